Source: an optimization exercise on an open RTL-to-GDS flow (aim: small area, a short achievable clock period and few clock cycles per item). Production flows keep margins and buffers that such runs may drop. Where RTL was checked, it was by simulation tests only, not by an equivalence proof against the original. The runs stand in the order in which they began. Some may have run side by side, so a run need not build on the results above it, and the first need not be the original design. The series may have gaps, and a smaller design here may also do less where the tests do not look. Function not checked in runs 3, 4, 8, 9 and 14: the RTL went through the layout flow alone. Power is estimated from default activity; no workload was simulated.

### run.sh
#!/bin/bash
# synth_recipe.tcl (not shown) runs the flow's synth.tcl, then flattens the netlist and writes it again
# the make line also repeats each setting of config.mk as NAME=value (left out here)
make -C /OpenROAD-flow-scripts/flow DESIGN_CONFIG=/design/flow/config.mk WORK_HOME=/design/flow/orfs CLKGATE_MAP_FILE= SYNTH_SCRIPT=/design/flow/synth_recipe.tcl finish
### config.mk
export PLATFORM = sky130hd
export DESIGN_NAME = cry_sha256
export DESIGN_NICKNAME = cry_sha256
export VERILOG_FILES = /design/flow/design.v
export SDC_FILE = /design/flow/constraint.sdc
export NUM_CORES = 4
export LEC_CHECK = 0
export CAP_MARGIN = 20
export CORE_MARGIN = 2
export CORE_UTILIZATION = 40
export PLACE_DENSITY = 0.6
export SLEW_MARGIN = 20
### constraint.sdc
create_clock -name core_clock -period 10.0 [get_ports {clk}]
set_input_delay 2.0000 -clock core_clock [delete_from_list [all_inputs] [get_ports {clk}]]
set_output_delay 2.0000 -clock core_clock [all_outputs]
set_load 0.01 [all_outputs]
### design.v
module cry_sha256 (
    input  wire         clk,
    input  wire         rst,
    input  wire         in_valid,
    output wire         in_ready,
    input  wire         in_first,
    input  wire [31:0]  in_data,
    output wire         out_valid,
    output wire [255:0] digest
);
    localparam [1:0] S_LOAD  = 2'd0,
                     S_ROUND = 2'd1,
                     S_FINAL = 2'd2;
    localparam [255:0] IV = {32'h6a09e667, 32'hbb67ae85, 32'h3c6ef372, 32'ha54ff53a,
                             32'h510e527f, 32'h9b05688c, 32'h1f83d9ab, 32'h5be0cd19};
    reg  [1:0]   state;
    reg  [3:0]   wcnt;         
    reg  [5:0]   t;            
    reg  [511:0] w;            
    reg  [31:0]  a, b, c, d, e, f, g, h;
    reg  [255:0] hv;           
    reg          out_valid_r;
    reg [31:0] kt;
    always @* begin
        case (t)
            6'd0: kt = 32'h428a2f98;
            6'd1: kt = 32'h71374491;
            6'd2: kt = 32'hb5c0fbcf;
            6'd3: kt = 32'he9b5dba5;
            6'd4: kt = 32'h3956c25b;
            6'd5: kt = 32'h59f111f1;
            6'd6: kt = 32'h923f82a4;
            6'd7: kt = 32'hab1c5ed5;
            6'd8: kt = 32'hd807aa98;
            6'd9: kt = 32'h12835b01;
            6'd10: kt = 32'h243185be;
            6'd11: kt = 32'h550c7dc3;
            6'd12: kt = 32'h72be5d74;
            6'd13: kt = 32'h80deb1fe;
            6'd14: kt = 32'h9bdc06a7;
            6'd15: kt = 32'hc19bf174;
            6'd16: kt = 32'he49b69c1;
            6'd17: kt = 32'hefbe4786;
            6'd18: kt = 32'h0fc19dc6;
            6'd19: kt = 32'h240ca1cc;
            6'd20: kt = 32'h2de92c6f;
            6'd21: kt = 32'h4a7484aa;
            6'd22: kt = 32'h5cb0a9dc;
            6'd23: kt = 32'h76f988da;
            6'd24: kt = 32'h983e5152;
            6'd25: kt = 32'ha831c66d;
            6'd26: kt = 32'hb00327c8;
            6'd27: kt = 32'hbf597fc7;
            6'd28: kt = 32'hc6e00bf3;
            6'd29: kt = 32'hd5a79147;
            6'd30: kt = 32'h06ca6351;
            6'd31: kt = 32'h14292967;
            6'd32: kt = 32'h27b70a85;
            6'd33: kt = 32'h2e1b2138;
            6'd34: kt = 32'h4d2c6dfc;
            6'd35: kt = 32'h53380d13;
            6'd36: kt = 32'h650a7354;
            6'd37: kt = 32'h766a0abb;
            6'd38: kt = 32'h81c2c92e;
            6'd39: kt = 32'h92722c85;
            6'd40: kt = 32'ha2bfe8a1;
            6'd41: kt = 32'ha81a664b;
            6'd42: kt = 32'hc24b8b70;
            6'd43: kt = 32'hc76c51a3;
            6'd44: kt = 32'hd192e819;
            6'd45: kt = 32'hd6990624;
            6'd46: kt = 32'hf40e3585;
            6'd47: kt = 32'h106aa070;
            6'd48: kt = 32'h19a4c116;
            6'd49: kt = 32'h1e376c08;
            6'd50: kt = 32'h2748774c;
            6'd51: kt = 32'h34b0bcb5;
            6'd52: kt = 32'h391c0cb3;
            6'd53: kt = 32'h4ed8aa4a;
            6'd54: kt = 32'h5b9cca4f;
            6'd55: kt = 32'h682e6ff3;
            6'd56: kt = 32'h748f82ee;
            6'd57: kt = 32'h78a5636f;
            6'd58: kt = 32'h84c87814;
            6'd59: kt = 32'h8cc70208;
            6'd60: kt = 32'h90befffa;
            6'd61: kt = 32'ha4506ceb;
            6'd62: kt = 32'hbef9a3f7;
            6'd63: kt = 32'hc67178f2;
            default: kt = 32'h0;
        endcase
    end
    assign in_ready  = (state == S_LOAD);
    assign out_valid = out_valid_r;
    assign digest    = hv;
    wire in_fire = in_valid && in_ready;
    wire [31:0] wt   = w[511:480];
    wire [31:0] s1e  = {e[5:0], e[31:6]} ^ {e[10:0], e[31:11]} ^ {e[24:0], e[31:25]};
    wire [31:0] ch   = (e & f) ^ (~e & g);
    wire [31:0] t1   = h + s1e + ch + kt + wt;
    wire [31:0] s0a  = {a[1:0], a[31:2]} ^ {a[12:0], a[31:13]} ^ {a[21:0], a[31:22]};
    wire [31:0] maj  = (a & b) ^ (a & c) ^ (b & c);
    wire [31:0] t2   = s0a + maj;
    wire [31:0] w1   = w[479:448];
    wire [31:0] w9   = w[223:192];
    wire [31:0] w14  = w[63:32];
    wire [31:0] sg0  = {w1[6:0], w1[31:7]} ^ {w1[17:0], w1[31:18]} ^ (w1 >> 3);
    wire [31:0] sg1  = {w14[16:0], w14[31:17]} ^ {w14[18:0], w14[31:19]} ^ (w14 >> 10);
    wire [31:0] wnew = sg1 + w9 + sg0 + wt;
    always @(posedge clk) begin
        if (rst) begin
            state       <= S_LOAD;
            wcnt        <= 4'd0;
            t           <= 6'd0;
            w           <= 512'd0;
            {a, b, c, d, e, f, g, h} <= 256'd0;
            hv          <= IV;
            out_valid_r <= 1'b0;
        end else begin
            out_valid_r <= 1'b0;
            case (state)
                S_LOAD: begin
                    if (in_fire) begin
                        w    <= {w[479:0], in_data};
                        wcnt <= wcnt + 4'd1;
                        if (wcnt == 4'd0 && in_first)
                            hv <= IV;
                        if (wcnt == 4'd15) begin
                            state <= S_ROUND;
                            t     <= 6'd0;
                            {a, b, c, d, e, f, g, h} <= hv;
                        end
                    end
                end
                S_ROUND: begin
                    {a, b, c, d, e, f, g, h} <= {t1 + t2, a, b, c, d + t1, e, f, g};
                    w <= {w[479:0], wnew};
                    t <= t + 6'd1;
                    if (t == 6'd63)
                        state <= S_FINAL;
                end
                S_FINAL: begin
                    hv <= {hv[255:224] + a, hv[223:192] + b, hv[191:160] + c, hv[159:128] + d,
                           hv[127:96]  + e, hv[95:64]   + f, hv[63:32]   + g, hv[31:0]    + h};
                    out_valid_r <= 1'b1;
                    wcnt  <= 4'd0;
                    state <= S_LOAD;
                end
                default: state <= S_LOAD;
            endcase
        end
    end
endmodule
==> run notes, run 1 <==
LEAKAGE about 0.03 uW; Cell Area, Synth 0.0662 sq mm; FF+latch count, synth between 1k and 1.5k; cell area after layout 0.0747 sq mm; TritonCTS clock tree built; syn nets 9129; HPWL Detailed 191 mm; initial antenna violation count 5; sequential cell area 0.0214 sq mm; yosys synthesis warning count 1; Post-DRT Antenna Nets 0; first-pass GRT wire length 380 mm; Clk Latency, worst-skew pair just over 0.8 ns; WL per Instance between 20 and 25 microns; Req. time, crit path approximately 11 ns; DR vias 61.3k; EDFF count, synth 0; final WL 259 mm; clock skew roughly 0.08 ns; Inserted Clock Buffers approximately 120; multi-input logic area between 0.04 and 0.05 sq mm; initial drt markers 6431; Cells after Synth 8507; period utilisation layout 0.814; Setup crit end kind flip-flop; FF-to-FF setup slack between 1.5 and 2 ns; largest net degree at the start of global routing 244; GRT Resource Usage Total 0.297; reg2reg end a[31]; min Tclk post-route a little over 8 ns; DRC violations left 0; Fillers about 17k; Layout Nets 9048; Setup crit end a[31]; VDD IR max about 0.17 mV; Area Overhead vs Synth 12.9%; full die area between 0.15 and 0.2 sq mm; reg2reg path depth 32; Final Power around 9400 uW; PortBufs a little under 300; Slowest cell on crit path dfxtp_1; Initial Util 0.402; 1st-pass router iterations 6; share of layout cells above drive strength 1 0.0378; post-synth cell types a little under 90; crit-path max cell delay just over 0.6 ns; CTS Sinks between 1k and 1.5k; clk buf depth 3; H-Tree Level Count 3; Fmax between 0.1 and 0.15 GHz; utilization after layout 0.454; max_cap viols 0; Slew HR 0.214; worst slew pin tran approximately 1.2 ns; RSZ-0062 raised after global routing no; crit-path max FO 7; Pins Over Slew Limit 0; Post-CTS Setup Bufs 0; clock root cell clkbuf_16; worst setup margin ~1.9 ns; FFs w/ async S/R, synth 0; final hold violation count 0; Rows 149; CP arrival slightly below 9 ns; post_cts resized 0; register area share after synthesis 0.323; I/O Pins slightly below 300; Worst R2R Start e[27]; outcome complete, no violations; pwr/cell area between 100 and 150 mW/mm^2; Placer Congestion roughly 0.97; setup violators final 0; vias in the first global route between 50k and 60k; Die W roughly 400 microns; Worst setup SP type flip-flop; Hold Path Class reg2reg; clk slew on worst S/H paths ~0.07 ns; worst slack at placement between 2 and 2.5 ns; TNS Setup 0 ns; Setup CP Type reg2reg; cts hold-fix bufs 0; average size of a mapped cell 7.78 sq um; Post-synth top flop dfxtp_1; Placed Area 0.0705 sq mm; Vias/cell approximately 5.7; Worst Setup SP e[27]; Core ar. 0.165 sq mm; GR Overflow Total 0; Die Height between 400 and 500 microns
## worst max-delay path, delay by kind of cell, from the launching register on
family,cells,cell delay (ns)
and+or+nand+nor,4,0.34
xor gates and xnor gates,4,1.30
DFF,1,0.61
AOI/OAI and AO/OA,15,3.38
buffers and inverters,4,0.31
adders and majority gates,5,2.03
## cell usage after synthesis, drive strengths merged (196+ instances only)
master / instances / share of area
a21o: 196 / 0.022
a21oi: 912 / 0.069
a311oi: 250 / 0.033
clkbuf: 515 / 0.029
dfxtp: 1069 / 0.32
ha: 391 / 0.074
inv: 511 / 0.029
nand2: 1707 / 0.097
nor2: 639 / 0.036
o21ai: 328 / 0.025
xnor2: 348 / 0.046
xor2: 207 / 0.027
## registers in the layout, indices dropped and copies added, names as in the netlist
register,cells
a,32
b,32
c,32
d,32
e,32
f,32
g,32
h,32
hv,256
kt,32
out_valid_r,1
state,2
t,6
w,512
wcnt,4
## per-stage QoR
stage / std cells / hold WS [ns]
after floorplan: 8507 / 0.429
after CTS: 10716 / 0.417
after global routing: 10717 / 0.444
after detailed placement: 10494 / 0.441
final: 10720 / 0.408
after global placement: 10494 / 0.436
## cells by family after synthesis
| kind of cell | Yosys count | share of synthesized area |
|---|---|---|
| buffers and inverters | 1075 | 0.0611 |
| AO/OA/AOI/OAI | 2312 | 0.222 |
| AND/OR/NAND/NOR | 2860 | 0.179 |
| multiplexers | 47 | 0.00745 |
| adder cells (fa/ha/maj) | 588 | 0.133 |
| flip-flops | 1069 | 0.323 |
| XOR/XNOR | 556 | 0.0740 |
## how the worst min path moves through the flow
| stage | start | endpoint | slack (ns) | cells after the start |
|---|---|---|---|---|
| global placement | w[344] | w[376] | 0.44 | 2 |
| floorplan | w[5] | w[37] | 0.43 | 2 |
| global route | w[384] | w[416] | 0.44 | 2 |
| detailed placement | w[429] | w[461] | 0.44 | 2 |
| finish | w[384] | w[416] | 0.41 | 2 |
| CTS | w[384] | w[416] | 0.42 | 2 |
## layer usage
layer | vias up | routed length (microns) | track usage
li1 | 28921 | - | -
met1 | 29622 | 113000 | 0.401
met2 | 2301 | 116000 | 0.469
met3 | 485 | 17800 | 0.0473
met4 | 4 | 12900 | 0.128
met5 | - | 26 | 0
## report_power, final
group	total [uW]	switching [uW]	internal [uW]
clock	4790	1960	2840
combinational	335	254	81.1
sequential	4300	21.7	4280
## placed cells by master, fill, tap and decap left out, drive strengths merged, types with 19 or more instances in the layout
| cell type | instances |
|---|---|
| o22ai | 107 |
| nor3 | 80 |
| a211oi | 68 |
| buf | 70 |
| and3 | 42 |
| mux2i | 38 |
| nand3 | 82 |
| a22oi | 68 |
| o211ai | 28 |
| or3 | 39 |
| fa | 195 |
| dfxtp | 1069 |
| a31oi | 46 |
| nor2b | 43 |
| nor2 | 639 |
| xnor2 | 348 |
| o21a | 63 |
| ha | 391 |
| clkdlybuf4s50 | 292 |
| a21oi | 912 |
| o31ai | 28 |
| clkbuf | 167 |
| a311oi | 250 |
| o21ai | 328 |
| bufinv | 19 |
| o21bai | 42 |
| xor2 | 207 |
| nand2b | 128 |
| inv | 515 |
| a21o | 196 |
| nand2 | 1707 |
| clkinv | 27 |
## layout make-up
cell class              instances  area share
diodes                          3    0.000100
clock buffers                 166      0.0449
flip-flops and latches       1069       0.286
clock inverters                56      0.0121
multi-input cells            6363       0.547
inverters                     511      0.0257
well taps                    2189      0.0366
repair buffers                363      0.0476
Testbench counts, summed over its fixed seeds: cycles 103,688, blocks 1,280.
==> run 2: changes to the inputs <==
==> design.v (replaced) <==
module cry_sha256 (
    input  wire         clk,
    input  wire         rst,
    input  wire         in_valid,
    output wire         in_ready,
    input  wire         in_first,
    input  wire [31:0]  in_data,
    output wire         out_valid,
    output wire [255:0] digest
);
    localparam [31:0] IV0 = 32'h6a09e667, IV1 = 32'hbb67ae85,
                      IV2 = 32'h3c6ef372, IV3 = 32'ha54ff53a,
                      IV4 = 32'h510e527f, IV5 = 32'h9b05688c,
                      IV6 = 32'h1f83d9ab, IV7 = 32'h5be0cd19;
    reg         act;           
    reg  [5:0]  k;             
    reg         nw;            
    reg         nf;            
    reg         fst;           
    reg         ov;
    reg  [31:0] sr [0:15];     
    reg  [31:0] a, b, c, d, e, f, g;
    reg  [31:0] p;             
    reg  [31:0] h0, h1, h2, h3, h4, h5, h6, h7;    
    reg [31:0] kn;
    always @* begin
        case (k)
            6'd63: kn = 32'h428a2f98;
            6'd0:  kn = 32'h71374491;
            6'd1:  kn = 32'hb5c0fbcf;
            6'd2:  kn = 32'he9b5dba5;
            6'd3:  kn = 32'h3956c25b;
            6'd4:  kn = 32'h59f111f1;
            6'd5:  kn = 32'h923f82a4;
            6'd6:  kn = 32'hab1c5ed5;
            6'd7:  kn = 32'hd807aa98;
            6'd8:  kn = 32'h12835b01;
            6'd9:  kn = 32'h243185be;
            6'd10: kn = 32'h550c7dc3;
            6'd11: kn = 32'h72be5d74;
            6'd12: kn = 32'h80deb1fe;
            6'd13: kn = 32'h9bdc06a7;
            6'd14: kn = 32'hc19bf174;
            6'd15: kn = 32'he49b69c1;
            6'd16: kn = 32'hefbe4786;
            6'd17: kn = 32'h0fc19dc6;
            6'd18: kn = 32'h240ca1cc;
            6'd19: kn = 32'h2de92c6f;
            6'd20: kn = 32'h4a7484aa;
            6'd21: kn = 32'h5cb0a9dc;
            6'd22: kn = 32'h76f988da;
            6'd23: kn = 32'h983e5152;
            6'd24: kn = 32'ha831c66d;
            6'd25: kn = 32'hb00327c8;
            6'd26: kn = 32'hbf597fc7;
            6'd27: kn = 32'hc6e00bf3;
            6'd28: kn = 32'hd5a79147;
            6'd29: kn = 32'h06ca6351;
            6'd30: kn = 32'h14292967;
            6'd31: kn = 32'h27b70a85;
            6'd32: kn = 32'h2e1b2138;
            6'd33: kn = 32'h4d2c6dfc;
            6'd34: kn = 32'h53380d13;
            6'd35: kn = 32'h650a7354;
            6'd36: kn = 32'h766a0abb;
            6'd37: kn = 32'h81c2c92e;
            6'd38: kn = 32'h92722c85;
            6'd39: kn = 32'ha2bfe8a1;
            6'd40: kn = 32'ha81a664b;
            6'd41: kn = 32'hc24b8b70;
            6'd42: kn = 32'hc76c51a3;
            6'd43: kn = 32'hd192e819;
            6'd44: kn = 32'hd6990624;
            6'd45: kn = 32'hf40e3585;
            6'd46: kn = 32'h106aa070;
            6'd47: kn = 32'h19a4c116;
            6'd48: kn = 32'h1e376c08;
            6'd49: kn = 32'h2748774c;
            6'd50: kn = 32'h34b0bcb5;
            6'd51: kn = 32'h391c0cb3;
            6'd52: kn = 32'h4ed8aa4a;
            6'd53: kn = 32'h5b9cca4f;
            6'd54: kn = 32'h682e6ff3;
            6'd55: kn = 32'h748f82ee;
            6'd56: kn = 32'h78a5636f;
            6'd57: kn = 32'h84c87814;
            6'd58: kn = 32'h8cc70208;
            6'd59: kn = 32'h90befffa;
            6'd60: kn = 32'ha4506ceb;
            6'd61: kn = 32'hbef9a3f7;
            default: kn = 32'hc67178f2;
        endcase
    end
    wire k_lo   = (k <= 6'd13);                
    wire k_61   = (k == 6'd61);
    wire k_62   = (k == 6'd62);
    wire k_63   = (k == 6'd63);
    wire k_sch  = (k >= 6'd14) && (k <= 6'd61);   
    wire k_fin  = (k >= 6'd61);                
    assign in_ready  = !act || k_lo || k >= 6'd62;
    assign out_valid = ov;
    assign digest    = {h0, h1, h2, h3, h4, h5, h6, h7};
    wire take = in_valid && in_ready;
    wire go   = act && (!k_lo || in_valid);    
    wire nxt  = take && nw;                    
    wire iv   = nf && nw && k_63;              
    function [63:0] csa;
        input [31:0] x, y, z;
        csa = {x ^ y ^ z, ((x & y) | (x & z) | (y & z)) << 1};
    endfunction
    wire [31:0] s1e = {e[5:0], e[31:6]} ^ {e[10:0], e[31:11]} ^ {e[24:0], e[31:25]};
    wire [31:0] ch  = (e & f) ^ (~e & g);
    wire [31:0] s0a = {a[1:0], a[31:2]} ^ {a[12:0], a[31:13]} ^ {a[21:0], a[31:22]};
    wire [31:0] maj = (a & b) | (a & c) | (b & c);
    wire [31:0] b0  = !k_63 ? 32'd0 : fst ? IV0 : h0;
    wire [31:0] b4  = !k_63 ? 32'd0 : fst ? IV4 : h4;
    wire [63:0] l1a = csa(s1e, ch, p);
    wire [63:0] l1b = csa(s0a, maj, b0);
    wire [63:0] l2a = csa(l1a[63:32], l1a[31:0], l1b[63:32]);
    wire [63:0] l3a = csa(l2a[63:32], l2a[31:0], l1b[31:0]);
    wire [31:0] an  = l3a[63:32] + l3a[31:0];    
    wire [63:0] l2e = csa(l1a[63:32], l1a[31:0], d);
    wire [63:0] l3e = csa(l2e[63:32], l2e[31:0], b4);
    wire [31:0] en  = l3e[63:32] + l3e[31:0];    
    wire [31:0] ba  = fst ? (k_61 ? IV3 : k_62 ? IV2 : IV1) : h3;
    wire [31:0] be  = fst ? (k_61 ? IV7 : k_62 ? IV6 : IV5) : h7;
    wire [31:0] sa  = ba + a;
    wire [31:0] se  = be + e;
    wire [31:0] hn  = iv ? IV7 : !act ? h7 : k_63 ? h6 : g;
    wire [63:0] lp  = csa(hn, kn, sr[15]);
    wire [31:0] pn  = lp[63:32] + lp[31:0];
    wire [31:0] w1  = sr[1];
    wire [31:0] w14 = sr[14];
    wire [31:0] sg0 = {w1[6:0], w1[31:7]} ^ {w1[17:0], w1[31:18]} ^ (w1 >> 3);
    wire [31:0] sg1 = {w14[16:0], w14[31:17]} ^ {w14[18:0], w14[31:19]} ^ (w14 >> 10);
    wire [63:0] lw1 = csa(sg1, sg0, sr[9]);
    wire [63:0] lw2 = csa(lw1[63:32], lw1[31:0], sr[0]);
    wire [31:0] wn  = lw2[63:32] + lw2[31:0];
    wire shift = take || (act && k_sch);
    integer i;
    always @(posedge clk) begin
        if (shift) begin
            for (i = 0; i < 15; i = i + 1)
                sr[i] <= sr[i + 1];
            sr[15] <= take ? in_data : wn;
        end
    end
    always @(posedge clk) begin
        if (iv) begin
            {a, b, c, d, e, f, g} <= {IV0, IV1, IV2, IV3, IV4, IV5, IV6};
        end else if (go) begin
            if (k_63)
                {a, b, c, d, e, f, g} <= {an, sa, h1, h2, en, se, h5};
            else
                {a, b, c, d, e, f, g} <= {an, a, b, c, en, e, f};
        end
        if (go || (!act && nw))
            p <= pn;
    end
    always @(posedge clk) begin
        if (go && k_fin) begin
            {h1, h2, h3} <= {sa, h1, h2};
            {h5, h6, h7} <= {se, h5, h6};
            if (k_63) begin
                h0 <= an;
                h4 <= en;
            end
        end
    end
    always @(posedge clk) begin
        if (rst) begin
            act <= 1'b0;
            k   <= 6'd63;
            nw  <= 1'b0;
            ov  <= 1'b0;
        end else begin
            ov <= go && k_63;
            if (take && !nw)
                nf <= in_first;
            if (!act) begin
                if (take) begin
                    nw <= !nw;
                    if (nw) begin
                        act <= 1'b1;
                        k   <= 6'd0;
                        fst <= nf;
                    end
                end
            end else if (go) begin
                if (k_63) begin
                    if (nxt) begin
                        k   <= 6'd0;
                        fst <= nf;
                        nw  <= 1'b0;
                    end else begin
                        act <= 1'b0;
                        nw  <= nw || take;
                    end
                end else begin
                    k  <= k + 6'd1;
                    if (k_62)
                        nw <= take;
                end
            end
        end
    end
endmodule
==> run notes, run 2 <==
outcome complete, no violations (unchanged); most common cell after layout, fill and taps aside edfxtp_1 (was nand2_1); first-pass GRT wire length 287 mm (was 380 mm); final hold violation count 0 (unchanged); share of layout cells above drive strength 1 0.0591 (was 0.0378); Placer Congestion 0.950 (was 0.974); sequential cell area 0.0294 sq mm (was 0.0214 sq mm); RSZ-0062 raised after global routing no (unchanged); cts hold-fix bufs 0 (unchanged); Vias/cell 5.60 (was 5.72); WL per Instance 26.2 microns (was 24.2 microns); Cell Area, Synth 0.0582 sq mm (was 0.0662 sq mm); Inserted Clock Buffers 116 (was 118); TritonCTS clock tree built (unchanged); yosys synthesis warning count 2 (was 1); worst slack at placement 3.06 ns (was 2.08 ns); Die W 386 microns (was 411 microns); Setup crit end kind flip-flop (unchanged); Worst setup SP type flip-flop (unchanged); Initial Util 0.402 (about the same); FFs w/ async S/R, synth 0 (unchanged); largest cells by area after synthesis edfxtp_1 41%, dfxtp_1 9.1%, fa_1 8.8% (was dfxtp_1 32%, nand2_1 9.7%, ha_1 7.4%); Commonest cells post-synth 802 x edfxtp_1, 713 x nand2_1, 404 x inv_1, 401 x a21oi_1, 321 x xnor2_1 (was 1707 x nand2_1, 1069 x dfxtp_1, 912 x a21oi_1, 639 x nor2_1, 514 x clkbuf_1); DRC violations left 0 (unchanged); Setup CP Type reg2reg (unchanged); DR vias 42.6k (was 61.3k); Die Height 386 microns (was 411 microns); syn nets 5905 (was 9129); leading cell type by number of instances after synthesis edfxtp_1 (was nand2_1); Rows 140 (was 149); initial antenna violation count 4 (was 5); CTS Sinks 1067 (was 1069); average size of a mapped cell 10.8 sq um (was 7.78 sq um); max_cap viols 0 (unchanged); most frequent cells in the layout 802 x edfxtp_1, 710 x nand2_1, 403 x inv_1 (was 1706 x nand2_1, 1069 x dfxtp_1, 910 x a21oi_1); most flop-heavy register sr (was w); register area share after synthesis 0.505 (was 0.323); FF+latch count, synth 1067 (was 1069); largest net degree at the start of global routing 181 (was 244); crit-path max FO 20 (was 7); EDFF count, synth 802 (was 0); setup violators final 0 (unchanged); GR Overflow Total 0 (unchanged); clock skew 0.0683 ns (was 0.0823 ns); Req. time, crit path 10.66 ns (was 10.60 ns); clock root cell clkbuf_16 (unchanged); min Tclk post-route 6.99 ns (was 8.14 ns); period utilisation layout 0.699 (was 0.814); post_cts resized 0 (unchanged); Core ar. 0.145 sq mm (was 0.165 sq mm); I/O Pins 294 (unchanged); Post-synth top flop edfxtp_1 (was dfxtp_1); clk slew on worst S/H paths 0.06 ns (was 0.07 ns); Layout Nets 6088 (was 9048); Slew HR 0.234 (was 0.214); Clk Latency, worst-skew pair 0.77 ns (was 0.83 ns); post-synth cell types 95 (was 87); Post-DRT Antenna Nets 0 (unchanged); Synth area leader edfxtp_1 (was dfxtp_1); initial drt markers 4835 (was 6431); PortBufs 293 (unchanged); GRT Resource Usage Total 0.265 (was 0.297); HPWL Detailed 148 mm (was 191 mm); post-synth top area share 0.414 (was 0.323); max reg flops 512 (unchanged); multi-input logic area 0.0263 sq mm (was 0.0409 sq mm); Hold Path Class reg2reg (unchanged); 1st-pass router iterations 5 (was 6); Pins Over Slew Limit 0 (unchanged); vias in the first global route 40.6k (was 57.2k); Cells after Synth 5403 (was 8507); worst slew pin tran 1.15 ns (was 1.18 ns); CP arrival 7.65 ns (was 8.75 ns); final WL 199 mm (was 259 mm); Post-CTS Setup Bufs 0 (unchanged); TNS Setup 0 ns (unchanged); full die area 0.149 sq mm (was 0.169 sq mm); Area Overhead vs Synth 15.2% (was 12.9%); Fmax 0.143 GHz (was 0.123 GHz); Fillers 13.6k (was 16.5k); worst setup margin 3.01 ns (was 1.86 ns); clk buf depth 3 (unchanged); H-Tree Level Count 3 (unchanged)
run 2: cell families (layout without fill, tap and decap cells):
logic type	after synthesis	count (layout)	synth area share
muxes	55	55	0.00999
xor gates and xnor gates	462	462	0.0695
AOI/OAI and AO/OA	1234	1234	0.132
and+or+nand+nor	1395	1395	0.102
buffers and inverters	712	993	0.0467
other	0	1	0
DFF	1067	1067	0.505
adders and majority gates	478	478	0.135
run 2: through the flow:
stage	util	hold slack [ns]	instances	cell area (sq um)
after CTS	0.462	0.392	7601	67100
after global routing	0.462	0.398	7601	67100
after floorplan	-	0.400	5403	58300
after global placement	0.435	0.400	7384	63200
after detailed placement	0.436	0.405	7385	63200
final	0.463	0.404	7602	67100
run 2: cell type report:
cell class / count / share of cell area
Timing Repair Buffer: 369 / 0.0535
Inverter: 408 / 0.0228
Antenna cell: 1 / 0.0000373
Sequential cell: 1067 / 0.438
Tap cell: 1917 / 0.0358
Clock inverter: 63 / 0.0103
Clock buffer: 153 / 0.0480
Multi-Input combinational cell: 3624 / 0.391
run 2: final timing paths:
check             startpoint          to  slack, ns  cells past startpoint
hold / removal    sr[12][15]  sr[11][15]       0.40                      0
hold reg to reg   sr[12][15]  sr[11][15]       0.40                      0
setup reg to reg        k[4]       a[30]       3.01                     21
setup / recovery        k[4]       a[30]       3.01                     21
run 2: worst max-delay path, cell delays in order (launching register included):
cell and delay [ns]:
dfxtp_1 0.59, nand4_1 0.45, nor2_4 0.73, o21ai_0 0.28, fa_1 0.57, fa_1 0.58, fa_1 0.42, inv_1 0.07
ha_1 0.19, inv_1 0.07, fa_1 0.46, nor2b_1 0.13, o21ai_1 0.08, a21bo_1 0.23, a2111o_1 0.45, o22ai_2 0.24
a221oi_2 0.13, nand3b_1 0.20, a31o_1 0.26, o2111a_1 0.26, a311o_1 0.34, a21o_1 0.16
run 2: routing by layer:
| metal | GRT usage | share of wire |
|---|---|---|
| met4 | 0.0632 | 0.024 |
| met5 | 0 | 0 |
| met3 | 0.0446 | 0.082 |
| met1 | 0.404 | 0.46 |
| met2 | 0.389 | 0.43 |
Testbench counts for the RTL of run 2, summed over its fixed seeds: cycles 81,944, blocks 1,280.
Power of run 2 is left out: the tool's default activity adds up to more than one toggle a clock period on the data nets, which glitch-free logic cannot reach.
==> run 3: changes to the inputs <==
--- a/design.v
+++ b/design.v
@@ -93,9 +93,4 @@
     end
-    wire k_lo   = (k <= 6'd13);                
-    wire k_61   = (k == 6'd61);
-    wire k_62   = (k == 6'd62);
-    wire k_63   = (k == 6'd63);
-    wire k_sch  = (k >= 6'd14) && (k <= 6'd61);   
-    wire k_fin  = (k >= 6'd61);                
-    assign in_ready  = !act || k_lo || k >= 6'd62;
+    reg k_lo, k_61, k_62, k_63, k_sch, k_hi;    
+    assign in_ready  = !act || k_lo || k_hi;
     assign out_valid = ov;
@@ -106,2 +101,24 @@
     wire iv   = nf && nw && k_63;              
+    reg [5:0] kx;                              
+    always @* begin
+        kx = k;
+        if (rst)
+            kx = 6'd63;
+        else if (!act) begin
+            if (take && nw) kx = 6'd0;
+        end else if (go) begin
+            if (k_63) kx = nxt ? 6'd0 : 6'd63;
+            else      kx = k + 6'd1;
+        end
+    end
+    always @(posedge clk) begin
+        k     <= kx;
+        k_lo  <= (kx <= 6'd13);                
+        k_61  <= (kx == 6'd61);
+        k_62  <= (kx == 6'd62);
+        k_63  <= (kx == 6'd63);
+        k_sch <= (kx >= 6'd14) && (kx <= 6'd61);   
+        k_hi  <= (kx >= 6'd62);                
+    end
+    wire k_fin = k_61 || k_62 || k_63;         
     function [63:0] csa;
@@ -172,3 +189,2 @@
             act <= 1'b0;
-            k   <= 6'd63;
             nw  <= 1'b0;
@@ -184,3 +200,2 @@
                         act <= 1'b1;
-                        k   <= 6'd0;
                         fst <= nf;
@@ -191,3 +206,2 @@
                     if (nxt) begin
-                        k   <= 6'd0;
                         fst <= nf;
@@ -199,3 +213,2 @@
                 end else begin
-                    k  <= k + 6'd1;
                     if (k_62)
--- a/config.mk
+++ b/config.mk
@@ -7,2 +7,3 @@
 export LEC_CHECK = 0
+export ABC_CLOCK_PERIOD_IN_PS = 3500
 export CAP_MARGIN = 20
@@ -11,2 +12,3 @@
 export PLACE_DENSITY = 0.6
+export SETUP_SLACK_MARGIN = 5
 export SLEW_MARGIN = 20
==> run notes, run 3 <==
outcome complete, no violations (unchanged); Worst Hold End sr[10][28] (was sr[11][15]); worst setup margin 4.78 ns (was 3.01 ns); average size of a mapped cell 11.4 sq um (was 10.8 sq um); Setup crit end kind flip-flop (unchanged); clock root cell clkbuf_16 (unchanged); clock skew 0.0883 ns (was 0.0683 ns); Area Overhead vs Synth 20.3% (was 15.2%); Setup CP Type reg2reg (unchanged); cts hold-fix bufs 0 (unchanged); met2 global-route usage 0.397 (was 0.389); most used routing layer met2 (was met1); post-synth top area share 0.416 (was 0.414); GRT Resource Usage Total 0.260 (was 0.265); most common cell after layout, fill and taps aside edfxtp_1 (unchanged); Inserted Clock Buffers 118 (was 116); Clk Latency, worst-skew pair 0.79 ns (was 0.77 ns); HPWL Detailed 139 mm (was 148 mm); TNS Setup 0 ns (unchanged); WHS Path Cells 0 (unchanged); Rows 139 (was 140); share of layout cells above drive strength 1 0.119 (was 0.0591); largest net degree at the start of global routing 210 (was 181); reg2reg path depth 22 (was 21); yosys synthesis warning count 2 (unchanged); syn nets 5591 (was 5905); reg2reg end e[31] (was a[30]); first-pass GRT wire length 278 mm (was 287 mm); hold_ws 0.410 ns (was 0.404 ns); Cell Area, Synth 0.0579 sq mm (was 0.0582 sq mm); EDFF count, synth 802 (unchanged); Layout Nets 5899 (was 6088); Placer Congestion 0.960 (was 0.950); leading cell type by number of instances after synthesis edfxtp_1 (unchanged); Worst setup SP type flip-flop (unchanged); grt met1 use 0.366 (was 0.404); Cells after Synth 5091 (was 5403); full die area 0.148 sq mm (was 0.149 sq mm); initial antenna violation count 4 (unchanged); worst slack at placement 2.69 ns (was 3.06 ns); number of diodes 0 (was 1); Pins Over Slew Limit 0 (unchanged); most flop-heavy register sr (unchanged); post-synth cell types 85 (was 95); DR vias 41.5k (was 42.6k); DRC violations left 0 (unchanged); crit-path max FO 4 (was 20); hold wc startpoint sr[11][28] (was sr[12][15]); Post-synth top flop edfxtp_1 (unchanged); initial drt markers 4532 (was 4835); vias in the first global route 39.5k (was 40.6k); GR Overflow Total 0 (unchanged); Initial Util 0.403 (was 0.402); FFs w/ async S/R, synth 0 (unchanged); Hold Path Class reg2reg (unchanged); CTS Sinks 1073 (was 1067); max reg flops 512 (unchanged); FF+latch count, synth 1073 (was 1067); worst slew pin tran 1.08 ns (was 1.15 ns); PortBufs 293 (unchanged); 1st-pass router iterations 17 (was 5); Slew HR 0.283 (was 0.234); Core ar. 0.144 sq mm (was 0.145 sq mm); CP arrival 5.87 ns (was 7.65 ns); FF-to-FF setup slack 4.78 ns (was 3.01 ns); Vias/cell 5.61 (was 5.60); met3 GRT Util 0.0550 (was 0.0446); Die Height 385 microns (was 386 microns); Req. time, crit path 10.64 ns (was 10.66 ns); most frequent cells in the layout 802 x edfxtp_1, 435 x inv_1, 430 x nand2_1 (was 802 x edfxtp_1, 710 x nand2_1, 403 x inv_1); Synth area leader edfxtp_1 (unchanged); Post-DRT Antenna Nets 0 (unchanged); I/O Pins 294 (unchanged); Die W 385 microns (was 386 microns); Commonest cells post-synth 802 x edfxtp_1, 441 x inv_1, 439 x nand2_1, 317 x xnor2_1, 314 x nor2_1 (was 802 x edfxtp_1, 713 x nand2_1, 404 x inv_1, 401 x a21oi_1, 321 x xnor2_1); TritonCTS clock tree built (unchanged); clk slew on worst S/H paths 0.06 ns (about the same); clk buf depth 3 (unchanged); max_cap viols 0 (unchanged); RSZ-0062 raised after global routing yes (was no); setup violators final 0 (unchanged); register area share after synthesis 0.509 (was 0.505); period utilisation layout 0.522 (was 0.699); min Tclk post-route 5.22 ns (was 6.99 ns); Fillers 13.0k (was 13.6k); WL per Instance 26.7 microns (was 26.2 microns); final hold violation count 0 (unchanged); H-Tree Level Count 3 (unchanged); Worst R2R Start e[26] (was k[4]); Fmax 0.191 GHz (was 0.143 GHz); final WL 198 mm (was 199 mm); largest cells by area after synthesis edfxtp_1 42%, dfxtp_1 9.4%, fa_1 8.8% (was edfxtp_1 41%, dfxtp_1 9.1%, fa_1 8.8%)
[run 3: how the worst max path moves through the flow]
stage | depth (start not counted) | startpoint | endpoint
after global routing | 22 | e[26] | e[31]
after floorplan | 6 | in_valid | h1[0]
after detailed placement | 17 | in_valid | kn[18]
after CTS | 22 | e[26] | e[31]
after global placement | 17 | in_valid | kn[18]
final | 22 | e[26] | e[31]
[run 3: routing by layer]
| metal | vias up | routed length (microns) |
|---|---|---|
| li1 | 18614 | - |
| met1 | 20882 | 84300 |
| met2 | 1705 | 88300 |
| met3 | 320 | 17100 |
| met4 | 0 | 7860 |
| met5 | - | 0 |
[run 3: repair_timing]
item / in CTS / in global routing
setup buffers: 41 / 48
gates resized for setup: 214 / 187
gates cloned: 7 / 4
endpoints found under the hold margin: 0 / 0
setup endpoints to repair: 180 / 109
pin swaps: 42 / 89
[run 3: critical path, stage by stage, from the launching register on]
cell and delay [ns]:
dfxtp_2 0.32, buf_6 0.14, xnor2_4 0.20, xnor2_2 0.16, fa_2 0.51, fa_1 0.52, inv_1 0.06, fa_1 0.48
inv_1 0.05, ha_2 0.19, inv_2 0.06, fa_2 0.20, nor2b_2 0.05, o31a_1 0.30, o211ai_1 0.37, o211ai_1 0.13
buf_4 0.18, o211ai_1 0.28, a311oi_2 0.17, a21bo_2 0.25, a21oi_4 0.15, xnor2_2 0.11, a22o_1 0.22
[run 3: cell families (layout without fill, tap and decap cells)]
logic type,after synthesis,after routing,synth area share
XOR/XNOR,461,461,0.0697
flip-flops,1073,1073,0.509
multiplexers,185,185,0.0323
buffers and inverters,709,1119,0.0460
AND/OR/NAND/NOR,1049,1051,0.0788
adder cells (fa/ha/maj),469,469,0.134
AO/OA/AOI/OAI,1145,1145,0.130
[run 3: metrics by stage]
stage | utilization | cells | cell area (sq um)
final | 0.485 | 7406 | 69700
after global routing | 0.485 | 7406 | 69700
after CTS | 0.476 | 7353 | 68400
after detailed placement | 0.438 | 7081 | 62900
after global placement | 0.438 | 7081 | 62900
after floorplan | - | 5091 | 58100
[run 3: area by class of cell]
class	count	area, sq um	share of cell area
flip-flops and latches	1073	29600	0.425
multi-input cells	3311	27200	0.390
repair buffers	447	4700	0.0674
clock buffers	142	3140	0.0451
well taps	1903	2380	0.0341
inverters	448	1760	0.0252
clock inverters	82	978	0.0140
Power of run 3 is left out for the same reason.
==> run 4: changes to the inputs <==
--- a/config.mk
+++ b/config.mk
@@ -7,3 +7,2 @@
 export LEC_CHECK = 0
-export ABC_CLOCK_PERIOD_IN_PS = 3500
 export CAP_MARGIN = 20
@@ -12,3 +11,2 @@
 export PLACE_DENSITY = 0.6
-export SETUP_SLACK_MARGIN = 5
 export SLEW_MARGIN = 20
==> run notes, run 4 <==
most flop-heavy register sr (unchanged); Crit path max-delay family buffers and inverters (was adder cells); Post-synth top flop edfxtp_1 (unchanged); vias in the first global route 38.8k (was 39.5k); yosys synthesis warning count 2 (unchanged); Rows 139 (unchanged); Slowest cell on crit path ha_1 (was fa_1); utilization after layout 0.466 (was 0.485); Setup crit end kind flip-flop (unchanged); leading cell type by number of instances after synthesis edfxtp_1 (unchanged); Buf/Inv on CP 5 (unchanged); Synth area leader edfxtp_1 (unchanged); Cells after Synth 5091 (unchanged); outcome complete, no violations (unchanged); fin cells 7305 (was 7406); Hold Path Class reg2reg (unchanged); H-Tree Level Count 3 (unchanged); DR vias 40.8k (was 41.5k); Placed Area 0.0628 sq mm (was 0.0629 sq mm); Slew HR 0.188 (was 0.283); post-synth cell types 85 (unchanged); register area share after synthesis 0.509 (unchanged); Worst R2R Start k_63 (was e[26]); PortBufs 293 (unchanged); clk buf depth 3 (unchanged); period utilisation layout 0.650 (was 0.522); most common cell after layout, fill and taps aside edfxtp_1 (unchanged); max_cap viols 0 (unchanged); DRC violations left 0 (unchanged); TritonCTS clock tree built (unchanged); average size of a mapped cell 11.4 sq um (unchanged); Req. time, crit path 10.65 ns (was 10.64 ns); TNS Setup 0 ns (unchanged); Inserted Clock Buffers 119 (was 118); Post-DRT Antenna Nets 0 (unchanged); GR Overflow Total 0 (unchanged); Post-CTS Setup Bufs 0 (was 41); Die W 385 microns (unchanged); hold wc startpoint sr[5][30] (was sr[11][28]); Setup CP Type in2reg (was reg2reg); GRT Resource Usage Total 0.254 (was 0.260); clock root cell clkbuf_16 (unchanged); Vias/cell 5.58 (was 5.61); Worst Setup SP in_valid (was e[26]); HPWL Detailed 140 mm (was 139 mm); cell area after layout 0.0669 sq mm (was 0.0697 sq mm); post_cts resized 0 (was 214); clock skew 0.0674 ns (was 0.0883 ns); initial antenna violation count 10 (was 4); Cell Area, Synth 0.0579 sq mm (unchanged); final WL 191 mm (was 198 mm); Fmax 0.154 GHz (was 0.191 GHz); Commonest cells post-synth 802 x edfxtp_1, 441 x inv_1, 439 x nand2_1, 317 x xnor2_1, 314 x nor2_1 (unchanged); FF+latch count, synth 1073 (unchanged); max reg flops 512 (unchanged); CP arrival 7.14 ns (was 5.87 ns); most frequent cells in the layout 802 x edfxtp_1, 439 x inv_1, 437 x nand2_1 (was 802 x edfxtp_1, 435 x inv_1, 430 x nand2_1); initial drt markers 4486 (was 4532); Core ar. 0.144 sq mm (unchanged); clk slew on worst S/H paths 0.06 ns (about the same); largest net degree at the start of global routing 203 (was 210); EDFF count, synth 802 (unchanged); crit-path max cell delay 0.62 ns (was 0.52 ns); crit-path max FO 38 (was 4); first-pass GRT wire length 272 mm (was 278 mm); Placer Congestion 0.950 (was 0.960); share of layout cells above drive strength 1 0.0578 (was 0.119); WL per Instance 26.1 microns (was 26.7 microns); Worst setup SP type input pin (was flip-flop); setup violators final 0 (unchanged); Die Height 385 microns (unchanged); RSZ-0062 raised after global routing no (was yes); FFs w/ async S/R, synth 0 (unchanged); 1st-pass router iterations 21 (was 17); I/O Pins 294 (unchanged); number of instances in the placed design 7077 (was 7081); final hold violation count 0 (unchanged); largest cells by area after synthesis edfxtp_1 42%, dfxtp_1 9.4%, fa_1 8.8% (unchanged); full die area 0.148 sq mm (unchanged); worst slew pin tran 1.21 ns (was 1.08 ns); Pins Over Slew Limit 0 (unchanged); syn nets 5591 (unchanged); Layout Nets 5796 (was 5899); cts hold-fix bufs 0 (unchanged); worst-path cell chain clkdlybuf4s50_1, nand2_1, buf_4, clkinv_1, ha_1, nand2_1, and3_1, a221o_1, buf_4, clkinv_1, ha_1, or3_1, o21ai_0, nor2_1, a311oi_1, a31oi_1, o221ai_1 (was buf_6, xnor2_4, xnor2_2, fa_2, fa_1, inv_1, fa_1, inv_1, ha_2, inv_2, fa_2, nor2b_2, o31a_1, o211ai_1, o211ai_1, buf_4, o211ai_1, a311oi_2, a21bo_2, a21oi_4, xnor2_2, a22o_1); Initial Util 0.403 (unchanged); min Tclk post-route 6.50 ns (was 5.22 ns); post-synth top area share 0.416 (unchanged); CTS Sinks 1073 (unchanged); Area Overhead vs Synth 15.4% (was 20.3%); Clk Latency, worst-skew pair 0.79 ns (about the same); Fillers 13.4k (was 13.0k)
## run 4: cell counts after synthesis
No cell type changed its count.
## run 4: layer usage
| layer | vias up | part of all wire | track usage |
|---|---|---|---|
| met3 | 286 | 0.084 | 0.0514 |
| met1 | 20362 | 0.43 | 0.357 |
| met5 | - | 0.00022 | 0 |
| met4 | 6 | 0.039 | 0.0948 |
| met2 | 1715 | 0.45 | 0.385 |
| li1 | 18397 | - | - |
## run 4: metrics by stage
| step | setup WS (ns) | hold slack, ns |
|---|---|---|
| detailed placement | 2.83 | 0.405 |
| floorplan | 0.643 | 0.400 |
| CTS | 3.60 | 0.373 |
| finish | 3.50 | 0.379 |
| global placement | 2.86 | 0.401 |
| global route | 3.21 | 0.386 |
## run 4: cell type report
type                       count  area (sq um)  area share
sequential                  1073         29500       0.441
tap                         1903          2380      0.0356
clock buffer                 151          3200      0.0478
clock inverter                75           835      0.0125
inverter                     448          1680      0.0251
timing repair buffer         345          3410      0.0509
multi-input combinational   3309         25900       0.387
antenna                        1          2.50   0.0000374
## run 4: path summary, 6_finish.rpt
path | depth (start not counted) | to | slack, ns
hold / removal | 0 | sr[4][30] | 0.38
setup / recovery | 17 | kn[14] | 3.50
setup reg to reg | 17 | a[31] | 3.55
hold reg to reg | 0 | sr[4][30] | 0.38
## run 4: kinds of logic (layout without fill, tap and decap cells)
logic type	after synthesis	after routing	synth area share
and+or+nand+nor	1049	1049	0.0788
AOI/OAI and AO/OA	1145	1145	0.130
other	0	1	0
xor gates and xnor gates	461	461	0.0697
DFF	1073	1073	0.509
buffers and inverters	709	1019	0.0460
adders and majority gates	469	469	0.134
muxes	185	185	0.0323
## run 4: worst register-to-register path, cell delays in order (launching register included)
cell and delay, ns:
dfxtp_4 0.80, buf_12 0.55, o21ai_0 0.55, fa_1 0.60
inv_1 0.07, fa_1 0.57, fa_1 0.42, ha_1 0.45
and3_1 0.25, nand3_1 0.19, nor3_1 0.23, a31oi_1 0.21
a31o_2 0.35, o31a_1 0.37, o21ai_0 0.28, xnor2_1 0.21
nand2_1 0.09, a21oi_1 0.14
Power of run 4 is left out for the same reason.
==> run 5: changes to the inputs <==
--- a/design.v
+++ b/design.v
@@ -127,2 +127,20 @@
     endfunction
+    function [31:0] add;
+        input [31:0] x, y;
+        reg [31:0] gg, pp, g2, p2;
+        integer s, j;
+        begin
+            gg = x & y;
+            pp = x ^ y;
+            g2 = gg;
+            p2 = pp;
+            for (s = 1; s < 32; s = s * 2) begin
+                for (j = 31; j >= s; j = j - 1) begin
+                    g2[j] = g2[j] | (p2[j] & g2[j - s]);
+                    p2[j] = p2[j] & p2[j - s];
+                end
+            end
+            add = pp ^ {g2[30:0], 1'b0};
+        end
+    endfunction
     wire [31:0] s1e = {e[5:0], e[31:6]} ^ {e[10:0], e[31:11]} ^ {e[24:0], e[31:25]};
@@ -137,6 +155,6 @@
     wire [63:0] l3a = csa(l2a[63:32], l2a[31:0], l1b[31:0]);
-    wire [31:0] an  = l3a[63:32] + l3a[31:0];    
+    wire [31:0] an  = add(l3a[63:32], l3a[31:0]);    
     wire [63:0] l2e = csa(l1a[63:32], l1a[31:0], d);
     wire [63:0] l3e = csa(l2e[63:32], l2e[31:0], b4);
-    wire [31:0] en  = l3e[63:32] + l3e[31:0];    
+    wire [31:0] en  = add(l3e[63:32], l3e[31:0]);    
     wire [31:0] ba  = fst ? (k_61 ? IV3 : k_62 ? IV2 : IV1) : h3;
--- a/config.mk
+++ b/config.mk
@@ -11,2 +11,3 @@
 export PLACE_DENSITY = 0.6
+export SETUP_SLACK_MARGIN = 5
 export SLEW_MARGIN = 20
==> run notes, run 5 <==
worst slew pin tran 1.12 ns (was 1.21 ns); fin cells 7418 (was 7305); Req. time, crit path 10.66 ns (was 10.65 ns); Commonest cells post-synth 802 x edfxtp_1, 478 x inv_1, 362 x nand2_1, 325 x nor2_1, 301 x xnor2_1 (was 802 x edfxtp_1, 441 x inv_1, 439 x nand2_1, 317 x xnor2_1, 314 x nor2_1); EDFF count, synth 802 (unchanged); post-synth cell types 81 (was 85); Buf/Inv on CP 6 (was 5); Cells after Synth 5064 (was 5091); H-Tree Level Count 3 (unchanged); Setup CP Type reg2reg (was in2reg); first-pass GRT wire length 293 mm (was 272 mm); number of instances in the placed design 7051 (was 7077); Hold Path Class reg2reg (unchanged); CTS Sinks 1073 (unchanged); max reg flops 512 (unchanged); 1st-pass router iterations 8 (was 21); clock skew 0.0581 ns (was 0.0674 ns); most common cell after layout, fill and taps aside edfxtp_1 (unchanged); initial antenna violation count 10 (unchanged); syn nets 5586 (was 5591); vias in the first global route 40.5k (was 38.8k); largest net degree at the start of global routing 212 (was 203); FF+latch count, synth 1073 (unchanged); Crit path max-delay family compound AO/OA/AOI/OAI gates (was buffers and inverters); Worst setup SP type flip-flop (was input pin); share of layout cells above drive strength 1 0.130 (was 0.0578); Fillers 12.9k (was 13.4k); Inserted Clock Buffers 118 (was 119); Cell Area, Synth 0.0582 sq mm (was 0.0579 sq mm); GRT Resource Usage Total 0.277 (was 0.254); max_cap viols 0 (unchanged); register area share after synthesis 0.507 (was 0.509); min Tclk post-route 5.22 ns (was 6.50 ns); clk slew on worst S/H paths 0.07 ns (was 0.06 ns); CP arrival 5.87 ns (was 7.14 ns); crit-path max FO 3 (was 38); crit-path max cell delay 0.54 ns (was 0.62 ns); largest cells by area after synthesis edfxtp_1 41%, fa_1 9.6%, dfxtp_1 9.3% (was edfxtp_1 42%, dfxtp_1 9.4%, fa_1 8.8%); average size of a mapped cell 11.5 sq um (was 11.4 sq um); FF-to-FF setup slack 4.78 ns (was 3.55 ns); initial drt markers 4422 (was 4486); Rows 139 (unchanged); Post-DRT Antenna Nets 0 (unchanged); Initial Util 0.404 (was 0.403); cell depth of the worst setup path 22 (was 17); Post-synth top flop edfxtp_1 (unchanged); utilization after layout 0.488 (was 0.466); clock root cell clkbuf_16 (unchanged); RSZ-0062 raised after global routing yes (was no); most flop-heavy register sr (unchanged); Critical Path Most Common Cell inv_2; Area Overhead vs Synth 20.8% (was 15.4%); clk buf depth 3 (unchanged); Slew HR 0.252 (was 0.188); Die Height 385 microns (about the same); Pins Over Slew Limit 0 (unchanged); reg2reg path depth 22 (was 17); period utilisation layout 0.522 (was 0.650); Setup crit end kind flip-flop (unchanged); full die area 0.148 sq mm (about the same); WHS Path Cells 0 (unchanged); leading cell type by number of instances after synthesis edfxtp_1 (unchanged); worst-path cell chain buf_8, xnor2_4, xnor2_2, fa_1, inv_2, buf_4, fa_1, inv_2, fa_2, inv_2, fa_2, nor2b_2, o21ai_2, a21oi_2, o41a_1, buf_6, a22oi_2, a21oi_2, a21o_1, a221o_1, xor2_2, o21a_1 (was clkdlybuf4s50_1, nand2_1, buf_4, clkinv_1, ha_1, nand2_1, and3_1, a221o_1, buf_4, clkinv_1, ha_1, or3_1, o21ai_0, nor2_1, a311oi_1, a31oi_1, o221ai_1); setup violators final 0 (unchanged); worst slack at placement 3.10 ns (was 2.83 ns); I/O Pins 294 (unchanged); Core ar. 0.144 sq mm (about the same); Clk Latency, worst-skew pair 0.79 ns (about the same); final WL 210 mm (was 191 mm); FFs w/ async S/R, synth 0 (unchanged); PortBufs 293 (unchanged); TNS Setup 0 ns (unchanged); Synth area leader edfxtp_1 (unchanged); final hold violation count 0 (unchanged); DR vias 41.7k (was 40.8k); outcome complete, no violations (unchanged); yosys synthesis warning count 2 (unchanged); GR Overflow Total 0 (unchanged); Placer Congestion 0.938 (was 0.950); Slowest cell on crit path fa_1 (was ha_1); HPWL Detailed 145 mm (was 140 mm); most frequent cells in the layout 802 x edfxtp_1, 469 x inv_1, 357 x nand2_1 (was 802 x edfxtp_1, 439 x inv_1, 437 x nand2_1); Die W 385 microns (about the same); WL per Instance 28.3 microns (was 26.1 microns); Layout Nets 5931 (was 5796); DRC violations left 0 (unchanged); worst setup margin 4.78 ns (was 3.50 ns); TritonCTS clock tree built (unchanged); Fmax 0.192 GHz (was 0.154 GHz); Vias/cell 5.62 (was 5.58); post-synth top area share 0.414 (was 0.416)
-- run 5: changes by cell type in the layout (fill, tap and decap cells not counted), sizes merged, moves of 20 or more --
cell,delta
buf,+126
nand2,-77
inv,+40
a21o,+38
fa,+22
o21ai,-20
-- run 5: stage by stage --
stage                     instance area, sq um  hold slack, ns
final                                    70300           0.382
after global routing                     70200           0.396
after CTS                                69200           0.371
after detailed placement                 63100           0.405
after global placement                   63100           0.400
after floorplan                          58300           0.400
-- run 5: worst reg2reg max path, delay by kind of cell, from the launching register on --
kind	cells	cell delay (ns)
compound gates	8	1.85
fa+ha+maj	4	1.75
buf+inv	6	0.64
xor+xnor	3	0.49
flops	1	0.33
simple gates	1	0.05
-- run 5: worst paths after layout --
kind / end / startpoint
max: e[31] / e[27]
min: sr[6][0] / sr[7][0]
max reg2reg: e[31] / e[27]
min reg2reg: sr[6][0] / sr[7][0]
-- run 5: cell type report --
class	count	area (sq um)	share of cell area
inverter	482	1840	0.0261
antenna	2	5.00	0.0000712
tap	1903	2380	0.0339
timing repair buffer	486	5040	0.0717
sequential	1073	29600	0.422
clock buffer	152	3170	0.0451
clock inverter	72	808	0.0115
multi-input combinational	3248	27400	0.390
-- run 5: logic make-up (layout without fill, tap and decap cells) --
logic type	Yosys count	after routing	share of synthesized area
adder cells (fa/ha/maj)	490	490	0.141
flip-flops	1073	1073	0.507
AND/OR/NAND/NOR	993	999	0.0756
AO/OA/AOI/OAI	1140	1140	0.130
other	0	2	0
buffers and inverters	749	1192	0.0486
multiplexers	188	188	0.0329
XOR/XNOR	431	431	0.0649
-- run 5: per-layer routing --
metal / global-route usage / up-vias / wire [microns]
li1: - / 18554 / -
met1: 0.379 / 21058 / 87900
met2: 0.431 / 1766 / 95500
met3: 0.0562 / 324 / 16900
met4: 0.109 / 2 / 9400
met5: 0 / - / 12
-- run 5: what timing repair did --
action / 4_1_cts / 5_1_grt
resized for setup: 273 / 114
setup buffers: 78 / 42
gates cloned: 15 / 4
endpoints found under the setup margin: 176 / 82
hold buffers: 0 / 0
pin swaps: 67 / 58
Testbench counts for the RTL of run 5, summed over its fixed seeds: cycles 81,944, blocks 1,280.
Power of run 5 is left out for the same reason.
==> run 6: changes to the inputs <==
--- a/design.v
+++ b/design.v
@@ -20,2 +20,4 @@
     reg         ov;
+    reg  [3:0]  sc;            
+    reg         ok;            
     reg  [31:0] sr [0:15];     
@@ -23,3 +25,5 @@
     reg  [31:0] p;             
-    reg  [31:0] h0, h1, h2, h3, h4, h5, h6, h7;    
+    reg  [31:0] ra0, ra1, ra2, ra3, re0, re1, re2, re3;
+    reg  [1:0]  ph;
+    reg         ov1;
     reg [31:0] kn;
@@ -94,7 +98,10 @@
     reg k_lo, k_61, k_62, k_63, k_sch, k_hi;    
-    assign in_ready  = !act || k_lo || k_hi;
+    reg sel_h, sel_iv;         
+    wire al = (sc == 4'd0);                    
+    assign in_ready  = al && (act ? (!ok || k_lo || k_62 || (k_63 && nw)) : (nw || ph == 2'd1));
     assign out_valid = ov;
-    assign digest    = {h0, h1, h2, h3, h4, h5, h6, h7};
+    assign digest    = {ra0, ra1, ra2, ra3, re0, re1, re2, re3};
     wire take = in_valid && in_ready;
-    wire go   = act && (!k_lo || in_valid);    
+    wire go   = act && ok;                     
+    wire stall = al && !in_valid && (act ? (!ok || k_lo || (k_63 && nw)) : nw);
     wire nxt  = take && nw;                    
@@ -121,2 +128,4 @@
         k_hi  <= (kx >= 6'd62);                
+        sel_h  <= (kx == 6'd63) && !fst;       
+        sel_iv <= (kx == 6'd63) && fst;
     end
@@ -149,4 +158,4 @@
     wire [31:0] maj = (a & b) | (a & c) | (b & c);
-    wire [31:0] b0  = !k_63 ? 32'd0 : fst ? IV0 : h0;
-    wire [31:0] b4  = !k_63 ? 32'd0 : fst ? IV4 : h4;
+    wire [31:0] b0  = ({32{sel_h}} & ra2) | ({32{sel_iv}} & IV0);
+    wire [31:0] b4  = ({32{sel_h}} & re2) | ({32{sel_iv}} & IV4);
     wire [63:0] l1a = csa(s1e, ch, p);
@@ -159,7 +168,8 @@
     wire [31:0] en  = add(l3e[63:32], l3e[31:0]);    
-    wire [31:0] ba  = fst ? (k_61 ? IV3 : k_62 ? IV2 : IV1) : h3;
-    wire [31:0] be  = fst ? (k_61 ? IV7 : k_62 ? IV6 : IV5) : h7;
-    wire [31:0] sa  = ba + a;
-    wire [31:0] se  = be + e;
-    wire [31:0] hn  = iv ? IV7 : !act ? h7 : k_63 ? h6 : g;
+    wire        fin = go && k_fin;
+    wire [31:0] ba  = (fin && fst) ? (k_61 ? IV3 : k_62 ? IV2 : IV1) : ra3;
+    wire [31:0] be  = (fin && fst) ? (k_61 ? IV7 : k_62 ? IV6 : IV5) : re3;
+    wire [31:0] sa  = ba + (fin ? a : 32'd0);
+    wire [31:0] se  = be + (fin ? e : 32'd0);
+    wire [31:0] hn  = iv ? IV7 : k_63 ? re1 : g;
     wire [63:0] lp  = csa(hn, kn, sr[15]);
@@ -173,10 +183,7 @@
     wire [31:0] wn  = lw2[63:32] + lw2[31:0];
-    wire shift = take || (act && k_sch);
     integer i;
     always @(posedge clk) begin
-        if (shift) begin
-            for (i = 0; i < 15; i = i + 1)
-                sr[i] <= sr[i + 1];
-            sr[15] <= take ? in_data : wn;
-        end
+        for (i = 0; i < 15; i = i + 1)
+            sr[i] <= sr[i + 1];
+        sr[15] <= take ? in_data : (go && k_sch) ? wn : sr[0];
     end
@@ -187,3 +194,3 @@
             if (k_63)
-                {a, b, c, d, e, f, g} <= {an, sa, h1, h2, en, se, h5};
+                {a, b, c, d, e, f, g} <= {an, sa, ra0, ra1, en, se, re0};
             else
@@ -191,3 +198,3 @@
         end
-        if (go || (!act && nw))
+        if (go || (!act && nw && al))
             p <= pn;
@@ -195,10 +202,6 @@
     always @(posedge clk) begin
-        if (go && k_fin) begin
-            {h1, h2, h3} <= {sa, h1, h2};
-            {h5, h6, h7} <= {se, h5, h6};
-            if (k_63) begin
-                h0 <= an;
-                h4 <= en;
-            end
-        end
+        {ra0, ra1, ra2} <= {sa, ra0, ra1};
+        {re0, re1, re2} <= {se, re0, re1};
+        ra3 <= (go && k_63) ? an : ra2;
+        re3 <= (go && k_63) ? en : re2;
     end
@@ -209,4 +212,13 @@
             ov  <= 1'b0;
+            ov1 <= 1'b0;
+            sc  <= 4'd0;
+            ph  <= 2'd0;
+            ok  <= 1'b0;
         end else begin
-            ov <= go && k_63;
+            ok <= !act ? nxt : !ok ? take : k_lo ? take : k_63 ? nxt : 1'b1;
+            ph <= ph + 2'd1;
+            if (!al || stall)
+                sc <= sc + 4'd1;
+            ov1 <= go && k_63;
+            ov  <= ov1;
             if (take && !nw)
==> run notes, run 6 <==
largest cells by area after synthesis dfxtp_1 41%, fa_1 11%, ha_1 5.1% (was edfxtp_1 41%, fa_1 9.6%, dfxtp_1 9.3%); worst slack at placement 3.36 ns (was 3.10 ns); Fmax 0.199 GHz (was 0.192 GHz); 1st-pass router iterations 5 (was 8); Slew HR 0.304 (was 0.252); outcome complete, no violations (unchanged); CTS Sinks 1082 (was 1073); Commonest cells post-synth 1048 x dfxtp_1, 478 x nand2_1, 380 x inv_1, 313 x nor2_1, 306 x a21oi_1 (was 802 x edfxtp_1, 478 x inv_1, 362 x nand2_1, 325 x nor2_1, 301 x xnor2_1); crit-path max FO 7 (was 3); Slowest cell on crit path fa_2 (was fa_1); FF+latch count, synth 1082 (was 1073); most flop-heavy register sr (unchanged); Critical Path Most Common Cell fa_1 (was inv_2); min Tclk post-route 5.02 ns (was 5.22 ns); first-pass GRT wire length 259 mm (was 293 mm); register area share after synthesis 0.425 (was 0.507); worst-path cell chain xnor2_4, xnor2_2, fa_2, inv_2, fa_1, inv_1, fa_1, ha_4, a211oi_2, o21bai_2, a22oi_2, nor3_4, nor2_4, o211ai_1, a21oi_2, o31ai_2, mux2i_1, o221ai_1 (was buf_8, xnor2_4, xnor2_2, fa_1, inv_2, buf_4, fa_1, inv_2, fa_2, inv_2, fa_2, nor2b_2, o21ai_2, a21oi_2, o41a_1, buf_6, a22oi_2, a21oi_2, a21o_1, a221o_1, xor2_2, o21a_1); Placer Congestion 0.936 (was 0.938); post-synth top area share 0.405 (was 0.414); syn nets 5820 (was 5586); Die Height 364 microns (was 385 microns); Cell Area, Synth 0.0518 sq mm (was 0.0582 sq mm); max reg flops 512 (unchanged); max_cap viols 0 (unchanged); Vias/cell 5.43 (was 5.62); clk buf depth 3 (unchanged); full die area 0.132 sq mm (was 0.148 sq mm); Cells after Synth 5295 (was 5064); I/O Pins 294 (unchanged); Setup crit end kind flip-flop (unchanged); largest net degree at the start of global routing 168 (was 212); Req. time, crit path 10.58 ns (was 10.66 ns); final hold violation count 0 (unchanged); Fillers 11.8k (was 12.9k); clk slew on worst S/H paths 0.07 ns (about the same); FFs w/ async S/R, synth 0 (unchanged); worst setup margin 4.98 ns (was 4.78 ns); TNS Setup 0 ns (unchanged); Buf/Inv on CP 2 (was 6); CP arrival 5.60 ns (was 5.87 ns); Hold Path Class reg2reg (unchanged); post-synth cell types 87 (was 81); PortBufs 293 (unchanged); DR vias 39.9k (was 41.7k); crit-path max cell delay 0.60 ns (was 0.54 ns); Crit path max-delay family adder cells (was compound AO/OA/AOI/OAI gates); DRC violations left 0 (unchanged); clock root cell clkbuf_16 (unchanged); WL per Instance 24.6 microns (was 28.3 microns); Rows 131 (was 139); initial antenna violation count 10 (unchanged); vias in the first global route 38.3k (was 40.5k); RSZ-0062 raised after global routing yes (unchanged); Die W 364 microns (was 385 microns); setup violators final 0 (unchanged); EDFF count, synth 34 (was 802); clock skew 0.0920 ns (was 0.0581 ns); most common cell after layout, fill and taps aside dfxtp_1 (was edfxtp_1); most frequent cells in the layout 983 x dfxtp_1, 469 x nand2_1, 376 x inv_1 (was 802 x edfxtp_1, 469 x inv_1, 357 x nand2_1); Post-DRT Antenna Nets 0 (unchanged); Clk Latency, worst-skew pair 0.79 ns (about the same); leading cell type by number of instances after synthesis dfxtp_1 (was edfxtp_1); Post-synth top flop dfxtp_1 (was edfxtp_1); HPWL Detailed 134 mm (was 145 mm); cts hold-fix bufs 0 (unchanged); yosys synthesis warning count 2 (unchanged); utilization after layout 0.486 (was 0.488); Area Overhead vs Synth 20.3% (was 20.8%); period utilisation layout 0.502 (was 0.522); Setup CP Type reg2reg (unchanged); average size of a mapped cell 9.77 sq um (was 11.5 sq um); Core ar. 0.128 sq mm (was 0.144 sq mm); GR Overflow Total 0 (unchanged); TritonCTS clock tree built (unchanged); GRT Resource Usage Total 0.267 (was 0.277); Layout Nets 6049 (was 5931); Initial Util 0.404 (about the same); worst slew pin tran 1.04 ns (was 1.12 ns); share of layout cells above drive strength 1 0.107 (was 0.130); Worst setup SP type flip-flop (unchanged); Pins Over Slew Limit 0 (unchanged); Synth area leader dfxtp_1 (was edfxtp_1); initial drt markers 3769 (was 4422); Inserted Clock Buffers 113 (was 118); final WL 181 mm (was 210 mm); H-Tree Level Count 3 (unchanged)
[run 6: logic make-up (layout without fill, tap and decap cells)]
| family | Yosys count | count (layout) | synth area share |
|---|---|---|---|
| xor+xnor | 419 | 419 | 0.0709 |
| compound gates | 1241 | 1241 | 0.155 |
| simple gates | 1206 | 1207 | 0.105 |
| other cells | 0 | 2 | 0 |
| mux | 180 | 180 | 0.0358 |
| flops | 1082 | 1082 | 0.425 |
| fa+ha+maj | 490 | 490 | 0.159 |
| buf+inv | 677 | 1001 | 0.0497 |
[run 6: worst paths after layout]
| check | depth (start not counted) | slack, ns | start | to |
|---|---|---|---|---|
| setup / recovery | 18 | 4.98 | e[27] | e[30] |
| hold / removal | 0 | 0.31 | sr[11][2] | sr[10][2] |
| setup reg to reg | 18 | 4.98 | e[27] | e[30] |
| hold reg to reg | 0 | 0.31 | sr[11][2] | sr[10][2] |
[run 6: through the flow]
step | instance area [sq um] | std cells | hold slack [ns]
2_1_floorplan | 51800 | 5295 | 0.310
3_3_place_gp | 56300 | 7077 | 0.310
3_5_place_dp | 56300 | 7078 | 0.312
4_1_cts | 61100 | 7301 | 0.296
5_1_grt | 62200 | 7349 | 0.309
6_report | 62200 | 7351 | 0.306
[run 6: per-layer routing]
metal,part of all wire,up-vias,global-route usage,wire length [microns]
met5,0.00015,-,0,28
met4,0.034,4,0.0866,6160
met3,0.085,254,0.0580,15300
met2,0.44,1580,0.405,79100
met1,0.44,19668,0.377,80100
li1,-,18414,-,-
[run 6: area by class of cell]
type | count | area (sq um) | share of cell area
antenna | 2 | 5.00 | 0.0000804
multi-input combinational | 3537 | 28300 | 0.454
clock inverter | 63 | 922 | 0.0148
clock buffer | 148 | 3160 | 0.0508
timing repair buffer | 405 | 4080 | 0.0655
inverter | 385 | 1470 | 0.0236
tap | 1729 | 2160 | 0.0348
sequential | 1082 | 22200 | 0.356
[run 6: repair_timing]
action	in CTS	in global routing
pin swaps	12	46
endpoints found under the setup margin	223	124
gates cloned	0	3
resized for setup	165	185
setup buffers	12	45
Testbench counts for the RTL of run 6, summed over its fixed seeds: cycles 81,960, blocks 1,280.
Power of run 6 is left out for the same reason.
==> run 7: changes to the inputs <==
--- a/config.mk
+++ b/config.mk
@@ -9,4 +9,6 @@
 export CORE_MARGIN = 2
-export CORE_UTILIZATION = 40
-export PLACE_DENSITY = 0.6
+export CORE_UTILIZATION = 60
+export CTS_CLUSTER_DIAMETER = 70
+export CTS_CLUSTER_SIZE = 25
+export PLACE_DENSITY = 0.75
 export SETUP_SLACK_MARGIN = 5
==> run notes, run 7 <==
sequential cell area 0.0222 sq mm (about the same); RSZ-0062 raised after global routing yes (unchanged); Hold Path Class reg2reg (unchanged); Placer Congestion 0.981 (was 0.936); most used routing layer met2 (unchanged); clock root cell clkbuf_16 (unchanged); I/O Pins 294 (unchanged); Worst Hold End sr[5][26] (was sr[10][2]); post-synth cell types 87 (unchanged); PortBufs 293 (unchanged); Initial Util 0.607 (was 0.404); vias in the first global route 38.3k (about the same); Clk Latency, worst-skew pair 0.71 ns (was 0.79 ns); Cell Area, Synth 0.0518 sq mm (unchanged); TritonCTS clock tree built (unchanged); Slew HR 0.205 (was 0.304); Post-synth top flop dfxtp_1 (unchanged); GR Overflow Total 0 (unchanged); H-Tree Level Count 2 (was 3); setup violators final 0 (unchanged); Post-DRT Antenna Nets 0 (unchanged); HPWL Detailed 123 mm (was 134 mm); Inserted Clock Buffers 61 (was 113); multi-input logic area 0.0283 sq mm (about the same); FFs w/ async S/R, synth 0 (unchanged); worst slew pin tran 1.19 ns (was 1.04 ns); Setup crit end kind flip-flop (unchanged); Layout Nets 6011 (was 6049); Fmax 0.200 GHz (was 0.199 GHz); post-synth top area share 0.405 (unchanged); initial antenna violation count 9 (was 10); Pins Over Slew Limit 0 (unchanged); clk buf depth 3 (unchanged); full die area 0.0886 sq mm (was 0.132 sq mm); FF-to-FF setup slack 5.01 ns (was 4.98 ns); most flop-heavy register sr (unchanged); period utilisation layout 0.499 (was 0.502); GRT Resource Usage Total 0.371 (was 0.267); Worst Setup SP e[17] (was e[27]); clock skew 0.0576 ns (was 0.0920 ns); met2 global-route usage 0.534 (was 0.405); leading cell type by number of instances after synthesis dfxtp_1 (unchanged); syn nets 5820 (unchanged); crit-path max FO 7 (unchanged); Vias/cell 6.08 (was 5.43); WHS Path Cells 0 (unchanged); first-pass GRT wire length 246 mm (was 259 mm); hold wc startpoint sr[6][26] (was sr[11][2]); 1st-pass router iterations 5 (unchanged); Synth area leader dfxtp_1 (unchanged); largest cells by area after synthesis dfxtp_1 41%, fa_1 11%, ha_1 5.1% (unchanged); Rows 107 (was 131); max_cap viols 0 (unchanged); Worst R2R Start e[17] (was e[27]); final hold violation count 0 (unchanged); EDFF count, synth 34 (unchanged); outcome complete, no violations (unchanged); Die Height 298 microns (was 364 microns); Setup CP Type reg2reg (unchanged); WL per Instance 25.6 microns (was 24.6 microns); largest net degree at the start of global routing 116 (was 168); Fillers 6434 (was 11.8k); grt met1 use 0.529 (was 0.377); most common cell after layout, fill and taps aside dfxtp_1 (unchanged); final WL 171 mm (was 181 mm); reg2reg end e[30] (unchanged); DRC violations left 0 (unchanged); TNS Setup 0 ns (unchanged); cts hold-fix bufs 0 (unchanged); Core ar. 0.0853 sq mm (was 0.128 sq mm); yosys synthesis warning count 2 (unchanged); DR vias 40.5k (was 39.9k); Worst setup SP type flip-flop (unchanged); share of layout cells above drive strength 1 0.0952 (was 0.107); register area share after synthesis 0.425 (unchanged); max reg flops 512 (unchanged); initial drt markers 4531 (was 3769); reg2reg path depth 19 (was 18); Cells after Synth 5295 (unchanged); Area Overhead vs Synth 15.3% (was 20.3%); Die W 298 microns (was 364 microns); most frequent cells in the layout 977 x dfxtp_1, 471 x nand2_1, 376 x inv_1 (was 983 x dfxtp_1, 469 x nand2_1, 376 x inv_1); Req. time, crit path 10.53 ns (was 10.58 ns); CTS Sinks 1082 (unchanged); min Tclk post-route 4.99 ns (was 5.02 ns); CP arrival 5.52 ns (was 5.60 ns); Commonest cells post-synth 1048 x dfxtp_1, 478 x nand2_1, 380 x inv_1, 313 x nor2_1, 306 x a21oi_1 (unchanged); clk slew on worst S/H paths 0.10 ns (was 0.07 ns); met3 GRT Util 0.108 (was 0.0580); FF+latch count, synth 1082 (unchanged); average size of a mapped cell 9.77 sq um (unchanged)
run 7: changes by cell type in the layout (fill, tap and decap cells not counted), sizes merged, moves of 4 or more:
cell / delta
buf: +8
bufinv: -11
clkbuf: -77
clkinv: -20
clkinvlp: -4
inv: +5
run 7: logic make-up after synthesis:
logic type      count (synthesis)  share of synthesized area
compound gates               1241                      0.155
xor+xnor                      419                     0.0709
fa+ha+maj                     490                      0.159
buf+inv                       677                     0.0497
flops                        1082                      0.425
mux                           180                     0.0358
simple gates                 1206                      0.105
run 7: layer usage:
metal | vias up | routed length, microns
met2 | 2213 | 71800
met3 | 372 | 20600
met1 | 19676 | 71100
met5 | - | 107
li1 | 18266 | -
met4 | 16 | 6990
run 7: area by class of cell:
type	count	area share
Timing Repair Buffer	417	0.0698
Multi-Input combinational cell	3539	0.475
Sequential cell	1082	0.372
Clock buffer	68	0.0262
Clock inverter	33	0.00908
Inverter	385	0.0244
Antenna cell	3	0.000126
Tap cell	1144	0.0240
run 7: how the worst max path moves through the flow:
stage,endpoint,slack [ns],depth (start not counted)
finish,e[30],5.01,19
global route,e[30],4.86,19
CTS,b[30],4.94,20
detailed placement,kn[9],3.38,16
global placement,kn[9],3.39,16
floorplan,a[28],5.02,19
run 7: stage by stage:
stage / setup WS [ns] / utilization / hold slack, ns / std cells / cell area, sq um
floorplan: 5.02 / - / 0.310 / 5295 / 51800
detailed placement: 3.38 / 0.651 / 0.312 / 6491 / 55500
CTS: 4.94 / 0.684 / 0.304 / 6608 / 58300
global placement: 3.39 / 0.651 / 0.309 / 6491 / 55500
global route: 4.86 / 0.700 / 0.320 / 6668 / 59700
finish: 5.01 / 0.700 / 0.302 / 6671 / 59700
run 7: what timing repair did:
action | CTS | global route
setup buffers | 12 | 54
pin swaps | 13 | 59
gates cloned | 4 | 6
hold endpoints to repair | 0 | 0
gates resized for setup | 168 | 197
setup endpoints to repair | 187 | 119
run 7: critical path: stages, from the launching register on:
cell and delay [ns]:
dfxtp_4 0.39, buf_4 0.15, xnor2_2 0.21, xnor2_1 0.12, fa_2 0.60, inv_1 0.07, fa_1 0.48, inv_1 0.05
fa_1 0.48, ha_4 0.33, a21oi_1 0.08, o21ai_1 0.17, a21oi_1 0.12, o21ai_2 0.29, nor2_4 0.07, o211ai_1 0.40
a21oi_2 0.14, o31ai_2 0.30, mux2i_1 0.28, o221ai_1 0.13
Power of run 7 is left out for the same reason.
==> run 8: changes to the inputs <==
--- a/design.v
+++ b/design.v
@@ -26,73 +26,69 @@
     reg  [31:0] ra0, ra1, ra2, ra3, re0, re1, re2, re3;
-    reg  [1:0]  ph;
+    reg  [2:0]  ph;
     reg         ov1;
-    reg [31:0] kn;
-    always @* begin
-        case (k)
-            6'd63: kn = 32'h428a2f98;
-            6'd0:  kn = 32'h71374491;
-            6'd1:  kn = 32'hb5c0fbcf;
-            6'd2:  kn = 32'he9b5dba5;
-            6'd3:  kn = 32'h3956c25b;
-            6'd4:  kn = 32'h59f111f1;
-            6'd5:  kn = 32'h923f82a4;
-            6'd6:  kn = 32'hab1c5ed5;
-            6'd7:  kn = 32'hd807aa98;
-            6'd8:  kn = 32'h12835b01;
-            6'd9:  kn = 32'h243185be;
-            6'd10: kn = 32'h550c7dc3;
-            6'd11: kn = 32'h72be5d74;
-            6'd12: kn = 32'h80deb1fe;
-            6'd13: kn = 32'h9bdc06a7;
-            6'd14: kn = 32'hc19bf174;
-            6'd15: kn = 32'he49b69c1;
-            6'd16: kn = 32'hefbe4786;
-            6'd17: kn = 32'h0fc19dc6;
-            6'd18: kn = 32'h240ca1cc;
-            6'd19: kn = 32'h2de92c6f;
-            6'd20: kn = 32'h4a7484aa;
-            6'd21: kn = 32'h5cb0a9dc;
-            6'd22: kn = 32'h76f988da;
-            6'd23: kn = 32'h983e5152;
-            6'd24: kn = 32'ha831c66d;
-            6'd25: kn = 32'hb00327c8;
-            6'd26: kn = 32'hbf597fc7;
-            6'd27: kn = 32'hc6e00bf3;
-            6'd28: kn = 32'hd5a79147;
-            6'd29: kn = 32'h06ca6351;
-            6'd30: kn = 32'h14292967;
-            6'd31: kn = 32'h27b70a85;
-            6'd32: kn = 32'h2e1b2138;
-            6'd33: kn = 32'h4d2c6dfc;
-            6'd34: kn = 32'h53380d13;
-            6'd35: kn = 32'h650a7354;
-            6'd36: kn = 32'h766a0abb;
-            6'd37: kn = 32'h81c2c92e;
-            6'd38: kn = 32'h92722c85;
-            6'd39: kn = 32'ha2bfe8a1;
-            6'd40: kn = 32'ha81a664b;
-            6'd41: kn = 32'hc24b8b70;
-            6'd42: kn = 32'hc76c51a3;
-            6'd43: kn = 32'hd192e819;
-            6'd44: kn = 32'hd6990624;
-            6'd45: kn = 32'hf40e3585;
-            6'd46: kn = 32'h106aa070;
-            6'd47: kn = 32'h19a4c116;
-            6'd48: kn = 32'h1e376c08;
-            6'd49: kn = 32'h2748774c;
-            6'd50: kn = 32'h34b0bcb5;
-            6'd51: kn = 32'h391c0cb3;
-            6'd52: kn = 32'h4ed8aa4a;
-            6'd53: kn = 32'h5b9cca4f;
-            6'd54: kn = 32'h682e6ff3;
-            6'd55: kn = 32'h748f82ee;
-            6'd56: kn = 32'h78a5636f;
-            6'd57: kn = 32'h84c87814;
-            6'd58: kn = 32'h8cc70208;
-            6'd59: kn = 32'h90befffa;
-            6'd60: kn = 32'ha4506ceb;
-            6'd61: kn = 32'hbef9a3f7;
-            default: kn = 32'hc67178f2;
-        endcase
-    end
+    wire [31:0] kn =
+        ({32{k == 6'd0}} & 32'h71374491) |
+        ({32{k == 6'd1}} & 32'hb5c0fbcf) |
+        ({32{k == 6'd2}} & 32'he9b5dba5) |
+        ({32{k == 6'd3}} & 32'h3956c25b) |
+        ({32{k == 6'd4}} & 32'h59f111f1) |
+        ({32{k == 6'd5}} & 32'h923f82a4) |
+        ({32{k == 6'd6}} & 32'hab1c5ed5) |
+        ({32{k == 6'd7}} & 32'hd807aa98) |
+        ({32{k == 6'd8}} & 32'h12835b01) |
+        ({32{k == 6'd9}} & 32'h243185be) |
+        ({32{k == 6'd10}} & 32'h550c7dc3) |
+        ({32{k == 6'd11}} & 32'h72be5d74) |
+        ({32{k == 6'd12}} & 32'h80deb1fe) |
+        ({32{k == 6'd13}} & 32'h9bdc06a7) |
+        ({32{k == 6'd14}} & 32'hc19bf174) |
+        ({32{k == 6'd15}} & 32'he49b69c1) |
+        ({32{k == 6'd16}} & 32'hefbe4786) |
+        ({32{k == 6'd17}} & 32'h0fc19dc6) |
+        ({32{k == 6'd18}} & 32'h240ca1cc) |
+        ({32{k == 6'd19}} & 32'h2de92c6f) |
+        ({32{k == 6'd20}} & 32'h4a7484aa) |
+        ({32{k == 6'd21}} & 32'h5cb0a9dc) |
+        ({32{k == 6'd22}} & 32'h76f988da) |
+        ({32{k == 6'd23}} & 32'h983e5152) |
+        ({32{k == 6'd24}} & 32'ha831c66d) |
+        ({32{k == 6'd25}} & 32'hb00327c8) |
+        ({32{k == 6'd26}} & 32'hbf597fc7) |
+        ({32{k == 6'd27}} & 32'hc6e00bf3) |
+        ({32{k == 6'd28}} & 32'hd5a79147) |
+        ({32{k == 6'd29}} & 32'h06ca6351) |
+        ({32{k == 6'd30}} & 32'h14292967) |
+        ({32{k == 6'd31}} & 32'h27b70a85) |
+        ({32{k == 6'd32}} & 32'h2e1b2138) |
+        ({32{k == 6'd33}} & 32'h4d2c6dfc) |
+        ({32{k == 6'd34}} & 32'h53380d13) |
+        ({32{k == 6'd35}} & 32'h650a7354) |
+        ({32{k == 6'd36}} & 32'h766a0abb) |
+        ({32{k == 6'd37}} & 32'h81c2c92e) |
+        ({32{k == 6'd38}} & 32'h92722c85) |
+        ({32{k == 6'd39}} & 32'ha2bfe8a1) |
+        ({32{k == 6'd40}} & 32'ha81a664b) |
+        ({32{k == 6'd41}} & 32'hc24b8b70) |
+        ({32{k == 6'd42}} & 32'hc76c51a3) |
+        ({32{k == 6'd43}} & 32'hd192e819) |
+        ({32{k == 6'd44}} & 32'hd6990624) |
+        ({32{k == 6'd45}} & 32'hf40e3585) |
+        ({32{k == 6'd46}} & 32'h106aa070) |
+        ({32{k == 6'd47}} & 32'h19a4c116) |
+        ({32{k == 6'd48}} & 32'h1e376c08) |
+        ({32{k == 6'd49}} & 32'h2748774c) |
+        ({32{k == 6'd50}} & 32'h34b0bcb5) |
+        ({32{k == 6'd51}} & 32'h391c0cb3) |
+        ({32{k == 6'd52}} & 32'h4ed8aa4a) |
+        ({32{k == 6'd53}} & 32'h5b9cca4f) |
+        ({32{k == 6'd54}} & 32'h682e6ff3) |
+        ({32{k == 6'd55}} & 32'h748f82ee) |
+        ({32{k == 6'd56}} & 32'h78a5636f) |
+        ({32{k == 6'd57}} & 32'h84c87814) |
+        ({32{k == 6'd58}} & 32'h8cc70208) |
+        ({32{k == 6'd59}} & 32'h90befffa) |
+        ({32{k == 6'd60}} & 32'ha4506ceb) |
+        ({32{k == 6'd61}} & 32'hbef9a3f7) |
+        ({32{k == 6'd62}} & 32'hc67178f2) |
+        ({32{k == 6'd63}} & 32'h428a2f98);
     reg k_lo, k_61, k_62, k_63, k_sch, k_hi;    
@@ -100,3 +96,3 @@
     wire al = (sc == 4'd0);                    
-    assign in_ready  = al && (act ? (!ok || k_lo || k_62 || (k_63 && nw)) : (nw || ph == 2'd1));
+    assign in_ready  = al && (act ? (!ok || k_lo || k_62 || (k_63 && nw)) : (nw || ph == 3'd5));
     assign out_valid = ov;
@@ -107,3 +103,4 @@
     wire nxt  = take && nw;                    
-    wire iv   = nf && nw && k_63;              
+    wire iv   = nf && nw && k_63 && al;        
+    wire pre  = !act && nw && al;              
     reg [5:0] kx;                              
@@ -197,5 +194,6 @@
                 {a, b, c, d, e, f, g} <= {an, a, b, c, en, e, f};
-        end
-        if (go || (!act && nw && al))
-            p <= pn;
+        end else begin
+            {a, b, c, d, e, f, g} <= {p, a, b, c, d, e, f};
+        end
+        p <= (go || pre) ? pn : g;
     end
@@ -214,3 +212,3 @@
             sc  <= 4'd0;
-            ph  <= 2'd0;
+            ph  <= 3'd5;                       
             ok  <= 1'b0;
@@ -218,3 +216,3 @@
             ok <= !act ? nxt : !ok ? take : k_lo ? take : k_63 ? nxt : 1'b1;
-            ph <= ph + 2'd1;
+            ph <= ph + 3'd1;
             if (!al || stall)
==> flow/run.sh (new file) <==
#!/bin/bash
# The standard layout (ORFS, standard synthesis), except that the port
# buffers are plain sky130_fd_sc_hd__buf_1 cells rather than the delay
# buffers buffer_ports picks by default. make's output goes to
# flow_standard.log; each ORFS step keeps its own log under orfs/logs/.
set -euo pipefail
bash standard.sh "BUFFER_PORTS_ARGS=-buffer_cell sky130_fd_sc_hd__buf_1" finish > flow_standard.log 2>&1
==> standard.sh (new file) <==
#!/bin/bash
# synth_recipe.tcl (not shown) runs the flow's synth.tcl, then flattens the netlist and writes it again
# the make line also repeats each setting of config.mk as NAME=value (left out here)
make -C /OpenROAD-flow-scripts/flow DESIGN_CONFIG=/design/flow/config.mk WORK_HOME=/design/flow/orfs CLKGATE_MAP_FILE= SYNTH_SCRIPT=/design/flow/synth_recipe.tcl "${@:-finish}"
removed: run.sh
==> run notes, run 8 <==
Area Overhead vs Synth 15.4% (was 15.3%); initial drt markers 4540 (was 4531); Initial Util 0.607 (about the same); Core ar. 0.0822 sq mm (was 0.0853 sq mm); utilization after layout 0.700 (about the same); yosys synthesis warning count 2 (unchanged); average size of a mapped cell 9.39 sq um (was 9.77 sq um); Synth area leader dfxtp_1 (unchanged); DR vias 41.2k (was 40.5k); outcome complete, no violations (unchanged); Post-DRT Antenna Nets 0 (unchanged); cell depth of the worst setup path 23 (was 19); Slowest cell on crit path o211ai_1 (was fa_2); worst-path cell chain inv_2, ha_4, buf_4, bufbuf_16, o21ai_0, o211ai_1, o21ai_1, o21ai_2, nor2_4, fa_1, inv_1, ha_1, a211oi_2, o21bai_1, a31o_2, a31o_2, a221o_2, a21oi_4, buf_6, buf_6, o21bai_1, o41a_1, o211ai_1 (was buf_4, xnor2_2, xnor2_1, fa_2, inv_1, fa_1, inv_1, fa_1, ha_4, a21oi_1, o21ai_1, a21oi_1, o21ai_2, nor2_4, o211ai_1, a21oi_2, o31ai_2, mux2i_1, o221ai_1); Die W 292 microns (was 298 microns); cts hold-fix bufs 0 (unchanged); Setup CP Type reg2reg (unchanged); hold_ws 0.261 ns (was 0.302 ns); clock skew 0.0937 ns (was 0.0576 ns); largest net degree at the start of global routing 137 (was 116); Vias/cell 6.17 (was 6.08); HPWL Detailed 128 mm (was 123 mm); CTS Sinks 1051 (was 1082); Clk Latency, worst-skew pair 0.72 ns (was 0.71 ns); Buf/Inv on CP 6 (was 3); TritonCTS clock tree built (unchanged); Post-synth top flop dfxtp_1 (unchanged); TNS Setup 0 ns (unchanged); worst slew pin tran 1.17 ns (was 1.19 ns); final hold violation count 0 (unchanged); 1st-pass router iterations 6 (was 5); Hold Path Class reg2reg (unchanged); max_cap viols 0 (unchanged); Fmax 0.193 GHz (was 0.200 GHz); crit-path max FO 13 (was 7); WL per Instance 26.2 microns (was 25.6 microns); Rows 105 (was 107); GRT Resource Usage Total 0.392 (was 0.371); clock root cell clkbuf_16 (unchanged); Placer Congestion 1.04 (was 0.981); worst slack at placement 3.47 ns (was 3.38 ns); post-synth top area share 0.421 (was 0.405); CP arrival 5.74 ns (was 5.52 ns); most flop-heavy register sr (unchanged); Die Height 292 microns (was 298 microns); initial antenna violation count 10 (was 9); RSZ-0062 raised after global routing yes (unchanged); worst setup margin 4.83 ns (was 5.01 ns); final WL 174 mm (was 171 mm); Cell Area, Synth 0.0499 sq mm (was 0.0518 sq mm); Commonest cells post-synth 1049 x dfxtp_1, 718 x nand2_1, 386 x a21oi_1, 356 x inv_1, 295 x xnor2_1 (was 1048 x dfxtp_1, 478 x nand2_1, 380 x inv_1, 313 x nor2_1, 306 x a21oi_1); syn nets 5822 (was 5820); clk buf depth 3 (unchanged); Req. time, crit path 10.57 ns (was 10.53 ns); H-Tree Level Count 2 (unchanged); share of layout cells above drive strength 1 0.128 (was 0.0952); clk slew on worst S/H paths 0.09 ns (was 0.10 ns); register area share after synthesis 0.422 (was 0.425); EDFF count, synth 2 (was 34); vias in the first global route 38.3k (about the same); GR Overflow Total 0 (unchanged); Cells after Synth 5311 (was 5295); first-pass GRT wire length 249 mm (was 246 mm); PortBufs 293 (unchanged); WHS Path Cells 0 (unchanged); Pins Over Slew Limit 0 (unchanged); FF+latch count, synth 1051 (was 1082); reg2reg path depth 23 (was 19); min Tclk post-route 5.17 ns (was 4.99 ns); Inserted Clock Buffers 55 (was 61); I/O Pins 294 (unchanged); Setup crit end kind flip-flop (unchanged); Worst setup SP type flip-flop (unchanged); most frequent cells in the layout 973 x dfxtp_1, 693 x nand2_1, 358 x a21oi_1 (was 977 x dfxtp_1, 471 x nand2_1, 376 x inv_1); Crit path max-delay family compound AO/OA/AOI/OAI gates (was adder cells); max reg flops 512 (unchanged); full die area 0.0855 sq mm (was 0.0886 sq mm); FFs w/ async S/R, synth 0 (unchanged); most common cell after layout, fill and taps aside dfxtp_1 (unchanged); DRC violations left 0 (unchanged); largest cells by area after synthesis dfxtp_1 42%, fa_1 11%, nand2_1 5.4% (was dfxtp_1 41%, fa_1 11%, ha_1 5.1%); post-synth cell types 82 (was 87); period utilisation layout 0.517 (was 0.499); crit-path max cell delay 0.52 ns (was 0.60 ns); setup violators final 0 (unchanged); leading cell type by number of instances after synthesis dfxtp_1 (unchanged); Slew HR 0.219 (was 0.205); Layout Nets 6080 (was 6011)
## run 8: what timing repair did
action                     CTS  global route
cloned                       6             5
gates resized for setup    359           269
setup endpoints to repair  135            83
pin swaps                   88           106
setup buffers               75            57
## run 8: through the flow
stage / cells / cell area, sq um
after floorplan: 5311 / 49900
after global placement: 6439 / 51700
after detailed placement: 6439 / 51700
after CTS: 6603 / 55700
after global routing: 6665 / 57500
final: 6666 / 57500
## run 8: final timing paths
path                   from        end  slack, ns
setup / recovery       k[1]      p[28]       4.83
hold / removal    sr[8][25]  sr[7][25]       0.26
setup reg to reg       k[1]      p[28]       4.83
hold reg to reg   sr[8][25]  sr[7][25]       0.26
## run 8: cells by family (layout without fill, tap and decap cells)
kind of cell,Yosys count,in the layout,share of synthesized area
other cells,0,1,0
mux,78,78,0.0161
buf+inv,647,931,0.0488
simple gates,1482,1482,0.133
flops,1051,1051,0.422
xor+xnor,420,420,0.0737
fa+ha+maj,489,489,0.164
compound gates,1144,1144,0.142
## run 8: cell type report
class	count	area (sq um)
Timing Repair Buffer	491	3190
Fill cell	6284	24700
Clock inverter	24	403
Tap cell	1070	1340
Antenna cell	1	2.50
Sequential cell	1051	21200
Inverter	357	1350
Multi-Input combinational cell	3613	28600
Clock buffer	59	1410
## run 8: metal layers
layer / GRT usage / vias up / wire length [microns] / share of wire
met2: 0.563 / 2606 / 72200 / 0.41
met5: 0 / - / 38 / 0.00022
met4: 0.149 / 8 / 8060 / 0.046
met3: 0.0999 / 493 / 22600 / 0.13
li1: - / 18190 / - / -
met1: 0.568 / 19863 / 71600 / 0.41
Power of run 8 is left out for the same reason.
==> run 9: changes to the inputs <==
==> run.sh (new file) <==
#!/bin/bash
# synth_recipe.tcl (not shown) runs the flow's synth.tcl, then flattens the netlist and writes it again
# the make line also repeats each setting of config.mk as NAME=value (left out here)
make -C /OpenROAD-flow-scripts/flow DESIGN_CONFIG=/design/flow/config.mk WORK_HOME=/design/flow/orfs CLKGATE_MAP_FILE= SYNTH_SCRIPT=/design/flow/synth_recipe.tcl finish
removed: flow/run.sh
removed: standard.sh
==> run notes, run 9 <==
DRC violations left 0 (unchanged); Slowest cell on crit path a31oi_1 (was o211ai_1); max reg flops 512 (unchanged); CTS Sinks 1051 (unchanged); WL per Instance 27.7 microns (was 26.2 microns); clk buf depth 3 (unchanged); clock skew 0.0730 ns (was 0.0937 ns); Critical Path Most Common Cell buf_4; Worst Hold End sr[1][25] (was sr[7][25]); setup violators final 0 (unchanged); crit-path max FO 8 (was 13); Fmax 0.192 GHz (was 0.193 GHz); most flop-heavy register sr (unchanged); Setup CP Type reg2reg (unchanged); outcome complete, no violations (unchanged); Die Height 292 microns (unchanged); Req. time, crit path 10.59 ns (was 10.57 ns); first-pass GRT wire length 262 mm (was 249 mm); max_cap viols 0 (unchanged); Setup crit end kind flip-flop (unchanged); TritonCTS clock tree built (unchanged); Initial Util 0.607 (unchanged); Cell Area, Synth 0.0499 sq mm (unchanged); Pins Over Slew Limit 0 (unchanged); Post-DRT Antenna Nets 0 (unchanged); Synth area leader dfxtp_1 (unchanged); final WL 185 mm (was 174 mm); Post-synth top flop dfxtp_1 (unchanged); H-Tree Level Count 2 (unchanged); crit-path max cell delay 0.50 ns (was 0.52 ns); register area share after synthesis 0.422 (unchanged); TNS Setup 0 ns (unchanged); uppermost layer routed met5 (unchanged); Clk Latency, worst-skew pair 0.71 ns (was 0.72 ns); GR Overflow Total 0 (unchanged); RSZ-0062 raised after global routing yes (unchanged); share of layout cells above drive strength 1 0.134 (was 0.128); CP arrival 5.79 ns (was 5.74 ns); Met3 Wirelength 25.0 mm (was 22.6 mm); FF+latch count, synth 1051 (unchanged); Die W 292 microns (unchanged); Hold Path Class reg2reg (unchanged); Worst setup SP type flip-flop (unchanged); most common cell after layout, fill and taps aside dfxtp_1 (unchanged); FFs w/ async S/R, synth 0 (unchanged); worst slew pin tran 1.09 ns (was 1.17 ns); DR vias 42.0k (was 41.2k); Placer Congestion 1.02 (was 1.04); Area Overhead vs Synth 19.2% (was 15.4%); vias in the first global route 39.9k (was 38.3k); initial drt markers 5609 (was 4540); Core ar. 0.0822 sq mm (unchanged); Worst R2R Start k[1] (unchanged); largest net degree at the start of global routing 106 (was 137); worst-path cell chain buf_4, ha_4, buf_12, buf_4, nand3_4, nor2_1, a21oi_1, and3_1, a31oi_1, a2111oi_0, buf_4, fa_1, inv_1, ha_1, and2_1, and3_1, a221o_2, a21oi_4, o22ai_2, or4b_1, nand3_1 (was inv_2, ha_4, buf_4, bufbuf_16, o21ai_0, o211ai_1, o21ai_1, o21ai_2, nor2_4, fa_1, inv_1, ha_1, a211oi_2, o21bai_1, a31o_2, a31o_2, a221o_2, a21oi_4, buf_6, buf_6, o21bai_1, o41a_1, o211ai_1); yosys synthesis warning count 2 (unchanged); post-synth top area share 0.421 (unchanged); Commonest cells post-synth 1049 x dfxtp_1, 718 x nand2_1, 386 x a21oi_1, 356 x inv_1, 295 x xnor2_1 (unchanged); clock root cell clkbuf_16 (unchanged); hold_ws 0.309 ns (was 0.261 ns); Cells after Synth 5311 (unchanged); 1st-pass router iterations 6 (unchanged); utilization after layout 0.723 (was 0.700); full die area 0.0855 sq mm (unchanged); post-synth cell types 82 (unchanged); met1 wire length 73.9 mm (was 71.6 mm); min Tclk post-route 5.20 ns (was 5.17 ns); reg2reg end p[30] (was p[28]); average size of a mapped cell 9.39 sq um (unchanged); final hold violation count 0 (unchanged); I/O Pins 294 (unchanged); most frequent cells in the layout 960 x dfxtp_1, 688 x nand2_1, 351 x a21oi_1 (was 973 x dfxtp_1, 693 x nand2_1, 358 x a21oi_1); WHS Path Cells 0 (unchanged); EDFF count, synth 2 (unchanged); leading cell type by number of instances after synthesis dfxtp_1 (unchanged); Rows 105 (unchanged); clk slew on worst S/H paths 0.10 ns (was 0.09 ns); HPWL Detailed 135 mm (was 128 mm); syn nets 5822 (unchanged); largest cells by area after synthesis dfxtp_1 42%, fa_1 11%, nand2_1 5.4% (unchanged); GRT Resource Usage Total 0.417 (was 0.392); Inserted Clock Buffers 55 (unchanged); FF-to-FF setup slack 4.80 ns (was 4.83 ns); initial antenna violation count 7 (was 10); PortBufs 293 (unchanged); hold wc startpoint sr[2][25] (was sr[8][25]); period utilisation layout 0.520 (was 0.517); Layout Nets 6096 (was 6080); Vias/cell 6.29 (was 6.17); reg2reg path depth 21 (was 23); met2 wire length 76.8 mm (was 72.2 mm); Slew HR 0.272 (was 0.219)
-- run 9: cell types whose count changed in the layout (fill, tap and decap cells not counted), moves of 11 or more --
cell,delta
buf_1,-293
buf_4,+14
buf_6,-11
clkdlybuf4s50_1,+293
dfxtp_1,-13
dfxtp_2,+11
-- run 9: logic make-up after synthesis --
logic type | share of synthesized area
muxes | 0.0161
adders and majority gates | 0.164
xor gates and xnor gates | 0.0737
AOI/OAI and AO/OA | 0.142
buffers and inverters | 0.0488
DFF | 0.422
and+or+nand+nor | 0.133
-- run 9: per-layer routing --
layer,track usage,vias to the layer above
li1,-,18206
met1,0.590,20408
met2,0.606,2863
met3,0.112,532
met4,0.165,2
met5,0,-
-- run 9: worst max-delay path, delay by kind of cell, from the launching register on --
family                     cells  cell delay, ns
AOI/OAI and AO/OA              6            1.47
buffers and inverters          5            0.65
DFF                            1            0.39
adders and majority gates      3            1.02
and+or+nand+nor                7            1.61
-- run 9: area by class of cell --
cell class              instances  area (sq um)
flip-flops and latches       1051         21300
multi-input cells            3614         28500
fillers                      5964         22800
clock buffers                  58          1420
well taps                    1070          1340
repair buffers                506          5220
diodes                          2          5.00
inverters                     357          1350
clock inverters                22           325
-- run 9: timing repair --
action	4_1_cts	5_1_grt
cloned	8	7
resized for setup	413	260
pin swaps	88	108
hold buffers	0	0
setup endpoints to repair	203	95
setup buffers	78	69
hold endpoints to repair	0	0
-- run 9: stage by stage --
stage | setup slack, ns | instance area (sq um) | std cells
finish | 4.80 | 59500 | 6680
global route | 4.69 | 59500 | 6678
CTS | 4.84 | 57700 | 6602
detailed placement | 3.38 | 53500 | 6436
global placement | 3.55 | 53500 | 6436
floorplan | 5.01 | 49900 | 5311
-- run 9: worst max-delay path by stage --
stage,startpoint,end
CTS,e[8],a[30]
global route,e[10],a[30]
global placement,k[2],p[31]
detailed placement,k_63,b[30]
floorplan,k[0],p[30]
finish,k[1],p[30]
Power of run 9 is left out for the same reason.
==> run 10: changes to the inputs <==
--- a/design.v
+++ b/design.v
@@ -28,67 +28,71 @@
     reg         ov1;
-    wire [31:0] kn =
-        ({32{k == 6'd0}} & 32'h71374491) |
-        ({32{k == 6'd1}} & 32'hb5c0fbcf) |
-        ({32{k == 6'd2}} & 32'he9b5dba5) |
-        ({32{k == 6'd3}} & 32'h3956c25b) |
-        ({32{k == 6'd4}} & 32'h59f111f1) |
-        ({32{k == 6'd5}} & 32'h923f82a4) |
-        ({32{k == 6'd6}} & 32'hab1c5ed5) |
-        ({32{k == 6'd7}} & 32'hd807aa98) |
-        ({32{k == 6'd8}} & 32'h12835b01) |
-        ({32{k == 6'd9}} & 32'h243185be) |
-        ({32{k == 6'd10}} & 32'h550c7dc3) |
-        ({32{k == 6'd11}} & 32'h72be5d74) |
-        ({32{k == 6'd12}} & 32'h80deb1fe) |
-        ({32{k == 6'd13}} & 32'h9bdc06a7) |
-        ({32{k == 6'd14}} & 32'hc19bf174) |
-        ({32{k == 6'd15}} & 32'he49b69c1) |
-        ({32{k == 6'd16}} & 32'hefbe4786) |
-        ({32{k == 6'd17}} & 32'h0fc19dc6) |
-        ({32{k == 6'd18}} & 32'h240ca1cc) |
-        ({32{k == 6'd19}} & 32'h2de92c6f) |
-        ({32{k == 6'd20}} & 32'h4a7484aa) |
-        ({32{k == 6'd21}} & 32'h5cb0a9dc) |
-        ({32{k == 6'd22}} & 32'h76f988da) |
-        ({32{k == 6'd23}} & 32'h983e5152) |
-        ({32{k == 6'd24}} & 32'ha831c66d) |
-        ({32{k == 6'd25}} & 32'hb00327c8) |
-        ({32{k == 6'd26}} & 32'hbf597fc7) |
-        ({32{k == 6'd27}} & 32'hc6e00bf3) |
-        ({32{k == 6'd28}} & 32'hd5a79147) |
-        ({32{k == 6'd29}} & 32'h06ca6351) |
-        ({32{k == 6'd30}} & 32'h14292967) |
-        ({32{k == 6'd31}} & 32'h27b70a85) |
-        ({32{k == 6'd32}} & 32'h2e1b2138) |
-        ({32{k == 6'd33}} & 32'h4d2c6dfc) |
-        ({32{k == 6'd34}} & 32'h53380d13) |
-        ({32{k == 6'd35}} & 32'h650a7354) |
-        ({32{k == 6'd36}} & 32'h766a0abb) |
-        ({32{k == 6'd37}} & 32'h81c2c92e) |
-        ({32{k == 6'd38}} & 32'h92722c85) |
-        ({32{k == 6'd39}} & 32'ha2bfe8a1) |
-        ({32{k == 6'd40}} & 32'ha81a664b) |
-        ({32{k == 6'd41}} & 32'hc24b8b70) |
-        ({32{k == 6'd42}} & 32'hc76c51a3) |
-        ({32{k == 6'd43}} & 32'hd192e819) |
-        ({32{k == 6'd44}} & 32'hd6990624) |
-        ({32{k == 6'd45}} & 32'hf40e3585) |
-        ({32{k == 6'd46}} & 32'h106aa070) |
-        ({32{k == 6'd47}} & 32'h19a4c116) |
-        ({32{k == 6'd48}} & 32'h1e376c08) |
-        ({32{k == 6'd49}} & 32'h2748774c) |
-        ({32{k == 6'd50}} & 32'h34b0bcb5) |
-        ({32{k == 6'd51}} & 32'h391c0cb3) |
-        ({32{k == 6'd52}} & 32'h4ed8aa4a) |
-        ({32{k == 6'd53}} & 32'h5b9cca4f) |
-        ({32{k == 6'd54}} & 32'h682e6ff3) |
-        ({32{k == 6'd55}} & 32'h748f82ee) |
-        ({32{k == 6'd56}} & 32'h78a5636f) |
-        ({32{k == 6'd57}} & 32'h84c87814) |
-        ({32{k == 6'd58}} & 32'h8cc70208) |
-        ({32{k == 6'd59}} & 32'h90befffa) |
-        ({32{k == 6'd60}} & 32'ha4506ceb) |
-        ({32{k == 6'd61}} & 32'hbef9a3f7) |
-        ({32{k == 6'd62}} & 32'hc67178f2) |
-        ({32{k == 6'd63}} & 32'h428a2f98);
+    reg [31:0] kn;
+    always @* begin
+        case (k)
+            6'd63: kn = 32'h428a2f98;
+            6'd0:  kn = 32'h71374491;
+            6'd1:  kn = 32'hb5c0fbcf;
+            6'd2:  kn = 32'he9b5dba5;
+            6'd3:  kn = 32'h3956c25b;
+            6'd4:  kn = 32'h59f111f1;
+            6'd5:  kn = 32'h923f82a4;
+            6'd6:  kn = 32'hab1c5ed5;
+            6'd7:  kn = 32'hd807aa98;
+            6'd8:  kn = 32'h12835b01;
+            6'd9:  kn = 32'h243185be;
+            6'd10: kn = 32'h550c7dc3;
+            6'd11: kn = 32'h72be5d74;
+            6'd12: kn = 32'h80deb1fe;
+            6'd13: kn = 32'h9bdc06a7;
+            6'd14: kn = 32'hc19bf174;
+            6'd15: kn = 32'he49b69c1;
+            6'd16: kn = 32'hefbe4786;
+            6'd17: kn = 32'h0fc19dc6;
+            6'd18: kn = 32'h240ca1cc;
+            6'd19: kn = 32'h2de92c6f;
+            6'd20: kn = 32'h4a7484aa;
+            6'd21: kn = 32'h5cb0a9dc;
+            6'd22: kn = 32'h76f988da;
+            6'd23: kn = 32'h983e5152;
+            6'd24: kn = 32'ha831c66d;
+            6'd25: kn = 32'hb00327c8;
+            6'd26: kn = 32'hbf597fc7;
+            6'd27: kn = 32'hc6e00bf3;
+            6'd28: kn = 32'hd5a79147;
+            6'd29: kn = 32'h06ca6351;
+            6'd30: kn = 32'h14292967;
+            6'd31: kn = 32'h27b70a85;
+            6'd32: kn = 32'h2e1b2138;
+            6'd33: kn = 32'h4d2c6dfc;
+            6'd34: kn = 32'h53380d13;
+            6'd35: kn = 32'h650a7354;
+            6'd36: kn = 32'h766a0abb;
+            6'd37: kn = 32'h81c2c92e;
+            6'd38: kn = 32'h92722c85;
+            6'd39: kn = 32'ha2bfe8a1;
+            6'd40: kn = 32'ha81a664b;
+            6'd41: kn = 32'hc24b8b70;
+            6'd42: kn = 32'hc76c51a3;
+            6'd43: kn = 32'hd192e819;
+            6'd44: kn = 32'hd6990624;
+            6'd45: kn = 32'hf40e3585;
+            6'd46: kn = 32'h106aa070;
+            6'd47: kn = 32'h19a4c116;
+            6'd48: kn = 32'h1e376c08;
+            6'd49: kn = 32'h2748774c;
+            6'd50: kn = 32'h34b0bcb5;
+            6'd51: kn = 32'h391c0cb3;
+            6'd52: kn = 32'h4ed8aa4a;
+            6'd53: kn = 32'h5b9cca4f;
+            6'd54: kn = 32'h682e6ff3;
+            6'd55: kn = 32'h748f82ee;
+            6'd56: kn = 32'h78a5636f;
+            6'd57: kn = 32'h84c87814;
+            6'd58: kn = 32'h8cc70208;
+            6'd59: kn = 32'h90befffa;
+            6'd60: kn = 32'ha4506ceb;
+            6'd61: kn = 32'hbef9a3f7;
+            default: kn = 32'hc67178f2;
+        endcase
+    end
     reg k_lo, k_61, k_62, k_63, k_sch, k_hi;    
==> flow/run.sh (new file) <==
#!/bin/bash
# The standard layout (ORFS, standard synthesis), except that the port
# buffers are plain sky130_fd_sc_hd__buf_1 cells rather than the delay
# buffers buffer_ports picks by default. make's output goes to
# flow_standard.log; each ORFS step keeps its own log under orfs/logs/.
set -euo pipefail
bash standard.sh "BUFFER_PORTS_ARGS=-buffer_cell sky130_fd_sc_hd__buf_1" finish > flow_standard.log 2>&1
==> standard.sh (new file) <==
#!/bin/bash
# synth_recipe.tcl (not shown) runs the flow's synth.tcl, then flattens the netlist and writes it again
# the make line also repeats each setting of config.mk as NAME=value (left out here)
make -C /OpenROAD-flow-scripts/flow DESIGN_CONFIG=/design/flow/config.mk WORK_HOME=/design/flow/orfs CLKGATE_MAP_FILE= SYNTH_SCRIPT=/design/flow/synth_recipe.tcl "${@:-finish}"
removed: run.sh
==> run notes, run 10 <==
outcome complete, no violations (unchanged); Pins Over Slew Limit 0 (unchanged); PortBufs 293 (unchanged); Rows 106 (was 105); post-synth top area share 0.430 (was 0.421); H-Tree Level Count 2 (unchanged); Layout Nets 6008 (was 6096); full die area 0.0861 sq mm (was 0.0855 sq mm); clk buf depth 3 (unchanged); final hold violation count 0 (unchanged); HPWL Detailed 121 mm (was 135 mm); Crit path max-delay family compound AO/OA/AOI/OAI gates (was simple AND/OR/NAND/NOR gates); Req. time, crit path 10.60 ns (was 10.59 ns); DRC violations left 0 (unchanged); TNS Setup 0 ns (unchanged); TritonCTS clock tree built (unchanged); Slowest cell on crit path fa_1 (was a31oi_1); FFs w/ async S/R, synth 0 (unchanged); Fmax 0.199 GHz (was 0.192 GHz); most common cell after layout, fill and taps aside dfxtp_1 (unchanged); Worst setup SP type flip-flop (unchanged); Cell Area, Synth 0.0503 sq mm (was 0.0499 sq mm); Fillers 6656 (was 5964); Die W 293 microns (was 292 microns); setup violators final 0 (unchanged); Clk Latency, worst-skew pair 0.71 ns (about the same); Commonest cells post-synth 1081 x dfxtp_1, 653 x nand2_1, 385 x a21oi_1, 354 x inv_1, 316 x xnor2_1 (was 1049 x dfxtp_1, 718 x nand2_1, 386 x a21oi_1, 356 x inv_1, 295 x xnor2_1); leading cell type by number of instances after synthesis dfxtp_1 (unchanged); Setup CP Type reg2reg (unchanged); Synth area leader dfxtp_1 (unchanged); worst-path cell chain inv_2, ha_4, nor3b_4, nand3_1, buf_12, and3_1, a21oi_2, fa_1, inv_1, ha_1, inv_1, fa_2, nor2b_4, o31a_1, o41a_1, a31oi_4, o21ai_4, a221o_1, a311oi_2, xnor2_2, buf_4, xor2_1, o311ai_1 (was buf_4, ha_4, buf_12, buf_4, nand3_4, nor2_1, a21oi_1, and3_1, a31oi_1, a2111oi_0, buf_4, fa_1, inv_1, ha_1, and2_1, and3_1, a221o_2, a21oi_4, o22ai_2, or4b_1, nand3_1); share of layout cells above drive strength 1 0.0883 (was 0.134); Core ar. 0.0833 sq mm (was 0.0822 sq mm); register area share after synthesis 0.432 (was 0.422); syn nets 5822 (unchanged); most flop-heavy register sr (unchanged); EDFF count, synth 2 (unchanged); worst slew pin tran 1.14 ns (was 1.09 ns); yosys synthesis warning count 2 (unchanged); FF+latch count, synth 1083 (was 1051); initial antenna violation count 5 (was 7); largest net degree at the start of global routing 165 (was 106); GR Overflow Total 0 (unchanged); Setup crit end kind flip-flop (unchanged); largest cells by area after synthesis dfxtp_1 43%, fa_1 10%, xnor2_1 5.5% (was dfxtp_1 42%, fa_1 11%, nand2_1 5.4%); Initial Util 0.604 (was 0.607); Slew HR 0.240 (was 0.272); initial drt markers 4211 (was 5609); Buf/Inv on CP 5 (unchanged); 1st-pass router iterations 6 (unchanged); Vias/cell 5.99 (was 6.29); max reg flops 512 (unchanged); CP arrival 5.63 ns (was 5.79 ns); most frequent cells in the layout 1017 x dfxtp_1, 646 x nand2_1, 370 x a21oi_1 (was 960 x dfxtp_1, 688 x nand2_1, 351 x a21oi_1); Placer Congestion 0.994 (was 1.02); DR vias 39.6k (was 42.0k); Hold Path Class reg2reg (unchanged); I/O Pins 294 (unchanged); Die Height 293 microns (was 292 microns); RSZ-0062 raised after global routing yes (unchanged); cts hold-fix bufs 0 (unchanged); Critical Path Most Common Cell inv_1 (was buf_4); final WL 163 mm (was 185 mm); clk slew on worst S/H paths 0.09 ns (was 0.10 ns); Area Overhead vs Synth 11.8% (was 19.2%); vias in the first global route 37.3k (was 39.9k); crit-path max FO 10 (was 8); Inserted Clock Buffers 59 (was 55); clock root cell clkbuf_16 (unchanged); number of diodes 0 (was 2); CTS Sinks 1083 (was 1051); period utilisation layout 0.503 (was 0.520); crit-path max cell delay 0.48 ns (was 0.50 ns); first-pass GRT wire length 235 mm (was 262 mm); Cells after Synth 5320 (was 5311); Post-synth top flop dfxtp_1 (unchanged); WL per Instance 24.6 microns (was 27.7 microns); min Tclk post-route 5.03 ns (was 5.20 ns); Post-DRT Antenna Nets 0 (unchanged); average size of a mapped cell 9.45 sq um (was 9.39 sq um); max_cap viols 0 (unchanged); GRT Resource Usage Total 0.367 (was 0.417); post-synth cell types 75 (was 82); clock skew 0.0706 ns (was 0.0730 ns)
## run 10: cell type report
| class | instances | area (sq um) | area share |
|---|---|---|---|
| multi-input combinational | 3598 | 27600 | 0.490 |
| sequential | 1083 | 21900 | 0.389 |
| timing repair buffer | 407 | 2110 | 0.0376 |
| clock buffer | 64 | 1510 | 0.0268 |
| tap | 1080 | 1350 | 0.0240 |
| inverter | 356 | 1350 | 0.0239 |
| clock inverter | 29 | 489 | 0.00870 |
| timing repair inverter | 1 | 5.00 | 0.0000890 |
## run 10: worst paths after layout
check	to	startpoint	cells after the start	slack [ns]
max	p[31]	sc[0]	23	4.97
min	sr[4][30]	sr[5][30]	0	0.28
max reg2reg	p[31]	sc[0]	23	4.97
min reg2reg	sr[4][30]	sr[5][30]	0	0.28
## run 10: worst reg2reg max path, stage by stage, from the launching register on
cell and delay, ns:
dfxtp_2 0.35, inv_2 0.04, ha_4 0.15, nor3b_4 0.16, nand3_1 0.15, buf_12 0.17
and3_1 0.21, a21oi_2 0.06, fa_1 0.48, inv_1 0.04, ha_1 0.21, inv_1 0.09
fa_2 0.25, nor2b_4 0.05, o31a_1 0.32, o41a_1 0.48, a31oi_4 0.29, o21ai_4 0.10
a221o_1 0.37, a311oi_2 0.33, xnor2_2 0.09, buf_4 0.17, xor2_1 0.15, o311ai_1 0.26
## run 10: cells by family (layout without fill, tap and decap cells)
| kind of cell | count (synthesis) | after routing | synth area share |
|---|---|---|---|
| muxes | 41 | 41 | 0.00856 |
| AOI/OAI and AO/OA | 1188 | 1188 | 0.146 |
| and+or+nand+nor | 1408 | 1408 | 0.125 |
| DFF | 1083 | 1083 | 0.432 |
| buffers and inverters | 639 | 857 | 0.0479 |
| adders and majority gates | 496 | 496 | 0.160 |
| xor gates and xnor gates | 465 | 465 | 0.0810 |
## run 10: what timing repair did
item,4_1_cts,5_1_grt
resized for setup,146,217
gates cloned,1,1
hold endpoints to repair,0,0
pin swaps,27,84
setup endpoints to repair,128,107
setup buffers,18,46
## run 10: stage by stage
stage | util | instance area [sq um] | std cells | setup WS [ns] | hold WS, ns
6_report | 0.675 | 56200 | 6618 | 4.97 | 0.277
5_1_grt | 0.675 | 56200 | 6618 | 4.85 | 0.274
4_1_cts | 0.657 | 54700 | 6571 | 4.93 | 0.272
3_5_place_dp | 0.625 | 52100 | 6459 | 3.44 | 0.312
3_3_place_gp | 0.625 | 52100 | 6459 | 3.55 | 0.310
2_1_floorplan | - | 50300 | 5320 | 5.02 | 0.310
## run 10: layer usage
layer  part of all wire  global-route usage  wire [microns]
met1               0.42               0.524           69200
met2               0.43               0.543           69700
met3               0.11              0.0849           17400
met4              0.041               0.135            6690
met5            0.00048                   0              78
Testbench counts for the RTL of run 10, summed over its fixed seeds: cycles 81,952, blocks 1,280.
Power of run 10 is left out for the same reason.
==> run 11: changes to the inputs <==
==> run.sh (new file) <==
#!/bin/bash
# synth_recipe.tcl (not shown) runs the flow's synth.tcl, then flattens the netlist and writes it again
# the make line also repeats each setting of config.mk as NAME=value (left out here)
make -C /OpenROAD-flow-scripts/flow DESIGN_CONFIG=/design/flow/config.mk WORK_HOME=/design/flow/orfs CLKGATE_MAP_FILE= SYNTH_SCRIPT=/design/flow/synth_recipe.tcl finish
removed: flow/run.sh
removed: standard.sh
==> run notes, run 11 <==
Setup CP Type reg2reg (unchanged); full die area 0.0861 sq mm (unchanged); Area Overhead vs Synth 15.9% (was 11.8%); Placer Congestion 1.01 (was 0.994); DRC violations left 0 (unchanged); syn nets 5822 (unchanged); Worst setup SP type flip-flop (unchanged); CTS Sinks 1083 (unchanged); Cell Area, Synth 0.0503 sq mm (unchanged); crit-path max cell delay 0.58 ns (was 0.48 ns); worst-path cell chain xor2_4, xnor2_2, fa_2, xor2_2, buf_4, xor2_2, fa_1, inv_2, ha_4, a21oi_4, o2111ai_4, or2_4, a21oi_4, o211ai_1, a21oi_2, buf_4, o21ai_0, a21oi_1, xor2_1, o21ai_0 (was inv_2, ha_4, nor3b_4, nand3_1, buf_12, and3_1, a21oi_2, fa_1, inv_1, ha_1, inv_1, fa_2, nor2b_4, o31a_1, o41a_1, a31oi_4, o21ai_4, a221o_1, a311oi_2, xnor2_2, buf_4, xor2_1, o311ai_1); most flop-heavy register sr (unchanged); worst slew pin tran 0.986 ns (was 1.14 ns); TritonCTS clock tree built (unchanged); share of layout cells above drive strength 1 0.0945 (was 0.0883); min Tclk post-route 5.17 ns (was 5.03 ns); largest cells by area after synthesis dfxtp_1 43%, fa_1 10%, xnor2_1 5.5% (unchanged); GR Overflow Total 0 (unchanged); Commonest cells post-synth 1081 x dfxtp_1, 653 x nand2_1, 385 x a21oi_1, 354 x inv_1, 316 x xnor2_1 (unchanged); clk buf depth 3 (unchanged); initial drt markers 4373 (was 4211); outcome complete, no violations (unchanged); first-pass GRT wire length 236 mm (was 235 mm); fin cells 6629 (was 6618); HPWL Detailed 120 mm (was 121 mm); leading cell type by number of instances after synthesis dfxtp_1 (unchanged); Fmax 0.194 GHz (was 0.199 GHz); DR vias 39.5k (was 39.6k); post-synth top area share 0.430 (unchanged); final WL 164 mm (was 163 mm); EDFF count, synth 2 (unchanged); largest net degree at the start of global routing 165 (unchanged); Buf/Inv on CP 3 (was 5); vias in the first global route 37.7k (was 37.3k); most common cell after layout, fill and taps aside dfxtp_1 (unchanged); Slew HR 0.343 (was 0.240); Layout Nets 6018 (was 6008); max reg flops 512 (unchanged); Clk Latency, worst-skew pair 0.72 ns (was 0.71 ns); initial antenna violation count 4 (was 5); Setup crit end kind flip-flop (unchanged); TNS Setup 0 ns (unchanged); CP arrival 5.73 ns (was 5.63 ns); setup violators final 0 (unchanged); RSZ-0062 raised after global routing yes (unchanged); post-synth cell types 75 (unchanged); Pins Over Slew Limit 0 (unchanged); PortBufs 293 (unchanged); Vias/cell 5.96 (was 5.99); WL per Instance 24.8 microns (was 24.6 microns); Core ar. 0.0833 sq mm (unchanged); number of instances in the placed design 6459 (unchanged); final hold violation count 0 (unchanged); clock skew 0.0515 ns (was 0.0706 ns); FF+latch count, synth 1083 (unchanged); max_cap viols 0 (unchanged); worst slack at placement 3.00 ns (was 3.44 ns); average size of a mapped cell 9.45 sq um (unchanged); utilization after layout 0.699 (was 0.675); Die Height 293 microns (unchanged); Inserted Clock Buffers 59 (unchanged); Post-DRT Antenna Nets 0 (unchanged); 1st-pass router iterations 6 (unchanged); Crit path max-delay family compound AO/OA/AOI/OAI gates (unchanged); register area share after synthesis 0.432 (unchanged); Hold Path Class reg2reg (unchanged); Synth area leader dfxtp_1 (unchanged); I/O Pins 294 (unchanged); H-Tree Level Count 2 (unchanged); clk slew on worst S/H paths 0.11 ns (was 0.09 ns); Slowest cell on crit path fa_1 (unchanged); Initial Util 0.604 (unchanged); Rows 106 (unchanged); period utilisation layout 0.517 (was 0.503); most frequent cells in the layout 1017 x dfxtp_1, 642 x nand2_1, 371 x a21oi_1 (was 1017 x dfxtp_1, 646 x nand2_1, 370 x a21oi_1); Req. time, crit path 10.57 ns (was 10.60 ns); GRT Resource Usage Total 0.368 (was 0.367); clock root cell clkbuf_16 (unchanged); crit-path max FO 4 (was 10); worst setup margin 4.83 ns (was 4.97 ns); FFs w/ async S/R, synth 0 (unchanged); Die W 293 microns (unchanged); Cells after Synth 5320 (unchanged); yosys synthesis warning count 2 (unchanged); Post-synth top flop dfxtp_1 (unchanged)
-- run 11: cell counts after synthesis --
No cell type changed its count.
-- run 11: path summary, 6_finish.rpt --
check,startpoint,cells after the start,slack [ns],to
max,e[13],20,4.83,e[26]
min,sr[11][31],0,0.30,sr[10][31]
max reg2reg,e[13],20,4.83,e[26]
min reg2reg,sr[11][31],0,0.30,sr[10][31]
-- run 11: through the flow --
stage / instance area, sq um / hold WS (ns)
6_report: 58200 / 0.298
5_1_grt: 58200 / 0.283
4_1_cts: 56800 / 0.292
3_5_place_dp: 53900 / 0.312
3_3_place_gp: 53900 / 0.310
2_1_floorplan: 50300 / 0.310
-- run 11: cell type report --
class	count	area, sq um
inverter	356	1350
sequential	1083	21800
antenna	2	5.00
clock buffer	63	1500
multi-input combinational	3599	27600
clock inverter	29	457
tap	1080	1350
timing repair buffer	417	4150
fill	6397	25000
-- run 11: worst register-to-register path, cell delays in order, from the launching register on --
cell	delay, ns
dfxtp_4	0.40
xor2_4	0.21
xnor2_2	0.22
fa_2	0.52
xor2_2	0.18
buf_4	0.16
xor2_2	0.15
fa_1	0.58
inv_2	0.07
ha_4	0.22
a21oi_4	0.20
o2111ai_4	0.16
or2_4	0.31
a21oi_4	0.21
o211ai_1	0.17
a21oi_2	0.31
buf_4	0.20
o21ai_0	0.13
a21oi_1	0.25
xor2_1	0.23
o21ai_0	0.13
-- run 11: timing repair --
item	4_1_cts	5_1_grt
endpoints found under the setup margin	152	122
cloned	0	6
resized for setup	183	229
pin swaps	40	78
setup buffers	31	39
hold buffers	0	0
-- run 11: cell families (layout without fill, tap and decap cells) --
kind of cell | count (synthesis) | in the layout | synth area share
buf+inv | 639 | 865 | 0.0479
xor+xnor | 465 | 465 | 0.0810
fa+ha+maj | 496 | 496 | 0.160
mux | 41 | 41 | 0.00856
flops | 1083 | 1083 | 0.432
other cells | 0 | 2 | 0
compound gates | 1188 | 1188 | 0.146
simple gates | 1408 | 1409 | 0.125
-- run 11: routing by layer --
layer  vias up  wire, microns  track usage
met4         4           5530        0.116
met5         -             20            0
met2      1943          71300        0.556
li1      18065              -            -
met3       273          20000        0.119
met1     19245          67600        0.502
Power of run 11 is left out for the same reason.
==> run 12: changes to the inputs <==
==> flow/run.sh (new file) <==
#!/bin/bash
# The standard layout (ORFS, standard synthesis), except that the port
# buffers are plain sky130_fd_sc_hd__buf_1 cells rather than the delay
# buffers buffer_ports picks by default. make's output goes to
# flow_standard.log; each ORFS step keeps its own log under orfs/logs/.
set -euo pipefail
bash standard.sh "BUFFER_PORTS_ARGS=-buffer_cell sky130_fd_sc_hd__buf_1" finish > flow_standard.log 2>&1
==> standard.sh (new file) <==
#!/bin/bash
# synth_recipe.tcl (not shown) runs the flow's synth.tcl, then flattens the netlist and writes it again
# the make line also repeats each setting of config.mk as NAME=value (left out here)
make -C /OpenROAD-flow-scripts/flow DESIGN_CONFIG=/design/flow/config.mk WORK_HOME=/design/flow/orfs CLKGATE_MAP_FILE= SYNTH_SCRIPT=/design/flow/synth_recipe.tcl "${@:-finish}"
--- a/config.mk
+++ b/config.mk
@@ -15 +15,2 @@
 export SLEW_MARGIN = 20
+export TNS_END_PERCENT = 0
removed: run.sh
==> run notes, run 12 <==
clock skew 0.0612 ns (was 0.0515 ns); DRC violations left 0 (unchanged); Area Overhead vs Synth 10.3% (was 15.9%); hold wc startpoint sr[13][23] (was sr[11][31]); most flop-heavy register sr (unchanged); Worst setup SP type flip-flop (unchanged); TNS Setup 0 ns (unchanged); GRT Resource Usage Total 0.367 (was 0.368); FF+latch count, synth 1083 (unchanged); GR Overflow Total 0 (unchanged); Slew HR 0.277 (was 0.343); syn nets 5822 (unchanged); Commonest cells post-synth 1081 x dfxtp_1, 653 x nand2_1, 385 x a21oi_1, 354 x inv_1, 316 x xnor2_1 (unchanged); Worst R2R Start sc[0] (was e[13]); average size of a mapped cell 9.45 sq um (unchanged); RSZ-0062 raised after global routing yes (unchanged); FFs w/ async S/R, synth 0 (unchanged); most common cell after layout, fill and taps aside dfxtp_1 (unchanged); max_cap viols 0 (unchanged); period utilisation layout 0.507 (was 0.517); first-pass GRT wire length 235 mm (was 236 mm); CP arrival 5.62 ns (was 5.73 ns); leading cell type by number of instances after synthesis dfxtp_1 (unchanged); final WL 163 mm (was 164 mm); Core ar. 0.0833 sq mm (unchanged); Die Height 293 microns (unchanged); final hold violation count 0 (unchanged); Post-synth top flop dfxtp_1 (unchanged); Die W 293 microns (unchanged); setup violators final 0 (unchanged); reg2reg end p[31] (was e[26]); PortBufs 293 (unchanged); most frequent cells in the layout 1025 x dfxtp_1, 645 x nand2_1, 374 x a21oi_1 (was 1017 x dfxtp_1, 642 x nand2_1, 371 x a21oi_1); full die area 0.0861 sq mm (unchanged); max reg flops 512 (unchanged); Setup CP Type reg2reg (unchanged); Post-DRT Antenna Nets 0 (unchanged); Hold Path Class reg2reg (unchanged); Req. time, crit path 10.55 ns (was 10.57 ns); min Tclk post-route 5.07 ns (was 5.17 ns); clock root cell clkbuf_16 (unchanged); largest net degree at the start of global routing 180 (was 165); Rows 106 (unchanged); HPWL Detailed 122 mm (was 120 mm); WL per Instance 24.7 microns (was 24.8 microns); register area share after synthesis 0.432 (unchanged); cts hold-fix bufs 0 (unchanged); Met3 Wirelength 19.0 mm (was 20.0 mm); Fillers 6767 (was 6397); yosys synthesis warning count 2 (unchanged); worst slew pin tran 1.09 ns (was 0.986 ns); Initial Util 0.604 (unchanged); utilization after layout 0.666 (was 0.699); largest cells by area after synthesis dfxtp_1 43%, fa_1 10%, xnor2_1 5.5% (unchanged); Setup crit end kind flip-flop (unchanged); crit-path max FO 20 (was 4); Pins Over Slew Limit 0 (unchanged); initial drt markers 4154 (was 4373); Vias/cell 5.95 (was 5.96); uppermost layer routed met5 (unchanged); DR vias 39.2k (was 39.5k); Placer Congestion 0.980 (was 1.01); clk buf depth 3 (unchanged); EDFF count, synth 2 (unchanged); met1 wire length 68.3 mm (was 67.6 mm); WHS Path Cells 0 (unchanged); CTS Sinks 1083 (unchanged); post-synth top area share 0.430 (unchanged); Layout Nets 5979 (was 6018); post-synth cell types 75 (unchanged); share of layout cells above drive strength 1 0.0741 (was 0.0945); Fmax 0.197 GHz (was 0.194 GHz); Cell Area, Synth 0.0503 sq mm (unchanged); TritonCTS clock tree built (unchanged); reg2reg path depth 20 (unchanged); I/O Pins 294 (unchanged); outcome complete, no violations (unchanged); Clk Latency, worst-skew pair 0.70 ns (was 0.72 ns); met2 wire length 69.9 mm (was 71.3 mm); sequential cell area 0.0218 sq mm (about the same); FF-to-FF setup slack 4.93 ns (was 4.83 ns); initial antenna violation count 7 (was 4); Worst Hold End sr[12][23] (was sr[10][31]); Cells after Synth 5320 (unchanged); multi-input logic area 0.0271 sq mm (was 0.0276 sq mm); vias in the first global route 37.0k (was 37.7k); Synth area leader dfxtp_1 (unchanged); H-Tree Level Count 2 (unchanged); Inserted Clock Buffers 59 (unchanged); clk slew on worst S/H paths 0.10 ns (was 0.11 ns); 1st-pass router iterations 8 (was 6)
[run 12: cell counts after synthesis]
Identical to the previous run, type by type.
[run 12: kinds of logic (layout without fill, tap and decap cells)]
| logic type | count (synthesis) | in the layout | synth area share |
|---|---|---|---|
| other | 0 | 2 | 0 |
| XOR/XNOR | 465 | 465 | 0.0810 |
| AND/OR/NAND/NOR | 1408 | 1408 | 0.125 |
| AO/OA/AOI/OAI | 1188 | 1188 | 0.146 |
| multiplexers | 41 | 41 | 0.00856 |
| buffers and inverters | 639 | 824 | 0.0479 |
| flip-flops | 1083 | 1083 | 0.432 |
| adder cells (fa/ha/maj) | 496 | 496 | 0.160 |
[run 12: how the worst max path moves through the flow]
stage,cells after the start,endpoint,start,slack (ns)
final,20,p[31],sc[0],4.93
after global routing,18,ra3[30],e[13],4.81
after CTS,18,ra3[30],a[23],4.94
after detailed placement,16,kn[6],in_valid,3.55
after global placement,16,kn[6],in_valid,3.60
after floorplan,20,kn[22],in_valid,4.97
[run 12: layout make-up]
type / instances / area share
clock buffer: 64 / 0.0271
timing repair buffer: 378 / 0.0344
sequential: 1083 / 0.394
antenna: 2 / 0.0000902
inverter: 356 / 0.0243
clock inverter: 25 / 0.00735
multi-input combinational: 3598 / 0.489
timing repair inverter: 1 / 0.0000902
tap: 1080 / 0.0244
[run 12: repair_timing]
item / CTS / global route
pin swaps: 26 / 43
cloned: 1 / 2
endpoints found under the setup margin: 188 / 112
setup buffers: 14 / 22
resized for setup: 148 / 135
[run 12: layer usage]
layer	track usage	vias to the layer above
li1	-	17971
met1	0.525	19043
met2	0.549	1918
met3	0.0961	260
met4	0.104	10
met5	0	-
[run 12: through the flow]
step	setup WS [ns]	hold slack (ns)	instances	cell area [sq um]
2_1_floorplan	4.97	0.310	5320	50300
3_5_place_dp	3.55	0.312	6457	52100
6_report	4.93	0.318	6587	55500
3_3_place_gp	3.60	0.310	6457	52100
5_1_grt	4.81	0.326	6585	55500
4_1_cts	4.94	0.321	6561	54700
[run 12: worst max-delay path, stage by stage, from the launching register on]
cell      delay [ns]
dfxtp_2         0.35
inv_1           0.04
ha_1            0.18
nor3b_4         0.16
and3_4          0.19
buf_12          0.15
or3_1           0.34
o21ai_2         0.10
fa_1            0.43
inv_1           0.07
ha_2            0.30
o211a_1         0.24
o31a_1          0.13
o41a_1          0.47
a31oi_4         0.29
o21ai_4         0.11
a221o_1         0.36
a311oi_2        0.32
xnor2_2         0.21
mux2i_1         0.31
o311ai_2        0.15
Power of run 12 is left out for the same reason.
==> run 13: changes to the inputs <==
--- a/config.mk
+++ b/config.mk
@@ -9,8 +9,7 @@
 export CORE_MARGIN = 2
-export CORE_UTILIZATION = 60
+export CORE_UTILIZATION = 70
 export CTS_CLUSTER_DIAMETER = 70
 export CTS_CLUSTER_SIZE = 25
-export PLACE_DENSITY = 0.75
+export PLACE_DENSITY = 0.85
 export SETUP_SLACK_MARGIN = 5
 export SLEW_MARGIN = 20
-export TNS_END_PERCENT = 0
==> run notes, run 13 <==
Hold Path Class reg2reg (unchanged); PortBufs 293 (unchanged); worst slew pin tran 1.23 ns (was 1.09 ns); CTS Sinks 1083 (unchanged); final WL 182 mm (was 163 mm); WL per Instance 28.0 microns (was 24.7 microns); clock root cell clkbuf_16 (unchanged); GR Overflow Total 0 (unchanged); EDFF count, synth 2 (unchanged); clock skew 0.0693 ns (was 0.0612 ns); full die area 0.0740 sq mm (was 0.0861 sq mm); Area Overhead vs Synth 11.3% (was 10.3%); most common cell after layout, fill and taps aside dfxtp_1 (unchanged); FF-to-FF setup slack 4.73 ns (was 4.93 ns); most flop-heavy register sr (unchanged); DRC violations left 0 (unchanged); Placed Area 0.0519 sq mm (was 0.0521 sq mm); hold_ws 0.292 ns (was 0.318 ns); Core ar. 0.0712 sq mm (was 0.0833 sq mm); Worst setup SP type flip-flop (unchanged); max_cap viols 0 (unchanged); setup violators final 0 (unchanged); final hold violation count 0 (unchanged); period utilisation layout 0.527 (was 0.507); Vias/cell 6.62 (was 5.95); FFs w/ async S/R, synth 0 (unchanged); Synth area leader dfxtp_1 (unchanged); H-Tree Level Count 2 (unchanged); Rows 98 (was 106); average size of a mapped cell 9.45 sq um (unchanged); Req. time, crit path 10.59 ns (was 10.55 ns); first-pass GRT wire length 251 mm (was 235 mm); Setup crit end kind flip-flop (unchanged); Post-synth top flop dfxtp_1 (unchanged); Commonest cells post-synth 1081 x dfxtp_1, 653 x nand2_1, 385 x a21oi_1, 354 x inv_1, 316 x xnor2_1 (unchanged); Slew HR 0.178 (was 0.277); TNS Setup 0 ns (unchanged); FF+latch count, synth 1083 (unchanged); RSZ-0062 raised after global routing yes (unchanged); Cell Area, Synth 0.0503 sq mm (unchanged); Cells after Synth 5320 (unchanged); Die W 272 microns (was 293 microns); crit-path max FO 6 (was 20); Inserted Clock Buffers 58 (was 59); Layout Nets 6004 (was 5979); clk buf depth 3 (unchanged); max reg flops 512 (unchanged); 1st-pass router iterations 13 (was 8); most frequent cells in the layout 1007 x dfxtp_1, 644 x nand2_1, 372 x a21oi_1 (was 1025 x dfxtp_1, 645 x nand2_1, 374 x a21oi_1); cell area after layout 0.0559 sq mm (was 0.0555 sq mm); Post-DRT Antenna Nets 0 (unchanged); largest net degree at the start of global routing 165 (was 180); HPWL Detailed 123 mm (was 122 mm); Fillers 4350 (was 6767); syn nets 5822 (unchanged); Placer Congestion 1.02 (was 0.980); register area share after synthesis 0.432 (unchanged); Fmax 0.190 GHz (was 0.197 GHz); outcome complete, no violations (unchanged); clk slew on worst S/H paths 0.10 ns (about the same); Pins Over Slew Limit 0 (unchanged); min Tclk post-route 5.27 ns (was 5.07 ns); Clk Latency, worst-skew pair 0.73 ns (was 0.70 ns); share of layout cells above drive strength 1 0.0890 (was 0.0741); sequential cell area 0.0219 sq mm (was 0.0218 sq mm); TritonCTS clock tree built (unchanged); GRT Resource Usage Total 0.455 (was 0.367); Die Height 272 microns (was 293 microns); yosys synthesis warning count 2 (unchanged); Setup CP Type reg2reg (unchanged); worst setup margin 4.73 ns (was 4.93 ns); post-synth cell types 75 (unchanged); worst slack at placement 3.82 ns (was 3.55 ns); DR vias 42.9k (was 39.2k); multi-input logic area 0.0275 sq mm (was 0.0271 sq mm); leading cell type by number of instances after synthesis dfxtp_1 (unchanged); Initial Util 0.706 (was 0.604); initial drt markers 6132 (was 4154); initial antenna violation count 16 (was 7); CP arrival 5.85 ns (was 5.62 ns); vias in the first global route 40.3k (was 37.0k); post-synth top area share 0.430 (unchanged); largest cells by area after synthesis dfxtp_1 43%, fa_1 10%, xnor2_1 5.5% (unchanged); I/O Pins 294 (unchanged)
[run 13: cell count changes in the layout (fill, tap and decap cells not counted), moves of 4 or more]
cell,before,now
buf_4,65,86
diode_2,2,8
o21ai_0,283,275
xor2_2,9,13
dfxtp_1,1025,1007
o21ai_1,12,18
clkbuf_8,1,5
xnor2_1,286,281
inv_8,4,0
xor2_1,136,132
dfxtp_2,33,48
[run 13: path summary, 6_finish.rpt]
path                    from         end  depth (start not counted)
setup / recovery        e[2]     ra3[30]                         18
hold / removal    sr[13][13]  sr[12][13]                          0
setup reg to reg        e[2]     ra3[30]                         18
hold reg to reg   sr[13][13]  sr[12][13]                          0
[run 13: layout make-up]
type                    count  area share
diodes                      8    0.000358
clock buffers              64      0.0272
clock inverters            22     0.00684
inverters                 356      0.0241
multi-input cells        3600       0.492
flip-flops and latches   1083       0.391
well taps                 950      0.0212
repair buffers            403      0.0380
[run 13: cells by family (layout without fill, tap and decap cells)]
kind of cell,Yosys count,in the layout,share of synthesized area
buf+inv,639,845,0.0479
simple gates,1408,1409,0.125
fa+ha+maj,496,496,0.160
mux,41,41,0.00856
xor+xnor,465,465,0.0810
flops,1083,1083,0.432
compound gates,1188,1189,0.146
other cells,0,8,0
[run 13: critical path: stages, from the launching register on]
cell and delay (ns):
dfxtp_1 0.33, buf_4 0.25, mux2i_4 0.46, fa_2 0.59
xor2_4 0.23, xnor2_2 0.14, fa_1 0.45, ha_2 0.22
fa_2 0.36, a21o_1 0.20, a31oi_1 0.23, o21ai_2 0.14
a21oi_4 0.22, o31a_1 0.30, o21ai_2 0.11, or4_4 0.44
a31oi_4 0.21, xor2_1 0.16, o21ai_0 0.08
[run 13: per-layer routing]
metal | global-route usage | routed length [microns] | up-vias
met3 | 0.155 | 27100 | 942
met1 | 0.590 | 64500 | 20501
met4 | 0.226 | 12600 | 26
li1 | - | - | 18018
met2 | 0.681 | 77000 | 3434
met5 | 0 | 542 | -
[run 13: what timing repair did]
| item | 4_1_cts | 5_1_grt |
|---|---|---|
| hold buffers | 0 | 0 |
| pin swaps | 41 | 75 |
| gates cloned | 1 | 4 |
| setup buffers | 27 | 33 |
| gates resized for setup | 175 | 208 |
| setup endpoints to repair | 165 | 122 |
[run 13: metrics by stage]
step            util  instances
2_1_floorplan      -       5320
3_3_place_gp   0.729       6327
3_5_place_dp   0.729       6327
4_1_cts        0.767       6441
5_1_grt        0.785       6480
6_report       0.785       6486
Power of run 13 is left out for the same reason.
==> run 14: changes to the inputs <==
--- a/design.v
+++ b/design.v
@@ -99,3 +99,5 @@
     reg sel_h, sel_iv;         
-    wire al = (sc == 4'd0);                    
+    reg  al;                   
+    reg  iv;                   
+    reg  pre;                  
     assign in_ready  = al && (act ? (!ok || k_lo || k_62 || (k_63 && nw)) : (nw || ph == 3'd5));
@@ -107,4 +109,7 @@
     wire nxt  = take && nw;                    
-    wire iv   = nf && nw && k_63 && al;        
-    wire pre  = !act && nw && al;              
+    wire       act_n = rst ? 1'b0 : !act ? (take && nw) : (go && k_63) ? nxt : act;
+    wire       nw_n  = rst ? 1'b0 : !act ? (nw ^ take) :
+                       (go && k_63) ? (!nxt && (nw || take)) : (go && k_62) ? take : nw;
+    wire       nf_n  = (take && !nw) ? in_first : nf;
+    wire [3:0] sc_n  = rst ? 4'd0 : (!al || stall) ? sc + 4'd1 : sc;
     reg [5:0] kx;                              
@@ -131,2 +136,9 @@
         sel_iv <= (kx == 6'd63) && fst;
+        act    <= act_n;
+        nw     <= nw_n;
+        nf     <= nf_n;
+        sc     <= sc_n;
+        al     <= (sc_n == 4'd0);
+        iv     <= nf_n && nw_n && (kx == 6'd63) && (sc_n == 4'd0);
+        pre    <= !act_n && nw_n && (sc_n == 4'd0);
     end
@@ -211,7 +223,4 @@
         if (rst) begin
-            act <= 1'b0;
-            nw  <= 1'b0;
             ov  <= 1'b0;
             ov1 <= 1'b0;
-            sc  <= 4'd0;
             ph  <= 3'd5;                       
@@ -221,30 +230,6 @@
             ph <= ph + 3'd1;
-            if (!al || stall)
-                sc <= sc + 4'd1;
             ov1 <= go && k_63;
             ov  <= ov1;
-            if (take && !nw)
-                nf <= in_first;
-            if (!act) begin
-                if (take) begin
-                    nw <= !nw;
-                    if (nw) begin
-                        act <= 1'b1;
-                        fst <= nf;
-                    end
-                end
-            end else if (go) begin
-                if (k_63) begin
-                    if (nxt) begin
-                        fst <= nf;
-                        nw  <= 1'b0;
-                    end else begin
-                        act <= 1'b0;
-                        nw  <= nw || take;
-                    end
-                end else begin
-                    if (k_62)
-                        nw <= take;
-                end
-            end
+            if ((!act && nxt) || (go && k_63 && nxt))
+                fst <= nf;
         end
--- a/config.mk
+++ b/config.mk
@@ -9,6 +9,6 @@
 export CORE_MARGIN = 2
-export CORE_UTILIZATION = 70
+export CORE_UTILIZATION = 60
 export CTS_CLUSTER_DIAMETER = 70
 export CTS_CLUSTER_SIZE = 25
-export PLACE_DENSITY = 0.85
+export PLACE_DENSITY = 0.75
 export SETUP_SLACK_MARGIN = 5
==> run notes, run 14 <==
worst setup margin 4.83 ns (was 4.73 ns); RSZ-0062 raised after global routing yes (unchanged); FF+latch count, synth 1086 (was 1083); clock skew 0.0370 ns (was 0.0693 ns); cts hold-fix bufs 0 (unchanged); register area share after synthesis 0.431 (was 0.432); outcome complete, no violations (unchanged); hold_ws 0.323 ns (was 0.292 ns); Die Height 294 microns (was 272 microns); Crit path max-delay family compound AO/OA/AOI/OAI gates (was adder cells); Synth area leader dfxtp_1 (unchanged); Worst Hold End sr[12][21] (was sr[12][13]); WL per Instance 27.0 microns (was 28.0 microns); CTS Sinks 1086 (was 1083); FF-to-FF setup slack 4.83 ns (was 4.73 ns); Clk Latency, worst-skew pair 0.69 ns (was 0.73 ns); worst slack at placement 3.41 ns (was 3.82 ns); syn nets 5829 (was 5822); DRC violations left 0 (unchanged); TritonCTS clock tree built (unchanged); FFs w/ async S/R, synth 0 (unchanged); Setup CP Type reg2reg (unchanged); DR vias 40.4k (was 42.9k); setup violators final 0 (unchanged); Commonest cells post-synth 1085 x dfxtp_1, 665 x nand2_1, 379 x a21oi_1, 356 x inv_1, 313 x xnor2_1 (was 1081 x dfxtp_1, 653 x nand2_1, 385 x a21oi_1, 354 x inv_1, 316 x xnor2_1); cell area after layout 0.0563 sq mm (was 0.0559 sq mm); min Tclk post-route 5.17 ns (was 5.27 ns); TNS Setup 0 ns (unchanged); Setup crit end kind flip-flop (unchanged); most flop-heavy register sr (unchanged); reg2reg path depth 16 (was 18); sequential cell area 0.0219 sq mm (about the same); Area Overhead vs Synth 11.5% (was 11.3%); Slew HR 0.256 (was 0.178); initial antenna violation count 6 (was 16); final WL 179 mm (was 182 mm); most common cell after layout, fill and taps aside dfxtp_1 (unchanged); Placed Area 0.0522 sq mm (was 0.0519 sq mm); CP arrival 5.65 ns (was 5.85 ns); WHS Path Cells 0 (unchanged); Fillers 6608 (was 4350); H-Tree Level Count 3 (was 2); 1st-pass router iterations 6 (was 13); Core ar. 0.0834 sq mm (was 0.0712 sq mm); worst-path cell chain xor2_2, xnor2_2, fa_2, maj3_1, fa_1, inv_1, ha_1, a211oi_4, o21ai_1, o211ai_1, o21ai_0, a31oi_1, nand2b_1, a21oi_1, o31ai_2, o21ai_0 (was buf_4, mux2i_4, fa_2, xor2_4, xnor2_2, fa_1, ha_2, fa_2, a21o_1, a31oi_1, o21ai_2, a21oi_4, o31a_1, o21ai_2, or4_4, a31oi_4, xor2_1, o21ai_0); clk buf depth 3 (unchanged); Post-DRT Antenna Nets 0 (unchanged); most frequent cells in the layout 1013 x dfxtp_1, 659 x nand2_1, 363 x a21oi_1 (was 1007 x dfxtp_1, 644 x nand2_1, 372 x a21oi_1); vias in the first global route 38.4k (was 40.3k); initial drt markers 4642 (was 6132); Inserted Clock Buffers 66 (was 58); Buf/Inv on CP 1 (unchanged); Rows 106 (was 98); Critical Path Most Common Cell o21ai_0; period utilisation layout 0.517 (was 0.527); GR Overflow Total 0 (unchanged); clock root cell clkbuf_16 (unchanged); crit-path max FO 7 (was 6); GRT Resource Usage Total 0.408 (was 0.455); full die area 0.0864 sq mm (was 0.0740 sq mm); largest net degree at the start of global routing 136 (was 165); Cells after Synth 5328 (was 5320); Slowest cell on crit path fa_2 (unchanged); post-synth cell types 88 (was 75); Post-synth top flop dfxtp_1 (unchanged); largest cells by area after synthesis dfxtp_1 43%, fa_1 10%, xnor2_1 5.4% (was dfxtp_1 43%, fa_1 10%, xnor2_1 5.5%); Hold Path Class reg2reg (unchanged); multi-input logic area 0.0273 sq mm (was 0.0275 sq mm); hold wc startpoint sr[13][21] (was sr[13][13]); first-pass GRT wire length 257 mm (was 251 mm); Placer Congestion 0.998 (was 1.02); Cell Area, Synth 0.0505 sq mm (was 0.0503 sq mm); average size of a mapped cell 9.47 sq um (was 9.45 sq um); post-synth top area share 0.430 (about the same); max_cap viols 0 (unchanged); Die W 294 microns (was 272 microns); Worst R2R Start e[28] (was e[2]); worst slew pin tran 1.12 ns (was 1.23 ns); max reg flops 512 (unchanged); Layout Nets 6007 (was 6004); reg2reg end ra3[18] (was ra3[30]); yosys synthesis warning count 2 (unchanged); final hold violation count 0 (unchanged); Vias/cell 6.09 (was 6.62); crit-path max cell delay 0.56 ns (was 0.59 ns); I/O Pins 294 (unchanged); Fmax 0.193 GHz (was 0.190 GHz); HPWL Detailed 133 mm (was 123 mm); PortBufs 293 (unchanged); Pins Over Slew Limit 0 (unchanged); clk slew on worst S/H paths 0.10 ns (about the same); EDFF count, synth 1 (was 2); leading cell type by number of instances after synthesis dfxtp_1 (unchanged); Initial Util 0.605 (was 0.706); Worst setup SP type flip-flop (unchanged); Req. time, crit path 10.47 ns (was 10.59 ns); share of layout cells above drive strength 1 0.0898 (was 0.0890)
-- run 14: cell types whose count changed in the layout (fill, tap and decap cells not counted), moves of 8 or more --
cell,change
a21oi_1,-9
and3_1,-17
mux2_2,+17
nand2_1,+15
a211oi_1,+11
nand4_1,+8
buf_4,-16
or3_1,-13
a21o_1,-17
dfxtp_2,-9
a31oi_1,+9
o21ai_0,-20
nor2_1,+11
-- run 14: repair_timing --
| action | in CTS | in global routing |
|---|---|---|
| setup buffers | 33 | 22 |
| resized for setup | 175 | 163 |
| cloned | 3 | 1 |
| pin swaps | 28 | 44 |
| setup endpoints to repair | 227 | 112 |
-- run 14: through the flow --
| stage | util | std cells |
|---|---|---|
| after floorplan | - | 5328 |
| after global placement | 0.626 | 6459 |
| after detailed placement | 0.626 | 6459 |
| after CTS | 0.664 | 6600 |
| after global routing | 0.674 | 6624 |
| final | 0.675 | 6630 |
-- run 14: worst reg2reg max path, cell delays in order, from the launching register on --
cell and delay, ns:
dfxtp_4 0.42, xor2_2 0.21, xnor2_2 0.27, fa_2 0.57, maj3_1 0.37, fa_1 0.52
inv_1 0.04, ha_1 0.38, a211oi_4 0.31, o21ai_1 0.14, o211ai_1 0.24, o21ai_0 0.28
a31oi_1 0.30, nand2b_1 0.15, a21oi_1 0.10, o31ai_2 0.41, o21ai_0 0.27
-- run 14: logic make-up (layout without fill, tap and decap cells) --
family                   Yosys count  in the layout  synth area share
AND/OR/NAND/NOR                 1409           1410             0.124
other                              0              7                 0
flip-flops                      1086           1086             0.431
AO/OA/AOI/OAI                   1180           1180             0.146
adder cells (fa/ha/maj)          495            495             0.159
buffers and inverters            644            858            0.0485
XOR/XNOR                         459            459            0.0797
multiplexers                      55             55            0.0117
-- run 14: how the worst max path moves through the flow --
stage,from,end,depth (start not counted)
final,e[28],ra3[18],16
after global placement,act,f[31],20
after global routing,a[25],a[30],17
after floorplan,in_valid,kn[24],17
after detailed placement,act,f[31],20
after CTS,e[12],ra3[30],18
-- run 14: final cells by class --
cell class,count,share of cell area
inverter,361,0.0246
timing repair buffer,392,0.0376
antenna,7,0.000311
clock buffer,71,0.0304
multi-input combinational,3599,0.484
sequential,1086,0.390
tap,1080,0.0240
clock inverter,34,0.00892
-- run 14: routing by layer --
metal	track usage	part of all wire
met5	0	0.00027
met4	0.203	0.062
met3	0.0981	0.11
met2	0.605	0.43
met1	0.556	0.40
Power of run 14 is left out for the same reason.
==> run 15: changes to the inputs <==
--- a/design.v
+++ b/design.v
@@ -99,5 +99,3 @@
     reg sel_h, sel_iv;         
-    reg  al;                   
-    reg  iv;                   
-    reg  pre;                  
+    wire al = (sc == 4'd0);                    
     assign in_ready  = al && (act ? (!ok || k_lo || k_62 || (k_63 && nw)) : (nw || ph == 3'd5));
@@ -109,7 +107,4 @@
     wire nxt  = take && nw;                    
-    wire       act_n = rst ? 1'b0 : !act ? (take && nw) : (go && k_63) ? nxt : act;
-    wire       nw_n  = rst ? 1'b0 : !act ? (nw ^ take) :
-                       (go && k_63) ? (!nxt && (nw || take)) : (go && k_62) ? take : nw;
-    wire       nf_n  = (take && !nw) ? in_first : nf;
-    wire [3:0] sc_n  = rst ? 4'd0 : (!al || stall) ? sc + 4'd1 : sc;
+    wire iv   = nf && nw && k_63 && al;        
+    wire pre  = !act && nw && al;              
     reg [5:0] kx;                              
@@ -136,9 +131,2 @@
         sel_iv <= (kx == 6'd63) && fst;
-        act    <= act_n;
-        nw     <= nw_n;
-        nf     <= nf_n;
-        sc     <= sc_n;
-        al     <= (sc_n == 4'd0);
-        iv     <= nf_n && nw_n && (kx == 6'd63) && (sc_n == 4'd0);
-        pre    <= !act_n && nw_n && (sc_n == 4'd0);
     end
@@ -223,4 +211,7 @@
         if (rst) begin
+            act <= 1'b0;
+            nw  <= 1'b0;
             ov  <= 1'b0;
             ov1 <= 1'b0;
+            sc  <= 4'd0;
             ph  <= 3'd5;                       
@@ -230,6 +221,30 @@
             ph <= ph + 3'd1;
+            if (!al || stall)
+                sc <= sc + 4'd1;
             ov1 <= go && k_63;
             ov  <= ov1;
-            if ((!act && nxt) || (go && k_63 && nxt))
-                fst <= nf;
+            if (take && !nw)
+                nf <= in_first;
+            if (!act) begin
+                if (take) begin
+                    nw <= !nw;
+                    if (nw) begin
+                        act <= 1'b1;
+                        fst <= nf;
+                    end
+                end
+            end else if (go) begin
+                if (k_63) begin
+                    if (nxt) begin
+                        fst <= nf;
+                        nw  <= 1'b0;
+                    end else begin
+                        act <= 1'b0;
+                        nw  <= nw || take;
+                    end
+                end else begin
+                    if (k_62)
+                        nw <= take;
+                end
+            end
         end
--- a/config.mk
+++ b/config.mk
@@ -10,4 +10,2 @@
 export CORE_UTILIZATION = 60
-export CTS_CLUSTER_DIAMETER = 70
-export CTS_CLUSTER_SIZE = 25
 export PLACE_DENSITY = 0.75
==> run notes, run 15 <==
worst-path cell chain xor2_4, xnor2_4, fa_2, xor2_4, xnor2_2, fa_1, ha_4, fa_2, a21o_1, a31oi_2, o21ai_2, a21oi_4, o31a_1, o21ai_2, or4_4, a31oi_4, xor2_1, o21ai_0 (was xor2_2, xnor2_2, fa_2, maj3_1, fa_1, inv_1, ha_1, a211oi_4, o21ai_1, o211ai_1, o21ai_0, a31oi_1, nand2b_1, a21oi_1, o31ai_2, o21ai_0); met2 global-route usage 0.558 (was 0.605); Crit path max-delay family adder cells (was compound AO/OA/AOI/OAI gates); average size of a mapped cell 9.45 sq um (was 9.47 sq um); Placer Congestion 0.994 (was 0.998); largest net degree at the start of global routing 165 (was 136); full die area 0.0861 sq mm (was 0.0864 sq mm); Clk Latency, worst-skew pair 0.73 ns (was 0.69 ns); EDFF count, synth 2 (was 1); Slowest cell on crit path fa_2 (unchanged); most flop-heavy register sr (unchanged); Slew HR 0.237 (was 0.256); clock root cell clkbuf_16 (unchanged); final hold violation count 0 (unchanged); initial drt markers 4394 (was 4642); Initial Util 0.604 (was 0.605); WHS Path Cells 0 (unchanged); met3 GRT Util 0.0921 (was 0.0981); number of diodes 0 (was 7); Die Height 293 microns (was 294 microns); worst slew pin tran 1.14 ns (was 1.12 ns); register area share after synthesis 0.432 (was 0.431); max reg flops 512 (unchanged); Fmax 0.196 GHz (was 0.193 GHz); GR Overflow Total 0 (unchanged); grt met1 use 0.533 (was 0.556); most used routing layer met2 (unchanged); FF-to-FF setup slack 4.90 ns (was 4.83 ns); first-pass GRT wire length 241 mm (was 257 mm); Commonest cells post-synth 1081 x dfxtp_1, 653 x nand2_1, 385 x a21oi_1, 354 x inv_1, 316 x xnor2_1 (was 1085 x dfxtp_1, 665 x nand2_1, 379 x a21oi_1, 356 x inv_1, 313 x xnor2_1); Req. time, crit path 10.53 ns (was 10.47 ns); Buf/Inv on CP 0 (was 1); CP arrival 5.64 ns (was 5.65 ns); reg2reg end ra3[30] (was ra3[18]); syn nets 5822 (was 5829); Die W 293 microns (was 294 microns); Core ar. 0.0833 sq mm (was 0.0834 sq mm); Worst R2R Start e[27] (was e[28]); post-synth cell types 75 (was 88); cell area after layout 0.0579 sq mm (was 0.0563 sq mm); Synth area leader dfxtp_1 (unchanged); Worst Hold End sr[10][11] (was sr[12][21]); hold wc startpoint sr[11][11] (was sr[13][21]); WL per Instance 24.8 microns (was 27.0 microns); setup violators final 0 (unchanged); PortBufs 293 (unchanged); Inserted Clock Buffers 106 (was 66); Post-synth top flop dfxtp_1 (unchanged); yosys synthesis warning count 2 (unchanged); I/O Pins 294 (unchanged); Placed Area 0.0521 sq mm (was 0.0522 sq mm); Cell Area, Synth 0.0503 sq mm (was 0.0505 sq mm); Setup CP Type reg2reg (unchanged); H-Tree Level Count 3 (unchanged); FF+latch count, synth 1083 (was 1086); Area Overhead vs Synth 15.2% (was 11.5%); number of instances in the placed design 6459 (unchanged); utilization after layout 0.695 (was 0.675); outcome complete, no violations (unchanged); DRC violations left 0 (unchanged); Pins Over Slew Limit 0 (unchanged); clk slew on worst S/H paths 0.06 ns (was 0.10 ns); GRT Resource Usage Total 0.377 (was 0.408); reg2reg path depth 18 (was 16); CTS Sinks 1083 (was 1086); TritonCTS clock tree built (unchanged); HPWL Detailed 121 mm (was 133 mm); Cells after Synth 5320 (was 5328); share of layout cells above drive strength 1 0.102 (was 0.0898); post-synth top area share 0.430 (about the same); Rows 106 (unchanged); Hold Path Class reg2reg (unchanged); clk buf depth 3 (unchanged); Post-DRT Antenna Nets 0 (unchanged); FFs w/ async S/R, synth 0 (unchanged); period utilisation layout 0.510 (was 0.517); crit-path max FO 5 (was 7); Worst setup SP type flip-flop (unchanged); min Tclk post-route 5.10 ns (was 5.17 ns); 1st-pass router iterations 6 (unchanged); crit-path max cell delay 0.65 ns (was 0.56 ns); final WL 167 mm (was 179 mm); leading cell type by number of instances after synthesis dfxtp_1 (unchanged); DR vias 40.2k (was 40.4k); TNS Setup 0 ns (unchanged); Vias/cell 5.99 (was 6.09); clock skew 0.0511 ns (was 0.0370 ns); max_cap viols 0 (unchanged); fin cells 6720 (was 6630); vias in the first global route 38.3k (was 38.4k); initial antenna violation count 3 (was 6); cell depth of the worst setup path 18 (was 16); most frequent cells in the layout 1019 x dfxtp_1, 646 x nand2_1, 372 x a21oi_1 (was 1013 x dfxtp_1, 659 x nand2_1, 363 x a21oi_1); most common cell after layout, fill and taps aside dfxtp_1 (unchanged); largest cells by area after synthesis dfxtp_1 43%, fa_1 10%, xnor2_1 5.5% (was dfxtp_1 43%, fa_1 10%, xnor2_1 5.4%); Setup crit end kind flip-flop (unchanged); RSZ-0062 raised after global routing yes (unchanged); Layout Nets 6052 (was 6007)
run 15: worst max-delay path by stage:
stage	end	from
3_5_place_dp	kn[12]	in_valid
4_1_cts	ra3[30]	sel_iv
6_report	ra3[30]	e[27]
5_1_grt	ra3[30]	e[27]
2_1_floorplan	ra3[30]	sel_h
3_3_place_gp	kn[4]	in_valid
run 15: cell type report:
type                       count  area (sq um)
fill                        6377         25400
multi-input combinational   3598         27400
timing repair inverter         1          5.00
clock buffer                 136          2980
tap                         1080          1350
sequential                  1083         21800
inverter                     356          1350
clock inverter                62           890
timing repair buffer         404          2100
run 15: stage by stage:
stage                     hold WS [ns]  setup WS, ns
after detailed placement         0.312          3.44
after CTS                        0.316          4.92
after global routing             0.314          4.75
final                            0.304          4.90
after global placement           0.310          3.55
after floorplan                  0.310          5.02
run 15: worst reg2reg max path, delay by kind of cell, from the launching register on:
| kind | cells | cell delay (ns) |
|---|---|---|
| adders and majority gates | 4 | 1.71 |
| xor gates and xnor gates | 5 | 0.94 |
| AOI/OAI and AO/OA | 8 | 1.42 |
| and+or+nand+nor | 1 | 0.44 |
| DFF | 1 | 0.44 |
run 15: repair_timing:
item	CTS	global route
gates resized for setup	151	194
hold buffers	0	0
cloned	1	2
setup endpoints to repair	130	109
setup buffers	22	38
pin swaps	33	68
run 15: logic make-up after synthesis:
| group | synth area share |
|---|---|
| muxes | 0.00856 |
| buffers and inverters | 0.0479 |
| DFF | 0.432 |
| xor gates and xnor gates | 0.0810 |
| AOI/OAI and AO/OA | 0.146 |
| adders and majority gates | 0.160 |
| and+or+nand+nor | 0.125 |
run 15: routing by layer:
layer  up-vias  routed length (microns)
li1      18177                        -
met1     19602                    69800
met2      2103                    71400
met3       342                    18700
met4         2                     6720
met5         -                       23
Testbench counts for the RTL of run 15, summed over its fixed seeds: cycles 81,952, blocks 1,280.
Power of run 15 is left out for the same reason.

afterwards: timing with drivers on the ports:
Ports are ideal in the flow. The routed layouts listed here were re-timed in OpenROAD. Step 1: set_driving_cell puts a clkbuf_16 on clk and a buf_2 on each other input, an assumption about the parent block. Step 2 moves the port delays by t, midway between the first and last clock arrival at a register: inputs arrive t later, outputs are due t later. That takes back most of the time a late clock gives input paths. Slacks: ideal / step 1 / step 2; pairs: ideal / step 1.
| run | t, ns | setup slack, ns | pins driven straight from the clock port |
|---|---|---|---|
| run 1 | 0.867 | 1.858 / 1.858 / 1.858 | 1 |
| run 2 | 0.823 | 3.006 / 3.006 / 3.006 | 1 |
| run 3 | 0.833 | 4.776 / 4.776 / 4.470 | 1 |
| run 4 | 0.841 | 3.504 / 3.548 / 2.708 | 1 |
| run 5 | 0.843 | 4.783 / 4.783 / 4.291 | 1 |
| run 6 | 0.816 | 4.978 / 4.978 / 4.355 | 1 |
| run 7 | 0.757 | 5.012 / 5.012 / 4.396 | 1 |
| run 8 | 0.734 | 4.825 / 4.825 / 4.558 | 1 |
| run 9 | 0.735 | 4.798 / 4.798 / 4.370 | 1 |
| run 10 | 0.744 | 4.971 / 4.971 / 4.426 | 1 |
| run 11 | 0.757 | 4.834 / 4.834 / 4.539 | 1 |
| run 12 | 0.744 | 4.927 / 4.927 / 4.389 | 1 |
| run 13 | 0.768 | 4.731 / 4.731 / 4.356 | 1 |
| run 14 | 0.747 | 4.826 / 4.826 / 4.317 | 1 |
| run 15 | 0.766 | 4.897 / 4.897 / 4.441 | 1 |
After both steps setup and hold are still met in every run listed. For run 4, which loses most, drivers alone change the setup slack by +0.044 ns; drivers and shift together by -0.796 ns.
